This design comes from an exercise in tuning for small area, a short achievable clock period and few clock cycles on the open sky130 flow, not from production work. The RTL was checked by simulation tests, not by an equivalence proof against the original design. The runs stand in the order in which they began. Some may have run side by side, so a run need not build on the results above it, and the first need not be the original design. The series may have gaps, and a smaller design here may also do less where the tests do not look. Power figures rest on the tool's default switching activity, not on a simulated workload.

### design/flow/run.sh
#!/bin/bash
# synth_recipe.tcl (not shown) runs the flow's synth.tcl, then flattens the netlist and writes it again
# the make line also repeats each setting of config.mk as NAME=value (left out here)
make -C /OpenROAD-flow-scripts/flow DESIGN_CONFIG=/design/flow/config.mk WORK_HOME=/design/flow/orfs CLKGATE_MAP_FILE= SYNTH_SCRIPT=/design/flow/synth_recipe.tcl finish
### design/flow/config.mk
export PLATFORM = sky130hd
export DESIGN_NAME = ang_track
export DESIGN_NICKNAME = ang_track
export VERILOG_FILES = /design/flow/design.v
export SDC_FILE = /design/flow/constraint.sdc
export NUM_CORES = 4
export LEC_CHECK = 0
export CAP_MARGIN = 20
export CORE_MARGIN = 2
export CORE_UTILIZATION = 40
export SLEW_MARGIN = 20
### design/flow/constraint.sdc
create_clock -name core_clock -period 10.0 [get_ports {clk}]
set_input_delay 2.0000 -clock core_clock [delete_from_list [all_inputs] [get_ports {clk}]]
set_output_delay 2.0000 -clock core_clock [all_outputs]
set_load 0.01 [all_outputs]
### design/flow/design.v
module ang_track (
    input  wire        clk,
    input  wire        rst,             
    input  wire        load,
    input  wire [63:0] load_angle,
    input  wire [63:0] load_speed,
    input  wire [47:0] load_t,
    input  wire [15:0] load_k,
    input  wire [15:0] cfg_ppr,
    input  wire [3:0]  cfg_kp,
    input  wire [3:0]  cfg_ks,
    input  wire        cmd_valid,
    output wire        cmd_ready,
    input  wire        cmd_epoch,       
    input  wire [47:0] cmd_t,
    output reg         res_valid,
    output reg  [63:0] res_angle,
    output reg  [31:0] res_speed
);
    localparam [3:0] S_IDLE = 4'd0,
                     S_MUL  = 4'd1,
                     S_PRED = 4'd2,
                     S_DIVA = 4'd3,
                     S_DIVB = 4'd4,
                     S_DIVC = 4'd5,
                     S_UPD  = 4'd6;
    reg [63:0] theta;       
    reg [63:0] spd;         
    reg [47:0] tt;          
    reg [15:0] k;           
    reg [63:0] base;        
    reg [63:0] pub;         
    reg [15:0] ppr;
    reg [3:0]  kp;
    reg [3:0]  ks;
    reg [3:0]   state;
    reg         c_epoch;
    reg [47:0]  c_t;
    reg [6:0]   cnt;
    reg [64:0]  m_hi;       
    reg [47:0]  m_lo;       
    reg [63:0]  pred;
    reg [63:0]  meas;
    reg [15:0]  kn;
    reg [63:0]  bn;
    reg [63:0]  d_num;      
    reg [47:0]  d_den;
    reg [47:0]  d_rem;
    reg [63:0]  d_quo;
    assign cmd_ready = (state == S_IDLE);
    wire        accept = cmd_valid && cmd_ready;
    wire [64:0] m_sum  = m_hi + (m_lo[0] ? {1'b0, spd} : 65'd0);
    wire [48:0] d_shift = {d_rem[47:0], d_num[63]};
    wire [49:0] d_diff  = {1'b0, d_shift} - {2'b00, d_den};
    wire        d_fit   = !d_diff[49];
    wire [63:0] est     = theta + {m_hi[31:0], m_lo[47:16]};    
    wire [64:0] q_minus = {1'b0, d_quo} - {spd[63], spd};
    wire [64:0] q_step  = $signed(q_minus) >>> ks;    
    wire [63:0] spd_new = spd + q_step[63:0];
    wire [63:0] diff    = meas - pred;
    wire [63:0] t_step  = $signed(diff) >>> kp;
    always @(posedge clk) begin
        if (rst) begin
            state     <= S_IDLE;
            res_valid <= 1'b0;
        end else begin
            res_valid <= 1'b0;
            case (state)
                S_IDLE: begin
                    if (load) begin
                        theta <= load_angle;
                        pub   <= load_angle;
                        spd   <= load_speed;
                        tt    <= load_t;
                        k     <= load_k;
                        base  <= {load_angle[63:48], 48'd0};
                        ppr   <= cfg_ppr;
                        kp    <= cfg_kp;
                        ks    <= cfg_ks;
                    end else if (accept) begin
                        c_epoch <= cmd_epoch;
                        c_t     <= cmd_t;
                        state   <= S_MUL;
                        cnt     <= 7'd0;
                        m_hi    <= 65'd0;
                        m_lo    <= cmd_t - tt;
                    end
                end
                S_MUL: begin
                    m_hi <= {1'b0, m_sum[64:1]};
                    m_lo <= {m_sum[0], m_lo[47:1]};
                    cnt  <= cnt + 7'd1;
                    if (cnt == 7'd47)
                        state <= S_PRED;
                end
                S_PRED: begin
                    pred <= est;
                    if (c_epoch) begin
                        if (est > pub)
                            pub <= est;
                        res_valid <= 1'b1;
                        res_angle <= (est > pub) ? est : pub;
                        res_speed <= spd[47:16];
                        state     <= S_IDLE;
                    end else begin
                        if (k + 16'd1 < ppr) begin
                            kn    <= k + 16'd1;
                            bn    <= base;
                            d_num <= {k + 16'd1, 48'd0};
                        end else begin
                            kn    <= 16'd0;
                            bn    <= base + 64'h0001_0000_0000_0000;
                            d_num <= 64'd0;
                        end
                        d_den <= {32'd0, ppr};
                        d_rem <= 48'd0;
                        d_quo <= 64'd0;
                        cnt   <= 7'd0;
                        state <= S_DIVA;
                    end
                end
                S_DIVA, S_DIVB, S_DIVC: begin
                    d_rem <= d_fit ? d_diff[47:0] : d_shift[47:0];
                    d_quo <= {d_quo[62:0], d_fit};
                    d_num <= {d_num[62:0], 1'b0};
                    cnt   <= cnt + 7'd1;
                    if (cnt == 7'd63) begin
                        cnt   <= 7'd0;
                        d_rem <= 48'd0;
                        if (state == S_DIVA) begin
                            meas  <= bn + {d_quo[62:0], d_fit};
                            d_num <= 64'h0001_0000_0000_0000;
                            d_den <= {32'd0, ppr};
                            state <= S_DIVB;
                        end else if (state == S_DIVB) begin
                            d_num <= {d_quo[46:0], d_fit, 16'd0};
                            d_den <= c_t - tt;
                            state <= S_DIVC;
                        end else begin
                            state <= S_UPD;
                        end
                    end
                end
                S_UPD: begin
                    spd       <= spd_new;
                    theta     <= pred + t_step;
                    tt        <= c_t;
                    k         <= kn;
                    base      <= bn;
                    res_valid <= 1'b1;
                    res_angle <= pred + t_step;
                    res_speed <= spd_new[47:16];
                    state     <= S_IDLE;
                end
                default: state <= S_IDLE;
            endcase
        end
    end
endmodule
==> reports/qor.yml, run 1 <==
grt_usage_pct: 26.5
root_buffer: "clkbuf_16"
cts.hold.buffers_added: 0
outcome: "timing/DRC/antenna clean"
fmax_mhz: 124
setup_viol_count_final: 0
cp_slowest_cell: "o31ai_2"
rsz0062_at_grt: "no"
drt_pass1_iterations: 6
drc: 0
gp_congestion: 1.01
cts_buffers: 130
die_area_um2: 209000
holdWs_ps: 412
synth_area_leader_cell: "edfxtp_1"
ant_nets: 0
nFillCells: 19800
powerDensity_nw_per_um2: 144
antenna_found_initial: 17
ys_types: 111
initial_utilization_pct: 40.2
postCtsResizedCells: 0
grt-ovfl-total: 0
fin_crit_sh_pct: 80.3
worst_slew_pin_slew_ps: 1090
synth_top_area_share_pct: 37.4
wl_um: 288000
dr.first_iter.drc_count: 6905
timing.critical_path.cells: "ha_1 -> and4_1 -> o2111a_1 -> o21ai_0 -> a21o_1 -> a2111oi_2 -> o22ai_1 -> o31ai_2 -> a21o_1 -> a31oi_1 -> a211oi_1 -> ha_1 -> nand4_1 -> or4_1 -> nor4_1 -> and3_1 -> nor2b_1 -> o22a_4 -> buf_12 -> mux2i_1 -> o21ai_0"
ir_drop_v: 0.000181
post_cts_buffers: 0
via_per_inst: 5.89
core-area_um2: 204000
slew_headroom_pct: 26.5
clockBufferDepth: 3
cts_sinks: 1028
fin_nets: 10200
path_clk_slew_ps: 60
path_delay_family: "compound AO/OA/AOI/OAI gates"
postSynth.asyncResetShare_pct: 0
slowest_delay_ps: 840
synth_ff_type: "edfxtp_1"
power.total_mw: 13.3
syn_inst: 9071
dpl.hpwl_um: 228000
die_w_um: 457
final_core_util_pct: 45.4
synth_edf_count: 1024
grt_max_degree: 106
ioPinCount: 367
cts_tree: "built"
port_buffers: 366
drv_cap: 0
critPathKind: "reg2reg"
path_buf_inv: 1
crit_path_max_fanout: 48
synth_area_leaders: "edfxtp_1 37%, ha_1 10%, a21oi_1 5.4%"
area.growth.synth_to_final_pct: 12.9
vias: 70900
synth_area_um2: 82100
leakage_nw: 38.3
rows: 166
report.final.slew_viol_count: 0
grt_pass1_wl_um: 427000
synth_warnings: 1
wl_per_cell_um: 24.0
finalSetupTns_ps: 0
synth_nets: 10000
avgSynthCellArea_um2: 9.05
cp_data_arrival_time_ps: 8550
htree_levels: 4
die_h_um: 457
finalHoldViolations: 0
ys_seq_area_share_pct: 37.5
grt_pass1_vias: 67900
hold_path_class: "reg2reg"
worst_setup_path_start_kind: "flop"
ys_ff_latch: 1028
fin_skew_ps: 30.4
fin_crit_ps: 8030
end_kind: "flop"
clk_latency_ps: 800
cp.required_ps: 10520
drive_gt1_share_pct: 5.11
## cells in the mapped netlist (163+ instances only)
| cell type | n |
|---|---|
| o21ai_0 | 563 |
| a21o_1 | 387 |
| ha_1 | 672 |
| nor2_1 | 634 |
| edfxtp_1 | 1024 |
| clkbuf_1 | 346 |
| nand4_1 | 163 |
| xor2_1 | 224 |
| xnor2_1 | 323 |
| mux2i_1 | 310 |
| nand2_1 | 1163 |
| inv_1 | 503 |
| a21oi_1 | 884 |
| and2_1 | 166 |
## through the flow
stage / setup WS, ps / instance area (um2) / instances
6_report: 1970 / 92700 / 12000
5_1_grt: 1530 / 92700 / 12000
4_1_cts: 1950 / 92700 / 12000
3_5_place_dp: 1990 / 88300 / 11800
3_3_place_gp: 2140 / 88300 / 11800
2_1_floorplan: 573 / 82200 / 9071
## state kept, by name, summed over array words and instances (netlist names), 48 cells and up
signal / flops
d_num: 48
tt: 48
c_t: 48
m_hi: 64
d_quo: 64
spd: 64
pub: 64
pred: 64
bn: 64
res_angle: 64
d_rem: 48
base: 64
d_den: 48
meas: 64
m_lo: 48
theta: 64
## worst paths after layout
kind,to,depth (start not counted),start,slack [ps]
setup / recovery,pub[12],21,m_lo[24],1970
hold / removal,bn[34],0,base[34],410
setup reg to reg,pub[12],21,m_lo[24],1970
hold reg to reg,bn[34],0,base[34],410
## cells in the final DEF, fill, tap and decap left out, drive strengths merged, types with 89 or more instances in the layout
cell type / count
a21oi: 887
mux2i: 310
nor3: 125
o21ai: 602
xnor2: 326
nand4: 163
xor2: 225
o21a: 89
clkbuf: 143
nand2: 1163
inv: 515
a21o: 387
clkdlybuf4s50: 366
o21bai: 108
ha: 672
nor2: 635
nand3: 141
nor2b: 143
edfxtp: 1024
and2: 168
## where the power goes
part / switching, mW / internal [mW]
clock network: 2.06 / 2.83
registers: 0.108 / 4.95
logic: 2.09 / 1.26
total: 4.26 / 9.05
## metal layers
metal	vias to the layer above	GRT usage, %	share of wire (%)
li1	33500	-	-
met1	34600	37.4	46
met2	2388	42.3	45
met3	410	3.23	5.8
met4	4	8.46	3.3
met5	-	0	0.0083
## worst register-to-register path, delay by kind of cell (launching register included)
kind | cells | cell delay [ps]
flops | 1 | 430
fa+ha+maj | 2 | 650
buf+inv | 1 | 360
mux | 1 | 420
compound gates | 11 | 3860
simple gates | 6 | 2050
## final cells by class
type	instances	area (um2)	share of cell area [%]
timing repair buffer	440	4270	4.60
inverter	508	1910	2.06
multi-input combinational	7125	48000	51.7
tap	2688	3360	3.63
clock buffer	143	3300	3.56
sequential	1028	30800	33.2
antenna	10	25.0	0.0270
clock inverter	91	1060	1.15
## kinds of logic after synthesis
kind of cell               share of synthesized area (%)
and+or+nand+nor                                     16.0
AOI/OAI and AO/OA                                   20.5
DFF                                                 37.5
buffers and inverters                               4.24
adders and majority gates                           10.5
xor gates and xnor gates                            5.94
muxes                                               5.31
Testbench counts, summed over its fixed seeds: cycles 734,918.
==> run 2: changes to the inputs <==
==> design/flow/design.v (replaced) <==
module ang_track (
    input  wire        clk,
    input  wire        rst,             
    input  wire        load,
    input  wire [63:0] load_angle,
    input  wire [63:0] load_speed,
    input  wire [47:0] load_t,
    input  wire [15:0] load_k,
    input  wire [15:0] cfg_ppr,
    input  wire [3:0]  cfg_kp,
    input  wire [3:0]  cfg_ks,
    input  wire        cmd_valid,
    output wire        cmd_ready,
    input  wire        cmd_epoch,       
    input  wire [47:0] cmd_t,
    output reg         res_valid,
    output wire [63:0] res_angle,
    output wire [31:0] res_speed
);
    localparam [2:0] S_IDLE  = 3'd0,
                     S_PSET  = 3'd1,    
                     S_PDIV  = 3'd2,    
                     S_SET   = 3'd3,    
                     S_RUN   = 3'd4;    
    localparam [2:0] T_MUL   = 3'd0,    
                     T_PRED  = 3'd1,    
                     T_DIFF  = 3'd2,    
                     T_SHIFT = 3'd3,    
                     T_UPD   = 3'd4,    
                     T_CMP   = 3'd5,    
                     T_DONE  = 3'd6;
    localparam [2:0] P_DIV   = 3'd0,    
                     P_SHIFT = 3'd2,    
                     P_ADD   = 3'd3,    
                     P_DONE  = 3'd4;
    reg [63:0] theta;
    reg [63:0] spd;
    reg [47:0] tt;
    reg [15:0] k;
    reg [15:0] bhi;         
    reg [63:0] pub;
    reg [15:0] ppr;
    reg [3:0]  kp;
    reg [3:0]  ks;
    reg [47:0] pitch;       
    reg [2:0]  state;
    reg [2:0]  tst;
    reg [2:0]  pst;
    reg        ep;
    reg [47:0] dt;          
    reg [79:0] acc;         
    reg [4:0]  mi;          
    reg [2:0]  dig;         
    reg [64:0] qd;          
    reg [47:0] rm;          
    reg [3:0]  s8;          
    reg [5:0]  dn;          
    reg [15:0] rs;          
    reg [47:0] qm;          
    reg [4:0]  sn;          
    reg [3:0]  sc;          
    reg [3:0]  sk;          
    assign cmd_ready = (state == S_IDLE);
    assign res_angle = ep ? pub : theta;
    assign res_speed = spd[47:16];
    wire ld_ok  = (state == S_IDLE) || (state == S_PSET) || (state == S_PDIV);
    wire accept = cmd_valid && (state == S_IDLE) && !load;
    wire run    = (state == S_RUN);
    wire [16:0] k1     = {1'b0, k} + 17'd1;
    wire        wrap   = !(k1 < {1'b0, ppr});
    wire [15:0] kn     = wrap ? 16'd0 : k1[15:0];
    wire [15:0] bn     = wrap ? bhi + 16'd1 : bhi;
    function [6:0] blen64(input [63:0] v);
        integer i;
        begin
            blen64 = 7'd0;
            for (i = 0; i < 64; i = i + 1)
                if (v[i]) blen64 = i + 1;
        end
    endfunction
    wire [6:0] p_len  = blen64({48'd0, ppr});
    wire       p_pow2 = ((ppr & (ppr - 16'd1)) == 16'd0);
    wire [6:0] bn_len = (state == S_PSET) ? 7'd49 : 7'd65 - p_len + {6'd0, p_pow2};
    wire [6:0] bd_len = blen64({16'd0, dt});
    wire [7:0] zq     = 8'd63 + {1'b0, bd_len} - {1'b0, bn_len};
    wire [3:0] s8_set = (bd_len == 7'd0) ? 4'd0 :
                        (zq[7:3] >= 5'd8) ? 4'd8 : {1'b0, zq[5:3]};
    wire [5:0] dn_set = 6'd32 - {s8_set, 2'd0};
    wire [49:0] dtx    = {1'b0, dt, 1'b0};
    function [2:0] field(input [49:0] v, input [4:0] j);
        integer i;
        begin
            field = 3'd0;
            for (i = 0; i < 25; i = i + 1)
                if (j == i) field = v[2*i +: 3];
        end
    endfunction
    wire [4:0]  mtop   = bd_len[5:1];       
    wire [4:0]  fidx   = ((state == S_SET) ? mtop : mi) - 5'd1;
    wire [2:0]  fnext  = field(dtx, fidx);
    wire        top2   = bd_len[0] && fnext[2] && (mtop != 5'd0);
    wire op_mul  = run && (tst == T_MUL);
    wire op_pred = run && (tst == T_PRED);
    wire op_diff = run && (tst == T_DIFF) && (sn == 5'd0);
    wire op_upd  = run && (tst == T_UPD);
    wire op_cmp  = run && (tst == T_CMP);
    wire th_busy = op_mul || op_pred || op_diff || op_upd || op_cmp;
    wire div_done = (s8 == 4'd0) && (dn == 6'd0);
    wire op_sub  = run && (pst == P_DIV) && div_done && !th_busy;
    wire op_add  = run && (pst == P_ADD) && !th_busy;
    wire        b_neg  = dig[2] && !(dig[1] && dig[0]);
    wire        b_two  = (dig == 3'b011) || (dig == 3'b100);
    wire        b_zero = (dig == 3'b000) || (dig == 3'b111);
    wire [64:0] b_mag  = b_zero ? 65'd0 : b_two ? {spd, 1'b0} : {1'b0, spd};
    wire [79:0] b_term = {15'd0, b_mag} ^ {80{b_neg}};
    wire [63:0] meas   = {bhi, qm};
    wire        cin_hi = op_cmp || op_sub || !run;
    wire [63:0] x_hi = op_mul            ? acc[77:14] :
                       (op_pred||op_cmp) ? acc[79:16] :
                       op_upd            ? ~acc[79:16] :
                       op_diff           ? ~meas :
                       (op_sub||op_add)  ? qd[63:0] :
                                           {16'd0, cmd_t};
    wire [15:0] x_lo = op_mul ? {acc[13:0], 2'b00} : 16'd0;
    wire [63:0] y_hi = op_mul                     ? b_term[79:16] :
                       (op_pred||op_diff||op_upd) ? theta :
                       op_cmp                     ? ~pub :
                       op_sub                     ? ~spd :
                       op_add                     ? spd :
                                                    {16'hFFFF, ~tt};
    wire [15:0] y_lo = op_mul ? b_term[15:0] : {16{cin_hi}};
    wire        cin  = op_mul ? b_neg : cin_hi;
    wire [80:0] sum  = {1'b0, x_hi, x_lo} + {1'b0, y_hi, y_lo} + {80'd0, cin};
    wire [63:0] s_hi = sum[79:16];
    wire        cout = sum[80];
    wire [48:0] d_sh1  = {rm, qd[63]};
    wire [49:0] d_df1  = {1'b0, d_sh1} - {2'b00, dt};
    wire        d_f1   = !d_df1[49];
    wire [47:0] d_r1   = d_f1 ? d_df1[47:0] : d_sh1[47:0];
    wire [48:0] d_sh2  = {d_r1, qd[62]};
    wire [49:0] d_df2  = {1'b0, d_sh2} - {2'b00, dt};
    wire        d_f2   = !d_df2[49];
    wire [47:0] d_r2   = d_f2 ? d_df2[47:0] : d_sh2[47:0];
    wire [16:0] s_sh1  = {rs, 1'b0};
    wire [17:0] s_df1  = {1'b0, s_sh1} - {2'b00, ppr};
    wire        s_f1   = !s_df1[17];
    wire [15:0] s_r1   = s_f1 ? s_df1[15:0] : s_sh1[15:0];
    wire [16:0] s_sh2  = {s_r1, 1'b0};
    wire [17:0] s_df2  = {1'b0, s_sh2} - {2'b00, ppr};
    wire        s_f2   = !s_df2[17];
    wire [15:0] s_r2   = s_f2 ? s_df2[15:0] : s_sh2[15:0];
    always @(posedge clk) begin
        if (rst) begin
            state     <= S_IDLE;
            res_valid <= 1'b0;
        end else begin
            res_valid <= 1'b0;
            if (sn != 5'd0) begin
                rs <= s_r2;
                qm <= {qm[45:0], s_f1, s_f2};
                sn <= sn - 5'd1;
            end
            if (state == S_PDIV || run) begin
                if (s8 != 4'd0) begin
                    rm <= {rm[39:0], qd[63:56]};
                    qd <= {qd[64], qd[55:0], 8'd0};
                    s8 <= s8 - 4'd1;
                end else if (dn != 6'd0) begin
                    rm <= d_r2;
                    qd <= {qd[64], qd[61:0], d_f1, d_f2};
                    dn <= dn - 6'd1;
                end
            end
            case (state)
                S_IDLE: begin
                    if (accept) begin
                        ep    <= cmd_epoch;
                        dt    <= s_hi[47:0];           
                        qd    <= {1'b0, pitch, 16'd0};
                        state <= S_SET;
                        if (!cmd_epoch) begin
                            tt  <= cmd_t;
                            k   <= kn;
                            bhi <= bn;
                        end
                    end
                end
                S_PSET: begin
                    rs    <= kn;
                    sn    <= 5'd24;
                    rm    <= 48'd0;
                    s8    <= s8_set;
                    dn    <= dn_set;
                    state <= S_PDIV;
                end
                S_PDIV: begin
                    if (div_done) begin
                        pitch <= qd[47:0];
                        state <= S_IDLE;
                    end
                end
                S_SET: begin
                    acc <= (bd_len == 7'd0) ? 80'd0 :
                           top2 ? {15'd0, spd, 1'b0} : {16'd0, spd};
                    mi  <= fidx;
                    dig <= fnext;
                    tst <= (mtop == 5'd0) ? T_PRED : T_MUL;
                    rm  <= 48'd0;
                    if (ep) begin
                        s8  <= 4'd0;
                        dn  <= 6'd0;
                        pst <= P_DONE;
                    end else begin
                        s8  <= s8_set;
                        dn  <= dn_set;
                        pst <= P_DIV;
                    end
                    state <= S_RUN;
                end
                S_RUN: begin
                    case (tst)
                        T_MUL: begin
                            acc <= sum[79:0];
                            mi  <= fidx;
                            dig <= fnext;
                            if (mi == 5'd0)
                                tst <= T_PRED;
                        end
                        T_PRED: begin
                            acc[79:16] <= s_hi;
                            if (ep)
                                tst <= T_CMP;
                            else begin
                                theta <= s_hi;
                                tst   <= T_DIFF;
                            end
                        end
                        T_DIFF:
                            if (op_diff) begin
                                acc[79:16] <= s_hi;
                                sc  <= kp;
                                tst <= (kp == 4'd0) ? T_UPD : T_SHIFT;
                                rs  <= kn;
                                sn  <= 5'd24;
                            end
                        T_SHIFT: begin
                            acc[79:16] <= {acc[79], acc[79:17]};
                            sc <= sc - 4'd1;
                            if (sc == 4'd1)
                                tst <= T_UPD;
                        end
                        T_UPD: begin
                            theta <= s_hi;
                            tst   <= T_DONE;
                        end
                        T_CMP: begin
                            if (cout)
                                pub <= acc[79:16];
                            tst <= T_DONE;
                        end
                        default: ;
                    endcase
                    case (pst)
                        P_DIV:
                            if (op_sub) begin
                                qd  <= {~spd[63] ^ cout, s_hi};
                                sk  <= ks;
                                pst <= (ks == 4'd0) ? P_ADD : P_SHIFT;
                            end
                        P_SHIFT: begin
                            if (sk[3:2] != 2'd0) begin
                                qd <= {{4{qd[64]}}, qd[64:4]};
                                sk <= sk - 4'd4;
                            end else begin
                                qd <= {qd[64], qd[64:1]};
                                sk <= sk - 4'd1;
                            end
                            if (sk == 4'd4 || sk == 4'd1)
                                pst <= P_ADD;
                        end
                        P_ADD:
                            if (op_add) begin
                                spd <= s_hi;
                                pst <= P_DONE;
                            end
                        default: ;
                    endcase
                    if ((tst == T_DONE || op_upd || op_cmp) &&
                        (pst == P_DONE || op_add)) begin
                        res_valid <= 1'b1;
                        state     <= S_IDLE;
                    end
                end
                default: state <= S_IDLE;
            endcase
            if (load && ld_ok) begin
                theta <= load_angle;
                pub   <= load_angle;
                spd   <= load_speed;
                tt    <= load_t;
                k     <= load_k;
                bhi   <= load_angle[63:48];
                ppr   <= cfg_ppr;
                kp    <= cfg_kp;
                ks    <= cfg_ks;
                dt    <= {32'd0, cfg_ppr};
                qd    <= {1'b0, 64'h0001_0000_0000_0000};
                state <= S_PSET;
            end
        end
    end
endmodule
--- a/design/flow/config.mk
+++ b/design/flow/config.mk
@@ -10,2 +10,3 @@
 export CORE_UTILIZATION = 40
+export SETUP_SLACK_MARGIN = 5
 export SLEW_MARGIN = 20
==> reports/qor.yml, run 2 <==
yosysMostFrequentCell: "nand2_1"  # unchanged
power_frac_clock_pct: 23.9  # was 36.8%
synth_edf_count: 687  # was 1,024
cp_data_arrival_time_ps: 7080  # was 8550 ps
area.growth.synth_to_final_pct: 36.3  # was 12.9%
synth_area_leaders: "edfxtp_1 37%, nand2_1 7.4%, a21oi_1 6.5%"  # was edfxtp_1 37%, ha_1 10%, a21oi_1 5.4%
die_area_um2: 141000  # was 209,000 um2
p_int_mw: 8.58  # was 9.05 mW
final_cell_count_no_fill: 9044  # was 12,000
grt_pass1_vias: 55500  # was 67,900
holdWs_ps: 453  # was 412 ps
synth_ff_type: "edfxtp_1"  # unchanged
dr.first_iter.drc_count: 9264  # was 6,905
worst_setup_path_start_kind: "flop"  # unchanged
seqCellArea_um2: 20700  # was 30,800 um2
nFillCells: 12100  # was 19,800
switchingPower_mw: 5.59  # was 4.26 mW
grt_usage_pct: 37.7  # was 26.5%
grt-ovfl-total: 0  # unchanged
wl_met1_um: 103000  # was 132,000 um
die_h_um: 375  # was 457 um
hold_path_class: "reg2reg"  # unchanged
ys_ff_latch: 691  # was 1,028
critPathKind: "reg2reg"  # unchanged
leakage_nw: 28.7  # was 38.3 nW
synthTopCellsByCount: "1,086 x nand2_1, 717 x a21oi_1, 687 x edfxtp_1"  # was 1,163 x nand2_1, 1,024 x edfxtp_1, 884 x a21oi_1
initial_utilization_pct: 40.2  # about the same
antenna_found_initial: 16  # was 17
cp.required_ps: 10450  # was 10,520 ps
via_per_inst: 6.65  # was 5.89
wl_um: 284000  # was 288,000 um
swShare_pct: 39.4  # was 32.0%
fin_skew_ps: 44.3  # was 30.4 ps
fin_crit_ps: 6630  # was 8030 ps
fmax_mhz: 151  # was 124 MHz
finalHoldViolations: 0  # unchanged
wl_per_cell_um: 31.4  # was 24.0 um
grt_max_degree: 157  # was 106
rsz0062_at_grt: "yes"  # was no
ant_nets: 0  # unchanged
fin_crit_sh_pct: 66.3  # was 80.3%
clockBufferDepth: 3  # unchanged
drc: 0  # unchanged
avgSynthCellArea_um2: 8.42  # was 9.05 um2
synth_area_leader_cell: "edfxtp_1"  # unchanged
final_core_util_pct: 54.8  # was 45.4%
met3_length_um: 35200  # was 16,600 um
syn_inst: 6549  # was 9,071
synth_area_um2: 55200  # was 82,100 um2
drive_gt1_share_pct: 24.5  # was 5.11%
crit_path_max_fanout: 9  # was 48
slowest_delay_ps: 510  # was 840 ps
port_buffers: 366  # unchanged
grt_pass1_wl_um: 392000  # was 427,000 um
largestRegisters: "acc: 80 flops, qd: 65 flops"
outcome: "timing/DRC/antenna clean"  # unchanged
multi_input_area_um2: 37600  # was 48,000 um2
drt_pass1_iterations: 10  # was 6
cts.hold.buffers_added: 0  # unchanged
path_clk_slew_ps: 60  # about the same
fin_nets: 7689  # was 10,200
layout_commonest_cell: "nand2_1"  # unchanged
cts_sinks: 691  # was 1,028
dpl.hpwl_um: 181000  # was 228,000 um
p_seq_share_pct: 27.4  # was 38.0%
combPwrFrac_pct: 48.8  # was 25.2%
cp_slowest_cell: "or4b_4"  # was o31ai_2
drv_cap: 0  # unchanged
gp_congestion: 0.986  # was 1.01
ir_drop_v: 0.000169  # was 0.000181 V
htree_levels: 3  # was 4
synth_warnings: 2  # was 1
fin_area_um2: 75200  # was 92,700 um2
die_w_um: 375  # was 457 um
crit_top_cell: "buf_12"
setup_viol_count_final: 0  # unchanged
ys_seq_area_share_pct: 37.5  # about the same
core-area_um2: 137000  # was 204,000 um2
ioPinCount: 367  # unchanged
placed_area_um2: 61000  # was 88,300 um2
cts_tree: "built"  # unchanged
path_delay_family: "compound AO/OA/AOI/OAI gates"  # unchanged
place_inst: 8312  # was 11,800
powerDensity_nw_per_um2: 188  # was 144 nW/um2
wl_met2_um: 123000  # was 130,000 um
clk_latency_ps: 760  # was 800 ps
worst_slew_pin_slew_ps: 1380  # was 1090 ps
final_cell_mix: "1,005 x nand2_1, 687 x edfxtp_1, 571 x a21oi_1"  # was 1,162 x nand2_1, 1,024 x edfxtp_1, 881 x a21oi_1
routed.top_layer: "met5"  # unchanged
slew_headroom_pct: 7.37  # was 26.5%
largest-register: "acc"
root_buffer: "clkbuf_16"  # unchanged
vias: 60200  # was 70,900
postSynth.asyncResetShare_pct: 0  # unchanged
finalSetupTns_ps: 0  # unchanged
end_kind: "flop"  # unchanged
cts_buffers: 85  # was 130
report.final.slew_viol_count: 0  # unchanged
synth_top_area_share_pct: 37.4  # about the same
rows: 136  # was 166
synth_nets: 7065  # was 10,000
ys_types: 94  # was 111
largest_reg_flops: 80
path_buf_inv: 8  # was 1
run 2: cell types whose count changed after synthesis, moves of 120 or more:
| cell | before | now |
|---|---|---|
| a21oi_1 | 884 | 717 |
| ha_1 | 672 | 244 |
| o21ai_0 | 563 | 433 |
| nand4_1 | 163 | 35 |
| a211oi_1 | 68 | 297 |
| inv_1 | 503 | 184 |
| xnor2_1 | 323 | 130 |
| mux2i_1 | 310 | 126 |
| and2_1 | 166 | 33 |
| edfxtp_1 | 1024 | 687 |
| o22ai_1 | 21 | 141 |
| a21o_1 | 387 | 163 |
| nor2_1 | 634 | 470 |
run 2: power by group through the flow:
| stage | combinational, mW | clock, mW | sequential, mW |
|---|---|---|---|
| 2_1_floorplan | 3.39 | 0 | 3.71 |
| 3_3_place_gp | 4.69 | 0 | 3.91 |
| 3_5_place_dp | 4.71 | 0 | 3.90 |
| 4_1_cts | 6.03 | 3.37 | 3.85 |
| 5_1_grt | 7.29 | 3.48 | 3.88 |
| 6_report | 6.91 | 3.38 | 3.88 |
run 2: worst paths after layout:
| kind | from | depth (start not counted) | end | slack, ps |
|---|---|---|---|---|
| hold / removal | qm[45] | 0 | qm[47] | 450 |
| setup / recovery | sn[0] | 30 | pub[32] | 3370 |
| setup reg to reg | sn[0] | 30 | pub[32] | 3370 |
| hold reg to reg | qm[45] | 0 | qm[47] | 450 |
run 2: layout make-up:
cell class              instances  share of cell area (%)
clock inverters                61                   0.923
diodes                          6                  0.0200
clock buffers                  97                    2.98
flip-flops and latches        691                    27.6
well taps                    1794                    2.99
inverters                     185                   0.980
multi-input cells            5163                    50.0
repair buffers               1047                    14.5
run 2: per-stage QoR:
stage	worst slack [ps]	power (mW)
after global routing	3270	14.7
after detailed placement	1660	8.61
final	3370	14.2
after CTS	3590	13.2
after global placement	1810	8.59
after floorplan	3530	7.10
run 2: cells by family after synthesis:
logic type	share of synthesized area (%)
simple gates	16.6
flops	37.5
xor+xnor	4.68
mux	3.84
buf+inv	5.11
compound gates	26.6
fa+ha+maj	5.66
run 2: metal layers:
| layer | track usage [%] | up-vias |
|---|---|---|
| met5 | 0 | - |
| met4 | 23.4 | 8 |
| met3 | 9.40 | 1185 |
| met2 | 57.8 | 4445 |
| met1 | 47.5 | 28900 |
| li1 | - | 25600 |
run 2: repair_timing:
item                       CTS  global route
resized for setup          943           383
hold endpoints to repair     0             0
cloned                      43            14
setup endpoints to repair  605           504
setup buffers              334           176
pin swaps                  310           215
Testbench counts for the RTL of run 2, summed over its fixed seeds: cycles 117,487.
==> run 3: changes to the inputs <==
--- a/design/flow/config.mk
+++ b/design/flow/config.mk
@@ -10,3 +10,3 @@
 export CORE_UTILIZATION = 40
-export SETUP_SLACK_MARGIN = 5
+export SETUP_SLACK_MARGIN = 4
 export SLEW_MARGIN = 20
==> reports/qor.yml, run 3 <==
yosysMostFrequentCell: "nand2_1"  # unchanged
wl_um: 279000  # was 284,000 um
ys_types: 94  # unchanged
root_buffer: "clkbuf_16"  # unchanged
largest_reg_flops: 80  # unchanged
nFillCells: 12400  # was 12,100
seqCellArea_um2: 20700  # about the same
combPwrFrac_pct: 47.7  # was 48.8%
synthTopCellsByCount: "1,086 x nand2_1, 717 x a21oi_1, 687 x edfxtp_1"  # unchanged
min_to: "qm[18]"  # was qm[47]
worst_setup_path_start_kind: "flop"  # unchanged
holdWs_ps: 449  # was 453 ps
cts_tree: "built"  # unchanged
p_int_mw: 8.18  # was 8.58 mW
drt_pass1_iterations: 10  # unchanged
dp_slack_ps: 1690  # was 1660 ps
power.total_mw: 13.6  # was 14.2 mW
syn_inst: 6549  # unchanged
core-area_um2: 137000  # unchanged
final_cell_mix: "1,006 x nand2_1, 687 x edfxtp_1, 559 x a21oi_1"  # was 1,005 x nand2_1, 687 x edfxtp_1, 571 x a21oi_1
drc: 0  # unchanged
ys_seq_area_share_pct: 37.5  # unchanged
initial_utilization_pct: 40.2  # unchanged
path_delay_family: "compound AO/OA/AOI/OAI gates"  # unchanged
rows: 136  # unchanged
cp_data_arrival_time_ps: 7010  # was 7080 ps
htree_levels: 3  # unchanged
clk_latency_ps: 740  # was 760 ps
avgSynthCellArea_um2: 8.42  # unchanged
worst_slack_ps: 3410  # was 3370 ps
finalHoldViolations: 0  # unchanged
r2r-start: "sn[0]"  # unchanged
powerDensity_nw_per_um2: 186  # was 188 nW/um2
r2r-end: "pub[2]"  # was pub[32]
worst_hold_startpoint: "qm[16]"  # was qm[45]
path_buf_inv: 7  # was 8
drv_cap: 0  # unchanged
clockBufferDepth: 3  # unchanged
drive_gt1_share_pct: 21.9  # was 24.5%
cts.hold.buffers_added: 0  # unchanged
synth_warnings: 2  # unchanged
ys_ff_latch: 691  # unchanged
slowest_delay_ps: 520  # was 510 ps
leakage_nw: 27.8  # was 28.7 nW
hold_path_class: "reg2reg"  # unchanged
ant_nets: 0  # unchanged
grt_usage_pct: 37.5  # was 37.7%
synth_nets: 7065  # unchanged
vias: 59300  # was 60,200
antenna_found_initial: 8  # was 16
worst_slew_pin_slew_ps: 1260  # was 1380 ps
path_clk_slew_ps: 70  # was 60 ps
crit_top_cell: "a211oi_1"  # was buf_12
die_h_um: 375  # unchanged
gp_congestion: 0.963  # was 0.986
critPathKind: "reg2reg"  # unchanged
outcome: "timing/DRC/antenna clean"  # unchanged
dpl.hpwl_um: 181000  # about the same
place_inst: 8309  # was 8,312
fin_skew_ps: 44.5  # was 44.3 ps
ir_drop_v: 0.000141  # was 0.000169 V
synth_area_leader_cell: "edfxtp_1"  # unchanged
synth_ff_type: "edfxtp_1"  # unchanged
report.final.slew_viol_count: 0  # unchanged
largest-register: "acc"  # unchanged
fin_crit_sh_pct: 65.9  # was 66.3%
placed_area_um2: 60600  # was 61,000 um2
final_cell_count_no_fill: 8914  # was 9,044
die_w_um: 375  # unchanged
switchingPower_mw: 5.41  # was 5.59 mW
ff2ff_path_depth: 27  # was 30
layout_commonest_cell: "nand2_1"  # unchanged
end_kind: "flop"  # unchanged
dr.first_iter.drc_count: 8937  # was 9,264
multi_input_area_um2: 36900  # was 37,600 um2
grt_pass1_vias: 55600  # was 55,500
cts_buffers: 86  # was 85
fin_crit_ps: 6590  # was 6630 ps
cts_sinks: 691  # unchanged
final_core_util_pct: 53.3  # was 54.8%
via_per_inst: 6.65  # about the same
postSynth.asyncResetShare_pct: 0  # unchanged
crit_path_max_fanout: 20  # was 9
rsz0062_at_grt: "yes"  # unchanged
hold_depth: 0  # unchanged
swShare_pct: 39.8  # was 39.4%
finalSetupTns_ps: 0  # unchanged
slew_headroom_pct: 15.4  # was 7.37%
cp_slowest_cell: "or4b_4"  # unchanged
wl_per_cell_um: 31.3  # was 31.4 um
fin_nets: 7563  # was 7,689
synth_area_leaders: "edfxtp_1 37%, nand2_1 7.4%, a21oi_1 6.5%"  # unchanged
fin_area_um2: 73100  # was 75,200 um2
cp.required_ps: 10410  # was 10,450 ps
port_buffers: 366  # unchanged
synth_edf_count: 687  # unchanged
power_frac_clock_pct: 23.8  # was 23.9%
fmax_mhz: 152  # was 151 MHz
synth_top_area_share_pct: 37.4  # unchanged
r2r_slack_ps: 3410  # was 3370 ps
ioPinCount: 367  # unchanged
grt-ovfl-total: 0  # unchanged
grt_pass1_wl_um: 390000  # was 392,000 um
synth_area_um2: 55200  # unchanged
area.growth.synth_to_final_pct: 32.5  # was 36.3%
p_seq_share_pct: 28.5  # was 27.4%
largestRegisters: "acc: 80 flops, qd: 65 flops"  # unchanged
grt_max_degree: 148  # was 157
setup_viol_count_final: 0  # unchanged
die_area_um2: 141000  # unchanged
[run 3: repair_timing]
action                                  4_1_cts  5_1_grt
endpoints found under the hold margin         0        0
pin swaps                                   315      270
gates resized for setup                     721      493
cloned                                       43        5
endpoints found under the setup margin      450      413
setup buffers                               259      137
[run 3: cell families (layout without fill, tap and decap cells)]
kind of cell	after synthesis	after routing	synth area share (%)
AO/OA/AOI/OAI	2307	2309	26.6
AND/OR/NAND/NOR	2104	2113	16.6
buffers and inverters	704	1259	5.11
flip-flops	691	691	37.5
XOR/XNOR	293	293	4.68
adder cells (fa/ha/maj)	248	248	5.66
multiplexers	202	202	3.84
other	0	5	0
[run 3: power by group through the flow]
| stage | clock network (mW) | registers (mW) | logic (mW) |
|---|---|---|---|
| 6_report | 3.23 | 3.87 | 6.48 |
| 5_1_grt | 3.34 | 3.87 | 6.86 |
| 4_1_cts | 3.22 | 3.84 | 5.64 |
| 3_5_place_dp | 0 | 3.90 | 4.53 |
| 3_3_place_gp | 0 | 3.90 | 4.51 |
| 2_1_floorplan | 0 | 3.71 | 3.23 |
[run 3: layout make-up]
type | count | share of cell area, %
Antenna cell | 5 | 0.0171
Clock buffer | 97 | 3.03
Clock inverter | 59 | 0.755
Inverter | 185 | 0.981
Multi-Input combinational cell | 5165 | 50.5
Sequential cell | 691 | 28.4
Tap cell | 1794 | 3.07
Timing Repair Buffer | 918 | 13.3
[run 3: routing by layer]
| layer | track usage, % | share of wire [%] | vias to the layer above |
|---|---|---|---|
| met3 | 10.4 | 13 | 1064 |
| met1 | 46.5 | 36 | 28500 |
| met4 | 24.1 | 8.0 | 10 |
| met2 | 57.2 | 43 | 4329 |
| li1 | - | - | 25300 |
| met5 | 0 | 0.023 | - |
[run 3: worst max-delay path by stage]
stage | endpoint | cells after the start | slack [ps] | start
final | pub[2] | 27 | 3410 | sn[0]
after global routing | pub[2] | 28 | 3310 | sn[0]
after CTS | pub[2] | 30 | 3480 | dn[1]
after detailed placement | spd[57] | 25 | 1690 | s8[0]
after global placement | theta[37] | 25 | 1870 | dn[0]
after floorplan | pub[0] | 24 | 3530 | s8[0]
==> run 4: changes to the inputs <==
==> design/flow/design.v (replaced) <==
module ang_track (
    input  wire        clk,
    input  wire        rst,             
    input  wire        load,
    input  wire [63:0] load_angle,
    input  wire [63:0] load_speed,
    input  wire [47:0] load_t,
    input  wire [15:0] load_k,
    input  wire [15:0] cfg_ppr,
    input  wire [3:0]  cfg_kp,
    input  wire [3:0]  cfg_ks,
    input  wire        cmd_valid,
    output wire        cmd_ready,
    input  wire        cmd_epoch,       
    input  wire [47:0] cmd_t,
    output reg         res_valid,
    output wire [63:0] res_angle,
    output wire [31:0] res_speed
);
    reg [63:0] theta;
    reg [63:0] spd;
    reg [47:0] tt;
    reg [15:0] k;
    reg [15:0] bhi;         
    reg [63:0] pub;
    reg [15:0] ppr;
    reg [3:0]  kp;
    reg [3:0]  ks;
    reg [47:0] pitch;       
    reg        st_idle, st_pset, st_pdiv, st_set, st_run;
    reg        t_mul;       
    reg        t_pred;      
    reg        t_diff;      
    reg        t_shift;     
    reg        t_upd;       
    reg        t_cmp;       
    reg        p_div;       
    reg        p_shift;     
    reg        p_add;       
    reg        ep;
    reg        gt;          
    reg [47:0] dt;          
    reg [79:0] acc;         
    reg [4:0]  mi;          
    reg        b_neg, b_two, b_zero;    
    reg [64:0] qd;          
    reg [47:0] rm;          
    reg [3:0]  s8;          
    reg [5:0]  dn;          
    reg        dv_fin;      
    reg [15:0] rs;          
    reg [47:0] qm;          
    reg [4:0]  sn;          
    reg        sd_busy;
    reg [3:0]  sc;          
    reg [3:0]  sk;          
    assign cmd_ready = st_idle;
    assign res_angle = ep ? (gt ? acc[79:16] : pub) : theta;
    assign res_speed = spd[47:16];
    wire ld_ok  = st_idle || st_pset || st_pdiv;
    wire accept = cmd_valid && st_idle && !load;
    wire [16:0] k1     = {1'b0, k} + 17'd1;
    wire        wrap   = !(k1 < {1'b0, ppr});
    wire [15:0] kn     = wrap ? 16'd0 : k1[15:0];
    wire [15:0] bn     = wrap ? bhi + 16'd1 : bhi;
    function [6:0] blen64(input [63:0] v);
        integer i;
        begin
            blen64 = 7'd0;
            for (i = 0; i < 64; i = i + 1)
                if (v[i]) blen64 = i + 1;
        end
    endfunction
    wire [6:0] p_len  = blen64({48'd0, ppr});
    wire       p_pow2 = ((ppr & (ppr - 16'd1)) == 16'd0);
    wire [6:0] bn_len = st_pset ? 7'd49 : 7'd65 - p_len + {6'd0, p_pow2};
    wire [6:0] bd_len = blen64({16'd0, dt});
    wire [7:0] zq     = 8'd63 + {1'b0, bd_len} - {1'b0, bn_len};
    wire [3:0] s8_set = (bd_len == 7'd0) ? 4'd0 :
                        (zq[7:3] >= 5'd8) ? 4'd8 : {1'b0, zq[5:3]};
    wire [5:0] dn_set = 6'd32 - {s8_set, 2'd0};
    wire [49:0] dtx    = {1'b0, dt, 1'b0};
    function [2:0] field(input [49:0] v, input [4:0] j);
        integer i;
        begin
            field = 3'd0;
            for (i = 0; i < 25; i = i + 1)
                if (j == i) field = v[2*i +: 3];
        end
    endfunction
    wire [4:0]  mtop   = bd_len[5:1];       
    wire [4:0]  fidx   = (st_set ? mtop : mi) - 5'd1;
    wire [2:0]  fnext  = field(dtx, fidx);
    wire        top2   = bd_len[0] && fnext[2] && (mtop != 5'd0);
    wire op_diff = t_diff && !sd_busy;
    wire th_busy = t_mul || t_pred || op_diff || t_upd || t_cmp;
    wire op_sub  = p_div && dv_fin && !th_busy;
    wire op_add  = p_add && !th_busy;
    wire [64:0] b_mag  = b_zero ? 65'd0 : b_two ? {spd, 1'b0} : {1'b0, spd};
    wire [79:0] b_term = {15'd0, b_mag} ^ {80{b_neg}};
    wire [63:0] meas   = {bhi, qm};
    wire        cin_hi = t_cmp || op_sub || st_idle;
    wire [63:0] x_hi = ({64{t_mul}}            & acc[77:14]) |
                       ({64{t_pred || t_cmp}}  & acc[79:16]) |
                       ({64{t_upd}}            & ~acc[79:16]) |
                       ({64{op_diff}}          & ~meas) |
                       ({64{op_sub || op_add}} & qd[63:0]) |
                       ({64{st_idle}}          & {16'd0, cmd_t});
    wire [15:0] x_lo = {16{t_mul}} & {acc[13:0], 2'b00};
    wire [63:0] y_hi = ({64{t_mul}}                      & b_term[79:16]) |
                       ({64{t_pred || op_diff || t_upd}} & theta) |
                       ({64{t_cmp}}                      & ~pub) |
                       ({64{op_sub}}                     & ~spd) |
                       ({64{op_add}}                     & spd) |
                       ({64{st_idle}}                    & {16'hFFFF, ~tt});
    wire [15:0] y_lo = t_mul ? b_term[15:0] : {16{cin_hi}};
    wire        cin  = (t_mul && b_neg) || cin_hi;
    wire [80:0] sum  = {1'b0, x_hi, x_lo} + {1'b0, y_hi, y_lo} + {80'd0, cin};
    wire [63:0] s_hi = sum[79:16];
    wire        cout = sum[80];
    wire [51:0] d_rr   = {2'b00, rm, qd[63:62]};
    wire [51:0] d_n1   = ~{4'd0, dt};
    wire [51:0] d_n2   = ~{3'd0, dt, 1'b0};
    wire [51:0] d_t1   = d_rr + d_n1 + 52'd1;
    wire [51:0] d_t2   = d_rr + d_n2 + 52'd1;
    wire [51:0] d_cs   = d_rr ^ d_n1 ^ d_n2;
    wire [51:0] d_cc   = {(d_rr[50:0] & d_n1[50:0]) | (d_rr[50:0] & d_n2[50:0]) |
                          (d_n1[50:0] & d_n2[50:0]), 1'b0};
    wire [51:0] d_t3   = d_cs + d_cc + 52'd2;
    wire [1:0]  d_q    = !d_t3[51] ? 2'd3 : !d_t2[51] ? 2'd2 :
                         !d_t1[51] ? 2'd1 : 2'd0;
    wire [47:0] d_r2   = !d_t3[51] ? d_t3[47:0] : !d_t2[51] ? d_t2[47:0] :
                         !d_t1[51] ? d_t1[47:0] : d_rr[47:0];
    wire [16:0] s_sh1  = {rs, 1'b0};
    wire [17:0] s_df1  = {1'b0, s_sh1} - {2'b00, ppr};
    wire        s_f1   = !s_df1[17];
    wire [15:0] s_r1   = s_f1 ? s_df1[15:0] : s_sh1[15:0];
    wire [16:0] s_sh2  = {s_r1, 1'b0};
    wire [17:0] s_df2  = {1'b0, s_sh2} - {2'b00, ppr};
    wire        s_f2   = !s_df2[17];
    wire [15:0] s_r2   = s_f2 ? s_df2[15:0] : s_sh2[15:0];
    wire th_fin = !(t_mul || t_pred || t_diff || t_shift || t_upd || t_cmp) ||
                  t_upd || t_cmp;
    wire p_fin  = !(p_div || p_shift || p_add) || op_add;
    always @(posedge clk) begin
        if (sn != 5'd0) begin
            rs <= s_r2;
            qm <= {qm[45:0], s_f1, s_f2};
            sn <= sn - 5'd1;
            if (sn == 5'd1)
                sd_busy <= 1'b0;
        end
        if (st_pdiv || st_run) begin
            if (s8 != 4'd0) begin
                rm <= {rm[39:0], qd[63:56]};
                qd <= {qd[64], qd[55:0], 8'd0};
                s8 <= s8 - 4'd1;
                if (s8 == 4'd1 && dn == 6'd0)
                    dv_fin <= 1'b1;
            end else if (dn != 6'd0) begin
                rm <= d_r2;
                qd <= {qd[64], qd[61:0], d_q};
                dn <= dn - 6'd1;
                if (dn == 6'd1)
                    dv_fin <= 1'b1;
            end
        end
        if (res_valid && ep && gt)
            pub <= acc[79:16];
        res_valid <= 1'b0;
        if (st_idle && accept) begin
            ep      <= cmd_epoch;
            dt      <= s_hi[47:0];              
            qd      <= {1'b0, pitch, 16'd0};
            st_idle <= 1'b0;
            st_set  <= 1'b1;
            if (!cmd_epoch) begin
                tt  <= cmd_t;
                k   <= kn;
                bhi <= bn;
            end
        end
        if (st_pset) begin
            rs      <= kn;
            sn      <= 5'd24;
            sd_busy <= 1'b1;
            rm      <= 48'd0;
            s8      <= s8_set;
            dn      <= dn_set;
            dv_fin  <= 1'b0;
            st_pset <= 1'b0;
            st_pdiv <= 1'b1;
        end
        if (st_pdiv && dv_fin) begin
            pitch   <= qd[47:0];
            st_pdiv <= 1'b0;
            st_idle <= 1'b1;
        end
        if (st_set) begin
            acc    <= (bd_len == 7'd0) ? 80'd0 :
                      top2 ? {15'd0, spd, 1'b0} : {16'd0, spd};
            mi     <= fidx;
            b_neg  <= fnext[2] && !(fnext[1] && fnext[0]);
            b_two  <= (fnext == 3'b011) || (fnext == 3'b100);
            b_zero <= (fnext == 3'b000) || (fnext == 3'b111);
            if (mtop == 5'd0)
                t_pred <= 1'b1;
            else
                t_mul  <= 1'b1;
            rm     <= 48'd0;
            dv_fin <= 1'b0;
            if (ep) begin
                s8 <= 4'd0;
                dn <= 6'd0;
            end else begin
                s8    <= s8_set;
                dn    <= dn_set;
                p_div <= 1'b1;
            end
            st_set <= 1'b0;
            st_run <= 1'b1;
        end
        if (t_mul) begin
            acc    <= sum[79:0];
            mi     <= fidx;
            b_neg  <= fnext[2] && !(fnext[1] && fnext[0]);
            b_two  <= (fnext == 3'b011) || (fnext == 3'b100);
            b_zero <= (fnext == 3'b000) || (fnext == 3'b111);
            if (mi == 5'd0) begin
                t_mul  <= 1'b0;
                t_pred <= 1'b1;
            end
        end
        if (t_pred) begin
            acc[79:16] <= s_hi;
            t_pred     <= 1'b0;
            if (ep)
                t_cmp  <= 1'b1;
            else begin
                theta  <= s_hi;
                t_diff <= 1'b1;
            end
        end
        if (op_diff) begin
            acc[79:16] <= s_hi;
            sc         <= kp;
            t_diff     <= 1'b0;
            if (kp == 4'd0)
                t_upd   <= 1'b1;
            else
                t_shift <= 1'b1;
            rs      <= kn;
            sn      <= 5'd24;
            sd_busy <= 1'b1;
        end
        if (t_shift) begin
            acc[79:16] <= {acc[79], acc[79:17]};
            sc         <= sc - 4'd1;
            if (sc == 4'd1) begin
                t_shift <= 1'b0;
                t_upd   <= 1'b1;
            end
        end
        if (t_upd) begin
            theta <= s_hi;
            t_upd <= 1'b0;
        end
        if (t_cmp) begin
            gt    <= cout;
            t_cmp <= 1'b0;
        end
        if (op_sub) begin
            qd    <= {~spd[63] ^ cout, s_hi};
            sk    <= ks;
            p_div <= 1'b0;
            if (ks == 4'd0)
                p_add   <= 1'b1;
            else
                p_shift <= 1'b1;
        end
        if (p_shift) begin
            if (sk[3:2] != 2'd0) begin
                qd <= {{4{qd[64]}}, qd[64:4]};
                sk <= sk - 4'd4;
            end else begin
                qd <= {qd[64], qd[64:1]};
                sk <= sk - 4'd1;
            end
            if (sk == 4'd4 || sk == 4'd1) begin
                p_shift <= 1'b0;
                p_add   <= 1'b1;
            end
        end
        if (op_add) begin
            spd   <= s_hi;
            p_add <= 1'b0;
        end
        if (st_run && th_fin && p_fin) begin
            res_valid <= 1'b1;
            st_run    <= 1'b0;
            st_idle   <= 1'b1;
        end
        if (load && ld_ok) begin
            theta   <= load_angle;
            pub     <= load_angle;
            spd     <= load_speed;
            tt      <= load_t;
            k       <= load_k;
            bhi     <= load_angle[63:48];
            ppr     <= cfg_ppr;
            kp      <= cfg_kp;
            ks      <= cfg_ks;
            dt      <= {32'd0, cfg_ppr};
            qd      <= {1'b0, 64'h0001_0000_0000_0000};
            st_idle <= 1'b0;
            st_pdiv <= 1'b0;
            st_pset <= 1'b1;
        end
        if (rst) begin
            st_idle   <= 1'b1;
            st_pset   <= 1'b0;
            st_pdiv   <= 1'b0;
            st_set    <= 1'b0;
            st_run    <= 1'b0;
            t_mul     <= 1'b0;
            t_pred    <= 1'b0;
            t_diff    <= 1'b0;
            t_shift   <= 1'b0;
            t_upd     <= 1'b0;
            t_cmp     <= 1'b0;
            p_div     <= 1'b0;
            p_shift   <= 1'b0;
            p_add     <= 1'b0;
            res_valid <= 1'b0;
            sn        <= 5'd0;
            sd_busy   <= 1'b0;
        end
    end
endmodule
==> reports/qor.yml, run 4 <==
htree_levels: 3  # unchanged
dpl.hpwl_um: 170000  # was 181,000 um
final_core_util_pct: 46.5  # was 53.3%
clk_latency_ps: 720  # was 740 ps
fin_nets: 7800  # was 7,563
initial_utilization_pct: 40.4  # was 40.2%
swShare_pct: 48.3  # was 39.8%
ys_types: 96  # was 94
gp_congestion: 0.971  # was 0.963
power_frac_clock_pct: 15.5  # was 23.8%
ant_nets: 0  # unchanged
rows: 138  # was 136
seqCellArea_um2: 19300  # was 20,700 um2
syn_inst: 6995  # was 6,549
finalSetupTns_ps: 0  # unchanged
cts_sinks: 699  # was 691
grt_usage_pct: 31.1  # was 37.5%
avgSynthCellArea_um2: 8.20  # was 8.42 um2
multi_input_area_um2: 35600  # was 36,900 um2
ir_drop_v: 0.000432  # was 0.000141 V
drive_gt1_share_pct: 5.66  # was 21.9%
cts_buffers: 85  # was 86
die_area_um2: 146000  # was 141,000 um2
p_seq_share_pct: 23.5  # was 28.5%
fin_crit_ps: 5900  # was 6590 ps
powerDensity_nw_per_um2: 325  # was 186 nW/um2
ioPinCount: 367  # unchanged
clockBufferDepth: 3  # unchanged
p_int_mw: 11.1  # was 8.18 mW
worst_slew_pin_slew_ps: 1150  # was 1260 ps
cp_data_arrival_time_ps: 6350  # was 7010 ps
grt_pass1_wl_um: 348000  # was 390,000 um
fin_crit_sh_pct: 59.0  # was 65.9%
die_w_um: 383  # was 375 um
root_buffer: "clkbuf_16"  # unchanged
worst_setup_path_start_kind: "flop"  # unchanged
dr.first_iter.drc_count: 6531  # was 8,937
port_buffers: 366  # unchanged
path_clk_slew_ps: 60  # was 70 ps
fin_skew_ps: 51.7  # was 44.5 ps
drt_pass1_iterations: 9  # was 10
yosysMostFrequentCell: "nand2_1"  # unchanged
wl_um: 236000  # was 279,000 um
crit_path_max_fanout: 33  # was 20
slew_headroom_pct: 23.5  # was 15.4%
ys_ff_latch: 699  # was 691
grt_max_degree: 166  # was 148
synthTopCellsByCount: "1,424 x nand2_1, 562 x a21oi_1, 532 x edfxtp_1"  # was 1,086 x nand2_1, 717 x a21oi_1, 687 x edfxtp_1
synth_area_leaders: "edfxtp_1 28%, nand2_1 9.3%, ha_1 7.5%"  # was edfxtp_1 37%, nand2_1 7.4%, a21oi_1 6.5%
area.growth.synth_to_final_pct: 15.1  # was 32.5%
nFillCells: 14000  # was 12,400
report.final.slew_viol_count: 0  # unchanged
combPwrFrac_pct: 61.0  # was 47.7%
largest-register: "acc"  # unchanged
largest_reg_flops: 80  # unchanged
ys_seq_area_share_pct: 33.7  # was 37.5%
grt_pass1_vias: 53800  # was 55,600
cts_tree: "built"  # unchanged
synth_area_leader_cell: "edfxtp_1"  # unchanged
core-area_um2: 142000  # was 137,000 um2
wl_per_cell_um: 25.9  # was 31.3 um
setup_viol_count_final: 0  # unchanged
hold_path_class: "reg2reg"  # unchanged
critPathKind: "reg2reg"  # unchanged
rsz0062_at_grt: "no"  # was yes
final_cell_mix: "1,417 x nand2_1, 557 x a21oi_1, 532 x edfxtp_1"  # was 1,006 x nand2_1, 687 x edfxtp_1, 559 x a21oi_1
synth_ff_type: "edfxtp_1"  # unchanged
cp.required_ps: 10440  # was 10,410 ps
largestRegisters: "acc: 80 flops, qd: 65 flops"  # unchanged
synth_area_um2: 57300  # was 55,200 um2
synth_nets: 7661  # was 7,065
via_per_inst: 6.22  # was 6.65
die_h_um: 383  # was 375 um
layout_commonest_cell: "nand2_1"  # unchanged
drc: 0  # unchanged
end_kind: "flop"  # unchanged
drv_cap: 0  # unchanged
vias: 56600  # was 59,300
synth_top_area_share_pct: 27.9  # was 37.4%
switchingPower_mw: 10.4  # was 5.41 mW
synth_warnings: 2  # unchanged
leakage_nw: 26.6  # was 27.8 nW
grt-ovfl-total: 0  # unchanged
finalHoldViolations: 0  # unchanged
fmax_mhz: 169  # was 152 MHz
synth_edf_count: 532  # was 687
postSynth.asyncResetShare_pct: 0  # unchanged
outcome: "timing/DRC/antenna clean"  # unchanged
antenna_found_initial: 9  # was 8
==> run 4: final timing paths <==
path	from	end	slack, ps	depth (start not counted)
worst max register to register	dt[32]	acc[64]	4100	20
worst max-delay path	dt[32]	acc[64]	4100	20
worst min-delay path	qm[26]	qm[28]	460	0
worst min register to register	qm[26]	qm[28]	460	0
==> run 4: timing repair <==
action / CTS / global route
hold buffers: 0 / 0
pin swaps: 3 / 9
endpoints found under the hold margin: 0 / 0
setup endpoints to repair: 266 / 224
setup buffers: 7 / 11
cloned: 3 / 1
gates resized for setup: 27 / 49
==> run 4: layout make-up <==
class | instances | area share, %
multi-input cells | 5579 | 54.0
flip-flops and latches | 699 | 29.3
clock buffers | 101 | 3.38
inverters | 287 | 1.64
clock inverters | 58 | 1.01
well taps | 1890 | 3.58
diodes | 1 | 0.00379
repair buffers | 482 | 7.06
==> run 4: worst max-delay path: stages, from the launching register on <==
cell and delay [ps]:
dfxtp_1 460, or4_1 650, nor3b_1 200, a41oi_2 280, o21ai_0 230, a2bb2oi_2 220
ha_4 210, buf_4 140, nand2_1 80, nor4_2 70, nor4_4 410, buf_6 210
mux4_2 540, nand4_1 130, a211oi_1 110, o31a_2 420, nor3b_4 160, buf_4 180
bufbuf_16 350, and4b_2 310, a221o_1 270
==> run 4: per-stage QoR <==
stage	area (um2)	power [mW]	hold slack, ps	setup WS, ps	cells
finish	66000	21.5	455	4100	9097
global placement	62500	17.5	434	2890	8915
floorplan	57300	13.7	427	4240	6995
detailed placement	62500	17.6	436	2840	8915
global route	66000	22.9	461	3990	9096
CTS	65600	21.1	455	3990	9084
==> run 4: kinds of logic (layout without fill, tap and decap cells) <==
group	count (synthesis)	count (layout)	share of synthesized area, %
AO/OA/AOI/OAI	2069	2069	23.6
XOR/XNOR	317	317	4.84
adder cells (fa/ha/maj)	399	399	9.38
buffers and inverters	720	928	5.01
flip-flops	699	699	33.7
multiplexers	253	253	4.48
other	0	1	0
AND/OR/NAND/NOR	2538	2541	19.0
==> run 4: power by group through the flow <==
| stage | registers [mW] | logic (mW) | clock network, mW |
|---|---|---|---|
| floorplan | 4.54 | 9.17 | 0 |
| global placement | 5.05 | 12.5 | 0 |
| detailed placement | 5.05 | 12.6 | 0 |
| CTS | 4.99 | 12.8 | 3.35 |
| global route | 5.08 | 14.3 | 3.46 |
| finish | 5.04 | 13.1 | 3.33 |
==> run 4: metal layers <==
| layer | track usage (%) | wire, um |
|---|---|---|
| met2 | 49.1 | 105000 |
| met5 | 0 | 45 |
| met3 | 5.69 | 22400 |
| met1 | 41.4 | 96800 |
| met4 | 13.6 | 11100 |
Testbench counts for the RTL of run 4, summed over its fixed seeds: cycles 117,487.
==> run 5: changes to the inputs <==
--- a/design/flow/design.v
+++ b/design/flow/design.v
@@ -29,3 +29,3 @@
     reg [47:0] pitch;       
-    reg        st_idle, st_pset, st_pdiv, st_set, st_run;
+    reg        st_idle, st_pset, st_pdiv, st_sub, st_set, st_run;
     reg        t_mul;       
@@ -39,3 +39,6 @@
     reg        p_add;       
+    reg        th_done;     
+    reg        p_done;      
     reg        ep;
+    reg        rsel;        
     reg        gt;          
@@ -56,7 +59,8 @@
     reg [3:0]  sk;          
-    assign cmd_ready = st_idle;
-    assign res_angle = ep ? (gt ? acc[79:16] : pub) : theta;
+    wire fin = st_run && (th_done || t_upd || t_cmp) && (p_done || op_add);
+    assign cmd_ready = st_idle || fin;
+    assign res_angle = rsel ? (gt ? acc[79:16] : pub) : theta;
     assign res_speed = spd[47:16];
     wire ld_ok  = st_idle || st_pset || st_pdiv;
-    wire accept = cmd_valid && st_idle && !load;
+    wire accept = cmd_valid && cmd_ready && !load;
     wire [16:0] k1     = {1'b0, k} + 17'd1;
@@ -95,5 +99,4 @@
     wire op_diff = t_diff && !sd_busy;
-    wire th_busy = t_mul || t_pred || op_diff || t_upd || t_cmp;
-    wire op_sub  = p_div && dv_fin && !th_busy;
-    wire op_add  = p_add && !th_busy;
+    wire op_sub  = p_div && dv_fin && (th_done || t_shift);
+    wire op_add  = p_add && !t_upd;
     wire [64:0] b_mag  = b_zero ? 65'd0 : b_two ? {spd, 1'b0} : {1'b0, spd};
@@ -101,3 +104,3 @@
     wire [63:0] meas   = {bhi, qm};
-    wire        cin_hi = t_cmp || op_sub || st_idle;
+    wire        cin_hi = t_cmp || op_sub || st_sub;
     wire [63:0] x_hi = ({64{t_mul}}            & acc[77:14]) |
@@ -107,3 +110,3 @@
                        ({64{op_sub || op_add}} & qd[63:0]) |
-                       ({64{st_idle}}          & {16'd0, cmd_t});
+                       ({64{st_sub}}           & {16'd0, dt});
     wire [15:0] x_lo = {16{t_mul}} & {acc[13:0], 2'b00};
@@ -114,3 +117,3 @@
                        ({64{op_add}}                     & spd) |
-                       ({64{st_idle}}                    & {16'hFFFF, ~tt});
+                       ({64{st_sub}}                     & {16'hFFFF, ~tt});
     wire [15:0] y_lo = t_mul ? b_term[15:0] : {16{cin_hi}};
@@ -141,5 +144,2 @@
     wire [15:0] s_r2   = s_f2 ? s_df2[15:0] : s_sh2[15:0];
-    wire th_fin = !(t_mul || t_pred || t_diff || t_shift || t_upd || t_cmp) ||
-                  t_upd || t_cmp;
-    wire p_fin  = !(p_div || p_shift || p_add) || op_add;
     always @(posedge clk) begin
@@ -167,16 +167,11 @@
         end
-        if (res_valid && ep && gt)
+        if (res_valid && rsel && gt)
             pub <= acc[79:16];
         res_valid <= 1'b0;
-        if (st_idle && accept) begin
-            ep      <= cmd_epoch;
-            dt      <= s_hi[47:0];              
-            qd      <= {1'b0, pitch, 16'd0};
-            st_idle <= 1'b0;
-            st_set  <= 1'b1;
-            if (!cmd_epoch) begin
-                tt  <= cmd_t;
-                k   <= kn;
-                bhi <= bn;
-            end
+        if (st_sub) begin
+            dt     <= s_hi[47:0];               
+            if (!ep)
+                tt <= dt;
+            st_sub <= 1'b0;
+            st_set <= 1'b1;
         end
@@ -209,2 +204,4 @@
                 t_mul  <= 1'b1;
+            th_done <= 1'b0;
+            p_done  <= ep;
             rm     <= 48'd0;
@@ -264,8 +261,10 @@
         if (t_upd) begin
-            theta <= s_hi;
-            t_upd <= 1'b0;
+            theta   <= s_hi;
+            t_upd   <= 1'b0;
+            th_done <= 1'b1;
         end
         if (t_cmp) begin
-            gt    <= cout;
-            t_cmp <= 1'b0;
+            gt      <= cout;
+            t_cmp   <= 1'b0;
+            th_done <= 1'b1;
         end
@@ -294,7 +293,9 @@
         if (op_add) begin
-            spd   <= s_hi;
-            p_add <= 1'b0;
+            spd    <= s_hi;
+            p_add  <= 1'b0;
+            p_done <= 1'b1;
         end
-        if (st_run && th_fin && p_fin) begin
+        if (fin) begin
             res_valid <= 1'b1;
+            rsel      <= ep;
             st_run    <= 1'b0;
@@ -302,2 +303,13 @@
         end
+        if (accept) begin
+            ep      <= cmd_epoch;
+            dt      <= cmd_t;
+            qd      <= {1'b0, pitch, 16'd0};
+            st_idle <= 1'b0;
+            st_sub  <= 1'b1;
+            if (!cmd_epoch) begin
+                k   <= kn;
+                bhi <= bn;
+            end
+        end
         if (load && ld_ok) begin
@@ -322,2 +334,3 @@
             st_pdiv   <= 1'b0;
+            st_sub    <= 1'b0;
             st_set    <= 1'b0;
==> reports/qor.yml, run 5 <==
worst_slew_pin_slew_ps: 1270  # was 1150 ps
ys_seq_area_share_pct: 33.7  # about the same
largest-register: "acc"  # unchanged
syn_inst: 6858  # was 6,995
synth_area_leader_cell: "edfxtp_1"  # unchanged
finalHoldViolations: 0  # unchanged
setup_viol_count_final: 0  # unchanged
layout_commonest_cell: "nand2_1"  # unchanged
cp_data_arrival_time_ps: 6560  # was 6350 ps
core-area_um2: 143000  # was 142,000 um2
leakage_nw: 26.6  # about the same
synth_warnings: 2  # unchanged
nFillCells: 13900  # was 14,000
grt_max_degree: 155  # was 166
grt_pass1_vias: 55500  # was 53,800
final_cell_count_no_fill: 9024  # was 9,097
ys_types: 111  # was 96
hold_path_class: "reg2reg"  # unchanged
fin_crit_sh_pct: 61.6  # was 59.0%
fin_crit_ps: 6160  # was 5900 ps
critPathKind: "reg2reg"  # unchanged
synth_ff_type: "edfxtp_1"  # unchanged
muxShareOfSynthArea_pct: 4.50  # was 4.48%
finalSetupTns_ps: 0  # unchanged
synth_area_um2: 57600  # was 57,300 um2
synth_comb_area_leader: "compound AO/OA/AOI/OAI gates"  # unchanged
cts_sinks: 703  # was 699
area.growth.synth_to_final_pct: 16.4  # was 15.1%
end_kind: "flop"  # unchanged
gp_congestion: 0.996  # was 0.971
fin_skew_ps: 38.5  # was 51.7 ps
ys_ff_latch: 703  # was 699
worst_setup_path_start_kind: "flop"  # unchanged
drt_pass1_iterations: 13  # was 9
initial_utilization_pct: 40.2  # was 40.4%
slowest_delay_ps: 910  # was 650 ps
wl_per_cell_um: 31.2  # was 25.9 um
clockBufferDepth: 3  # unchanged
clk_latency_ps: 730  # was 720 ps
avgSynthCellArea_um2: 8.39  # was 8.20 um2
synth-adder-area-share_pct: 9.33  # was 9.38%
place_inst: 8800  # was 8,915
grt_pass1_wl_um: 395000  # was 348,000 um
via_per_inst: 6.57  # was 6.22
cp_slowest_cell: "xor2_1"  # was or4_1
rows: 139  # was 138
report.final.slew_viol_count: 0  # unchanged
grt-ovfl-total: 0  # unchanged
htree_levels: 3  # unchanged
timing.critical_path.cells: "buf_4 -> or2_2 -> buf_4 -> a222oi_1 -> o2111ai_1 -> ha_1 -> a21oi_1 -> o21ai_0 -> nand3b_1 -> nand3b_1 -> o211ai_1 -> buf_4 -> o21bai_1 -> xor2_1 -> nand2_1 -> a31oi_1"  # was or4_1 -> nor3b_1 -> a41oi_2 -> o21ai_0 -> a2bb2oi_2 -> ha_4 -> buf_4 -> nand2_1 -> nor4_2 -> nor4_4 -> buf_6 -> mux4_2 -> nand4_1 -> a211oi_1 -> o31a_2 -> nor3b_4 -> buf_4 -> bufbuf_16 -> and4b_2 -> a221o_1
vias: 59300  # was 56,600
crit_top_cell: "buf_4"  # unchanged
crit_path_max_fanout: 33  # unchanged
postSynth.asyncResetShare_pct: 0  # unchanged
outcome: "timing/DRC/antenna clean"  # unchanged
seqCellArea_um2: 19400  # was 19,300 um2
ant_nets: 0  # unchanged
synth_top_area_share_pct: 27.8  # was 27.9%
multi_input_area_um2: 36200  # was 35,600 um2
drv_cap: 0  # unchanged
final_core_util_pct: 46.8  # was 46.5%
holdWs_ps: 461  # was 455 ps
largest_reg_flops: 80  # unchanged
fin_nets: 7701  # was 7,800
antenna_found_initial: 14  # was 9
synthSimpleGateAreaFrac_pct: 17.1  # was 19.0%
cts_buffers: 88  # was 85
slew_headroom_pct: 14.8  # was 23.5%
synth_area_leaders: "edfxtp_1 28%, ha_1 7.5%, nand2_1 7.4%"  # was edfxtp_1 28%, nand2_1 9.3%, ha_1 7.5%
final_cell_mix: "1,134 x nand2_1, 595 x a21oi_1, 533 x edfxtp_1"  # was 1,417 x nand2_1, 557 x a21oi_1, 532 x edfxtp_1
path_clk_slew_ps: 60  # about the same
powerDensity_nw_per_um2: 253  # was 325 nW/um2
synth_edf_count: 533  # was 532
port_buffers: 366  # unchanged
synthTopCellsByCount: "1,140 x nand2_1, 601 x a21oi_1, 533 x edfxtp_1"  # was 1,424 x nand2_1, 562 x a21oi_1, 532 x edfxtp_1
r2r_slack_ps: 3840  # was 4100 ps
yosysMostFrequentCell: "nand2_1"  # unchanged
power.total_mw: 16.9  # was 21.5 mW
die_h_um: 383  # about the same
synth_nets: 7524  # was 7,661
cp.required_ps: 10400  # was 10,440 ps
fmax_mhz: 162  # was 169 MHz
ir_drop_v: 0.000324  # was 0.000432 V
dpl.hpwl_um: 203000  # was 170,000 um
synth_compound_area_share_pct: 25.7  # was 23.6%
root_buffer: "clkbuf_16"  # unchanged
grt_usage_pct: 36.7  # was 31.1%
rsz0062_at_grt: "yes"  # was no
drive_gt1_share_pct: 7.16  # was 5.66%
die_area_um2: 147000  # was 146,000 um2
wl_um: 282000  # was 236,000 um
synthXorXnorAreaFrac_pct: 5.06  # was 4.84%
drc: 0  # unchanged
dr.first_iter.drc_count: 8211  # was 6,531
largestRegisters: "acc: 80 flops, qd: 65 flops"  # unchanged
ioPinCount: 367  # unchanged
cts_tree: "built"  # unchanged
die_w_um: 383  # about the same
==> run 5: cell types whose count changed in the layout (fill, tap and decap cells not counted), sizes merged, moves of 28 or more <==
cell	change
a211oi	+39
a21oi	+39
a31oi	-28
buf	+57
inv	-111
nand2	-283
nand2b	+48
nand3	-51
o21ai	+81
o221ai	+28
o22ai	+50
xnor2	+58
xor2	-43
==> run 5: layer usage <==
| metal | vias to the layer above | GRT usage [%] | wire length [um] |
|---|---|---|---|
| met5 | - | 0 | 93 |
| met4 | 16 | 22.0 | 20500 |
| met3 | 943 | 11.4 | 35900 |
| met2 | 4050 | 54.9 | 119000 |
| met1 | 28600 | 46.2 | 106000 |
| li1 | 25800 | - | - |
==> run 5: metrics by stage <==
| step | setup slack (ps) | cell area, um2 |
|---|---|---|
| finish | 3840 | 67000 |
| global route | 3910 | 67000 |
| CTS | 3980 | 66200 |
| detailed placement | 2800 | 62900 |
| global placement | 2790 | 62900 |
| floorplan | 4670 | 57600 |
==> run 5: final timing paths <==
path,startpoint,to,cells past startpoint
max,t_cmp,dt[15],16
max reg2reg,t_cmp,dt[15],16
min,qm[39],qm[41],0
min reg2reg,qm[39],qm[41],0
==> run 5: kinds of logic (layout without fill, tap and decap cells) <==
group | count (synthesis) | after routing
simple gates | 2250 | 2250
flops | 703 | 703
mux | 258 | 258
fa+ha+maj | 398 | 398
compound gates | 2270 | 2273
xor+xnor | 332 | 332
buf+inv | 647 | 897
other cells | 0 | 10
==> run 5: layout make-up <==
cell class	count	share of cell area, %
multi-input cells	5511	54.0
flip-flops and latches	703	29.0
repair buffers	540	7.73
clock buffers	113	3.61
well taps	1903	3.55
inverters	191	1.14
clock inverters	53	0.967
diodes	10	0.0373
==> run 5: power by group <==
group	internal, mW	switching [mW]	total (mW)	leakage, nW
Clock	2.05	1.46	3.52	1.51
Combinational	3.46	5.46	8.92	18.5
Sequential	3.81	0.696	4.51	6.55
==> run 5: critical path, delay by kind of cell, from the launching register on <==
family / cells / cell delay (ps)
DFF: 1 / 290
AOI/OAI and AO/OA: 7 / 2490
adders and majority gates: 1 / 480
xor gates and xnor gates: 1 / 910
buffers and inverters: 3 / 770
and+or+nand+nor: 4 / 820
==> run 5: timing repair <==
action	CTS	global route
pin swaps	5	12
setup buffers	4	40
hold buffers	0	0
endpoints found under the setup margin	230	210
gates cloned	2	1
resized for setup	43	75
Testbench counts for the RTL of run 5, summed over its fixed seeds: cycles 117,583.
==> run 6: changes to the inputs <==
--- a/design/flow/design.v
+++ b/design/flow/design.v
@@ -85,2 +85,5 @@
     wire [5:0] dn_set = 6'd32 - {s8_set, 2'd0};
+    wire       dv_go  = st_pdiv || st_run || (st_set && !ep);
+    wire [3:0] s8e    = st_set ? s8_set : s8;
+    wire [5:0] dne    = st_set ? dn_set : dn;
     wire [49:0] dtx    = {1'b0, dt, 1'b0};
@@ -152,14 +155,16 @@
         end
-        if (st_pdiv || st_run) begin
-            if (s8 != 4'd0) begin
+        if (dv_go) begin
+            if (s8e != 4'd0) begin
                 rm <= {rm[39:0], qd[63:56]};
                 qd <= {qd[64], qd[55:0], 8'd0};
-                s8 <= s8 - 4'd1;
-                if (s8 == 4'd1 && dn == 6'd0)
+                s8 <= s8e - 4'd1;
+                dn <= dne;
+                if (s8e == 4'd1 && dne == 6'd0)
                     dv_fin <= 1'b1;
-            end else if (dn != 6'd0) begin
+            end else if (dne != 6'd0) begin
                 rm <= d_r2;
                 qd <= {qd[64], qd[61:0], d_q};
-                dn <= dn - 6'd1;
-                if (dn == 6'd1)
+                s8 <= 4'd0;
+                dn <= dne - 6'd1;
+                if (dne == 6'd1)
                     dv_fin <= 1'b1;
@@ -174,2 +179,4 @@
                 tt <= dt;
+            rm     <= 48'd0;
+            dv_fin <= 1'b0;
             st_sub <= 1'b0;
@@ -206,4 +213,2 @@
             p_done  <= ep;
-            rm     <= 48'd0;
-            dv_fin <= 1'b0;
             if (ep) begin
@@ -211,7 +216,4 @@
                 dn <= 6'd0;
-            end else begin
-                s8    <= s8_set;
-                dn    <= dn_set;
+            end else
                 p_div <= 1'b1;
-            end
             st_set <= 1'b0;
--- a/design/flow/config.mk
+++ b/design/flow/config.mk
@@ -10,3 +10,3 @@
 export CORE_UTILIZATION = 40
-export SETUP_SLACK_MARGIN = 4
+export SETUP_SLACK_MARGIN = 5
 export SLEW_MARGIN = 20
==> reports/qor.yml, run 6 <==
initial_utilization_pct: 40.4  # was 40.2%
grt_usage_pct: 38.2  # was 36.7%
grt-ovfl-total: 0  # unchanged
synth_ff_type: "edfxtp_1"  # unchanged
port_buffers: 366  # unchanged
ys_seq_area_share_pct: 33.2  # was 33.7%
cp_slowest_cell: "or4_4"  # was xor2_1
path_buf_inv: 5  # was 3
worst_slack_ps: 3270  # was 3840 ps
final_cell_mix: "1,051 x nand2_1, 544 x nor2_1, 523 x edfxtp_1"  # was 1,134 x nand2_1, 595 x a21oi_1, 533 x edfxtp_1
synth_edf_count: 523  # was 533
synth_area_leader_cell: "edfxtp_1"  # unchanged
grt_pass1_vias: 57700  # was 55,500
path_clk_slew_ps: 60  # about the same
synth_warnings: 2  # unchanged
syn_inst: 6856  # was 6,858
placed_area_um2: 63600  # was 62,900 um2
yosysMostFrequentCell: "nand2_1"  # unchanged
r2r-start: "ppr[6]"  # was t_cmp
ys_types: 120  # was 111
rows: 139  # unchanged
drive_gt1_share_pct: 16.9  # was 7.16%
postSynth.asyncResetShare_pct: 0  # unchanged
fin_skew_ps: 31.4  # was 38.5 ps
grt_max_degree: 114  # was 155
synth_area_leaders: "edfxtp_1 27%, ha_1 7.4%, nand2_1 7.0%"  # was edfxtp_1 28%, ha_1 7.5%, nand2_1 7.4%
synth_nets: 7522  # was 7,524
cp.required_ps: 10590  # was 10,400 ps
core-area_um2: 144000  # was 143,000 um2
fin_crit_sh_pct: 67.3  # was 61.6%
report.final.slew_viol_count: 0  # unchanged
via_per_inst: 6.66  # was 6.57
fin_nets: 8064  # was 7,701
synthTopCellsByCount: "1,082 x nand2_1, 573 x nor2_1, 523 x edfxtp_1"  # was 1,140 x nand2_1, 601 x a21oi_1, 533 x edfxtp_1
dpl.hpwl_um: 203000  # about the same
endpoint: "qd[41]"  # was dt[15]
hold_path_class: "reg2reg"  # unchanged
crit_cells: 34  # was 16
cp_data_arrival_time_ps: 7320  # was 6560 ps
synth_area_um2: 58100  # was 57,600 um2
ir_drop_v: 0.000233  # was 0.000324 V
end_kind: "flop"  # unchanged
dp_slack_ps: 1840  # was 2800 ps
cts.hold.buffers_added: 0  # unchanged
largest-register: "acc"  # unchanged
fin_area_um2: 74600  # was 67,000 um2
leakage_nw: 30.2  # was 26.6 nW
largest_reg_flops: 80  # unchanged
ff2ff_path_depth: 34  # was 16
ant_nets: 0  # unchanged
htree_levels: 3  # unchanged
finalSetupTns_ps: 0  # unchanged
powerDensity_nw_per_um2: 226  # was 253 nW/um2
path_delay_family: "simple AND/OR/NAND/NOR gates"  # was compound AO/OA/AOI/OAI gates
fmax_mhz: 149  # was 162 MHz
slowest_delay_ps: 540  # was 910 ps
holdWs_ps: 444  # was 461 ps
dr.first_iter.drc_count: 9002  # was 8,211
drc: 0  # unchanged
slew_headroom_pct: 12.6  # was 14.8%
vias: 62500  # was 59,300
r2r-end: "qd[41]"  # was dt[15]
gp_congestion: 1.04  # was 0.996
r2r_slack_ps: 3270  # was 3840 ps
drt_pass1_iterations: 9  # was 13
grt_pass1_wl_um: 413000  # was 395,000 um
cts_buffers: 83  # was 88
drv_cap: 0  # unchanged
layout_commonest_cell: "nand2_1"  # unchanged
largestRegisters: "acc: 80 flops, qd: 65 flops"  # unchanged
cts_sinks: 703  # unchanged
setup_viol_count_final: 0  # unchanged
crit_top_cell: "ha_4"  # was buf_4
ys_ff_latch: 703  # unchanged
final_core_util_pct: 51.9  # was 46.8%
antenna_found_initial: 20  # was 14
nFillCells: 13200  # was 13,900
outcome: "timing/DRC/antenna clean"  # unchanged
die_w_um: 385  # was 383 um
critPathKind: "reg2reg"  # unchanged
root_buffer: "clkbuf_16"  # unchanged
clk_latency_ps: 710  # was 730 ps
worst_slew_pin_slew_ps: 1300  # was 1270 ps
clockBufferDepth: 3  # unchanged
ioPinCount: 367  # unchanged
die_area_um2: 148000  # was 147,000 um2
wl_um: 300000  # was 282,000 um
wl_per_cell_um: 32.0  # was 31.2 um
fin_crit_ps: 6730  # was 6160 ps
synth_top_area_share_pct: 27.0  # was 27.8%
worst_setup_path_start_kind: "flop"  # unchanged
crit_path_max_fanout: 7  # was 33
timing.critical_path.from: "ppr[6]"  # was t_cmp
die_h_um: 385  # was 383 um
cts_tree: "built"  # unchanged
rsz0062_at_grt: "yes"  # unchanged
finalHoldViolations: 0  # unchanged
area.growth.synth_to_final_pct: 28.4  # was 16.4%
avgSynthCellArea_um2: 8.47  # was 8.39 um2
run 6: kinds of logic (layout without fill, tap and decap cells):
group,Yosys count,in the layout,synth area share (%)
AO/OA/AOI/OAI,2183,2183,25.3
XOR/XNOR,323,323,4.87
adder cells (fa/ha/maj),400,400,9.27
buffers and inverters,649,1252,4.74
flip-flops,703,703,33.2
multiplexers,293,293,5.11
other,0,16,0
AND/OR/NAND/NOR,2305,2312,17.5
run 6: final cells by class:
class	count	area, um2	area share, %
Sequential cell	703	19300	25.9
Multi-Input combinational cell	5511	39500	53.0
Antenna cell	16	40.0	0.0537
Timing Repair Buffer	907	9810	13.1
Timing Repair inverter	3	23.8	0.0319
Inverter	189	797	1.07
Clock buffer	126	2470	3.31
Clock inverter	27	219	0.293
Tap cell	1903	2380	3.19
run 6: stage by stage:
stage	total power [mW]	std cells
CTS	15.9	9175
detailed placement	12.1	8788
finish	16.9	9385
floorplan	9.58	6856
global route	17.6	9371
global placement	12.1	8788
run 6: worst reg2reg max path, delay by kind of cell (launching register included):
kind | cells | cell delay, ps
adder cells (fa/ha/maj) | 5 | 1450
AND/OR/NAND/NOR | 12 | 2250
flip-flops | 1 | 420
AO/OA/AOI/OAI | 12 | 1810
buffers and inverters | 5 | 700
run 6: timing repair:
item,CTS,global route
gates resized for setup,463,370
gates cloned,32,16
setup buffers,202,178
pin swaps,131,145
setup endpoints to repair,452,348
run 6: how the worst min path moves through the flow:
| stage | start | endpoint | slack, ps | cells after the start |
|---|---|---|---|---|
| 3_5_place_dp | qm[37] | qm[39] | 430 | 0 |
| 6_report | qm[45] | qm[47] | 440 | 0 |
| 5_1_grt | pitch[40] | qd[56] | 450 | 2 |
| 2_1_floorplan | pitch[8] | qd[24] | 430 | 2 |
| 4_1_cts | pitch[40] | qd[56] | 440 | 2 |
| 3_3_place_gp | qm[36] | qm[38] | 430 | 0 |
run 6: power breakdown:
group,switching [mW],leakage [nW],internal (mW),total [mW]
registers,0.691,6.54,3.78,4.47
logic,5.46,22.3,3.79,9.25
clock network,1.38,1.33,1.78,3.16
total,7.54,30.2,9.35,16.9
run 6: metal layers:
metal / wire length, um / GRT usage (%) / vias to the layer above
li1: - / - / 26600
met4: 23400 / 21.7 / 12
met5: 67 / 0 / -
met2: 127000 / 57.9 / 4602
met1: 109000 / 47.4 / 30200
met3: 41400 / 12.7 / 1112
Testbench counts for the RTL of run 6, summed over its fixed seeds: cycles 115,423.
==> run 7: changes to the inputs <==
--- a/design/flow/config.mk
+++ b/design/flow/config.mk
@@ -10,3 +10,3 @@
 export CORE_UTILIZATION = 40
-export SETUP_SLACK_MARGIN = 5
+export SETUP_SLACK_MARGIN = 3
 export SLEW_MARGIN = 20
==> reports/qor.yml, run 7 <==
synth_top_area_share_pct: 27.0  # unchanged
drc: 0  # unchanged
path_delay_family: "compound AO/OA/AOI/OAI gates"  # was simple AND/OR/NAND/NOR gates
ys_seq_area_share_pct: 33.2  # unchanged
critPathKind: "reg2reg"  # unchanged
synth_nets: 7522  # unchanged
path_buf_inv: 3  # was 5
muxShareOfSynthArea_pct: 5.11  # unchanged
crit_path_max_fanout: 45  # was 7
powerDensity_nw_per_um2: 238  # was 226 nW/um2
slowest_delay_ps: 810  # was 540 ps
wl_um: 284000  # was 300,000 um
cp.required_ps: 10570  # was 10,590 ps
largest_reg_flops: 80  # unchanged
yosysMostFrequentCell: "nand2_1"  # unchanged
root_buffer: "clkbuf_16"  # unchanged
synth_warnings: 2  # unchanged
leakage_nw: 27.5  # was 30.2 nW
path_clk_slew_ps: 70  # was 60 ps
rsz0062_at_grt: "no"  # was yes
die_area_um2: 148000  # unchanged
worst_slew_pin_slew_ps: 1280  # was 1300 ps
synth_compound_area_share_pct: 25.3  # unchanged
report.final.slew_viol_count: 0  # unchanged
grt_max_degree: 169  # was 114
synthXorXnorAreaFrac_pct: 4.87  # unchanged
nFillCells: 14000  # was 13,200
fin_skew_ps: 44.0  # was 31.4 ps
via_per_inst: 6.58  # was 6.66
clockBufferDepth: 3  # unchanged
power_frac_clock_pct: 20.6  # was 18.7%
synth_ff_type: "edfxtp_1"  # unchanged
synth_area_leaders: "edfxtp_1 27%, ha_1 7.4%, nand2_1 7.0%"  # unchanged
layout_commonest_cell: "nand2_1"  # unchanged
synthTopCellsByCount: "1,082 x nand2_1, 573 x nor2_1, 523 x edfxtp_1"  # unchanged
cp_data_arrival_time_ps: 7590  # was 7320 ps
grt_pass1_wl_um: 400000  # was 413,000 um
dpl.hpwl_um: 207000  # was 203,000 um
holdWs_ps: 420  # was 444 ps
r2r-start: "dt[2]"  # was ppr[6]
grt-ovfl-total: 0  # unchanged
vias: 59400  # was 62,500
core-area_um2: 144000  # unchanged
timing.critical_path.cells: "inv_1 -> fa_1 -> ha_1 -> ha_1 -> a21oi_1 -> nor2_1 -> a211oi_1 -> o31ai_1 -> buf_4 -> a211oi_1 -> a31oi_1 -> a21o_1 -> a31oi_4 -> buf_4 -> nand2_2 -> o21ai_0 -> o22ai_1"
wl_per_cell_um: 31.5  # was 32.0 um
grt_usage_pct: 36.9  # was 38.2%
dr.first_iter.drc_count: 8368  # was 9,002
ys_ff_latch: 703  # unchanged
slew_headroom_pct: 14.1  # was 12.6%
cts_sinks: 703  # unchanged
synth_area_leader_cell: "edfxtp_1"  # unchanged
area.growth.synth_to_final_pct: 16.1  # was 28.4%
syn_inst: 6856  # unchanged
p_seq_share_pct: 27.8  # was 26.5%
cts.hold.buffers_added: 0  # unchanged
cts_tree: "built"  # unchanged
final_cell_mix: "1,072 x nand2_1, 563 x nor2_1, 523 x edfxtp_1"  # was 1,051 x nand2_1, 544 x nor2_1, 523 x edfxtp_1
r2r-end: "rm[13]"  # was qd[41]
avgSynthCellArea_um2: 8.47  # unchanged
swShare_pct: 44.8  # was 44.6%
port_buffers: 366  # unchanged
hold_path_class: "reg2reg"  # unchanged
ir_drop_v: 0.000209  # was 0.000233 V
hold_depth: 0  # unchanged
rows: 139  # unchanged
drive_gt1_share_pct: 7.35  # was 16.9%
fmax_mhz: 143  # was 149 MHz
fin_crit_ps: 7010  # was 6730 ps
postSynth.asyncResetShare_pct: 0  # unchanged
finalHoldViolations: 0  # unchanged
gp_congestion: 1.01  # was 1.04
ff2ff_path_depth: 17  # was 34
initial_utilization_pct: 40.4  # unchanged
clk_latency_ps: 720  # was 710 ps
fin_crit_sh_pct: 70.1  # was 67.3%
outcome: "timing/DRC/antenna clean"  # unchanged
worst_setup_path_start_kind: "flop"  # unchanged
ant_nets: 0  # unchanged
fin_nets: 7718  # was 8,064
largestRegisters: "acc: 80 flops, qd: 65 flops"  # unchanged
crit_cells: 17  # was 34
worst_hold_startpoint: "qm[27]"  # was qm[45]
cts_buffers: 82  # was 83
end_kind: "flop"  # unchanged
cp_slowest_cell: "edfxtp_1"  # was or4_4
synth_comb_area_leader: "compound AO/OA/AOI/OAI gates"  # unchanged
combPwrFrac_pct: 51.6  # was 54.8%
die_w_um: 385  # unchanged
drv_cap: 0  # unchanged
r2r_slack_ps: 2990  # was 3270 ps
timing.critical_path.from: "dt[2]"  # was ppr[6]
min_to: "qm[29]"  # was qm[47]
ioPinCount: 367  # unchanged
ys_types: 120  # unchanged
synth-adder-area-share_pct: 9.27  # unchanged
synth_edf_count: 523  # unchanged
setup_viol_count_final: 0  # unchanged
finalSetupTns_ps: 0  # unchanged
antenna_found_initial: 12  # was 20
htree_levels: 3  # unchanged
synthSimpleGateAreaFrac_pct: 17.5  # unchanged
drt_pass1_iterations: 9  # unchanged
switchingPower_mw: 7.18  # was 7.54 mW
grt_pass1_vias: 55900  # was 57,700
die_h_um: 385  # unchanged
synth_area_um2: 58100  # unchanged
p_int_mw: 8.84  # was 9.35 mW
largest-register: "acc"  # unchanged
## run 7: cell types whose count changed in the layout (fill, tap and decap cells not counted), sizes merged
cell / previous run / this run
buf: 521 / 196
clkinvlp: 14 / 3
diode: 16 / 6
inv: 182 / 191
clkbuf: 137 / 112
nand2: 1089 / 1085
bufbuf: 9 / 6
nor2b: 37 / 36
bufinv: 3 / 12
a21oi: 473 / 474
## run 7: repair_timing
item,in CTS,in global routing
setup buffers,44,23
setup endpoints to repair,123,128
pin swaps,16,25
gates resized for setup,51,39
gates cloned,9,1
## run 7: how the worst max path moves through the flow
stage	to	slack [ps]
floorplan	qd[57]	3370
global placement	rm[44]	1470
detailed placement	rm[44]	1280
CTS	dn[2]	3010
global route	qd[28]	2950
finish	rm[13]	2990
## run 7: cell families (layout without fill, tap and decap cells)
| logic type | count (synthesis) | in the layout |
|---|---|---|
| adders and majority gates | 400 | 400 |
| buffers and inverters | 649 | 906 |
| AOI/OAI and AO/OA | 2183 | 2184 |
| DFF | 703 | 703 |
| xor gates and xnor gates | 323 | 323 |
| other | 0 | 6 |
| and+or+nand+nor | 2305 | 2307 |
| muxes | 293 | 293 |
## run 7: through the flow
step | power (mW) | std cells | setup WS (ps) | area [um2] | util, %
after floorplan | 9.52 | 6856 | 3370 | 58100 | -
after global placement | 12.2 | 8792 | 1470 | 63400 | 44.1
after detailed placement | 12.2 | 8794 | 1280 | 63400 | 44.1
after CTS | 15.7 | 8995 | 3010 | 67000 | 46.6
after global routing | 16.7 | 9020 | 2950 | 67400 | 46.9
final | 16.0 | 9025 | 2990 | 67400 | 46.9
## run 7: worst register-to-register path, stage by stage, from the launching register on
cell      delay [ps]
edfxtp_1         810
inv_1            540
fa_1             610
ha_1             350
ha_1             300
a21oi_1          180
nor2_1           100
a211oi_1         540
o31ai_1          150
buf_4            180
a211oi_1         480
a31oi_1          390
a21o_1           330
a31oi_4          190
buf_4            520
nand2_2          530
o21ai_0          560
o22ai_1          150
## run 7: final cells by class
cell class,instances,area [um2],share of cell area (%)
Inverter,189,719,1.07
Timing Repair Buffer,569,5640,8.36
Clock buffer,111,2320,3.43
Sequential cell,703,19300,28.7
Tap cell,1903,2380,3.53
Multi-Input combinational cell,5507,36500,54.2
Clock inverter,37,502,0.744
Antenna cell,6,15.0,0.0223
## run 7: per-layer routing
metal	GRT usage, %	vias to the layer above	part of all wire (%)
li1	-	25900	-
met1	45.7	28900	37
met2	57.1	3785	44
met3	10.5	867	12
met4	21.8	12	7.0
met5	0	-	0.031
## run 7: power by group through the flow
stage	registers, mW	clock network (mW)	logic, mW
floorplan	4.09	0	5.43
global placement	4.45	0	7.75
detailed placement	4.45	0	7.78
CTS	4.40	3.29	7.99
global route	4.46	3.39	8.89
finish	4.46	3.30	8.27
==> run 8: changes to the inputs <==
--- a/design/flow/config.mk
+++ b/design/flow/config.mk
@@ -10,3 +10,3 @@
 export CORE_UTILIZATION = 40
-export SETUP_SLACK_MARGIN = 3
+export SETUP_SLACK_MARGIN = 4
 export SLEW_MARGIN = 20
==> reports/qor.yml, run 8 <==
crit_path_max_fanout: 5  # was 45
drt_pass1_iterations: 9  # unchanged
worst_slew_pin_slew_ps: 1270  # was 1280 ps
die_w_um: 385  # unchanged
clk_latency_ps: 740  # was 720 ps
gp_congestion: 1.01  # about the same
ys_ff_latch: 703  # unchanged
seqCellArea_um2: 19300  # about the same
synth_area_leader_cell: "edfxtp_1"  # unchanged
grt_pass1_wl_um: 407000  # was 400,000 um
grt-ovfl-total: 0  # unchanged
synth_area_leaders: "edfxtp_1 27%, ha_1 7.4%, nand2_1 7.0%"  # unchanged
worst_setup_path_start_kind: "flop"  # unchanged
synthTopCellsByCount: "1,082 x nand2_1, 573 x nor2_1, 523 x edfxtp_1"  # unchanged
drive_gt1_share_pct: 10.6  # was 7.35%
ant_nets: 0  # unchanged
syn_inst: 6856  # unchanged
via_per_inst: 6.62  # was 6.58
avgSynthCellArea_um2: 8.47  # unchanged
layout_commonest_cell: "nand2_1"  # unchanged
r2r-start: "ppr[6]"  # was dt[2]
core-area_um2: 144000  # unchanged
root_buffer: "clkbuf_16"  # unchanged
yosysMostFrequentCell: "nand2_1"  # unchanged
wl_per_cell_um: 31.7  # was 31.5 um
fin_crit_ps: 6710  # was 7010 ps
cts_tree: "built"  # unchanged
slowest_delay_ps: 490  # was 810 ps
finalHoldViolations: 0  # unchanged
final_cell_mix: "1,068 x nand2_1, 549 x nor2_1, 523 x edfxtp_1"  # was 1,072 x nand2_1, 563 x nor2_1, 523 x edfxtp_1
synth_area_um2: 58100  # unchanged
fin_skew_ps: 48.6  # was 44.0 ps
postSynth.asyncResetShare_pct: 0  # unchanged
cts.hold.buffers_added: 0  # unchanged
r2r_slack_ps: 3290  # was 2990 ps
holdWs_ps: 444  # was 420 ps
area.growth.synth_to_final_pct: 20.1  # was 16.1%
synth_ff_type: "edfxtp_1"  # unchanged
setup_viol_count_final: 0  # unchanged
nFillCells: 13800  # was 14,000
initial_utilization_pct: 40.4  # unchanged
dpl.hpwl_um: 207000  # about the same
powerDensity_nw_per_um2: 233  # was 238 nW/um2
hold_path_class: "reg2reg"  # unchanged
worst_hold_startpoint: "qm[36]"  # was qm[27]
hold_depth: 0  # unchanged
critPathKind: "reg2reg"  # unchanged
rows: 139  # unchanged
synth_nets: 7522  # unchanged
path_clk_slew_ps: 70  # about the same
dp_slack_ps: 1920  # was 1280 ps
synth_edf_count: 523  # unchanged
cp.required_ps: 10630  # was 10,570 ps
ff2ff_path_depth: 35  # was 17
report.final.slew_viol_count: 0  # unchanged
largestRegisters: "acc: 80 flops, qd: 65 flops"  # unchanged
antenna_found_initial: 19  # was 12
cts_sinks: 703  # unchanged
rsz0062_at_grt: "yes"  # was no
grt_pass1_vias: 56900  # was 55,900
largest_reg_flops: 80  # unchanged
multi_input_area_um2: 37700  # was 36,500 um2
drc: 0  # unchanged
drv_cap: 0  # unchanged
outcome: "timing/DRC/antenna clean"  # unchanged
ys_types: 120  # unchanged
slew_headroom_pct: 14.7  # was 14.1%
dr.first_iter.drc_count: 8353  # was 8,368
die_h_um: 385  # unchanged
grt_usage_pct: 37.6  # was 36.9%
ys_seq_area_share_pct: 33.2  # unchanged
cp_slowest_cell: "or4_4"  # was edfxtp_1
fin_nets: 7801  # was 7,718
die_area_um2: 148000  # unchanged
fin_crit_sh_pct: 67.1  # was 70.1%
htree_levels: 3  # unchanged
synth_top_area_share_pct: 27.0  # unchanged
fmax_mhz: 149  # was 143 MHz
finalSetupTns_ps: 0  # unchanged
min_to: "qm[38]"  # was qm[29]
synth_warnings: 2  # unchanged
largest-register: "acc"  # unchanged
grt_max_degree: 87  # was 169
cts_buffers: 83  # was 82
vias: 60300  # was 59,400
wl_um: 289000  # was 284,000 um
r2r-end: "rm[17]"  # was rm[13]
port_buffers: 366  # unchanged
ioPinCount: 367  # unchanged
ir_drop_v: 0.000168  # was 0.000209 V
clockBufferDepth: 3  # unchanged
cp_data_arrival_time_ps: 7340  # was 7590 ps
leakage_nw: 28.3  # was 27.5 nW
end_kind: "flop"  # unchanged
worst_slack_ps: 3290  # was 2990 ps
## run 8: cell counts after synthesis
No cell type changed its count.
## run 8: worst max-delay path by stage
stage	slack (ps)	from	end	cells past startpoint
finish	3290	ppr[6]	rm[17]	35
global route	3080	ppr[6]	qd[2]	34
CTS	3490	ppr[5]	dn[3]	32
detailed placement	1920	ppr[6]	rm[42]	31
global placement	1970	ppr[6]	rm[42]	31
floorplan	3840	ppr[6]	qd[57]	31
## run 8: cells by family after synthesis
family,count (synthesis),synth area share [%]
compound gates,2183,25.3
xor+xnor,323,4.87
fa+ha+maj,400,9.27
buf+inv,649,4.74
flops,703,33.2
mux,293,5.11
simple gates,2305,17.5
## run 8: through the flow
step	instances	utilization, %	cell area (um2)	power [mW]
CTS	9089	47.9	68900	15.8
global route	9110	48.5	69700	17.0
global placement	8792	44.2	63600	12.2
floorplan	6856	-	58500	9.57
finish	9115	48.5	69800	16.3
detailed placement	8794	44.2	63600	12.2
## run 8: final cells by class
| type | count | share of cell area, % |
|---|---|---|
| clock buffer | 114 | 3.40 |
| timing repair buffer | 647 | 9.70 |
| antenna | 6 | 0.0215 |
| clock inverter | 42 | 0.648 |
| sequential | 703 | 27.7 |
| multi-input combinational | 5511 | 54.0 |
| inverter | 189 | 1.08 |
| tap | 1903 | 3.41 |
## run 8: timing repair
| item | CTS | global route |
|---|---|---|
| gates resized for setup | 213 | 124 |
| pin swaps | 83 | 58 |
| setup endpoints to repair | 302 | 262 |
| setup buffers | 118 | 17 |
| hold endpoints to repair | 0 | 0 |
| cloned | 21 | 2 |
## run 8: report_power, final
part / internal (mW) / switching (mW)
Sequential: 3.77 / 0.675
Clock: 1.87 / 1.40
Combinational: 3.29 / 5.25
## run 8: critical path, delay by kind of cell (launching register included)
kind	cells	cell delay (ps)
AO/OA/AOI/OAI	9	1490
flip-flops	1	440
buffers and inverters	7	860
AND/OR/NAND/NOR	14	2480
adder cells (fa/ha/maj)	5	1320
## run 8: per-layer routing
layer	GRT usage, %	vias up	part of all wire, %
met4	22.2	16	7.0
met3	10.6	908	12
met1	46.9	29300	37
met2	57.9	4031	43
li1	-	26100	-
met5	0	-	0.039
==> run 9: changes to the inputs <==
--- a/design/flow/design.v
+++ b/design/flow/design.v
@@ -29,2 +29,5 @@
     reg [47:0] pitch;       
+    reg [7:0]  zc;          
+    reg [8:0]  zoh;         
+    reg        zall;        
     reg        st_idle, st_pset, st_pdiv, st_sub, st_set, st_run;
@@ -79,5 +82,4 @@
     wire       p_pow2 = ((ppr & (ppr - 16'd1)) == 16'd0);
-    wire [6:0] bn_len = st_pset ? 7'd49 : 7'd65 - p_len + {6'd0, p_pow2};
     wire [6:0] bd_len = blen64({16'd0, dt});
-    wire [7:0] zq     = 8'd63 + {1'b0, bd_len} - {1'b0, bn_len};
+    wire [7:0] zq     = (st_pset ? 8'd14 : zc) + {1'b0, bd_len};
     wire [3:0] s8_set = (bd_len == 7'd0) ? 4'd0 :
@@ -88,2 +90,10 @@
     wire [5:0] dne    = st_set ? dn_set : dn;
+    reg        sk8;
+    integer    zi;
+    always @(*) begin
+        sk8 = zall;
+        for (zi = 0; zi < 9; zi = zi + 1)
+            sk8 = sk8 | (zoh[zi] & (|(dt >> zi)));
+    end
+    wire       skip   = st_set ? sk8 : (s8 != 4'd0);
     wire [49:0] dtx    = {1'b0, dt, 1'b0};
@@ -97,6 +107,23 @@
     endfunction
-    wire [4:0]  mtop   = bd_len[5:1];       
-    wire [4:0]  fidx   = (st_set ? mtop : mi) - 5'd1;
+    wire [4:0]  fidx   = mi - 5'd1;
     wire [2:0]  fnext  = field(dtx, fidx);
-    wire        top2   = bd_len[0] && fnext[2] && (mtop != 5'd0);
+    reg  [47:0] lead;
+    reg         top2;
+    reg  [2:0]  fset;
+    reg  [4:0]  mset;
+    integer     li;
+    always @(*) begin
+        for (li = 0; li < 48; li = li + 1)
+            lead[li] = dt[li] && (li == 47 ? 1'b1 : !(|(dt >> (li + 1))));
+        top2 = 1'b0;
+        fset = 3'd0;
+        mset = 5'd0;
+        for (li = 1; li < 48; li = li + 1) begin
+            if (li % 2 == 0)
+                top2 = top2 | (lead[li] & dt[li-1]);
+            fset = fset | ({3{lead[li]}} & dtx[2*((li+1)/2 - 1) +: 3]);
+            mset = mset | ({5{lead[li]}} & ((li + 1) / 2 - 1));
+        end
+    end
+    wire        mul1   = (dt[47:1] == 47'd0);    
     wire op_diff = t_diff && !sd_busy;
@@ -156,3 +183,3 @@
         if (dv_go) begin
-            if (s8e != 4'd0) begin
+            if (skip) begin
                 rm <= {rm[39:0], qd[63:56]};
@@ -163,3 +190,3 @@
                     dv_fin <= 1'b1;
-            end else if (dne != 6'd0) begin
+            end else if (st_set || dn != 6'd0) begin
                 rm <= d_r2;
@@ -185,2 +212,7 @@
         if (st_pset) begin
+            zc      <= {1'b0, p_len} - 8'd2 - {7'd0, p_pow2};
+            for (zi = 0; zi < 9; zi = zi + 1)
+                zoh[zi] <= ({1'b0, p_len} - 8'd2 - {7'd0, p_pow2} == 8'd7 - zi);
+            zall    <= ({1'b0, p_len} - 8'd2 - {7'd0, p_pow2} >= 8'd7) &&
+                       ({1'b0, p_len} < 8'd2 + {7'd0, p_pow2} ? 1'b0 : 1'b1);
             rs      <= kn;
@@ -201,9 +233,9 @@
         if (st_set) begin
-            acc    <= (bd_len == 7'd0) ? 80'd0 :
+            acc    <= (dt == 48'd0) ? 80'd0 :
                       top2 ? {15'd0, spd, 1'b0} : {16'd0, spd};
-            mi     <= fidx;
-            b_neg  <= fnext[2] && !(fnext[1] && fnext[0]);
-            b_two  <= (fnext == 3'b011) || (fnext == 3'b100);
-            b_zero <= (fnext == 3'b000) || (fnext == 3'b111);
-            if (mtop == 5'd0)
+            mi     <= mset;
+            b_neg  <= fset[2] && !(fset[1] && fset[0]);
+            b_two  <= (fset == 3'b011) || (fset == 3'b100);
+            b_zero <= (fset == 3'b000) || (fset == 3'b111);
+            if (mul1)
                 t_pred <= 1'b1;
==> reports/qor.yml, run 9 <==
min_to: "qm[10]"  # was qm[38]
grt_pass1_wl_um: 427000  # was 407,000 um
grt_max_degree: 145  # was 87
die_w_um: 389  # was 385 um
finalHoldViolations: 0  # unchanged
die_area_um2: 151000  # was 148,000 um2
ys_ff_latch: 720  # was 703
holdWs_ps: 456  # was 444 ps
report.final.slew_viol_count: 0  # unchanged
synth_ff_type: "edfxtp_1"  # unchanged
fin_crit_ps: 6070  # was 6710 ps
vias: 62600  # was 60,300
fin_nets: 8008  # was 7,801
nFillCells: 14300  # was 13,800
largestRegisters: "acc: 80 flops, qd: 65 flops"  # unchanged
syn_inst: 7163  # was 6,856
fin_crit_sh_pct: 60.7  # was 67.1%
cts_tree: "built"  # unchanged
drt_pass1_iterations: 10  # was 9
hold_path_class: "reg2reg"  # unchanged
end_kind: "flop"  # unchanged
synth_area_leaders: "edfxtp_1 27%, ha_1 7.4%, nand2_1 7.0%"  # unchanged
root_buffer: "clkbuf_16"  # unchanged
worst_setup_path_start_kind: "flop"  # unchanged
final_core_util_pct: 46.8  # was 48.5%
via_per_inst: 6.69  # was 6.62
setup_viol_count_final: 0  # unchanged
grt_pass1_vias: 58500  # was 56,900
drc: 0  # unchanged
hold_depth: 0  # unchanged
gp_congestion: 1.03  # was 1.01
path_clk_slew_ps: 60  # was 70 ps
synth_warnings: 2  # unchanged
grt_usage_pct: 38.6  # was 37.6%
largest_reg_flops: 80  # unchanged
rsz0062_at_grt: "yes"  # unchanged
drv_cap: 0  # unchanged
ir_drop_v: 0.000206  # was 0.000168 V
cts_buffers: 87  # was 83
powerDensity_nw_per_um2: 254  # was 233 nW/um2
port_buffers: 366  # unchanged
fin_area_um2: 69100  # was 69,800 um2
power.total_mw: 17.6  # was 16.3 mW
place_inst: 9125  # was 8,794
final_cell_count_no_fill: 9349  # was 9,115
drive_gt1_share_pct: 7.88  # was 10.6%
postSynth.asyncResetShare_pct: 0  # unchanged
grt-ovfl-total: 0  # unchanged
worst_hold_startpoint: "qm[8]"  # was qm[36]
worst_slack_ps: 3930  # was 3290 ps
ys_types: 93  # was 120
synth_top_area_share_pct: 27.4  # was 27.0%
multi_input_area_um2: 37400  # was 37,700 um2
avgSynthCellArea_um2: 8.28  # was 8.47 um2
synthTopCellsByCount: "1,107 x nand2_1, 622 x nor2_1, 600 x a21oi_1"  # was 1,082 x nand2_1, 573 x nor2_1, 523 x edfxtp_1
dr.first_iter.drc_count: 9044  # was 8,353
critPathKind: "reg2reg"  # unchanged
area.growth.synth_to_final_pct: 16.5  # was 20.1%
cp_data_arrival_time_ps: 6530  # was 7340 ps
fin_skew_ps: 40.7  # was 48.6 ps
synth_area_um2: 59300  # was 58,100 um2
final_cell_mix: "1,102 x nand2_1, 609 x nor2_1, 592 x a21oi_1"  # was 1,068 x nand2_1, 549 x nor2_1, 523 x edfxtp_1
outcome: "timing/DRC/antenna clean"  # unchanged
layout_commonest_cell: "nand2_1"  # unchanged
wl_per_cell_um: 32.7  # was 31.7 um
ioPinCount: 367  # unchanged
ys_seq_area_share_pct: 33.4  # was 33.2%
leakage_nw: 27.1  # was 28.3 nW
wl_um: 306000  # was 289,000 um
initial_utilization_pct: 40.2  # was 40.4%
worst_slew_pin_slew_ps: 1350  # was 1270 ps
r2r_slack_ps: 3930  # was 3290 ps
cts.hold.buffers_added: 0  # unchanged
clockBufferDepth: 3  # unchanged
core-area_um2: 147000  # was 144,000 um2
cts_sinks: 720  # was 703
cp.required_ps: 10460  # was 10,630 ps
dpl.hpwl_um: 224000  # was 207,000 um
r2r-start: "t_cmp"  # was ppr[6]
crit_path_max_fanout: 31  # was 5
yosysMostFrequentCell: "nand2_1"  # unchanged
clk_latency_ps: 720  # was 740 ps
ff2ff_path_depth: 18  # was 35
antenna_found_initial: 29  # was 19
slew_headroom_pct: 9.31  # was 14.7%
placed_area_um2: 64900  # was 63,600 um2
rows: 141  # was 139
fmax_mhz: 165  # was 149 MHz
seqCellArea_um2: 19800  # was 19,300 um2
largest-register: "acc"  # unchanged
synth_nets: 7834  # was 7,522
finalSetupTns_ps: 0  # unchanged
die_h_um: 389  # was 385 um
dp_slack_ps: 2850  # was 1920 ps
r2r-end: "acc[59]"  # was rm[17]
htree_levels: 3  # unchanged
ant_nets: 0  # unchanged
synth_area_leader_cell: "edfxtp_1"  # unchanged
synth_edf_count: 540  # was 523
## run 9: changes by cell type in the layout (fill, tap and decap cells not counted), moves of 50 or more
cell,change
a21oi_1,+149
o21ai_0,+127
nor2_1,+60
xor2_1,-59
a211o_1,-55
a221o_1,-50
## run 9: routing by layer
layer / vias up / routed length, um / GRT usage, %
li1: 26800 / - / -
met1: 30400 / 116000 / 49.0
met2: 4326 / 131000 / 58.5
met3: 1030 / 38000 / 10.7
met4: 38 / 21200 / 22.9
met5: - / 305 / 0
## run 9: timing repair
item,CTS,global route
setup buffers,9,40
hold endpoints to repair,0,0
pin swaps,8,16
gates resized for setup,65,74
endpoints found under the setup margin,319,189
gates cloned,2,1
## run 9: worst max-delay path, cell delays in order, from the launching register on
cell and delay (ps):
dfxtp_4 350, buf_12 170, or2_2 330, buf_12 180, a222oi_1 960, o2111ai_2 350, ha_4 330, nand3_2 130
nor2_2 90, nor4_4 320, nor3_2 90, and3_1 170, a311oi_1 240, buf_4 200, o211ai_1 160, a21o_1 230
xnor2_1 920, o22ai_1 210, mux2_2 310
## run 9: cell type report
type,count,share of cell area (%)
multi-input cells,5741,54.2
flip-flops and latches,720,28.7
repair buffers,575,8.01
clock buffers,115,3.51
well taps,1930,3.50
inverters,212,1.22
clock inverters,48,0.797
diodes,8,0.0290
## run 9: logic make-up (layout without fill, tap and decap cells)
| logic type | after synthesis | in the layout | share of synthesized area, % |
|---|---|---|---|
| AO/OA/AOI/OAI | 2339 | 2339 | 25.4 |
| adder cells (fa/ha/maj) | 403 | 403 | 9.16 |
| multiplexers | 284 | 284 | 4.91 |
| other | 0 | 8 | 0 |
| AND/OR/NAND/NOR | 2397 | 2399 | 17.7 |
| flip-flops | 720 | 720 | 33.4 |
| buffers and inverters | 704 | 950 | 4.72 |
| XOR/XNOR | 316 | 316 | 4.67 |
## run 9: power breakdown
part           internal [mW]  switching (mW)
clock                   1.97            1.46
combinational           3.52            5.89
sequential              3.93           0.804
total                   9.42            8.15
## run 9: worst max-delay path by stage
stage	startpoint	end	slack (ps)
floorplan	t_shift	spd[63]	4630
global placement	t_upd	acc[58]	2870
detailed placement	st_sub	spd[63]	2850
CTS	t_mul	acc[58]	4000
global route	t_upd	spd[63]	3940
finish	t_cmp	acc[59]	3930
Testbench counts for the RTL of run 9, summed over its fixed seeds: cycles 115,423.
==> run 10: changes to the inputs <==
--- a/design/flow/design.v
+++ b/design/flow/design.v
@@ -38,5 +38,5 @@
     reg        t_upd;       
+    reg        t_sks;       
     reg        t_cmp;       
     reg        p_div;       
-    reg        p_shift;     
     reg        p_add;       
@@ -61,4 +61,5 @@
     reg [3:0]  sc;          
-    reg [3:0]  sk;          
-    wire fin = st_run && (th_done || t_upd || t_cmp) && (p_done || op_add);
+    reg [14:0] qlo;         
+    reg        brw_r;       
+    wire fin = st_run && (th_done || t_cmp) && (p_done || p_add);
     assign cmd_ready = st_idle || fin;
@@ -85,3 +86,3 @@
     wire [3:0] s8_set = (bd_len == 7'd0) ? 4'd0 :
-                        (zq[7:3] >= 5'd8) ? 4'd8 : {1'b0, zq[5:3]};
+                        (zq[7:3] >= 5'd6) ? 4'd6 : {1'b0, zq[5:3]};
     wire [5:0] dn_set = 6'd32 - {s8_set, 2'd0};
@@ -129,4 +130,6 @@
     wire op_diff = t_diff && !sd_busy;
-    wire op_sub  = p_div && dv_fin && (th_done || t_shift);
-    wire op_add  = p_add && !t_upd;
+    wire op_sub  = p_div && dv_fin && th_done;
+    wire op_add  = p_add;
+    wire [14:0] kmask  = ~(15'h7FFF << ks);
+    wire        brw    = (qlo < (spd[14:0] & kmask));
     wire [64:0] b_mag  = b_zero ? 65'd0 : b_two ? {spd, 1'b0} : {1'b0, spd};
@@ -134,3 +137,3 @@
     wire [63:0] meas   = {bhi, qm};
-    wire        cin_hi = t_cmp || op_sub || st_sub;
+    wire        cin_hi = t_cmp || (op_add && !brw_r) || st_sub;
     wire [63:0] x_hi = ({64{t_mul}}            & acc[77:14]) |
@@ -145,3 +148,3 @@
                        ({64{t_cmp}}                      & ~pub) |
-                       ({64{op_sub}}                     & ~spd) |
+                       ({64{op_sub}}                     & ~acc[79:16]) |
                        ({64{op_add}}                     & spd) |
@@ -153,3 +156,7 @@
     wire        cout = sum[80];
-    wire [51:0] d_rr   = {2'b00, rm, qd[63:62]};
+    reg         tl_r, jn_r;
+    wire        d_tail = st_run && tl_r;
+    wire        d_junc = st_run && jn_r;
+    wire [5:0]  dn_nx  = skip ? dne : dne - 6'd1;
+    wire [51:0] d_rr   = {2'b00, rm, d_tail ? 2'b00 : qd[63:62]};
     wire [51:0] d_n1   = ~{4'd0, dt};
@@ -183,2 +190,4 @@
         if (dv_go) begin
+            tl_r <= (dn_nx <= {3'd0, ks[3:1]});
+            jn_r <= ks[0] && (dn_nx == {3'd0, ks[3:1]} + 6'd1);
             if (skip) begin
@@ -192,3 +201,9 @@
                 rm <= d_r2;
-                qd <= {qd[64], qd[61:0], d_q};
+                if (d_tail)
+                    qlo <= {qlo[12:0], d_q};
+                else if (d_junc) begin
+                    qd  <= {qd[64], qd[62:0], d_q[1]};
+                    qlo <= {qlo[13:0], d_q[0]};
+                end else
+                    qd <= {qd[64], qd[61:0], d_q};
                 s8 <= 4'd0;
@@ -207,2 +222,3 @@
             rm     <= 48'd0;
+            qlo    <= 15'd0;
             dv_fin <= 1'b0;
@@ -287,5 +303,10 @@
         if (t_shift) begin
-            acc[79:16] <= {acc[79], acc[79:17]};
-            sc         <= sc - 4'd1;
-            if (sc == 4'd1) begin
+            if (sc[3:2] != 2'd0) begin
+                acc[79:16] <= {{4{acc[79]}}, acc[79:20]};
+                sc         <= sc - 4'd4;
+            end else begin
+                acc[79:16] <= {acc[79], acc[79:17]};
+                sc         <= sc - 4'd1;
+            end
+            if (sc == 4'd4 || sc == 4'd1) begin
                 t_shift <= 1'b0;
@@ -295,5 +316,23 @@
         if (t_upd) begin
-            theta   <= s_hi;
-            t_upd   <= 1'b0;
-            th_done <= 1'b1;
+            theta      <= s_hi;
+            acc[79:16] <= spd;
+            sc         <= ks;
+            t_upd      <= 1'b0;
+            if (ks == 4'd0)
+                th_done <= 1'b1;
+            else
+                t_sks   <= 1'b1;
+        end
+        if (t_sks) begin
+            if (sc[3:2] != 2'd0) begin
+                acc[79:16] <= {{4{acc[79]}}, acc[79:20]};
+                sc         <= sc - 4'd4;
+            end else begin
+                acc[79:16] <= {acc[79], acc[79:17]};
+                sc         <= sc - 4'd1;
+            end
+            if (sc == 4'd4 || sc == 4'd1) begin
+                t_sks   <= 1'b0;
+                th_done <= 1'b1;
+            end
         end
@@ -305,22 +344,6 @@
         if (op_sub) begin
-            qd    <= {~spd[63] ^ cout, s_hi};
-            sk    <= ks;
-            p_div <= 1'b0;
-            if (ks == 4'd0)
-                p_add   <= 1'b1;
-            else
-                p_shift <= 1'b1;
-        end
-        if (p_shift) begin
-            if (sk[3:2] != 2'd0) begin
-                qd <= {{4{qd[64]}}, qd[64:4]};
-                sk <= sk - 4'd4;
-            end else begin
-                qd <= {qd[64], qd[64:1]};
-                sk <= sk - 4'd1;
-            end
-            if (sk == 4'd4 || sk == 4'd1) begin
-                p_shift <= 1'b0;
-                p_add   <= 1'b1;
-            end
+            qd[63:0] <= s_hi;
+            brw_r    <= brw;
+            p_div    <= 1'b0;
+            p_add    <= 1'b1;
         end
@@ -378,3 +401,3 @@
             p_div     <= 1'b0;
-            p_shift   <= 1'b0;
+            t_sks     <= 1'b0;
             p_add     <= 1'b0;
==> reports/qor.yml, run 10 <==
wl_per_cell_um: 30.3  # was 32.7 um
gp_congestion: 1.05  # was 1.03
finalSetupTns_ps: 0  # unchanged
dr.first_iter.drc_count: 9069  # was 9,044
synth_area_um2: 61900  # was 59,300 um2
slowest_delay_ps: 920  # was 960 ps
ir_drop_v: 0.000170  # was 0.000206 V
antenna_found_initial: 24  # was 29
end_kind: "flop"  # unchanged
htree_levels: 3  # unchanged
cts.hold.buffers_added: 0  # unchanged
holdWs_ps: 453  # was 456 ps
die_w_um: 397  # was 389 um
synthTopCellsByCount: "1,181 x nand2_1, 625 x nor2_1, 539 x edfxtp_1"  # was 1,107 x nand2_1, 622 x nor2_1, 600 x a21oi_1
drive_gt1_share_pct: 6.59  # was 7.88%
final_core_util_pct: 46.0  # was 46.8%
yosysMostFrequentCell: "nand2_1"  # unchanged
critPathKind: "reg2reg"  # unchanged
synth_area_leader_cell: "edfxtp_1"  # unchanged
synth_ff_type: "edfxtp_1"  # unchanged
timing.critical_path.cells: "inv_4 -> buf_6 -> o22ai_1 -> a211o_1 -> a221o_1 -> ha_1 -> nand2_1 -> o21ai_0 -> o21ai_0 -> and3_1 -> a21oi_2 -> nor2_1 -> o31ai_1 -> a21boi_0 -> xnor2_1 -> a222oi_1 -> o22ai_1"  # was buf_12 -> or2_2 -> buf_12 -> a222oi_1 -> o2111ai_2 -> ha_4 -> nand3_2 -> nor2_2 -> nor4_4 -> nor3_2 -> and3_1 -> a311oi_1 -> buf_4 -> o211ai_1 -> a21o_1 -> xnor2_1 -> o22ai_1 -> mux2_2
fin_crit_ps: 5970  # was 6070 ps
die_h_um: 397  # was 389 um
initial_utilization_pct: 40.2  # about the same
postSynth.asyncResetShare_pct: 0  # unchanged
timing.critical_path.from: "t_cmp"  # unchanged
grt-ovfl-total: 0  # unchanged
placed_area_um2: 67200  # was 64,900 um2
clockBufferDepth: 3  # unchanged
dpl.hpwl_um: 218000  # was 224,000 um
rows: 144  # was 141
seqCellArea_um2: 20100  # was 19,800 um2
cts_tree: "built"  # unchanged
r2r-end: "acc[51]"  # was acc[59]
cts_sinks: 733  # was 720
drv_cap: 0  # unchanged
vias: 63400  # was 62,600
synth_top_area_share_pct: 26.2  # was 27.4%
nFillCells: 15100  # was 14,300
multi_input_area_um2: 39200  # was 37,400 um2
grt_usage_pct: 35.6  # was 38.6%
r2r_slack_ps: 4030  # was 3930 ps
fmax_mhz: 167  # was 165 MHz
worst_slew_pin_slew_ps: 1270  # was 1350 ps
worst_setup_path_start_kind: "flop"  # unchanged
cp_slowest_cell: "xnor2_1"  # was a222oi_1
rsz0062_at_grt: "yes"  # unchanged
drt_pass1_iterations: 9  # was 10
grt_pass1_wl_um: 416000  # was 427,000 um
largest-register: "acc"  # unchanged
fin_skew_ps: 40.9  # was 40.7 ps
fin_nets: 8247  # was 8,008
core-area_um2: 154000  # was 147,000 um2
ant_nets: 0  # unchanged
powerDensity_nw_per_um2: 231  # was 254 nW/um2
avgSynthCellArea_um2: 8.24  # was 8.28 um2
setup_viol_count_final: 0  # unchanged
synth_edf_count: 539  # was 540
root_buffer: "clkbuf_16"  # unchanged
slew_headroom_pct: 14.9  # was 9.31%
crit_path_max_fanout: 40  # was 31
syn_inst: 7509  # was 7,163
area.growth.synth_to_final_pct: 14.4  # was 16.5%
via_per_inst: 6.54  # was 6.69
fin_area_um2: 70800  # was 69,100 um2
ys_ff_latch: 733  # was 720
leakage_nw: 28.2  # was 27.1 nW
endpoint: "acc[51]"  # was acc[59]
synth_nets: 8198  # was 7,834
hold_path_class: "reg2reg"  # unchanged
fin_crit_sh_pct: 59.7  # was 60.7%
ys_types: 98  # was 93
outcome: "timing/DRC/antenna clean"  # unchanged
clk_latency_ps: 720  # about the same
synth_area_leaders: "edfxtp_1 26%, ha_1 7.4%, nand2_1 7.2%"  # was edfxtp_1 27%, ha_1 7.4%, nand2_1 7.0%
path_clk_slew_ps: 60  # about the same
port_buffers: 366  # unchanged
largest_reg_flops: 80  # unchanged
wl_um: 293000  # was 306,000 um
cts_buffers: 89  # was 87
drc: 0  # unchanged
grt_pass1_vias: 59400  # was 58,500
report.final.slew_viol_count: 0  # unchanged
layout_commonest_cell: "nand2_1"  # unchanged
synth_warnings: 2  # unchanged
ys_seq_area_share_pct: 32.4  # was 33.4%
final_cell_mix: "1,174 x nand2_1, 622 x nor2_1, 539 x edfxtp_1"  # was 1,102 x nand2_1, 609 x nor2_1, 592 x a21oi_1
finalHoldViolations: 0  # unchanged
hold_depth: 0  # unchanged
grt_max_degree: 136  # was 145
die_area_um2: 158000  # was 151,000 um2
ioPinCount: 367  # unchanged
cp_data_arrival_time_ps: 6500  # was 6530 ps
power.total_mw: 16.4  # was 17.6 mW
r2r-start: "t_cmp"  # unchanged
cp.required_ps: 10530  # was 10,460 ps
ff2ff_path_depth: 17  # was 18
-- run 10: cell types whose count changed after synthesis, sizes merged, moves of 40 or more --
cell | previous run | this run
a211o | 14 | 71
a21oi | 602 | 536
a31oi | 90 | 50
clkbuf | 372 | 446
mux2i | 229 | 290
nand2 | 1107 | 1183
nand3 | 150 | 252
o211ai | 66 | 111
o21ai | 591 | 502
-- run 10: per-layer routing --
metal  track usage (%)  share of wire, %
met4              19.8               6.4
met3              8.43                11
met1              45.9                39
met5                 0             0.027
met2              54.8                43
-- run 10: cell type report --
| class | count | share of cell area (%) |
|---|---|---|
| Antenna cell | 5 | 0.0177 |
| Sequential cell | 733 | 28.4 |
| Multi-Input combinational cell | 6010 | 55.4 |
| Timing Repair Buffer | 537 | 7.14 |
| Tap cell | 2044 | 3.61 |
| Clock buffer | 114 | 3.56 |
| Clock inverter | 51 | 0.833 |
| Inverter | 187 | 1.02 |
-- run 10: cells by family (layout without fill, tap and decap cells) --
logic type	Yosys count	count (layout)	synth area share, %
XOR/XNOR	321	321	4.54
multiplexers	324	324	5.31
adder cells (fa/ha/maj)	422	422	9.16
AND/OR/NAND/NOR	2643	2644	18.9
AO/OA/AOI/OAI	2298	2299	24.7
other	0	5	0
buffers and inverters	768	889	4.93
flip-flops	733	733	32.4
-- run 10: metrics by stage --
step,worst slack (ps),std cells
2_1_floorplan,4360,7509
3_3_place_gp,3170,9488
3_5_place_dp,3060,9488
4_1_cts,4000,9655
5_1_grt,3950,9678
6_report,4030,9681
-- run 10: where the power goes --
part / leakage (nW) / switching (mW) / internal, mW / total (mW)
clock network: 1.50 / 1.50 / 2.05 / 3.55
registers: 6.81 / 0.679 / 3.91 / 4.58
logic: 19.9 / 5.02 / 3.21 / 8.22
-- run 10: how the worst min path moves through the flow --
| stage | slack, ps | from | to |
|---|---|---|---|
| after floorplan | 420 | pitch[29] | qd[45] |
| after global placement | 420 | pitch[31] | qd[47] |
| after detailed placement | 440 | qm[42] | qm[44] |
| after CTS | 450 | qm[15] | qm[17] |
| after global routing | 460 | qm[38] | qm[40] |
| final | 450 | qm[40] | qm[42] |
-- run 10: critical path, delay by kind of cell, from the launching register on --
family	cells	cell delay, ps
buf+inv	2	790
xor+xnor	1	920
fa+ha+maj	1	430
compound gates	10	2640
flops	1	430
simple gates	3	530
-- run 10: repair_timing --
item | CTS | global route
setup buffers | 2 | 19
setup endpoints to repair | 220 | 189
pin swaps | 0 | 5
cloned | 0 | 2
endpoints found under the hold margin | 0 | 0
gates resized for setup | 29 | 36
Testbench counts for the RTL of run 10, summed over its fixed seeds: cycles 109,837.
==> run 11: changes to the inputs <==
--- a/design/flow/design.v
+++ b/design/flow/design.v
@@ -129,4 +129,3 @@
     wire        mul1   = (dt[47:1] == 47'd0);    
-    wire op_diff = t_diff && !sd_busy;
-    wire op_sub  = p_div && dv_fin && th_done;
+    reg  op_diff, op_sub;
     wire op_add  = p_add;
@@ -159,3 +158,3 @@
     wire        d_junc = st_run && jn_r;
-    wire [5:0]  dn_nx  = skip ? dne : dne - 6'd1;
+    wire [5:0]  dn_nx  = skip ? dn : dn - 6'd1;
     wire [51:0] d_rr   = {2'b00, rm, d_tail ? 2'b00 : qd[63:62]};
@@ -181,3 +180,13 @@
     wire [15:0] s_r2   = s_f2 ? s_df2[15:0] : s_sh2[15:0];
+    wire dvf_set = dv_go && !st_set && ((skip && s8 == 4'd1 && dn == 6'd0) ||
+                                        (!skip && dn == 6'd1));
+    wire dvf_nx  = (dv_fin || dvf_set) && !st_sub;
+    wire thd_nx  = (th_done || (t_upd && ks == 4'd0) ||
+                    (t_sks && (sc == 4'd4 || sc == 4'd1)) || t_cmp) && !st_set;
+    wire pdv_nx  = (p_div && !op_sub) || (st_set && !ep);
+    wire tdf_nx  = (t_diff && !op_diff) || (t_pred && !ep);
+    wire sdb_nx  = op_diff || st_pset || (sd_busy && sn != 5'd1);
     always @(posedge clk) begin
+        op_diff <= tdf_nx && !sdb_nx && !rst;
+        op_sub  <= pdv_nx && dvf_nx && thd_nx && !rst;
         if (sn != 5'd0) begin
@@ -190,4 +199,4 @@
         if (dv_go) begin
-            tl_r <= (dn_nx <= {3'd0, ks[3:1]});
-            jn_r <= ks[0] && (dn_nx == {3'd0, ks[3:1]} + 6'd1);
+            tl_r <= !st_set && (dn_nx <= {3'd0, ks[3:1]});
+            jn_r <= !st_set && ks[0] && (dn_nx == {3'd0, ks[3:1]} + 6'd1);
             if (skip) begin
@@ -197,3 +206,3 @@
                 dn <= dne;
-                if (s8e == 4'd1 && dne == 6'd0)
+                if (!st_set && s8 == 4'd1 && dn == 6'd0)
                     dv_fin <= 1'b1;
@@ -210,3 +219,3 @@
                 dn <= dne - 6'd1;
-                if (dne == 6'd1)
+                if (!st_set && dn == 6'd1)
                     dv_fin <= 1'b1;
==> reports/qor.yml, run 11 <==
antenna_found_initial: 35  # was 24
slew_headroom_pct: 19.9  # was 14.9%
synth_area_leaders: "edfxtp_1 26%, ha_1 7.4%, dfxtp_1 6.2%"  # was edfxtp_1 26%, ha_1 7.4%, nand2_1 7.2%
r2r-start: "t_mul"  # was t_cmp
largest_reg_flops: 80  # unchanged
critPathKind: "reg2reg"  # unchanged
synth_compound_area_share_pct: 26.9  # was 24.7%
nFillCells: 15400  # was 15,100
met3_length_um: 40600  # was 32,500 um
cts_tree: "built"  # unchanged
hold_path_class: "reg2reg"  # unchanged
powerDensity_nw_per_um2: 247  # was 231 nW/um2
die_h_um: 400  # was 397 um
clockBufferDepth: 3  # unchanged
dpl.hpwl_um: 241000  # was 218,000 um
fin_crit_ps: 6040  # was 5970 ps
worst_hold_startpoint: "qm[4]"  # was qm[40]
end_kind: "flop"  # unchanged
fmax_mhz: 166  # was 167 MHz
r2r-end: "acc[79]"  # was acc[51]
syn_inst: 7514  # was 7,509
synth_edf_count: 539  # unchanged
placed_area_um2: 68100  # was 67,200 um2
rsz0062_at_grt: "no"  # was yes
worst_slack_ps: 3960  # was 4030 ps
ys_types: 98  # unchanged
root_buffer: "clkbuf_16"  # unchanged
dp_slack_ps: 3420  # was 3060 ps
fin_area_um2: 71900  # was 70,800 um2
grt_max_degree: 125  # was 136
path_delay_family: "compound AO/OA/AOI/OAI gates"  # unchanged
synth_ff_type: "edfxtp_1"  # unchanged
area.growth.synth_to_final_pct: 14.5  # was 14.4%
synthTopCellsByCount: "986 x nand2_1, 618 x a21oi_1, 596 x nor2_1"  # was 1,181 x nand2_1, 625 x nor2_1, 539 x edfxtp_1
postSynth.asyncResetShare_pct: 0  # unchanged
synth_comb_area_leader: "compound AO/OA/AOI/OAI gates"  # unchanged
crit_path_max_fanout: 52  # was 40
synth_nets: 8204  # was 8,198
fin_skew_ps: 44.8  # was 40.9 ps
ff2ff_path_depth: 16  # was 17
vias: 65500  # was 63,400
routed.top_layer: "met5"  # unchanged
synth_top_area_share_pct: 25.8  # was 26.2%
outcome: "timing/DRC/antenna clean"  # unchanged
ioPinCount: 367  # unchanged
yosysMostFrequentCell: "nand2_1"  # unchanged
ant_nets: 0  # unchanged
timing.critical_path.cells: "buf_4 -> a22oi_1 -> o221ai_1 -> a221o_1 -> ha_1 -> nand4_1 -> or3_1 -> or3_1 -> o21ba_2 -> o211ai_1 -> and4b_1 -> o41a_1 -> nand3b_1 -> a41oi_1 -> xnor2_1 -> o21ai_0"  # was inv_4 -> buf_6 -> o22ai_1 -> a211o_1 -> a221o_1 -> ha_1 -> nand2_1 -> o21ai_0 -> o21ai_0 -> and3_1 -> a21oi_2 -> nor2_1 -> o31ai_1 -> a21boi_0 -> xnor2_1 -> a222oi_1 -> o22ai_1
die_area_um2: 160000  # was 158,000 um2
die_w_um: 400  # was 397 um
worst_setup_path_start_kind: "flop"  # unchanged
worst_slew_pin_slew_ps: 1190  # was 1270 ps
grt_usage_pct: 38.7  # was 35.6%
grt-ovfl-total: 0  # unchanged
fin_nets: 8272  # was 8,247
initial_utilization_pct: 40.2  # about the same
avgSynthCellArea_um2: 8.36  # was 8.24 um2
port_buffers: 366  # unchanged
finalSetupTns_ps: 0  # unchanged
gp_congestion: 1.04  # was 1.05
cts.hold.buffers_added: 0  # unchanged
drc: 0  # unchanged
cp_data_arrival_time_ps: 6480  # was 6500 ps
htree_levels: 3  # unchanged
report.final.slew_viol_count: 0  # unchanged
drv_cap: 0  # unchanged
grt_pass1_wl_um: 450000  # was 416,000 um
clk_latency_ps: 750  # was 720 ps
cp_slowest_cell: "dfxtp_4"  # was xnor2_1
cts_sinks: 735  # was 733
synthXorXnorAreaFrac_pct: 4.48  # was 4.54%
synth-adder-area-share_pct: 9.01  # was 9.16%
path_buf_inv: 1  # was 2
layout_commonest_cell: "nand2_1"  # unchanged
synthSimpleGateAreaFrac_pct: 17.5  # was 18.9%
wl_met1_um: 128000  # was 114,000 um
via_per_inst: 6.73  # was 6.54
wl_per_cell_um: 33.1  # was 30.3 um
hold_depth: 0  # unchanged
setup_viol_count_final: 0  # unchanged
grt_pass1_vias: 60300  # was 59,400
drive_gt1_share_pct: 6.91  # was 6.59%
final_cell_mix: "980 x nand2_1, 614 x a21oi_1, 585 x nor2_1"  # was 1,174 x nand2_1, 622 x nor2_1, 539 x edfxtp_1
core-area_um2: 156000  # was 154,000 um2
rows: 145  # was 144
ys_ff_latch: 735  # was 733
synth_area_leader_cell: "edfxtp_1"  # unchanged
slowest_delay_ps: 740  # was 920 ps
ys_seq_area_share_pct: 32.0  # was 32.4%
largest-register: "acc"  # unchanged
drt_pass1_iterations: 7  # was 9
muxShareOfSynthArea_pct: 4.99  # was 5.31%
min_to: "qm[6]"  # was qm[42]
path_clk_slew_ps: 70  # was 60 ps
cts_buffers: 91  # was 89
fin_crit_sh_pct: 60.4  # was 59.7%
crit_top_cell: "or3_1"
wl_um: 322000  # was 293,000 um
synth_area_um2: 62800  # was 61,900 um2
wl_met2_um: 134000  # was 127,000 um
dr.first_iter.drc_count: 10000  # was 9,069
power.total_mw: 17.8  # was 16.4 mW
cp.required_ps: 10440  # was 10,530 ps
finalHoldViolations: 0  # unchanged
leakage_nw: 28.1  # was 28.2 nW
ir_drop_v: 0.000179  # was 0.000170 V
synth_warnings: 2  # unchanged
final_core_util_pct: 46.1  # was 46.0%
r2r_slack_ps: 3960  # was 4030 ps
run 11: changes by cell type in the layout (fill, tap and decap cells not counted), sizes merged, moves of 25 or more:
cell	delta
nand2	-195
a21oi	+84
nand3	-55
a22oi	+54
o22a	+50
o22ai	-42
o211ai	+41
a211o	-36
a221oi	-32
nor2	-29
mux2	-26
buf	+25
run 11: where the power goes:
part,internal [mW],switching [mW],leakage (nW)
logic,3.54,5.89,19.7
registers,3.93,0.747,6.85
clock network,2.11,1.54,1.55
run 11: what timing repair did:
action,in CTS,in global routing
setup buffers,7,29
gates cloned,0,0
endpoints found under the hold margin,0,0
gates resized for setup,15,48
endpoints found under the setup margin,104,113
pin swaps,1,4
run 11: logic make-up (layout without fill, tap and decap cells):
logic type                 Yosys count  after routing
AOI/OAI and AO/OA                 2521           2521
and+or+nand+nor                   2410           2410
buffers and inverters              794            941
DFF                                735            735
adders and majority gates          421            421
xor gates and xnor gates           321            321
muxes                              312            312
other                                0             10
run 11: worst max-delay path by stage:
stage / startpoint / to / slack, ps / cells past startpoint
after floorplan: dt[7] / dn[4] / 4800 / 27
after global placement: dt[7] / dn[4] / 3470 / 25
after detailed placement: dt[7] / dn[4] / 3420 / 25
after CTS: dt[7] / dn[4] / 3970 / 26
after global routing: t_mul / acc[79] / 4010 / 16
final: t_mul / acc[79] / 3960 / 16
run 11: area by class of cell:
cell class | count | area, um2 | area share [%]
multi-input combinational | 5985 | 39900 | 55.5
sequential | 735 | 20100 | 28.0
timing repair buffer | 561 | 5240 | 7.29
tap | 2058 | 2570 | 3.58
clock buffer | 121 | 2500 | 3.48
inverter | 208 | 811 | 1.13
clock inverter | 51 | 677 | 0.942
antenna | 10 | 25.0 | 0.0348
run 11: stage by stage:
step | hold slack [ps] | std cells
finish | 452 | 9729
global route | 460 | 9723
CTS | 450 | 9690
detailed placement | 437 | 9511
global placement | 433 | 9511
floorplan | 416 | 7514
run 11: metal layers:
metal / up-vias / global-route usage [%]
li1: 28300 / -
met1: 31800 / 52.4
met2: 4623 / 56.7
met3: 764 / 10.4
met4: 28 / 19.0
met5: - / 0
Testbench counts for the RTL of run 11, summed over its fixed seeds: cycles 109,837.
==> run 12: changes to the inputs <==
--- a/design/flow/config.mk
+++ b/design/flow/config.mk
@@ -10,3 +10,3 @@
 export CORE_UTILIZATION = 40
-export SETUP_SLACK_MARGIN = 4
+export SETUP_SLACK_MARGIN = 5
 export SLEW_MARGIN = 20
==> reports/qor.yml, run 12 <==
clk_latency_ps: 760  # was 750 ps
avgSynthCellArea_um2: 8.36  # unchanged
synth_ff_type: "edfxtp_1"  # unchanged
endpoint: "dn[4]"  # was acc[79]
synthTopCellsByCount: "986 x nand2_1, 618 x a21oi_1, 596 x nor2_1"  # unchanged
fin_crit_ps: 5210  # was 6040 ps
area.growth.synth_to_final_pct: 20.5  # was 14.5%
end_kind: "flop"  # unchanged
root_buffer: "clkbuf_16"  # unchanged
final_core_util_pct: 48.5  # was 46.1%
ys_seq_area_share_pct: 32.0  # unchanged
r2r_slack_ps: 4790  # was 3960 ps
dp_slack_ps: 2980  # was 3420 ps
grt_pass1_wl_um: 464000  # was 450,000 um
die_area_um2: 160000  # unchanged
antenna_found_initial: 33  # was 35
initial_utilization_pct: 40.2  # unchanged
cts_buffers: 90  # was 91
dpl.hpwl_um: 246000  # was 241,000 um
fin_crit_sh_pct: 52.1  # was 60.4%
cp.required_ps: 10610  # was 10,440 ps
outcome: "timing/DRC/antenna clean"  # unchanged
cp_slowest_cell: "edfxtp_1"  # was dfxtp_4
cts.hold.buffers_added: 0  # unchanged
fin_area_um2: 75700  # was 71,900 um2
ir_drop_v: 0.000179  # about the same
report.final.slew_viol_count: 0  # unchanged
power.total_mw: 18.5  # was 17.8 mW
ant_nets: 0  # unchanged
drc: 0  # unchanged
syn_inst: 7514  # unchanged
synth_area_leader_cell: "edfxtp_1"  # unchanged
dr.first_iter.drc_count: 9833  # was 10,000
ys_types: 98  # unchanged
grt_pass1_vias: 62400  # was 60,300
synth_warnings: 2  # unchanged
rows: 145  # unchanged
largest-register: "acc"  # unchanged
ys_ff_latch: 735  # unchanged
crit_cells: 27  # was 16
postSynth.asyncResetShare_pct: 0  # unchanged
rsz0062_at_grt: "yes"  # was no
ioPinCount: 367  # unchanged
path_buf_inv: 1  # unchanged
path_clk_slew_ps: 70  # about the same
fin_skew_ps: 50.6  # was 44.8 ps
path_delay_family: "compound AO/OA/AOI/OAI gates"  # unchanged
drive_gt1_share_pct: 12.3  # was 6.91%
finalSetupTns_ps: 0  # unchanged
yosysMostFrequentCell: "nand2_1"  # unchanged
largest_reg_flops: 80  # unchanged
layout_commonest_cell: "nand2_1"  # unchanged
clockBufferDepth: 3  # unchanged
slowest_delay_ps: 490  # was 740 ps
drt_pass1_iterations: 9  # was 7
worst_slew_pin_slew_ps: 1320  # was 1190 ps
critPathKind: "reg2reg"  # unchanged
die_h_um: 400  # unchanged
worst_setup_path_start_kind: "flop"  # unchanged
final_cell_mix: "974 x nand2_1, 594 x a21oi_1, 579 x nor2_1"  # was 980 x nand2_1, 614 x a21oi_1, 585 x nor2_1
slew_headroom_pct: 11.2  # was 19.9%
core-area_um2: 156000  # unchanged
vias: 67400  # was 65,500
fmax_mhz: 192  # was 166 MHz
synth_area_um2: 62800  # unchanged
hold_path_class: "reg2reg"  # unchanged
port_buffers: 366  # unchanged
cts_tree: "built"  # unchanged
wl_per_cell_um: 33.8  # was 33.1 um
synth_edf_count: 539  # unchanged
timing.critical_path.from: "dt[5]"  # was t_mul
drv_cap: 0  # unchanged
placed_area_um2: 68100  # about the same
synth_nets: 8204  # unchanged
powerDensity_nw_per_um2: 245  # was 247 nW/um2
synth_area_leaders: "edfxtp_1 26%, ha_1 7.4%, dfxtp_1 6.2%"  # unchanged
gp_congestion: 1.06  # was 1.04
grt-ovfl-total: 0  # unchanged
r2r-end: "dn[4]"  # was acc[79]
grt_usage_pct: 40.1  # was 38.7%
via_per_inst: 6.78  # was 6.73
wl_um: 336000  # was 322,000 um
ff2ff_path_depth: 27  # was 16
finalHoldViolations: 0  # unchanged
cts_sinks: 735  # unchanged
grt_max_degree: 146  # was 125
worst_hold_startpoint: "qm[15]"  # was qm[4]
die_w_um: 400  # unchanged
setup_viol_count_final: 0  # unchanged
leakage_nw: 29.6  # was 28.1 nW
worst_slack_ps: 4790  # was 3960 ps
fin_nets: 8485  # was 8,272
cp_data_arrival_time_ps: 5810  # was 6480 ps
htree_levels: 3  # unchanged
r2r-start: "dt[5]"  # was t_mul
synth_top_area_share_pct: 25.8  # unchanged
crit_path_max_fanout: 3  # was 52
==> run 12: cell counts after synthesis <==
Identical to the previous run, type by type.
==> run 12: final cells by class <==
type,count,area (um2)
Sequential cell,735,20200
Antenna cell,16,40.0
Clock inverter,49,581
Fill cell,15000,80400
Inverter,208,927
Clock buffer,119,2540
Tap cell,2058,2570
Timing Repair Buffer,772,7630
Multi-Input combinational cell,5988,41200
==> run 12: worst min-delay path by stage <==
| stage | end | slack [ps] | depth (start not counted) |
|---|---|---|---|
| global route | qm[38] | 460 | 0 |
| finish | qm[17] | 450 | 0 |
| CTS | qm[17] | 450 | 0 |
| floorplan | op_diff | 420 | 1 |
| global placement | qm[38] | 430 | 0 |
| detailed placement | qm[17] | 440 | 0 |
==> run 12: where the power goes <==
part	total, mW	switching, mW	internal [mW]	leakage (nW)
combinational	10.2	6.27	3.95	21.3
sequential	4.71	0.776	3.94	6.86
clock	3.58	1.55	2.03	1.50
total	18.5	8.59	9.92	29.6
==> run 12: repair_timing <==
| item | CTS | global route |
|---|---|---|
| resized for setup | 286 | 217 |
| pin swaps | 51 | 71 |
| setup buffers | 163 | 65 |
| gates cloned | 8 | 10 |
| endpoints found under the setup margin | 414 | 277 |
==> run 12: logic make-up after synthesis <==
| logic type | Yosys count | synth area share [%] |
|---|---|---|
| adder cells (fa/ha/maj) | 421 | 9.01 |
| flip-flops | 735 | 32.0 |
| XOR/XNOR | 321 | 4.48 |
| multiplexers | 312 | 4.99 |
| AO/OA/AOI/OAI | 2521 | 26.9 |
| AND/OR/NAND/NOR | 2410 | 17.5 |
| buffers and inverters | 794 | 5.10 |
==> run 12: stage by stage <==
stage / std cells / hold slack (ps)
6_report: 9945 / 447
5_1_grt: 9931 / 462
4_1_cts: 9853 / 446
3_5_place_dp: 9514 / 438
3_3_place_gp: 9513 / 432
2_1_floorplan: 7514 / 416
==> run 12: layer usage <==
metal  routed length [um]  share of wire (%)  global-route usage [%]
met5                  133              0.040                       0
met4                23100                6.9                    22.4
met3                44400                 13                    12.2
met2               139000                 41                    58.1
met1               130000                 39                    52.7
==> run 12: worst register-to-register path, stage by stage (launching register included) <==
cell and delay (ps):
edfxtp_1 490, nor2_2 170, o31ai_1 90, a311oi_1 240, o21ai_1 140, a21oi_2 210, o21ai_2 80, a21boi_2 210
o31ai_2 80, a211o_1 300, a31oi_2 170, a211oi_2 80, ha_1 320, nand2_2 70, nor4_2 130, o21ai_1 110
a21oi_2 170, o211ai_1 160, a31oi_2 310, buf_4 170, o2111ai_4 130, ha_4 330, mux2i_4 70, and2_4 180
o2111a_1 150, or3_1 310, a31oi_1 170, a211oi_1 70
==> run 13: changes to the inputs <==
--- a/design/flow/design.v
+++ b/design/flow/design.v
@@ -64,3 +64,3 @@
     wire fin = st_run && (th_done || t_cmp) && (p_done || p_add);
-    assign cmd_ready = st_idle || fin;
+    assign cmd_ready = st_idle || (fin && !st_sub) || (t_pred && ep);
     assign res_angle = rsel ? (gt ? acc[79:16] : pub) : theta;
@@ -136,5 +136,5 @@
     wire [63:0] meas   = {bhi, qm};
-    wire        cin_hi = t_cmp || (op_add && !brw_r) || st_sub;
+    wire        cin_hi = (op_add && !brw_r) || st_sub;
     wire [63:0] x_hi = ({64{t_mul}}            & acc[77:14]) |
-                       ({64{t_pred || t_cmp}}  & acc[79:16]) |
+                       ({64{t_pred}}           & acc[79:16]) |
                        ({64{t_upd}}            & ~acc[79:16]) |
@@ -146,3 +146,2 @@
                        ({64{t_pred || op_diff || t_upd}} & theta) |
-                       ({64{t_cmp}}                      & ~pub) |
                        ({64{op_sub}}                     & ~acc[79:16]) |
@@ -348,3 +347,3 @@
         if (t_cmp) begin
-            gt      <= cout;
+            gt      <= (acc[79:16] >= pub);
             t_cmp   <= 1'b0;
@@ -365,5 +364,5 @@
             res_valid <= 1'b1;
-            rsel      <= ep;
+            rsel      <= t_cmp;
             st_run    <= 1'b0;
-            st_idle   <= 1'b1;
+            st_idle   <= !st_sub;
         end
==> reports/qor.yml, run 13 <==
clockBufferDepth: 3  # unchanged
synth_compound_area_share_pct: 25.9  # was 26.9%
synth_ff_type: "edfxtp_1"  # unchanged
report.final.slew_viol_count: 0  # unchanged
vias: 67000  # was 67,400
port_buffers: 366  # unchanged
ys_seq_area_share_pct: 31.8  # was 32.0%
core-area_um2: 157000  # was 156,000 um2
die_h_um: 401  # was 400 um
grt_pass1_wl_um: 450000  # was 464,000 um
drc: 0  # unchanged
synth_comb_area_leader: "compound AO/OA/AOI/OAI gates"  # unchanged
hold_path_class: "reg2reg"  # unchanged
synthTopCellsByCount: "908 x nand2_1, 659 x nor2_1, 589 x a21oi_1"  # was 986 x nand2_1, 618 x a21oi_1, 596 x nor2_1
rows: 145  # unchanged
fin_crit_sh_pct: 53.6  # was 52.1%
synth_area_leader_cell: "edfxtp_1"  # unchanged
largest-register: "acc"  # unchanged
drv_cap: 0  # unchanged
cts_buffers: 89  # was 90
wl_per_cell_um: 32.1  # was 33.8 um
synth_top_area_share_pct: 25.6  # was 25.8%
grt_pass1_vias: 61900  # was 62,400
area.growth.synth_to_final_pct: 21.6  # was 20.5%
slew_headroom_pct: 20.6  # was 11.2%
htree_levels: 3  # unchanged
synth_warnings: 2  # unchanged
worst_setup_path_start_kind: "flop"  # unchanged
dr.first_iter.drc_count: 10300  # was 9,833
grt_max_degree: 154  # was 146
synth_nets: 8324  # was 8,204
yosysMostFrequentCell: "nand2_1"  # unchanged
grt-ovfl-total: 0  # unchanged
synthSimpleGateAreaFrac_pct: 16.5  # was 17.5%
ant_nets: 0  # unchanged
end_kind: "flop"  # unchanged
ys_ff_latch: 735  # unchanged
die_w_um: 401  # was 400 um
outcome: "timing/DRC/antenna clean"  # unchanged
cp.required_ps: 10430  # was 10,610 ps
grt_usage_pct: 37.9  # was 40.1%
critPathKind: "reg2reg"  # unchanged
root_buffer: "clkbuf_16"  # unchanged
avgSynthCellArea_um2: 8.34  # was 8.36 um2
clk_latency_ps: 740  # was 760 ps
dpl.hpwl_um: 234000  # was 246,000 um
layout_commonest_cell: "nand2_1"  # unchanged
ir_drop_v: 0.000333  # was 0.000179 V
wl_um: 323000  # was 336,000 um
cp_data_arrival_time_ps: 5800  # was 5810 ps
finalHoldViolations: 0  # unchanged
synth-adder-area-share_pct: 10.2  # was 9.01%
setup_viol_count_final: 0  # unchanged
initial_utilization_pct: 40.3  # was 40.2%
r2r_slack_ps: 4640  # was 4790 ps
antenna_found_initial: 17  # was 33
place_inst: 9586  # was 9,514
synth_area_um2: 63200  # was 62,800 um2
fin_crit_ps: 5360  # was 5210 ps
synth_edf_count: 539  # unchanged
final_cell_mix: "892 x nand2_1, 639 x nor2_1, 556 x a21oi_1"  # was 974 x nand2_1, 594 x a21oi_1, 579 x nor2_1
crit_path_max_fanout: 7  # was 3
ys_types: 96  # was 98
largest_reg_flops: 80  # unchanged
via_per_inst: 6.65  # was 6.78
finalSetupTns_ps: 0  # unchanged
syn_inst: 7571  # was 7,514
die_area_um2: 161000  # was 160,000 um2
synth_area_leaders: "edfxtp_1 26%, ha_1 8.6%, dfxtp_1 6.2%"  # was edfxtp_1 26%, ha_1 7.4%, dfxtp_1 6.2%
fmax_mhz: 186  # was 192 MHz
cts_sinks: 735  # unchanged
muxShareOfSynthArea_pct: 5.46  # was 4.99%
drt_pass1_iterations: 9  # unchanged
rsz0062_at_grt: "yes"  # unchanged
postSynth.asyncResetShare_pct: 0  # unchanged
cts_tree: "built"  # unchanged
cts.hold.buffers_added: 0  # unchanged
path_clk_slew_ps: 60  # was 70 ps
final_cell_count_no_fill: 10100  # was 9,945
drive_gt1_share_pct: 13.8  # was 12.3%
synthXorXnorAreaFrac_pct: 4.51  # was 4.48%
fin_nets: 8676  # was 8,485
fin_skew_ps: 39.8  # was 50.6 ps
gp_congestion: 1.01  # was 1.06
powerDensity_nw_per_um2: 274  # was 245 nW/um2
worst_slew_pin_slew_ps: 1190  # was 1320 ps
leakage_nw: 30.4  # was 29.6 nW
ioPinCount: 367  # unchanged
==> run 13: changes by cell type after synthesis, sizes merged, moves of 44 or more <==
| cell | previous run | this run |
|---|---|---|
| a21o | 136 | 185 |
| a221o | 66 | 13 |
| a221oi | 43 | 104 |
| a222oi | 13 | 60 |
| a22oi | 92 | 34 |
| ha | 369 | 432 |
| inv | 201 | 308 |
| nand2 | 988 | 908 |
| nand3 | 197 | 149 |
| nor2 | 597 | 660 |
| o211ai | 152 | 90 |
| o22a | 53 | 4 |
| o22ai | 69 | 133 |
| xnor2 | 186 | 230 |
==> run 13: power breakdown <==
group / switching (mW) / internal [mW]
Combinational: 7.67 / 5.05
Sequential: 0.847 / 3.98
Clock: 1.53 / 1.96
==> run 13: path summary, 6_finish.rpt <==
check,start,end,cells after the start
setup / recovery,ppr[6],rs[2],24
setup reg to reg,ppr[6],rs[2],24
hold reg to reg,pitch[42],qd[58],2
hold / removal,pitch[42],qd[58],2
==> run 13: area by class of cell <==
type / count / area, um2
fillers: 15000 / 79700
flip-flops and latches: 735 / 20200
clock inverters: 45 / 544
inverters: 312 / 1300
well taps: 2058 / 2570
diodes: 10 / 25.0
multi-input cells: 5961 / 41900
repair buffers: 824 / 7810
clock buffers: 123 / 2480
==> run 13: through the flow <==
step / hold WS, ps / total power [mW] / setup WS [ps] / util (%) / cell area [um2]
finish: 434 / 21.0 / 4640 / 49.1 / 76800
global route: 460 / 22.0 / 4520 / 49.1 / 76800
CTS: 436 / 20.1 / 4800 / 47.7 / 74600
detailed placement: 421 / 15.7 / 2730 / 43.8 / 68600
global placement: 417 / 15.6 / 2650 / 43.8 / 68600
floorplan: 408 / 12.2 / 4810 / - / 63300
==> run 13: kinds of logic (layout without fill, tap and decap cells) <==
family          after synthesis  in the layout
buf+inv                     879           1304
simple gates               2323           2325
fa+ha+maj                   484            484
mux                         339            339
compound gates             2486           2488
other cells                   0             10
xor+xnor                    325            325
flops                       735            735
==> run 13: critical path, stage by stage, from the launching register on <==
cell	delay (ps)
edfxtp_1	440
inv_2	120
ha_4	210
a21o_1	200
a21o_1	190
a21oi_2	150
o21ai_1	90
a21o_1	180
a21oi_2	140
nor2b_1	70
o21ai_1	180
a21oi_2	120
ha_1	300
nor2b_4	140
o21ai_4	130
a21boi_2	80
o211ai_1	280
a21oi_2	130
or4_4	540
a41o_1	240
a31o_4	250
a221oi_4	380
buf_6	210
mux2i_1	210
o22ai_1	100
==> run 13: per-layer routing <==
layer  track usage [%]  wire length [um]
met1              51.9            129000
met2              55.4            132000
met3              8.72             40800
met4              19.4             21300
met5                 0                80
==> run 13: what timing repair did <==
item | CTS | global route
endpoints found under the setup margin | 413 | 312
setup buffers | 181 | 107
pin swaps | 82 | 117
gates cloned | 7 | 9
gates resized for setup | 329 | 257
Testbench counts for the RTL of run 13, summed over its fixed seeds: cycles 106,338.
==> run 14: changes to the inputs <==
--- a/design/flow/design.v
+++ b/design/flow/design.v
@@ -64,3 +64,3 @@
     wire fin = st_run && (th_done || t_cmp) && (p_done || p_add);
-    assign cmd_ready = st_idle || (fin && !st_sub) || (t_pred && ep);
+    assign cmd_ready = st_idle || fin;
     assign res_angle = rsel ? (gt ? acc[79:16] : pub) : theta;
@@ -136,5 +136,5 @@
     wire [63:0] meas   = {bhi, qm};
-    wire        cin_hi = (op_add && !brw_r) || st_sub;
+    wire        cin_hi = t_cmp || (op_add && !brw_r) || st_sub;
     wire [63:0] x_hi = ({64{t_mul}}            & acc[77:14]) |
-                       ({64{t_pred}}           & acc[79:16]) |
+                       ({64{t_pred || t_cmp}}  & acc[79:16]) |
                        ({64{t_upd}}            & ~acc[79:16]) |
@@ -146,2 +146,3 @@
                        ({64{t_pred || op_diff || t_upd}} & theta) |
+                       ({64{t_cmp}}                      & ~pub) |
                        ({64{op_sub}}                     & ~acc[79:16]) |
@@ -347,3 +348,3 @@
         if (t_cmp) begin
-            gt      <= (acc[79:16] >= pub);
+            gt      <= cout;
             t_cmp   <= 1'b0;
@@ -364,5 +365,5 @@
             res_valid <= 1'b1;
-            rsel      <= t_cmp;
+            rsel      <= ep;
             st_run    <= 1'b0;
-            st_idle   <= !st_sub;
+            st_idle   <= 1'b1;
         end
--- a/design/flow/config.mk
+++ b/design/flow/config.mk
@@ -9,3 +9,4 @@
 export CORE_MARGIN = 2
-export CORE_UTILIZATION = 40
+export CORE_UTILIZATION = 55
+export PLACE_DENSITY = 0.7
 export SETUP_SLACK_MARGIN = 5
==> reports/qor.yml, run 14 <==
avgSynthCellArea_um2: 8.36  # was 8.34 um2
path_buf_inv: 5  # was 2
r2r-end: "acc[75]"  # was rs[2]
endpoint: "acc[75]"  # was rs[2]
drc: 0  # unchanged
grt-ovfl-total: 0  # unchanged
synthTopCellsByCount: "986 x nand2_1, 618 x a21oi_1, 596 x nor2_1"  # was 908 x nand2_1, 659 x nor2_1, 589 x a21oi_1
timing.critical_path.cells: "buf_12 -> or3_4 -> buf_12 -> buf_16 -> a221o_1 -> ha_2 -> nand2_1 -> nor3_2 -> o21ai_0 -> a31oi_1 -> o211ai_1 -> buf_4 -> and4b_2 -> o41a_1 -> nand3b_1 -> a21oi_2 -> xor2_1 -> buf_4 -> o221ai_1"  # was inv_2 -> ha_4 -> a21o_1 -> a21o_1 -> a21oi_2 -> o21ai_1 -> a21o_1 -> a21oi_2 -> nor2b_1 -> o21ai_1 -> a21oi_2 -> ha_1 -> nor2b_4 -> o21ai_4 -> a21boi_2 -> o211ai_1 -> a21oi_2 -> or4_4 -> a41o_1 -> a31o_4 -> a221oi_4 -> buf_6 -> mux2i_1 -> o22ai_1
cts_buffers: 85  # was 89
nFillCells: 9321  # was 15,000
drv_cap: 0  # unchanged
clockBufferDepth: 3  # unchanged
syn_inst: 7514  # was 7,571
synth_nets: 8204  # was 8,324
synth_edf_count: 539  # unchanged
die_h_um: 342  # was 401 um
ff2ff_path_depth: 19  # was 24
synth_area_leaders: "edfxtp_1 26%, ha_1 7.4%, dfxtp_1 6.2%"  # was edfxtp_1 26%, ha_1 8.6%, dfxtp_1 6.2%
fin_crit_ps: 5270  # was 5360 ps
synth_top_area_share_pct: 25.8  # was 25.6%
fin_nets: 8442  # was 8,676
report.final.slew_viol_count: 0  # unchanged
root_buffer: "clkbuf_16"  # unchanged
grt_pass1_vias: 62700  # was 61,900
htree_levels: 3  # unchanged
fmax_mhz: 190  # was 186 MHz
synth_ff_type: "edfxtp_1"  # unchanged
gp_congestion: 1.09  # was 1.01
ir_drop_v: 0.000428  # was 0.000333 V
via_per_inst: 7.38  # was 6.65
die_w_um: 342  # was 401 um
outcome: "timing/DRC/antenna clean"  # unchanged
final_cell_mix: "971 x nand2_1, 597 x a21oi_1, 581 x nor2_1"  # was 892 x nand2_1, 639 x nor2_1, 556 x a21oi_1
power.total_mw: 18.2  # was 21.0 mW
leakage_nw: 29.4  # was 30.4 nW
cp_slowest_cell: "o41a_1"  # was or4_4
cp.required_ps: 10440  # was 10,430 ps
powerDensity_nw_per_um2: 245  # was 274 nW/um2
cts.hold.buffers_added: 0  # unchanged
timing.critical_path.from: "t_upd"  # was ppr[6]
die_area_um2: 117000  # was 161,000 um2
ioPinCount: 367  # unchanged
crit_cells: 19  # was 24
grt_max_degree: 205  # was 154
port_buffers: 366  # unchanged
dpl.hpwl_um: 220000  # was 234,000 um
antenna_found_initial: 21  # was 17
postSynth.asyncResetShare_pct: 0  # unchanged
critPathKind: "reg2reg"  # unchanged
dp_slack_ps: 3410  # was 2730 ps
synth_warnings: 2  # unchanged
rows: 123  # was 145
path_clk_slew_ps: 70  # was 60 ps
slew_headroom_pct: 16.0  # was 20.6%
slowest_delay_ps: 500  # was 540 ps
cts_tree: "built"  # unchanged
grt_usage_pct: 50.5  # was 37.9%
finalHoldViolations: 0  # unchanged
wl_per_cell_um: 33.1  # was 32.1 um
clk_latency_ps: 740  # about the same
setup_viol_count_final: 0  # unchanged
grt_pass1_wl_um: 434000  # was 450,000 um
layout_commonest_cell: "nand2_1"  # unchanged
fin_crit_sh_pct: 52.7  # was 53.6%
place_inst: 8933  # was 9,586
largest-register: "acc"  # unchanged
end_kind: "flop"  # unchanged
finalSetupTns_ps: 0  # unchanged
rsz0062_at_grt: "yes"  # unchanged
path_delay_family: "compound AO/OA/AOI/OAI gates"  # unchanged
seqCellArea_um2: 20200  # about the same
initial_utilization_pct: 55.7  # was 40.3%
worst_slew_pin_slew_ps: 1250  # was 1190 ps
drive_gt1_share_pct: 11.7  # was 13.8%
synth_area_um2: 62800  # was 63,200 um2
ys_types: 98  # was 96
core-area_um2: 113000  # was 157,000 um2
ant_nets: 0  # unchanged
largest_reg_flops: 80  # unchanged
worst_slack_ps: 4730  # was 4640 ps
fin_skew_ps: 35.0  # was 39.8 ps
yosysMostFrequentCell: "nand2_1"  # unchanged
r2r-start: "t_upd"  # was ppr[6]
final_cell_count_no_fill: 9341  # was 10,100
hold_path_class: "reg2reg"  # unchanged
crit_path_max_fanout: 7  # unchanged
area.growth.synth_to_final_pct: 18.4  # was 21.6%
ys_seq_area_share_pct: 32.0  # was 31.8%
ys_ff_latch: 735  # unchanged
vias: 68900  # was 67,000
r2r_slack_ps: 4730  # was 4640 ps
worst_setup_path_start_kind: "flop"  # unchanged
synth_area_leader_cell: "edfxtp_1"  # unchanged
drt_pass1_iterations: 8  # was 9
dr.first_iter.drc_count: 12600  # was 10,300
wl_um: 310000  # was 323,000 um
multi_input_area_um2: 41100  # was 41,900 um2
cp_data_arrival_time_ps: 5720  # was 5800 ps
cts_sinks: 735  # unchanged
-- run 14: how the worst min path moves through the flow --
stage | cells after the start | start | end
floorplan | 1 | sd_busy | op_diff
global placement | 1 | p_div | op_sub
detailed placement | 0 | qm[3] | qm[5]
CTS | 0 | qm[43] | qm[45]
global route | 0 | qm[43] | qm[45]
finish | 1 | pitch[40] | qd[56]
-- run 14: cells by family (layout without fill, tap and decap cells) --
group / after synthesis / after routing / share of synthesized area (%)
buf+inv: 794 / 1103 / 5.10
simple gates: 2410 / 2410 / 17.5
compound gates: 2521 / 2523 / 26.9
fa+ha+maj: 421 / 421 / 9.01
mux: 312 / 312 / 4.99
xor+xnor: 321 / 321 / 4.48
flops: 735 / 735 / 32.0
other cells: 0 / 16 / 0
-- run 14: per-layer routing --
metal	track usage [%]	wire [um]	up-vias
met5	0.817	291	-
met4	33.1	27500	18
met3	19.4	51700	1609
met2	70.8	122000	6370
met1	64.3	108000	32300
li1	-	-	28600
-- run 14: through the flow --
step / area [um2] / util (%) / hold slack, ps
after floorplan: 62800 / - / 416
after detailed placement: 67200 / 59.6 / 435
after global placement: 67200 / 59.6 / 433
after global routing: 74300 / 65.9 / 449
after CTS: 72700 / 64.4 / 443
final: 74400 / 65.9 / 452
-- run 14: power breakdown --
group          leakage [nW]  switching, mW  total, mW  internal [mW]
Clock                  1.47           1.50       3.51           2.02
Combinational          21.0           6.10       10.0           3.93
Sequential             6.86          0.738       4.67           3.93
-- run 14: worst reg2reg max path: stages (launching register included) --
cell	delay, ps
dfxtp_4	360
buf_12	140
or3_4	460
buf_12	200
buf_16	160
a221o_1	430
ha_2	460
nand2_1	190
nor3_2	300
o21ai_0	190
a31oi_1	200
o211ai_1	110
buf_4	190
and4b_2	250
o41a_1	500
nand3b_1	300
a21oi_2	130
xor2_1	140
buf_4	160
o221ai_1	120
-- run 14: cell type report --
type                       instances  area share, %
sequential                       735           27.2
clock inverter                    55          0.969
inverter                         208           1.23
antenna                           16         0.0538
clock buffer                     105           3.10
multi-input combinational       5987           55.3
tap                             1500           2.52
timing repair buffer             735           9.70
-- run 14: what timing repair did --
item	4_1_cts	5_1_grt
cloned	10	5
pin swaps	51	49
gates resized for setup	243	219
setup buffers	135	81
endpoints found under the setup margin	479	328
Testbench counts for the RTL of run 14, summed over its fixed seeds: cycles 109,837.
==> run 15: changes to the inputs <==
--- a/design/flow/design.v
+++ b/design/flow/design.v
@@ -29,3 +29,2 @@
     reg [47:0] pitch;       
-    reg [7:0]  zc;          
     reg [8:0]  zoh;         
@@ -50,7 +49,9 @@
     reg [4:0]  mi;          
-    reg        b_neg, b_two, b_zero;    
+    reg        b_neg, b_m1, b_m2, b_m3, b_m4;   
+    reg [65:0] s3;          
     reg [64:0] qd;          
     reg [47:0] rm;          
-    reg [3:0]  s8;          
-    reg [5:0]  dn;          
+    reg [5:0]  dp;          
+    reg [5:0]  dl;          
+    reg [6:0]  c71;         
     reg        dv_fin;      
@@ -64,3 +65,3 @@
     wire fin = st_run && (th_done || t_cmp) && (p_done || p_add);
-    assign cmd_ready = st_idle || fin;
+    assign cmd_ready = st_idle || (fin && !st_sub) || (t_pred && ep);
     assign res_angle = rsel ? (gt ? acc[79:16] : pub) : theta;
@@ -84,9 +85,4 @@
     wire [6:0] bd_len = blen64({16'd0, dt});
-    wire [7:0] zq     = (st_pset ? 8'd14 : zc) + {1'b0, bd_len};
-    wire [3:0] s8_set = (bd_len == 7'd0) ? 4'd0 :
-                        (zq[7:3] >= 5'd6) ? 4'd6 : {1'b0, zq[5:3]};
-    wire [5:0] dn_set = 6'd32 - {s8_set, 2'd0};
-    wire       dv_go  = st_pdiv || st_run || (st_set && !ep);
-    wire [3:0] s8e    = st_set ? s8_set : s8;
-    wire [5:0] dne    = st_set ? dn_set : dn;
+    wire       dv_go  = (st_pdiv || st_run || (st_set && !ep)) && !dv_fin;
+    wire [5:0] dp_cur = st_set ? 6'd63 : dp;
     reg        sk8;
@@ -98,10 +94,12 @@
     end
-    wire       skip   = st_set ? sk8 : (s8 != 4'd0);
-    wire [49:0] dtx    = {1'b0, dt, 1'b0};
-    function [2:0] field(input [49:0] v, input [4:0] j);
+    wire [6:0] dpl    = {1'b0, dp} + {1'b0, dl};
+    wire       skip   = st_set ? sk8 :
+                        (dpl >= (st_pdiv ? 7'd57 : c71)) && (dp >= 6'd23);
+    wire [51:0] dtx    = {3'd0, dt, 1'b0};
+    function [3:0] field(input [51:0] v, input [4:0] j);
         integer i;
         begin
-            field = 3'd0;
-            for (i = 0; i < 25; i = i + 1)
-                if (j == i) field = v[2*i +: 3];
+            field = 4'd0;
+            for (i = 0; i < 17; i = i + 1)
+                if (j == i) field = v[3*i +: 4];
         end
@@ -109,6 +107,15 @@
     wire [4:0]  fidx   = mi - 5'd1;
-    wire [2:0]  fnext  = field(dtx, fidx);
+    wire [3:0]  fnext  = field(dtx, fidx);
+    function [4:0] bdec(input [3:0] f);
+        case (f)
+            4'b0001, 4'b0010, 4'b1101, 4'b1110: bdec = 5'b00010;
+            4'b0011, 4'b0100, 4'b1011, 4'b1100: bdec = 5'b00100;
+            4'b0101, 4'b0110, 4'b1001, 4'b1010: bdec = 5'b01000;
+            4'b0111, 4'b1000:                   bdec = 5'b10000;
+            default:                            bdec = 5'b00000;
+        endcase
+    endfunction
     reg  [47:0] lead;
-    reg         top2;
-    reg  [2:0]  fset;
+    reg  [3:0]  ftop;
+    reg  [3:0]  fset;
     reg  [4:0]  mset;
@@ -118,13 +125,18 @@
             lead[li] = dt[li] && (li == 47 ? 1'b1 : !(|(dt >> (li + 1))));
-        top2 = 1'b0;
-        fset = 3'd0;
+        ftop = 4'd0;
+        fset = 4'd0;
         mset = 5'd0;
-        for (li = 1; li < 48; li = li + 1) begin
-            if (li % 2 == 0)
-                top2 = top2 | (lead[li] & dt[li-1]);
-            fset = fset | ({3{lead[li]}} & dtx[2*((li+1)/2 - 1) +: 3]);
-            mset = mset | ({5{lead[li]}} & ((li + 1) / 2 - 1));
+        for (li = 0; li < 48; li = li + 1) begin
+            ftop = ftop | ({4{lead[li]}} & dtx[3*((li+1)/3) +: 4]);
+            if (li >= 2) begin
+                fset = fset | ({4{lead[li]}} & dtx[3*((li+1)/3 - 1) +: 4]);
+                mset = mset | ({5{lead[li]}} & ((li + 1) / 3 - 1));
+            end
         end
     end
-    wire        mul1   = (dt[47:1] == 47'd0);    
+    wire [2:0]  tval   = {1'b0, ftop[2], 1'b0} + {2'b00, ftop[1]} + {2'b00, ftop[0]};
+    wire [3:0]  fsel   = st_set ? fset : fnext;
+    wire [4:0]  fdec   = bdec(fsel);
+    wire        fneg   = fsel[3] && !(fsel[2] && fsel[1] && fsel[0]);
+    wire        mul1   = (dt[47:2] == 46'd0);    
     reg  op_diff, op_sub;
@@ -133,8 +145,10 @@
     wire        brw    = (qlo < (spd[14:0] & kmask));
-    wire [64:0] b_mag  = b_zero ? 65'd0 : b_two ? {spd, 1'b0} : {1'b0, spd};
-    wire [79:0] b_term = {15'd0, b_mag} ^ {80{b_neg}};
+    wire [65:0] b_mag  = ({66{b_m1}} & {2'b00, spd}) | ({66{b_m2}} & {1'b0, spd, 1'b0}) |
+                         ({66{b_m3}} & s3)           | ({66{b_m4}} & {spd, 2'b00});
+    wire [79:0] b_term = {14'd0, b_mag} ^ {80{b_neg}};
     wire [63:0] meas   = {bhi, qm};
-    wire        cin_hi = t_cmp || (op_add && !brw_r) || st_sub;
-    wire [63:0] x_hi = ({64{t_mul}}            & acc[77:14]) |
-                       ({64{t_pred || t_cmp}}  & acc[79:16]) |
+    wire        cin_hi = (op_add && !brw_r) || st_sub;
+    wire [63:0] x_hi = ({64{t_mul}}            & acc[76:13]) |
+                       ({64{st_set}}           & {15'd0, spd[63:15]}) |
+                       ({64{t_pred}}           & acc[79:16]) |
                        ({64{t_upd}}            & ~acc[79:16]) |
@@ -143,6 +157,7 @@
                        ({64{st_sub}}           & {16'd0, dt});
-    wire [15:0] x_lo = {16{t_mul}} & {acc[13:0], 2'b00};
+    wire [15:0] x_lo = ({16{t_mul}} & {acc[12:0], 3'b000}) |
+                       ({16{st_set}} & {spd[14:0], 1'b0});
     wire [63:0] y_hi = ({64{t_mul}}                      & b_term[79:16]) |
+                       ({64{st_set}}                     & {16'd0, spd[63:16]}) |
                        ({64{t_pred || op_diff || t_upd}} & theta) |
-                       ({64{t_cmp}}                      & ~pub) |
                        ({64{op_sub}}                     & ~acc[79:16]) |
@@ -150,3 +165,3 @@
                        ({64{st_sub}}                     & {16'hFFFF, ~tt});
-    wire [15:0] y_lo = t_mul ? b_term[15:0] : {16{cin_hi}};
+    wire [15:0] y_lo = t_mul ? b_term[15:0] : st_set ? spd[15:0] : {16{cin_hi}};
     wire        cin  = (t_mul && b_neg) || cin_hi;
@@ -158,3 +173,3 @@
     wire        d_junc = st_run && jn_r;
-    wire [5:0]  dn_nx  = skip ? dn : dn - 6'd1;
+    wire [5:0]  dp_nx  = dp_cur - (skip ? 6'd8 : 6'd2);
     wire [51:0] d_rr   = {2'b00, rm, d_tail ? 2'b00 : qd[63:62]};
@@ -180,4 +195,3 @@
     wire [15:0] s_r2   = s_f2 ? s_df2[15:0] : s_sh2[15:0];
-    wire dvf_set = dv_go && !st_set && ((skip && s8 == 4'd1 && dn == 6'd0) ||
-                                        (!skip && dn == 6'd1));
+    wire dvf_set = dv_go && !st_set && !skip && (dp == 6'd1);
     wire dvf_nx  = (dv_fin || dvf_set) && !st_sub;
@@ -199,4 +213,5 @@
         if (dv_go) begin
-            tl_r <= !st_set && (dn_nx <= {3'd0, ks[3:1]});
-            jn_r <= !st_set && ks[0] && (dn_nx == {3'd0, ks[3:1]} + 6'd1);
+            tl_r <= (dp_nx < {2'd0, ks});
+            jn_r <= (dp_nx == {2'd0, ks});
+            dp   <= dp_nx;
             if (skip) begin
@@ -204,7 +219,3 @@
                 qd <= {qd[64], qd[55:0], 8'd0};
-                s8 <= s8e - 4'd1;
-                dn <= dne;
-                if (!st_set && s8 == 4'd1 && dn == 6'd0)
-                    dv_fin <= 1'b1;
-            end else if (st_set || dn != 6'd0) begin
+            end else begin
                 rm <= d_r2;
@@ -217,5 +228,3 @@
                     qd <= {qd[64], qd[61:0], d_q};
-                s8 <= 4'd0;
-                dn <= dne - 6'd1;
-                if (!st_set && dn == 6'd1)
+                if (!st_set && dp == 6'd1)
                     dv_fin <= 1'b1;
@@ -237,3 +246,5 @@
         if (st_pset) begin
-            zc      <= {1'b0, p_len} - 8'd2 - {7'd0, p_pow2};
+            c71     <= 7'd73 - p_len + {6'd0, p_pow2};
+            dp      <= 6'd63;
+            dl      <= bd_len[5:0];
             for (zi = 0; zi < 9; zi = zi + 1)
@@ -246,4 +257,2 @@
             rm      <= 48'd0;
-            s8      <= s8_set;
-            dn      <= dn_set;
             dv_fin  <= 1'b0;
@@ -258,8 +267,10 @@
         if (st_set) begin
-            acc    <= (dt == 48'd0) ? 80'd0 :
-                      top2 ? {15'd0, spd, 1'b0} : {16'd0, spd};
+            s3     <= sum[65:0];
+            acc    <= (tval == 3'd1) ? {16'd0, spd} :
+                      (tval == 3'd2) ? {15'd0, spd, 1'b0} :
+                      (tval == 3'd3) ? {14'd0, sum[65:0]} :
+                      (tval == 3'd4) ? {14'd0, spd, 2'b00} : 80'd0;
             mi     <= mset;
-            b_neg  <= fset[2] && !(fset[1] && fset[0]);
-            b_two  <= (fset == 3'b011) || (fset == 3'b100);
-            b_zero <= (fset == 3'b000) || (fset == 3'b111);
+            b_neg  <= fneg;
+            {b_m4, b_m3, b_m2, b_m1} <= fdec[4:1];
             if (mul1)
@@ -270,7 +281,7 @@
             p_done  <= ep;
-            if (ep) begin
-                s8 <= 4'd0;
-                dn <= 6'd0;
-            end else
-                p_div <= 1'b1;
+            dl      <= bd_len[5:0];
+            if (ep)
+                dv_fin <= 1'b1;
+            else
+                p_div  <= 1'b1;
             st_set <= 1'b0;
@@ -281,5 +292,4 @@
             mi     <= fidx;
-            b_neg  <= fnext[2] && !(fnext[1] && fnext[0]);
-            b_two  <= (fnext == 3'b011) || (fnext == 3'b100);
-            b_zero <= (fnext == 3'b000) || (fnext == 3'b111);
+            b_neg  <= fneg;
+            {b_m4, b_m3, b_m2, b_m1} <= fdec[4:1];
             if (mi == 5'd0) begin
@@ -348,3 +358,3 @@
         if (t_cmp) begin
-            gt      <= cout;
+            gt      <= (acc[79:16] >= pub);
             t_cmp   <= 1'b0;
@@ -365,5 +375,5 @@
             res_valid <= 1'b1;
-            rsel      <= ep;
+            rsel      <= t_cmp;
             st_run    <= 1'b0;
-            st_idle   <= 1'b1;
+            st_idle   <= !st_sub;
         end
--- a/design/flow/config.mk
+++ b/design/flow/config.mk
@@ -9,4 +9,3 @@
 export CORE_MARGIN = 2
-export CORE_UTILIZATION = 55
-export PLACE_DENSITY = 0.7
+export CORE_UTILIZATION = 40
 export SETUP_SLACK_MARGIN = 5
==> reports/qor.yml, run 15 <==
grt-ovfl-total: 0  # unchanged
synthTopCellsByCount: "1,137 x nand2_1, 722 x o21ai_0, 671 x a21oi_1"  # was 986 x nand2_1, 618 x a21oi_1, 596 x nor2_1
cts_buffers: 94  # was 85
synth_area_leader_cell: "edfxtp_1"  # unchanged
ff2ff_path_depth: 15  # was 19
nFillCells: 16200  # was 9,321
finalHoldViolations: 0  # unchanged
grt_pass1_wl_um: 468000  # was 434,000 um
report.final.slew_viol_count: 0  # unchanged
largest-register: "acc"  # unchanged
seqCellArea_um2: 22300  # was 20,200 um2
placed_area_um2: 72300  # was 67,200 um2
via_per_inst: 6.69  # was 7.38
swShare_pct: 47.1  # was 45.7%
fin_nets: 9039  # was 8,442
ys_seq_area_share_pct: 33.2  # was 32.0%
muxShareOfSynthArea_pct: 2.52  # was 4.99%
power_frac_clock_pct: 17.9  # was 19.3%
combPwrFrac_pct: 57.5  # was 55.1%
slowest_delay_ps: 710  # was 500 ps
drc: 0  # unchanged
dpl.hpwl_um: 244000  # was 220,000 um
ioPinCount: 367  # unchanged
powerDensity_nw_per_um2: 263  # was 245 nW/um2
synth_edf_count: 613  # was 539
synth_area_leaders: "edfxtp_1 27%, ha_1 8.2%, nand2_1 6.4%"  # was edfxtp_1 26%, ha_1 7.4%, dfxtp_1 6.2%
fin_crit_ps: 5030  # was 5270 ps
critPathKind: "reg2reg"  # unchanged
drv_cap: 0  # unchanged
synth_comb_area_leader: "compound AO/OA/AOI/OAI gates"  # unchanged
avgSynthCellArea_um2: 8.32  # was 8.36 um2
syn_inst: 8047  # was 7,514
synth_top_area_share_pct: 27.5  # was 25.8%
path_buf_inv: 2  # was 5
cp_slowest_cell: "or4b_2"  # was o41a_1
p_int_mw: 11.1  # was 9.88 mW
cts.hold.buffers_added: 0  # unchanged
clockBufferDepth: 3  # unchanged
finalSetupTns_ps: 0  # unchanged
worst_slew_pin_slew_ps: 1240  # was 1250 ps
synthSimpleGateAreaFrac_pct: 16.3  # was 17.5%
final_core_util_pct: 47.9  # was 65.9%
vias: 70600  # was 68,900
area.growth.synth_to_final_pct: 19.2  # was 18.4%
initial_utilization_pct: 40.2  # was 55.7%
gp_congestion: 1.00  # was 1.09
synth_compound_area_share_pct: 28.2  # was 26.9%
ant_nets: 0  # unchanged
synthXorXnorAreaFrac_pct: 4.09  # was 4.48%
wl_per_cell_um: 31.5  # was 33.1 um
fin_area_um2: 79800  # was 74,400 um2
die_w_um: 413  # was 342 um
die_h_um: 413  # was 342 um
cp.required_ps: 10480  # was 10,440 ps
worst_hold_startpoint: "qm[39]"  # was pitch[40]
leakage_nw: 31.1  # was 29.4 nW
hold_depth: 0  # was 1
crit_top_cell: "o21ai_2"
p_seq_share_pct: 24.6  # was 25.7%
grt_max_degree: 154  # was 205
outcome: "timing/DRC/antenna clean"  # unchanged
end_kind: "flop"  # unchanged
synth_area_um2: 67000  # was 62,800 um2
yosysMostFrequentCell: "nand2_1"  # unchanged
port_buffers: 366  # unchanged
antenna_found_initial: 13  # was 21
r2r_slack_ps: 4970  # was 4730 ps
synth-adder-area-share_pct: 9.86  # was 9.01%
die_area_um2: 171000  # was 117,000 um2
switchingPower_mw: 9.89  # was 8.33 mW
cp_data_arrival_time_ps: 5510  # was 5720 ps
min_to: "qm[41]"  # was qd[56]
ir_drop_v: 0.000257  # was 0.000428 V
rows: 150  # was 123
grt_usage_pct: 37.2  # was 50.5%
largest_reg_flops: 80  # unchanged
multi_input_area_um2: 42800  # was 41,100 um2
largestRegisters: "acc: 80 flops, s3: 66 flops"
dr.first_iter.drc_count: 10500  # was 12,600
final_cell_mix: "1,123 x nand2_1, 673 x o21ai_0, 639 x a21oi_1"  # was 971 x nand2_1, 597 x a21oi_1, 581 x nor2_1
synth_warnings: 1  # was 2
clk_latency_ps: 750  # was 740 ps
path_clk_slew_ps: 70  # about the same
fmax_mhz: 199  # was 190 MHz
setup_viol_count_final: 0  # unchanged
fin_crit_sh_pct: 50.3  # was 52.7%
cts_tree: "built"  # unchanged
core-area_um2: 167000  # was 113,000 um2
synth_nets: 8811  # was 8,204
power.total_mw: 21.0  # was 18.2 mW
postSynth.asyncResetShare_pct: 0  # unchanged
fin_skew_ps: 29.6  # was 35.0 ps
ys_ff_latch: 805  # was 735
drt_pass1_iterations: 9  # was 8
cts_sinks: 805  # was 735
hold_path_class: "reg2reg"  # unchanged
drive_gt1_share_pct: 12.0  # was 11.7%
root_buffer: "clkbuf_16"  # unchanged
crit_path_max_fanout: 59  # was 7
path_delay_family: "compound AO/OA/AOI/OAI gates"  # unchanged
rsz0062_at_grt: "yes"  # unchanged
r2r-end: "acc[78]"  # was acc[75]
worst_setup_path_start_kind: "flop"  # unchanged
wl_um: 333000  # was 310,000 um
synth_ff_type: "edfxtp_1"  # unchanged
layout_commonest_cell: "nand2_1"  # unchanged
grt_pass1_vias: 65700  # was 62,700
timing.critical_path.cells: "buf_6 -> a2bb2oi_1 -> o2111ai_1 -> ha_2 -> nand2_1 -> o21ai_2 -> a21oi_1 -> o21ai_1 -> and2_1 -> or4b_2 -> o22ai_4 -> o21ai_2 -> xor2_1 -> a222oi_1 -> inv_1"  # was buf_12 -> or3_4 -> buf_12 -> buf_16 -> a221o_1 -> ha_2 -> nand2_1 -> nor3_2 -> o21ai_0 -> a31oi_1 -> o211ai_1 -> buf_4 -> and4b_2 -> o41a_1 -> nand3b_1 -> a21oi_2 -> xor2_1 -> buf_4 -> o221ai_1
slew_headroom_pct: 16.7  # was 16.0%
r2r-start: "st_sub"  # was t_upd
htree_levels: 3  # unchanged
ys_types: 98  # unchanged
-- run 15: changes by cell type in the layout (fill, tap and decap cells not counted), sizes merged, moves of 47 or more --
cell / before / now
a22oi: 92 / 139
edfxtp: 539 / 613
mux2i: 304 / 164
o22a: 53 / 2
o211ai: 152 / 93
nand2: 988 / 1139
o21ai: 523 / 737
a22o: 20 / 86
a221oi: 43 / 146
nor2: 597 / 531
nand3: 197 / 132
a21oi: 620 / 672
ha: 369 / 441
inv: 184 / 320
-- run 15: cell type report --
class	instances	share of cell area, %
Timing Repair Buffer	771	9.16
Sequential cell	805	27.9
Antenna cell	2	0.00627
Clock inverter	51	0.787
Multi-Input combinational cell	6266	53.6
Tap cell	2204	3.45
Clock buffer	126	3.29
Inverter	337	1.75
-- run 15: timing repair --
| action | 4_1_cts | 5_1_grt |
|---|---|---|
| resized for setup | 259 | 252 |
| setup buffers | 113 | 114 |
| gates cloned | 3 | 5 |
| pin swaps | 41 | 80 |
| endpoints found under the setup margin | 504 | 275 |
-- run 15: power by group through the flow --
stage	Sequential (mW)	Combinational, mW	Clock, mW
after floorplan	4.71	7.91	0
after global placement	5.20	10.8	0
after detailed placement	5.20	10.9	0
after CTS	5.11	11.4	3.77
after global routing	5.18	13.0	3.88
final	5.17	12.1	3.77
-- run 15: how the worst max path moves through the flow --
stage | from | to | slack (ps) | depth (start not counted)
detailed placement | st_sub | acc[76] | 2860 | 18
finish | st_sub | acc[78] | 4970 | 15
floorplan | ppr[1] | rs[11] | 5000 | 24
CTS | b_m3 | qd[42] | 4920 | 18
global route | ppr[1] | rs[14] | 4940 | 24
global placement | st_sub | acc[76] | 3020 | 18
-- run 15: per-stage QoR --
stage	std cells	setup slack (ps)	hold WS [ps]
after CTS	10400	4920	454
after detailed placement	10100	2860	439
final	10600	4970	452
after floorplan	8047	5000	418
after global routing	10600	4940	466
after global placement	10100	3020	437
-- run 15: cells by family after synthesis --
| family | Yosys count |
|---|---|
| compound gates | 2864 |
| xor+xnor | 313 |
| fa+ha+maj | 495 |
| buf+inv | 979 |
| flops | 805 |
| mux | 168 |
| simple gates | 2423 |
-- run 15: layer usage --
metal,wire (um),vias to the layer above,GRT usage (%)
met2,139000,4948,54.9
met1,133000,34300,50.8
met4,18400,8,17.3
li1,-,30500,-
met5,57,-,0.0283
met3,42600,879,9.26
-- run 15: worst register-to-register path: cells and delay by family (launching register included) --
kind / cells / cell delay, ps
compound gates: 8 / 1820
simple gates: 3 / 1130
buf+inv: 2 / 640
flops: 1 / 620
fa+ha+maj: 1 / 380
xor+xnor: 1 / 170
Testbench counts for the RTL of run 15, summed over its fixed seeds: cycles 95,836.
==> run 16: changes to the inputs <==
--- a/design/flow/config.mk
+++ b/design/flow/config.mk
@@ -7,2 +7,3 @@
 export LEC_CHECK = 0
+export ABC_AREA = 1
 export CAP_MARGIN = 20
==> reports/qor.yml, run 16 <==
cts_sinks: 805  # unchanged
ys_ff_latch: 805  # unchanged
hold_depth: 0  # unchanged
slew_headroom_pct: 24.2  # was 16.7%
grt_use_met3_pct: 15.7  # was 9.26%
fmax_mhz: 192  # was 199 MHz
synth-adder-area-share_pct: 9.96  # was 9.86%
dpl.hpwl_um: 269000  # was 244,000 um
cts_buffers: 99  # was 94
rsz0062_at_grt: "yes"  # unchanged
initial_utilization_pct: 40.2  # about the same
grt-ovfl-total: 0  # unchanged
gp_congestion: 1.07  # was 1.00
ir_drop_v: 0.000315  # was 0.000257 V
dr.first_iter.drc_count: 11300  # was 10,500
die_w_um: 411  # was 413 um
drt_pass1_iterations: 12  # was 9
postSynth.asyncResetShare_pct: 0  # unchanged
antenna_found_initial: 28  # was 13
grt_pass1_vias: 70800  # was 65,700
fin_area_um2: 82900  # was 79,800 um2
root_buffer: "clkbuf_16"  # unchanged
synth_compound_area_share_pct: 26.5  # was 28.2%
synth_top_area_share_pct: 27.8  # was 27.5%
avgSynthCellArea_um2: 7.47  # was 8.32 um2
core-area_um2: 165000  # was 167,000 um2
largest_reg_flops: 80  # unchanged
area.growth.synth_to_final_pct: 25.2  # was 19.2%
synth_edf_count: 613  # unchanged
drive_gt1_share_pct: 14.5  # was 12.0%
finalHoldViolations: 0  # unchanged
critPathKind: "reg2reg"  # unchanged
synth_area_um2: 66200  # was 67,000 um2
clk_latency_ps: 760  # was 750 ps
ant_nets: 0  # unchanged
synthSimpleGateAreaFrac_pct: 17.8  # was 16.3%
synth_area_leaders: "edfxtp_1 28%, nand2_1 10%, ha_1 8.3%"  # was edfxtp_1 27%, ha_1 8.2%, nand2_1 6.4%
finalSetupTns_ps: 0  # unchanged
fin_skew_ps: 35.9  # was 29.6 ps
rows: 149  # was 150
placed_area_um2: 72100  # was 72,300 um2
worst_slack_ps: 4780  # was 4970 ps
worst_slew_pin_slew_ps: 1140  # was 1240 ps
synth_comb_area_leader: "compound AO/OA/AOI/OAI gates"  # unchanged
hold_path_class: "reg2reg"  # unchanged
powerDensity_nw_per_um2: 315  # was 263 nW/um2
synth_warnings: 1  # unchanged
path_clk_slew_ps: 70  # about the same
largestRegisters: "acc: 80 flops, s3: 66 flops"  # unchanged
synth_ff_type: "edfxtp_1"  # unchanged
grt_pass1_wl_um: 518000  # was 468,000 um
holdWs_ps: 452  # about the same
synth_nets: 9629  # was 8,811
ys_seq_area_share_pct: 33.6  # was 33.2%
cp.required_ps: 10480  # about the same
wl_um: 377000  # was 333,000 um
grt_usage_pct: 42.5  # was 37.2%
via_per_inst: 6.47  # was 6.69
setup_viol_count_final: 0  # unchanged
port_buffers: 366  # unchanged
report.final.slew_viol_count: 0  # unchanged
htree_levels: 3  # unchanged
drv_cap: 0  # unchanged
largest-register: "acc"  # unchanged
synthTopCellsByCount: "1,829 x nand2_1, 946 x inv_1, 946 x o21ai_0"  # was 1,137 x nand2_1, 722 x o21ai_0, 671 x a21oi_1
worst_setup_path_start_kind: "flop"  # unchanged
vias: 75400  # was 70,600
grt_max_degree: 123  # was 154
muxShareOfSynthArea_pct: 0.0170  # was 2.52%
synthXorXnorAreaFrac_pct: 3.51  # was 4.09%
die_h_um: 411  # was 413 um
ff2ff_path_depth: 27  # was 15
syn_inst: 8865  # was 8,047
top_usage_layer: "met2"  # unchanged
dp_slack_ps: 2180  # was 2860 ps
outcome: "timing/DRC/antenna clean"  # unchanged
crit_path_max_fanout: 6  # was 59
fin_crit_ps: 5220  # was 5030 ps
yosysMostFrequentCell: "nand2_1"  # unchanged
cts_tree: "built"  # unchanged
drc: 0  # unchanged
ioPinCount: 367  # unchanged
leakage_nw: 34.2  # was 31.1 nW
gr-usage-met1_pct: 53.2  # was 50.8%
die_area_um2: 169000  # was 171,000 um2
clockBufferDepth: 3  # unchanged
final_cell_mix: "1,735 x nand2_1, 860 x inv_1, 844 x o21ai_0"  # was 1,123 x nand2_1, 673 x o21ai_0, 639 x a21oi_1
fin_nets: 10100  # was 9,039
end_kind: "flop"  # unchanged
cp_data_arrival_time_ps: 5700  # was 5510 ps
wl_per_cell_um: 32.3  # was 31.5 um
met2_usage_pct: 61.7  # was 54.9%
fin_crit_sh_pct: 52.2  # was 50.3%
synth_area_leader_cell: "edfxtp_1"  # unchanged
layout_commonest_cell: "nand2_1"  # unchanged
ys_types: 76  # was 98
run 16: logic make-up (layout without fill, tap and decap cells):
logic type / count (synthesis) / count (layout)
adders and majority gates: 495 / 495
and+or+nand+nor: 2950 / 2951
AOI/OAI and AO/OA: 2887 / 2887
buffers and inverters: 1462 / 2048
DFF: 805 / 805
muxes: 1 / 1
other: 0 / 14
xor gates and xnor gates: 265 / 265
run 16: stage by stage:
stage | instances | util, % | total power [mW]
after floorplan | 8865 | - | 13.8
after global placement | 11100 | 43.7 | 17.9
after detailed placement | 11100 | 43.7 | 18.0
after CTS | 11500 | 48.6 | 24.0
after global routing | 11600 | 50.3 | 27.4
final | 11700 | 50.3 | 26.1
run 16: repair_timing:
item                                   in CTS  in global routing
resized for setup                         584                412
setup endpoints to repair                 517                338
cloned                                     23                 10
setup buffers                             217                115
endpoints found under the hold margin       0                  0
pin swaps                                 151                172
hold buffers                                0                  0
run 16: final timing paths:
| kind | start | end | slack [ps] |
|---|---|---|---|
| max reg2reg | spd[32] | acc[72] | 4780 |
| min | qm[39] | qm[41] | 450 |
| max | spd[32] | acc[72] | 4780 |
| min reg2reg | qm[39] | qm[41] | 450 |
run 16: area by class of cell:
cell class                 count  area, um2
multi-input combinational   6599      41500
fill                       16200      81900
sequential                   805      22300
timing repair buffer         882       8970
clock buffer                 125       2700
antenna                       14       35.0
tap                         2189       2740
timing repair inverter         5       38.8
inverter                     977       3990
clock inverter                59        653
run 16: critical path, stage by stage (launching register included):
cell and delay (ps):
edfxtp_1 320, buf_4 290, clkinvlp_4 500, o22ai_1 390, a221oi_2 100, o21ai_0 190, o2111ai_1 180, ha_2 400
a21oi_1 140, inv_1 70, a31oi_1 260, o21ai_0 150, a21oi_1 200, o21ai_1 110, a21oi_2 110, buf_4 160
inv_1 50, nand2_1 70, nand2_2 110, a31oi_4 200, o21ai_2 100, inv_1 110, o21ai_2 70, or2_2 300
nand3_1 70, o21ai_0 80, nand2_1 90, o21ai_0 90
run 16: routing by layer:
| metal | share of wire [%] | up-vias |
|---|---|---|
| li1 | - | 32500 |
| met1 | 37 | 36100 |
| met2 | 41 | 5401 |
| met3 | 14 | 1394 |
| met4 | 7.6 | 22 |
| met5 | 0.058 | - |
run 16: report_power, final:
group	total (mW)	switching (mW)	internal, mW	leakage, nW
logic	16.8	10.3	6.51	25.0
clock network	3.91	1.69	2.23	1.63
registers	5.34	0.922	4.42	7.52
==> run 17: changes to the inputs <==
--- a/design/flow/design.v
+++ b/design/flow/design.v
@@ -40,3 +40,2 @@
     reg        p_div;       
-    reg        p_add;       
     reg        th_done;     
@@ -62,5 +61,4 @@
     reg [3:0]  sc;          
-    reg [14:0] qlo;         
-    reg        brw_r;       
-    wire fin = st_run && (th_done || t_cmp) && (p_done || p_add);
+    reg        lt_r, eq_r;  
+    wire fin = st_run && (th_done || t_cmp) && (p_done || op_sub);
     assign cmd_ready = st_idle || (fin && !st_sub) || (t_pred && ep);
@@ -118,3 +116,3 @@
     reg  [47:0] lead;
-    reg  [3:0]  ftop;
+    reg         tv1, tv2, tv3, tv4;      
     reg  [3:0]  fset;
@@ -125,3 +123,3 @@
             lead[li] = dt[li] && (li == 47 ? 1'b1 : !(|(dt >> (li + 1))));
-        ftop = 4'd0;
+        tv1 = 1'b0; tv2 = 1'b0; tv3 = 1'b0; tv4 = 1'b0;
         fset = 4'd0;
@@ -129,3 +127,12 @@
         for (li = 0; li < 48; li = li + 1) begin
-            ftop = ftop | ({4{lead[li]}} & dtx[3*((li+1)/3) +: 4]);
+            if ((li + 1) % 3 == 0)
+                tv1 = tv1 | lead[li];
+            else if ((li + 1) % 3 == 1) begin
+                tv1 = tv1 | (lead[li] & !dtx[li]);
+                tv2 = tv2 | (lead[li] &  dtx[li]);
+            end else begin
+                tv2 = tv2 | (lead[li] & !dtx[li] & !dtx[li-1]);
+                tv3 = tv3 | (lead[li] & (dtx[li] ^ dtx[li-1]));
+                tv4 = tv4 | (lead[li] &  dtx[li] &  dtx[li-1]);
+            end
             if (li >= 2) begin
@@ -136,3 +143,2 @@
     end
-    wire [2:0]  tval   = {1'b0, ftop[2], 1'b0} + {2'b00, ftop[1]} + {2'b00, ftop[0]};
     wire [3:0]  fsel   = st_set ? fset : fnext;
@@ -142,5 +148,5 @@
     reg  op_diff, op_sub;
-    wire op_add  = p_add;
-    wire [14:0] kmask  = ~(15'h7FFF << ks);
-    wire        brw    = (qlo < (spd[14:0] & kmask));
+    wire [63:0] c_x    = spd ^ qd[63:0] ^ ~acc[79:16];
+    wire [63:0] c_y    = {(spd[62:0] & qd[62:0]) | (spd[62:0] & ~acc[78:16]) |
+                          (qd[62:0] & ~acc[78:16]), 1'b0};
     wire [65:0] b_mag  = ({66{b_m1}} & {2'b00, spd}) | ({66{b_m2}} & {1'b0, spd, 1'b0}) |
@@ -149,3 +155,3 @@
     wire [63:0] meas   = {bhi, qm};
-    wire        cin_hi = (op_add && !brw_r) || st_sub;
+    wire        cin_hi = (op_sub && !lt_r) || st_sub;
     wire [63:0] x_hi = ({64{t_mul}}            & acc[76:13]) |
@@ -155,3 +161,3 @@
                        ({64{op_diff}}          & ~meas) |
-                       ({64{op_sub || op_add}} & qd[63:0]) |
+                       ({64{op_sub}}           & c_x) |
                        ({64{st_sub}}           & {16'd0, dt});
@@ -162,4 +168,3 @@
                        ({64{t_pred || op_diff || t_upd}} & theta) |
-                       ({64{op_sub}}                     & ~acc[79:16]) |
-                       ({64{op_add}}                     & spd) |
+                       ({64{op_sub}}                     & c_y) |
                        ({64{st_sub}}                     & {16'hFFFF, ~tt});
@@ -221,7 +226,9 @@
                 rm <= d_r2;
-                if (d_tail)
-                    qlo <= {qlo[12:0], d_q};
-                else if (d_junc) begin
+                if (d_tail) begin
+                    lt_r <= lt_r || (eq_r && (d_q < {spd[dp[3:0]], spd[dp[3:0] - 4'd1]}));
+                    eq_r <= eq_r && (d_q == {spd[dp[3:0]], spd[dp[3:0] - 4'd1]});
+                end else if (d_junc) begin
                     qd  <= {qd[64], qd[62:0], d_q[1]};
-                    qlo <= {qlo[13:0], d_q[0]};
+                    lt_r <= lt_r || (eq_r && !d_q[0] && spd[dp[3:0] - 4'd1]);
+                    eq_r <= eq_r && (d_q[0] == spd[dp[3:0] - 4'd1]);
                 end else
@@ -240,3 +247,4 @@
             rm     <= 48'd0;
-            qlo    <= 15'd0;
+            lt_r   <= 1'b0;
+            eq_r   <= 1'b1;
             dv_fin <= 1'b0;
@@ -268,6 +276,4 @@
             s3     <= sum[65:0];
-            acc    <= (tval == 3'd1) ? {16'd0, spd} :
-                      (tval == 3'd2) ? {15'd0, spd, 1'b0} :
-                      (tval == 3'd3) ? {14'd0, sum[65:0]} :
-                      (tval == 3'd4) ? {14'd0, spd, 2'b00} : 80'd0;
+            acc    <= ({80{tv1}} & {16'd0, spd}) | ({80{tv2}} & {15'd0, spd, 1'b0}) |
+                      ({80{tv3}} & {14'd0, sum[65:0]}) | ({80{tv4}} & {14'd0, spd, 2'b00});
             mi     <= mset;
@@ -363,10 +369,4 @@
         if (op_sub) begin
-            qd[63:0] <= s_hi;
-            brw_r    <= brw;
-            p_div    <= 1'b0;
-            p_add    <= 1'b1;
-        end
-        if (op_add) begin
             spd    <= s_hi;
-            p_add  <= 1'b0;
+            p_div  <= 1'b0;
             p_done <= 1'b1;
@@ -421,3 +421,2 @@
             t_sks     <= 1'b0;
-            p_add     <= 1'b0;
             res_valid <= 1'b0;
--- a/design/flow/config.mk
+++ b/design/flow/config.mk
@@ -7,3 +7,2 @@
 export LEC_CHECK = 0
-export ABC_AREA = 1
 export CAP_MARGIN = 20
==> reports/qor.yml, run 17 <==
outcome: "timing/DRC/antenna clean"  # unchanged
cts_buffers: 97  # was 99
drt_pass1_iterations: 13  # was 12
cts_tree: "built"  # unchanged
synth_warnings: 1  # unchanged
setup_viol_count_final: 0  # unchanged
fin_nets: 9173  # was 10,100
gr-usage-met1_pct: 49.1  # was 53.2%
synthTopCellsByCount: "1,078 x nand2_1, 642 x a21oi_1, 612 x edfxtp_1"  # was 1,829 x nand2_1, 946 x inv_1, 946 x o21ai_0
ant_nets: 0  # unchanged
grt-ovfl-total: 0  # unchanged
synth_ff_type: "edfxtp_1"  # unchanged
largest_reg_flops: 80  # unchanged
avgSynthCellArea_um2: 8.45  # was 7.47 um2
largest-register: "acc"  # unchanged
cp.required_ps: 10490  # was 10,480 ps
die_w_um: 415  # was 411 um
synth_top_area_share_pct: 27.2  # was 27.8%
r2r-start: "op_sub"  # was spd[32]
clk_latency_ps: 760  # about the same
top_usage_layer: "met2"  # unchanged
grt_max_degree: 127  # was 123
synth_area_leaders: "edfxtp_1 27%, ha_1 8.2%, nand2_1 6.0%"  # was edfxtp_1 28%, nand2_1 10%, ha_1 8.3%
powerDensity_nw_per_um2: 268  # was 315 nW/um2
die_area_um2: 172000  # was 169,000 um2
slew_headroom_pct: 5.22  # was 24.2%
die_h_um: 415  # was 411 um
core-area_um2: 168000  # was 165,000 um2
ff2ff_path_depth: 13  # was 27
placed_area_um2: 73000  # was 72,100 um2
synth_nets: 8838  # was 9,629
drv_cap: 0  # unchanged
grt_use_met3_pct: 11.7  # was 15.7%
finalHoldViolations: 0  # unchanged
fmax_mhz: 191  # was 192 MHz
critPathKind: "reg2reg"  # unchanged
synth_area_leader_cell: "edfxtp_1"  # unchanged
crit_path_max_fanout: 34  # was 6
yosysMostFrequentCell: "nand2_1"  # unchanged
finalSetupTns_ps: 0  # unchanged
fin_crit_ps: 5240  # was 5220 ps
synth_area_um2: 67600  # was 66,200 um2
ys_types: 103  # was 76
drive_gt1_share_pct: 13.6  # was 14.5%
clockBufferDepth: 3  # unchanged
initial_utilization_pct: 40.4  # was 40.2%
port_buffers: 366  # unchanged
final_cell_mix: "1,063 x nand2_1, 612 x edfxtp_1, 595 x a21oi_1"  # was 1,735 x nand2_1, 860 x inv_1, 844 x o21ai_0
dr.first_iter.drc_count: 10900  # was 11,300
htree_levels: 3  # unchanged
dpl.hpwl_um: 251000  # was 269,000 um
drc: 0  # unchanged
grt_pass1_wl_um: 488000  # was 518,000 um
syn_inst: 8007  # was 8,865
root_buffer: "clkbuf_16"  # unchanged
r2r_slack_ps: 4760  # was 4780 ps
rsz0062_at_grt: "yes"  # unchanged
end_kind: "flop"  # unchanged
fin_area_um2: 82100  # was 82,900 um2
r2r-end: "dt[5]"  # was acc[72]
vias: 71700  # was 75,400
path_clk_slew_ps: 70  # about the same
hold_path_class: "reg2reg"  # unchanged
wl_um: 352000  # was 377,000 um
wl_per_cell_um: 33.1  # was 32.3 um
nFillCells: 15900  # was 16,200
report.final.slew_viol_count: 0  # unchanged
ir_drop_v: 0.000552  # was 0.000315 V
worst_slew_pin_slew_ps: 1420  # was 1140 ps
ys_seq_area_share_pct: 32.4  # was 33.6%
endpoint: "dt[5]"  # was acc[72]
leakage_nw: 32.9  # was 34.2 nW
postSynth.asyncResetShare_pct: 0  # unchanged
fin_skew_ps: 30.5  # was 35.9 ps
area.growth.synth_to_final_pct: 21.4  # was 25.2%
layout_commonest_cell: "nand2_1"  # unchanged
rows: 150  # was 149
fin_crit_sh_pct: 52.4  # was 52.2%
ioPinCount: 367  # unchanged
worst_setup_path_start_kind: "flop"  # unchanged
antenna_found_initial: 34  # was 28
cts_sinks: 790  # was 805
timing.critical_path.from: "op_sub"  # was spd[32]
via_per_inst: 6.73  # was 6.47
largestRegisters: "acc: 80 flops, s3: 66 flops"  # unchanged
synth_edf_count: 612  # was 613
ys_ff_latch: 790  # was 805
cp_data_arrival_time_ps: 5730  # was 5700 ps
grt_usage_pct: 38.7  # was 42.5%
grt_pass1_vias: 66600  # was 70,800
gp_congestion: 1.06  # was 1.07
met2_usage_pct: 57.4  # was 61.7%
[run 17: changes by cell type after synthesis, moves of 99 or more]
cell / previous run / this run
inv_1: 946 / 403
nor2_1: 709 / 603
nand2_1: 1829 / 1078
o211ai_1: 201 / 68
a21o_1: 13 / 180
o22ai_1: 155 / 56
a31oi_1: 173 / 68
a21oi_1: 794 / 642
o21ai_0: 946 / 576
a211oi_1: 23 / 124
mux2i_1: 0 / 173
[run 17: cell type report]
type	instances	area, um2	area share, %
diodes	8	20.0	0.0244
clock buffers	118	2590	3.15
flip-flops and latches	790	22000	26.8
inverters	416	1760	2.14
repair inverters	2	11.3	0.0137
repair buffers	851	8300	10.1
well taps	2204	2760	3.36
multi-input cells	6184	43800	53.4
clock inverters	66	833	1.02
[run 17: where the power goes]
part	internal (mW)	total [mW]	switching [mW]
Combinational	5.09	13.0	7.91
Clock	2.23	3.91	1.68
Sequential	4.27	5.07	0.795
Total	11.6	22.0	10.4
[run 17: repair_timing]
| action | 4_1_cts | 5_1_grt |
|---|---|---|
| resized for setup | 296 | 267 |
| hold buffers | 0 | 0 |
| pin swaps | 33 | 62 |
| gates cloned | 6 | 7 |
| setup buffers | 153 | 164 |
| setup endpoints to repair | 476 | 325 |
[run 17: worst max-delay path, cell delays in order (launching register included)]
cell       delay, ps
dfxtp_2          440
bufinv_16        260
buf_12           190
o211ai_1         630
ha_2             360
buf_4            120
a211oi_2          70
o21ai_2          230
a41oi_4          210
nor3_4           310
a21bo_2          230
xor2_1          1090
nand2_1          320
a31oi_1          480
[run 17: worst min path at each step]
stage / start / end / slack, ps / cells past startpoint
floorplan: sd_busy / op_diff / 420 / 1
global placement: qm[38] / qm[40] / 430 / 0
detailed placement: qm[18] / qm[20] / 430 / 0
CTS: qm[18] / qm[20] / 440 / 0
global route: qm[18] / qm[20] / 450 / 0
finish: qm[18] / qm[20] / 440 / 0
[run 17: per-stage QoR]
| step | hold slack (ps) | utilization (%) | setup slack, ps | power, mW | std cells |
|---|---|---|---|---|---|
| after floorplan | 416 | - | 5040 | 12.6 | 8007 |
| after global routing | 454 | 49.0 | 4850 | 23.0 | 10600 |
| after CTS | 437 | 47.3 | 4860 | 20.7 | 10500 |
| final | 441 | 49.0 | 4760 | 22.0 | 10600 |
| after global placement | 427 | 43.5 | 3030 | 16.2 | 10100 |
| after detailed placement | 427 | 43.5 | 2990 | 16.2 | 10100 |
[run 17: metal layers]
layer / vias up / routed length (um)
li1: 30400 / -
met1: 34700 / 130000
met2: 5365 / 147000
met3: 1217 / 47100
met4: 26 / 27300
met5: - / 179
[run 17: cells by family after synthesis]
logic type,synth area share (%)
multiplexers,3.06
flip-flops,32.4
buffers and inverters,6.08
AO/OA/AOI/OAI,25.8
AND/OR/NAND/NOR,16.8
XOR/XNOR,4.14
adder cells (fa/ha/maj),11.7
Testbench counts for the RTL of run 17, summed over its fixed seeds: cycles 93,561.
==> run 18: changes to the inputs <==
==> design/flow/design.v: back to that of run 15 <==
--- a/design/flow/config.mk
+++ b/design/flow/config.mk
@@ -10,2 +10,3 @@
 export CORE_UTILIZATION = 40
+export CTS_BUF_LIST = sky130_fd_sc_hd__clkbuf_8
 export SETUP_SLACK_MARGIN = 5
==> reports/qor.yml, run 18 <==
core-area_um2: 167000  # was 168,000 um2
drc: 0  # unchanged
ff2ff_path_depth: 15  # was 13
r2r_slack_ps: 4890  # was 4760 ps
crit_path_max_fanout: 60  # was 34
yosysMostFrequentCell: "nand2_1"  # unchanged
grt-ovfl-total: 0  # unchanged
cp.required_ps: 10690  # was 10,490 ps
largestRegisters: "acc: 80 flops, s3: 66 flops"  # unchanged
slew_headroom_pct: 17.8  # was 5.22%
worst_hold_startpoint: "qm[36]"  # was qm[18]
dr.first_iter.drc_count: 10800  # was 10,900
finalHoldViolations: 0  # unchanged
path_buf_inv: 4  # was 3
synthTopCellsByCount: "1,137 x nand2_1, 722 x o21ai_0, 671 x a21oi_1"  # was 1,078 x nand2_1, 642 x a21oi_1, 612 x edfxtp_1
timing.critical_path.cells: "buf_4 -> nor4_4 -> nand2_1 -> nor3_2 -> a22oi_1 -> nor2_1 -> a2111oi_1 -> nand4_1 -> ha_4 -> buf_12 -> nor3b_4 -> buf_12 -> buf_6 -> a21oi_1 -> o21ai_0"  # was bufinv_16 -> buf_12 -> o211ai_1 -> ha_2 -> buf_4 -> a211oi_2 -> o21ai_2 -> a41oi_4 -> nor3_4 -> a21bo_2 -> xor2_1 -> nand2_1 -> a31oi_1
outcome: "timing/DRC/antenna clean"  # unchanged
end_kind: "flop"  # unchanged
dpl.hpwl_um: 244000  # was 251,000 um
vias: 71300  # was 71,700
synth_warnings: 1  # unchanged
largest-register: "acc"  # unchanged
finalSetupTns_ps: 0  # unchanged
wl_um: 337000  # was 352,000 um
cts_tree: "built"  # unchanged
ir_drop_v: 0.000246  # was 0.000552 V
synth_top_area_share_pct: 27.5  # was 27.2%
path_delay_family: "simple AND/OR/NAND/NOR gates"  # was compound AO/OA/AOI/OAI gates
power.total_mw: 20.8  # was 22.0 mW
root_buffer: "clkbuf_8"  # was clkbuf_16
setup_viol_count_final: 0  # unchanged
ant_nets: 0  # unchanged
area.growth.synth_to_final_pct: 18.8  # was 21.4%
slowest_delay_ps: 540  # was 1090 ps
drv_cap: 0  # unchanged
cts_sinks: 805  # was 790
clockBufferDepth: 3  # unchanged
drt_pass1_iterations: 7  # was 13
rows: 150  # unchanged
die_w_um: 413  # was 415 um
clk_latency_ps: 970  # was 760 ps
via_per_inst: 6.68  # was 6.73
fmax_mhz: 196  # was 191 MHz
syn_inst: 8047  # was 8,007
worst_slew_pin_slew_ps: 1220  # was 1420 ps
path_clk_slew_ps: 70  # about the same
fin_crit_sh_pct: 51.1  # was 52.4%
largest_reg_flops: 80  # unchanged
powerDensity_nw_per_um2: 261  # was 268 nW/um2
avgSynthCellArea_um2: 8.32  # was 8.45 um2
synth_nets: 8811  # was 8,838
antenna_found_initial: 13  # was 34
synth_area_leader_cell: "edfxtp_1"  # unchanged
grt_pass1_vias: 66300  # was 66,600
drive_gt1_share_pct: 12.3  # was 13.6%
crit_top_cell: "buf_12"
synth_edf_count: 613  # was 612
report.final.slew_viol_count: 0  # unchanged
critPathKind: "reg2reg"  # unchanged
die_area_um2: 171000  # was 172,000 um2
ys_ff_latch: 805  # was 790
fin_nets: 9100  # was 9,173
place_inst: 10100  # about the same
cts.hold.buffers_added: 0  # unchanged
ys_types: 98  # was 103
final_cell_count_no_fill: 10700  # was 10,600
wl_per_cell_um: 31.6  # was 33.1 um
final_cell_mix: "1,125 x nand2_1, 680 x o21ai_0, 644 x a21oi_1"  # was 1,063 x nand2_1, 612 x edfxtp_1, 595 x a21oi_1
fin_crit_ps: 5110  # was 5240 ps
rsz0062_at_grt: "yes"  # unchanged
layout_commonest_cell: "nand2_1"  # unchanged
holdWs_ps: 456  # was 441 ps
worst_setup_path_start_kind: "flop"  # unchanged
gp_congestion: 1.00  # was 1.06
hold_path_class: "reg2reg"  # unchanged
r2r-start: "dt[13]"  # was op_sub
fin_skew_ps: 70.4  # was 30.5 ps
synth_ff_type: "edfxtp_1"  # unchanged
synth_area_leaders: "edfxtp_1 27%, ha_1 8.2%, nand2_1 6.4%"  # was edfxtp_1 27%, ha_1 8.2%, nand2_1 6.0%
grt_max_degree: 154  # was 127
cp_data_arrival_time_ps: 5800  # was 5730 ps
die_h_um: 413  # was 415 um
cp_slowest_cell: "edfxtp_1"  # was xor2_1
leakage_nw: 31.2  # was 32.9 nW
min_to: "qm[38]"  # was qm[20]
ioPinCount: 367  # unchanged
htree_levels: 4  # was 3
cts_buffers: 150  # was 97
synth_area_um2: 67000  # was 67,600 um2
initial_utilization_pct: 40.2  # was 40.4%
grt_usage_pct: 37.6  # was 38.7%
r2r-end: "acc[15]"  # was dt[5]
grt_pass1_wl_um: 471000  # was 488,000 um
hold_depth: 0  # unchanged
port_buffers: 366  # unchanged
postSynth.asyncResetShare_pct: 0  # unchanged
ys_seq_area_share_pct: 33.2  # was 32.4%
## run 18: changes by cell type in the layout (fill, tap and decap cells not counted), moves of 82 or more
cell / delta
clkbuf_8: +159
o21ai_0: +141
a22oi_1: +108
clkbuf_16: -101
nor2_1: -82
## run 18: cell families (layout without fill, tap and decap cells)
kind of cell,count (synthesis),count (layout),share of synthesized area (%)
buffers and inverters,979,1384,5.83
AOI/OAI and AO/OA,2864,2865,28.2
other,0,10,0
muxes,168,168,2.52
DFF,805,805,33.2
adders and majority gates,495,495,9.86
xor gates and xnor gates,313,313,4.09
and+or+nand+nor,2423,2425,16.3
## run 18: worst register-to-register path: cells and delay by family, from the launching register on
| kind | cells | cell delay [ps] |
|---|---|---|
| and+or+nand+nor | 6 | 2120 |
| buffers and inverters | 4 | 1090 |
| AOI/OAI and AO/OA | 4 | 770 |
| DFF | 1 | 540 |
| adders and majority gates | 1 | 340 |
## run 18: per-stage QoR
| step | cell area [um2] | setup slack [ps] | util (%) |
|---|---|---|---|
| after floorplan | 67000 | 5000 | - |
| after global placement | 72300 | 3020 | 43.4 |
| after detailed placement | 72300 | 2860 | 43.4 |
| after CTS | 77500 | 4940 | 46.5 |
| after global routing | 79500 | 4910 | 47.7 |
| final | 79500 | 4890 | 47.7 |
## run 18: worst max path at each step
stage | endpoint | from | slack [ps] | depth (start not counted)
2_1_floorplan | rs[11] | ppr[1] | 5000 | 24
3_3_place_gp | acc[76] | st_sub | 3020 | 18
3_5_place_dp | acc[76] | st_sub | 2860 | 18
4_1_cts | acc[76] | b_m3 | 4940 | 19
5_1_grt | rm[36] | dt[1] | 4910 | 17
6_report | acc[15] | dt[13] | 4890 | 15
## run 18: routing by layer
metal,track usage (%),part of all wire (%)
met5,0.0283,0.042
met4,17.8,5.7
met3,10.0,13
met2,55.2,42
met1,51.0,40
## run 18: layout make-up
| cell class | instances | area, um2 |
|---|---|---|
| antenna | 10 | 25.0 |
| fill | 16300 | 87100 |
| timing repair buffer | 775 | 7420 |
| tap | 2204 | 2760 |
| inverter | 337 | 1400 |
| clock buffer | 164 | 2260 |
| sequential | 805 | 22300 |
| timing repair inverter | 1 | 8.76 |
| multi-input combinational | 6266 | 42700 |
| clock inverter | 107 | 631 |
## run 18: timing repair
action,in CTS,in global routing
cloned,6,4
gates resized for setup,258,245
setup buffers,116,114
pin swaps,43,80
endpoints found under the setup margin,504,272
## run 18: report_power, final
part	switching [mW]	leakage, nW	internal, mW
Sequential	0.811	7.49	4.36
Clock	1.63	1.67	1.66
Combinational	7.55	22.1	4.74
Total	9.99	31.2	10.8
Testbench counts for the RTL of run 18, summed over its fixed seeds: cycles 95,836.
==> run 19: changes to the inputs <==
--- a/design/flow/config.mk
+++ b/design/flow/config.mk
@@ -10,3 +10,3 @@
 export CORE_UTILIZATION = 40
-export CTS_BUF_LIST = sky130_fd_sc_hd__clkbuf_8
+export PLACE_DENSITY = 0.75
 export SETUP_SLACK_MARGIN = 5
==> reports/qor.yml, run 19 <==
fin_nets: 9067  # was 9,100
grt_pass1_wl_um: 462000  # was 471,000 um
fin_area_um2: 80200  # was 79,500 um2
final_core_util_pct: 48.1  # was 47.7%
synth_top_area_share_pct: 27.5  # unchanged
finalSetupTns_ps: 0  # unchanged
dr.first_iter.drc_count: 12000  # was 10,800
ioPinCount: 367  # unchanged
clk_latency_ps: 760  # was 970 ps
fin_crit_ps: 5100  # was 5110 ps
grt_usage_pct: 36.5  # was 37.6%
area.growth.synth_to_final_pct: 19.8  # was 18.8%
r2r-end: "acc[45]"  # was acc[15]
wl_um: 330000  # was 337,000 um
die_area_um2: 171000  # unchanged
power.total_mw: 21.0  # was 20.8 mW
report.final.slew_viol_count: 0  # unchanged
finalHoldViolations: 0  # unchanged
end_kind: "flop"  # unchanged
yosysMostFrequentCell: "nand2_1"  # unchanged
avgSynthCellArea_um2: 8.32  # unchanged
leakage_nw: 31.2  # about the same
die_h_um: 413  # unchanged
cp_data_arrival_time_ps: 5670  # was 5800 ps
cts_buffers: 94  # was 150
cts_tree: "built"  # unchanged
rsz0062_at_grt: "yes"  # unchanged
via_per_inst: 6.84  # was 6.68
final_cell_mix: "1,125 x nand2_1, 684 x o21ai_0, 644 x a21oi_1"  # was 1,125 x nand2_1, 680 x o21ai_0, 644 x a21oi_1
setup_viol_count_final: 0  # unchanged
outcome: "timing/DRC/antenna clean"  # unchanged
worst_slack_ps: 4900  # was 4890 ps
path_clk_slew_ps: 60  # was 70 ps
grt_pass1_vias: 67400  # was 66,300
wl_per_cell_um: 31.2  # was 31.6 um
worst_setup_path_start_kind: "flop"  # unchanged
ys_types: 98  # unchanged
postSynth.asyncResetShare_pct: 0  # unchanged
cts_sinks: 805  # unchanged
drv_cap: 0  # unchanged
drive_gt1_share_pct: 12.4  # was 12.3%
synth_edf_count: 613  # unchanged
layout_commonest_cell: "nand2_1"  # unchanged
ir_drop_v: 0.000291  # was 0.000246 V
root_buffer: "clkbuf_16"  # was clkbuf_8
rows: 150  # unchanged
cp.required_ps: 10570  # was 10,690 ps
ys_seq_area_share_pct: 33.2  # unchanged
endpoint: "acc[45]"  # was acc[15]
crit_path_max_fanout: 10  # was 60
ff2ff_path_depth: 16  # was 15
r2r-start: "spd[22]"  # was dt[13]
ant_nets: 0  # unchanged
largest_reg_flops: 80  # unchanged
ys_ff_latch: 805  # unchanged
die_w_um: 413  # unchanged
initial_utilization_pct: 40.2  # unchanged
port_buffers: 366  # unchanged
dp_slack_ps: 3060  # was 2860 ps
powerDensity_nw_per_um2: 262  # was 261 nW/um2
drc: 0  # unchanged
worst_slew_pin_slew_ps: 1240  # was 1220 ps
hold_path_class: "reg2reg"  # unchanged
syn_inst: 8047  # unchanged
final_cell_count_no_fill: 10600  # was 10,700
synth_area_leader_cell: "edfxtp_1"  # unchanged
fin_skew_ps: 35.4  # was 70.4 ps
slew_headroom_pct: 16.6  # was 17.8%
synth_nets: 8811  # unchanged
fmax_mhz: 196  # about the same
place_inst: 10100  # about the same
dpl.hpwl_um: 236000  # was 244,000 um
grt_max_degree: 97  # was 154
r2r_slack_ps: 4900  # was 4890 ps
timing.critical_path.from: "spd[22]"  # was dt[13]
largest-register: "acc"  # unchanged
synth_area_leaders: "edfxtp_1 27%, ha_1 8.2%, nand2_1 6.4%"  # unchanged
grt-ovfl-total: 0  # unchanged
htree_levels: 3  # was 4
placed_area_um2: 72100  # was 72,300 um2
core-area_um2: 167000  # unchanged
antenna_found_initial: 20  # was 13
gp_congestion: 1.06  # was 1.00
hold_depth: 0  # unchanged
fin_crit_sh_pct: 51.0  # was 51.1%
synth_warnings: 1  # unchanged
largestRegisters: "acc: 80 flops, s3: 66 flops"  # unchanged
clockBufferDepth: 3  # unchanged
worst_hold_startpoint: "qm[44]"  # was qm[36]
holdWs_ps: 460  # was 456 ps
vias: 72500  # was 71,300
synth_area_um2: 67000  # unchanged
synthTopCellsByCount: "1,137 x nand2_1, 722 x o21ai_0, 671 x a21oi_1"  # unchanged
synth_ff_type: "edfxtp_1"  # unchanged
drt_pass1_iterations: 10  # was 7
critPathKind: "reg2reg"  # unchanged
## run 19: cell counts after synthesis
No cell type changed its count.
## run 19: final cells by class
cell class	instances	area, um2
sequential	805	22300
multi-input combinational	6265	42900
clock inverter	66	628
inverter	337	1420
tap	2204	2760
clock buffer	112	2430
antenna	14	35.0
timing repair buffer	800	7720
fill	15600	86500
## run 19: kinds of logic after synthesis
logic type	after synthesis	synth area share, %
AOI/OAI and AO/OA	2864	28.2
xor gates and xnor gates	313	4.09
adders and majority gates	495	9.86
buffers and inverters	979	5.83
DFF	805	33.2
muxes	168	2.52
and+or+nand+nor	2423	16.3
## run 19: how the worst min path moves through the flow
stage	end	slack (ps)
2_1_floorplan	qd[45]	420
3_3_place_gp	qm[46]	430
3_5_place_dp	qm[13]	440
4_1_cts	qm[46]	460
5_1_grt	qm[42]	470
6_report	qm[46]	460
## run 19: routing by layer
metal	global-route usage, %	vias to the layer above	wire length (um)	part of all wire (%)
met3	14.6	1433	53400	16
met5	0.198	-	173	0.052
li1	-	30600	-	-
met1	46.4	34500	120000	36
met2	52.4	6028	133000	40
met4	20.1	16	23600	7.1
## run 19: critical path, stage by stage (launching register included)
cell,delay (ps)
edfxtp_1,680
a22o_1,350
a221oi_1,300
xor2_1,230
o21ai_0,120
ha_1,460
nand4_1,210
nor2_2,400
nor4b_1,320
a211o_1,320
a21oi_4,140
o21bai_1,330
a21oi_2,110
buf_4,170
xnor2_4,300
a221oi_1,150
a311oi_1,310
## run 19: timing repair
item | CTS | global route
setup buffers | 110 | 161
endpoints found under the setup margin | 478 | 314
gates resized for setup | 268 | 287
pin swaps | 42 | 89
cloned | 5 | 8
hold buffers | 0 | 0
## run 19: where the power goes
group	total, mW	internal, mW	leakage [nW]	switching [mW]
clock	3.60	1.96	1.47	1.64
sequential	5.20	4.36	7.49	0.839
combinational	12.2	4.73	22.3	7.50
==> run 20: changes to the inputs <==
--- a/design/flow/design.v
+++ b/design/flow/design.v
@@ -40,8 +40,8 @@
     reg        p_div;       
-    reg        p_add;       
     reg        th_done;     
     reg        p_done;      
+    reg        op_diff;     
+    reg        op_sub;      
     reg        ep;
     reg        rsel;        
-    reg        gt;          
     reg [47:0] dt;          
@@ -62,7 +62,6 @@
     reg [3:0]  sc;          
-    reg [14:0] qlo;         
-    reg        brw_r;       
-    wire fin = st_run && (th_done || t_cmp) && (p_done || p_add);
+    reg        lt_r, eq_r;  
+    wire fin = st_run && (th_done || t_cmp) && (p_done || op_sub);
     assign cmd_ready = st_idle || (fin && !st_sub) || (t_pred && ep);
-    assign res_angle = rsel ? (gt ? acc[79:16] : pub) : theta;
+    assign res_angle = rsel ? pub : theta;
     assign res_speed = spd[47:16];
@@ -118,3 +117,3 @@
     reg  [47:0] lead;
-    reg  [3:0]  ftop;
+    reg         tv1, tv2, tv3, tv4;      
     reg  [3:0]  fset;
@@ -125,3 +124,3 @@
             lead[li] = dt[li] && (li == 47 ? 1'b1 : !(|(dt >> (li + 1))));
-        ftop = 4'd0;
+        tv1 = 1'b0; tv2 = 1'b0; tv3 = 1'b0; tv4 = 1'b0;
         fset = 4'd0;
@@ -129,3 +128,12 @@
         for (li = 0; li < 48; li = li + 1) begin
-            ftop = ftop | ({4{lead[li]}} & dtx[3*((li+1)/3) +: 4]);
+            if ((li + 1) % 3 == 0)
+                tv1 = tv1 | lead[li];
+            else if ((li + 1) % 3 == 1) begin
+                tv1 = tv1 | (lead[li] & !dtx[li]);
+                tv2 = tv2 | (lead[li] &  dtx[li]);
+            end else begin
+                tv2 = tv2 | (lead[li] & !dtx[li] & !dtx[li-1]);
+                tv3 = tv3 | (lead[li] & (dtx[li] ^ dtx[li-1]));
+                tv4 = tv4 | (lead[li] &  dtx[li] &  dtx[li-1]);
+            end
             if (li >= 2) begin
@@ -136,3 +144,2 @@
     end
-    wire [2:0]  tval   = {1'b0, ftop[2], 1'b0} + {2'b00, ftop[1]} + {2'b00, ftop[0]};
     wire [3:0]  fsel   = st_set ? fset : fnext;
@@ -141,6 +148,5 @@
     wire        mul1   = (dt[47:2] == 46'd0);    
-    reg  op_diff, op_sub;
-    wire op_add  = p_add;
-    wire [14:0] kmask  = ~(15'h7FFF << ks);
-    wire        brw    = (qlo < (spd[14:0] & kmask));
+    wire [63:0] c_x    = spd ^ qd[63:0] ^ ~acc[79:16];
+    wire [63:0] c_y    = {(spd[62:0] & qd[62:0]) | (spd[62:0] & ~acc[78:16]) |
+                          (qd[62:0] & ~acc[78:16]), 1'b0};
     wire [65:0] b_mag  = ({66{b_m1}} & {2'b00, spd}) | ({66{b_m2}} & {1'b0, spd, 1'b0}) |
@@ -149,3 +155,3 @@
     wire [63:0] meas   = {bhi, qm};
-    wire        cin_hi = (op_add && !brw_r) || st_sub;
+    wire        cin_hi = (op_sub && !lt_r) || st_sub;
     wire [63:0] x_hi = ({64{t_mul}}            & acc[76:13]) |
@@ -155,3 +161,3 @@
                        ({64{op_diff}}          & ~meas) |
-                       ({64{op_sub || op_add}} & qd[63:0]) |
+                       ({64{op_sub}}           & c_x) |
                        ({64{st_sub}}           & {16'd0, dt});
@@ -162,4 +168,3 @@
                        ({64{t_pred || op_diff || t_upd}} & theta) |
-                       ({64{op_sub}}                     & ~acc[79:16]) |
-                       ({64{op_add}}                     & spd) |
+                       ({64{op_sub}}                     & c_y) |
                        ({64{st_sub}}                     & {16'hFFFF, ~tt});
@@ -221,7 +226,9 @@
                 rm <= d_r2;
-                if (d_tail)
-                    qlo <= {qlo[12:0], d_q};
-                else if (d_junc) begin
+                if (d_tail) begin
+                    lt_r <= lt_r || (eq_r && (d_q < {spd[dp[3:0]], spd[dp[3:0] - 4'd1]}));
+                    eq_r <= eq_r && (d_q == {spd[dp[3:0]], spd[dp[3:0] - 4'd1]});
+                end else if (d_junc) begin
                     qd  <= {qd[64], qd[62:0], d_q[1]};
-                    qlo <= {qlo[13:0], d_q[0]};
+                    lt_r <= lt_r || (eq_r && !d_q[0] && spd[dp[3:0] - 4'd1]);
+                    eq_r <= eq_r && (d_q[0] == spd[dp[3:0] - 4'd1]);
                 end else
@@ -232,4 +239,2 @@
         end
-        if (res_valid && rsel && gt)
-            pub <= acc[79:16];
         res_valid <= 1'b0;
@@ -240,3 +245,4 @@
             rm     <= 48'd0;
-            qlo    <= 15'd0;
+            lt_r   <= 1'b0;
+            eq_r   <= 1'b1;
             dv_fin <= 1'b0;
@@ -268,6 +274,4 @@
             s3     <= sum[65:0];
-            acc    <= (tval == 3'd1) ? {16'd0, spd} :
-                      (tval == 3'd2) ? {15'd0, spd, 1'b0} :
-                      (tval == 3'd3) ? {14'd0, sum[65:0]} :
-                      (tval == 3'd4) ? {14'd0, spd, 2'b00} : 80'd0;
+            acc    <= ({80{tv1}} & {16'd0, spd}) | ({80{tv2}} & {15'd0, spd, 1'b0}) |
+                      ({80{tv3}} & {14'd0, sum[65:0]}) | ({80{tv4}} & {14'd0, spd, 2'b00});
             mi     <= mset;
@@ -358,3 +362,4 @@
         if (t_cmp) begin
-            gt      <= (acc[79:16] >= pub);
+            if (acc[79:16] >= pub)
+                pub <= acc[79:16];
             t_cmp   <= 1'b0;
@@ -363,10 +368,4 @@
         if (op_sub) begin
-            qd[63:0] <= s_hi;
-            brw_r    <= brw;
-            p_div    <= 1'b0;
-            p_add    <= 1'b1;
-        end
-        if (op_add) begin
             spd    <= s_hi;
-            p_add  <= 1'b0;
+            p_div  <= 1'b0;
             p_done <= 1'b1;
@@ -421,3 +420,2 @@
             t_sks     <= 1'b0;
-            p_add     <= 1'b0;
             res_valid <= 1'b0;
--- a/design/flow/config.mk
+++ b/design/flow/config.mk
@@ -10,3 +10,2 @@
 export CORE_UTILIZATION = 40
-export PLACE_DENSITY = 0.75
 export SETUP_SLACK_MARGIN = 5
==> reports/qor.yml, run 20 <==
path_delay_family: "compound AO/OA/AOI/OAI gates"  # unchanged
antenna_found_initial: 14  # was 20
ys_ff_latch: 789  # was 805
die_w_um: 411  # was 413 um
grt_max_degree: 143  # was 97
htree_levels: 3  # unchanged
worst_slew_pin_slew_ps: 1100  # was 1240 ps
largest_reg_flops: 80  # unchanged
slew_headroom_pct: 25.7  # was 16.6%
cts_sinks: 789  # was 805
grt_pass1_wl_um: 468000  # was 462,000 um
timing.critical_path.cells: "buf_12 -> a222oi_1 -> xor2_1 -> a22oi_2 -> fa_2 -> a211o_1 -> a2111oi_4 -> o31ai_4 -> o21a_2 -> a211oi_4 -> o221ai_4 -> a31oi_4 -> o21ai_4 -> a221oi_4 -> o21ai_2 -> xnor2_2 -> buf_4 -> o21ai_2"  # was a22o_1 -> a221oi_1 -> xor2_1 -> o21ai_0 -> ha_1 -> nand4_1 -> nor2_2 -> nor4b_1 -> a211o_1 -> a21oi_4 -> o21bai_1 -> a21oi_2 -> buf_4 -> xnor2_4 -> a221oi_1 -> a311oi_1
wl_per_cell_um: 32.5  # was 31.2 um
powerDensity_nw_per_um2: 271  # was 262 nW/um2
nFillCells: 15700  # was 15,600
port_buffers: 366  # unchanged
postSynth.asyncResetShare_pct: 0  # unchanged
die_h_um: 411  # was 413 um
r2r_slack_ps: 4760  # was 4900 ps
drive_gt1_share_pct: 14.1  # was 12.4%
largestRegisters: "acc: 80 flops, s3: 66 flops"  # unchanged
drt_pass1_iterations: 12  # was 10
setup_viol_count_final: 0  # unchanged
initial_utilization_pct: 40.2  # about the same
layout_commonest_cell: "nand2_1"  # unchanged
yosysMostFrequentCell: "nand2_1"  # unchanged
fmax_mhz: 191  # was 196 MHz
crit_top_cell: "o21ai_2"  # was a221oi_1
cp_data_arrival_time_ps: 5730  # was 5670 ps
avgSynthCellArea_um2: 8.61  # was 8.32 um2
report.final.slew_viol_count: 0  # unchanged
rows: 149  # was 150
slowest_delay_ps: 440  # was 680 ps
root_buffer: "clkbuf_16"  # unchanged
vias: 68700  # was 72,500
clk_latency_ps: 770  # was 760 ps
ys_seq_area_share_pct: 33.0  # was 33.2%
dpl.hpwl_um: 233000  # was 236,000 um
ioPinCount: 367  # unchanged
fin_skew_ps: 65.6  # was 35.4 ps
fin_crit_ps: 5240  # was 5100 ps
fin_nets: 8884  # was 9,067
ys_types: 104  # was 98
ant_nets: 0  # unchanged
cts_buffers: 93  # was 94
syn_inst: 7708  # was 8,047
path_buf_inv: 2  # was 1
synth_area_leaders: "edfxtp_1 28%, ha_1 8.4%, nand2_1 6.0%"  # was edfxtp_1 27%, ha_1 8.2%, nand2_1 6.4%
grt-ovfl-total: 0  # unchanged
outcome: "timing/DRC/antenna clean"  # unchanged
largest-register: "acc"  # unchanged
synth_area_leader_cell: "edfxtp_1"  # unchanged
crit_path_max_fanout: 37  # was 10
grt_usage_pct: 37.9  # was 36.5%
synthTopCellsByCount: "1,065 x nand2_1, 611 x edfxtp_1, 580 x o21ai_0"  # was 1,137 x nand2_1, 722 x o21ai_0, 671 x a21oi_1
finalSetupTns_ps: 0  # unchanged
cp_slowest_cell: "a2111oi_4"  # was edfxtp_1
leakage_nw: 32.2  # was 31.2 nW
final_core_util_pct: 48.8  # was 48.1%
worst_setup_path_start_kind: "flop"  # unchanged
rsz0062_at_grt: "yes"  # unchanged
end_kind: "flop"  # unchanged
die_area_um2: 169000  # was 171,000 um2
wl_um: 336000  # was 330,000 um
gp_congestion: 1.01  # was 1.06
clockBufferDepth: 3  # unchanged
synth_ff_type: "edfxtp_1"  # unchanged
core-area_um2: 165000  # was 167,000 um2
via_per_inst: 6.65  # was 6.84
synth_edf_count: 611  # was 613
area.growth.synth_to_final_pct: 21.3  # was 19.8%
synth_warnings: 1  # unchanged
grt_pass1_vias: 64700  # was 67,400
fin_crit_sh_pct: 52.4  # was 51.0%
drc: 0  # unchanged
finalHoldViolations: 0  # unchanged
critPathKind: "reg2reg"  # unchanged
synth_nets: 8539  # was 8,811
ir_drop_v: 0.000236  # was 0.000291 V
synth_top_area_share_pct: 27.7  # was 27.5%
dr.first_iter.drc_count: 10000  # was 12,000
drv_cap: 0  # unchanged
final_cell_mix: "1,049 x nand2_1, 611 x edfxtp_1, 529 x o21ai_0"  # was 1,125 x nand2_1, 684 x o21ai_0, 644 x a21oi_1
path_clk_slew_ps: 60  # about the same
synth_area_um2: 66300  # was 67,000 um2
cts_tree: "built"  # unchanged
cp.required_ps: 10490  # was 10,570 ps
hold_path_class: "reg2reg"  # unchanged
[run 20: power by group]
part | switching [mW] | leakage [nW] | internal (mW)
clock network | 1.63 | 1.50 | 1.98
registers | 0.797 | 7.36 | 4.27
logic | 7.83 | 23.3 | 5.24
[run 20: through the flow]
stage	power, mW	setup slack, ps	instance area, um2	cells	hold slack (ps)
floorplan	12.7	4970	66400	7708	416
global placement	16.1	2970	71600	9820	429
detailed placement	16.2	2970	71600	9821	431
CTS	20.6	4830	78200	10200	439
global route	22.8	4700	80400	10300	454
finish	21.8	4760	80400	10300	439
[run 20: area by class of cell]
type | count | area, um2 | area share (%)
repair inverters | 4 | 35.0 | 0.0436
repair buffers | 826 | 8090 | 10.1
clock inverters | 50 | 592 | 0.736
inverters | 414 | 1790 | 2.23
multi-input cells | 5925 | 42700 | 53.1
clock buffers | 123 | 2520 | 3.14
flip-flops and latches | 789 | 22000 | 27.3
diodes | 10 | 25.0 | 0.0311
well taps | 2189 | 2740 | 3.41
[run 20: worst register-to-register path: cells and delay by family, from the launching register on]
kind	cells	cell delay, ps
XOR/XNOR	2	530
AO/OA/AOI/OAI	13	3260
buffers and inverters	2	380
adder cells (fa/ha/maj)	1	410
flip-flops	1	430
[run 20: per-layer routing]
layer	GRT usage [%]	vias to the layer above	wire [um]
met1	48.8	33600	127000
met2	56.4	4808	142000
met5	0	-	152
met3	10.3	1111	41700
li1	-	29200	-
met4	23.1	14	25200
[run 20: timing repair]
item	in CTS	in global routing
pin swaps	71	119
setup endpoints to repair	518	305
resized for setup	338	253
hold buffers	0	0
gates cloned	14	4
setup buffers	199	108
[run 20: cells by family after synthesis]
family	Yosys count	share of synthesized area, %
buf+inv	998	6.03
fa+ha+maj	563	11.9
flops	789	33.0
mux	213	3.54
simple gates	2363	16.1
xor+xnor	340	4.49
compound gates	2442	24.9
[run 20: final timing paths]
| path | from | to | depth (start not counted) |
|---|---|---|---|
| worst max-delay path | b_m2 | spd[48] | 18 |
| worst min register to register | qm[39] | qm[41] | 0 |
| worst max register to register | b_m2 | spd[48] | 18 |
| worst min-delay path | qm[39] | qm[41] | 0 |
Testbench counts for the RTL of run 20, summed over its fixed seeds: cycles 93,561.

==> what the ideal ports hide <==
Ports are ideal in the flow. The routed layouts listed here were re-timed in OpenROAD.
Step 1: set_driving_cell puts a clkbuf_16 on clk and a buf_2 on each other input, an assumption about the parent block.
Step 2 adds t to the input delays and takes it off the output delays; t is the mean of the earliest and latest rising clock arrival at the registers after step 1. Input paths then give back, and output paths get back, about the clock's delay inside the block.
Slacks: ideal ports / drivers / drivers and shift; pairs: ideal ports / drivers.
run | shift t [ns] | slack for setup (ns) | worst setup path after step 2 | cell pins on the clock port's net
run 1 | 0.877 | 1.968 / 1.968 / 1.968 | register to register | 1
run 2 | 0.823 | 3.370 / 3.370 / 2.708 | input to register | 1
run 3 | 0.805 | 3.409 / 3.409 / 2.771 | input to register | 1
run 4 | 0.770 | 4.096 / 4.096 / 3.410 | input to register | 1
run 5 | 0.800 | 3.845 / 3.845 / 3.845 | register to register | 1
run 6 | 0.779 | 3.270 / 3.270 / 3.270 | register to register | 1
run 7 | 0.783 | 2.986 / 2.986 / 2.986 | register to register | 1
run 8 | 0.803 | 3.289 / 3.289 / 3.289 | register to register | 1
run 9 | 0.790 | 3.925 / 3.925 / 3.925 | register to register | 1
run 10 | 0.780 | 4.028 / 4.028 / 4.028 | register to register | 1
run 11 | 0.818 | 3.962 / 3.962 / 3.962 | register to register | 1
run 12 | 0.823 | 4.794 / 4.794 / 4.186 | input to register | 1
run 13 | 0.809 | 4.636 / 4.636 / 4.368 | input to register | 1
run 14 | 0.810 | 4.728 / 4.728 / 4.262 | input to register | 1
run 15 | 0.822 | 4.972 / 4.972 / 4.468 | input to register | 1
run 16 | 0.838 | 4.779 / 4.779 / 4.462 | input to register | 1
run 17 | 0.827 | 4.761 / 4.761 / 4.343 | input to register | 1
run 18 | 1.024 | 4.894 / 4.894 / 4.450 | input to register | 1
run 19 | 0.833 | 4.898 / 4.898 / 4.134 | input to register | 1
run 20 | 0.833 | 4.762 / 4.762 / 4.603 | input to register | 1
After both steps every run listed still meets setup and hold. For run 19, which loses most, drivers alone change the setup slack by 0.000 ns; drivers and shift together by -0.764 ns.
